Context: an optimization exercise on an open-source flow, tuned for small area, a short achievable clock period and few clock cycles per item. The choices shown serve that exercise and are no tape-out recipe.
Where RTL was checked, it was by simulation tests only, not by an equivalence proof against the original.
The runs stand in the order in which they began. Some may have run side by side, so a run need not build on the results above it, and the first need not be the original design.
The series may have gaps, and a smaller design here may also do less where the tests do not look.
No functional check of the RTL was part of runs 20, 22, 23 and 26.

==> design.v <==
module sha256_k (
    input  wire [5:0]  t,
    output reg  [31:0] k
);
    always @* begin
        case (t)
            6'd0: k = 32'h428a2f98;
            6'd1: k = 32'h71374491;
            6'd2: k = 32'hb5c0fbcf;
            6'd3: k = 32'he9b5dba5;
            6'd4: k = 32'h3956c25b;
            6'd5: k = 32'h59f111f1;
            6'd6: k = 32'h923f82a4;
            6'd7: k = 32'hab1c5ed5;
            6'd8: k = 32'hd807aa98;
            6'd9: k = 32'h12835b01;
            6'd10: k = 32'h243185be;
            6'd11: k = 32'h550c7dc3;
            6'd12: k = 32'h72be5d74;
            6'd13: k = 32'h80deb1fe;
            6'd14: k = 32'h9bdc06a7;
            6'd15: k = 32'hc19bf174;
            6'd16: k = 32'he49b69c1;
            6'd17: k = 32'hefbe4786;
            6'd18: k = 32'h0fc19dc6;
            6'd19: k = 32'h240ca1cc;
            6'd20: k = 32'h2de92c6f;
            6'd21: k = 32'h4a7484aa;
            6'd22: k = 32'h5cb0a9dc;
            6'd23: k = 32'h76f988da;
            6'd24: k = 32'h983e5152;
            6'd25: k = 32'ha831c66d;
            6'd26: k = 32'hb00327c8;
            6'd27: k = 32'hbf597fc7;
            6'd28: k = 32'hc6e00bf3;
            6'd29: k = 32'hd5a79147;
            6'd30: k = 32'h06ca6351;
            6'd31: k = 32'h14292967;
            6'd32: k = 32'h27b70a85;
            6'd33: k = 32'h2e1b2138;
            6'd34: k = 32'h4d2c6dfc;
            6'd35: k = 32'h53380d13;
            6'd36: k = 32'h650a7354;
            6'd37: k = 32'h766a0abb;
            6'd38: k = 32'h81c2c92e;
            6'd39: k = 32'h92722c85;
            6'd40: k = 32'ha2bfe8a1;
            6'd41: k = 32'ha81a664b;
            6'd42: k = 32'hc24b8b70;
            6'd43: k = 32'hc76c51a3;
            6'd44: k = 32'hd192e819;
            6'd45: k = 32'hd6990624;
            6'd46: k = 32'hf40e3585;
            6'd47: k = 32'h106aa070;
            6'd48: k = 32'h19a4c116;
            6'd49: k = 32'h1e376c08;
            6'd50: k = 32'h2748774c;
            6'd51: k = 32'h34b0bcb5;
            6'd52: k = 32'h391c0cb3;
            6'd53: k = 32'h4ed8aa4a;
            6'd54: k = 32'h5b9cca4f;
            6'd55: k = 32'h682e6ff3;
            6'd56: k = 32'h748f82ee;
            6'd57: k = 32'h78a5636f;
            6'd58: k = 32'h84c87814;
            6'd59: k = 32'h8cc70208;
            6'd60: k = 32'h90befffa;
            6'd61: k = 32'ha4506ceb;
            6'd62: k = 32'hbef9a3f7;
            6'd63: k = 32'hc67178f2;
        endcase
    end
endmodule
module kh64_hash (
    input  wire         clk,
    input  wire         rst,
    input  wire         in_valid,
    output wire         in_ready,
    input  wire [127:0] in_key,
    output reg          out_valid,
    output reg  [63:0]  out_kh
);
    localparam [1:0] S_IDLE = 2'd0,
                     S_RUN  = 2'd1,
                     S_FIN  = 2'd2;
    localparam [31:0] IV0 = 32'h6a09e667, IV1 = 32'hbb67ae85,
                      IV2 = 32'h3c6ef372, IV3 = 32'ha54ff53a,
                      IV4 = 32'h510e527f, IV5 = 32'h9b05688c,
                      IV6 = 32'h1f83d9ab, IV7 = 32'h5be0cd19;
    reg  [1:0]  state;
    reg  [5:0]  t;
    reg  [31:0] a, b, c, d, e, f, g, h;
    reg  [31:0] w [0:15];    
    assign in_ready = (state == S_IDLE);
    wire accept = in_valid && in_ready;
    wire [511:0] block = {in_key[7:0],     in_key[15:8],   in_key[23:16],  in_key[31:24],
                          in_key[39:32],   in_key[47:40],  in_key[55:48],  in_key[63:56],
                          in_key[71:64],   in_key[79:72],  in_key[87:80],  in_key[95:88],
                          in_key[103:96],  in_key[111:104], in_key[119:112], in_key[127:120],
                          32'h80000000, 320'd0, 32'h00000080};
    wire [31:0] k_t;
    sha256_k u_k (.t(t), .k(k_t));
    wire [31:0] bsig1 = {e[5:0], e[31:6]} ^ {e[10:0], e[31:11]} ^ {e[24:0], e[31:25]};
    wire [31:0] bsig0 = {a[1:0], a[31:2]} ^ {a[12:0], a[31:13]} ^ {a[21:0], a[31:22]};
    wire [31:0] ch    = (e & f) ^ (~e & g);
    wire [31:0] maj   = (a & b) ^ (a & c) ^ (b & c);
    wire [31:0] t1    = h + bsig1 + ch + k_t + w[0];
    wire [31:0] t2    = bsig0 + maj;
    wire [31:0] w1 = w[1];
    wire [31:0] w14 = w[14];
    wire [31:0] ssig0 = {w1[6:0], w1[31:7]} ^ {w1[17:0], w1[31:18]} ^ {3'b000, w1[31:3]};
    wire [31:0] ssig1 = {w14[16:0], w14[31:17]} ^ {w14[18:0], w14[31:19]} ^ {10'd0, w14[31:10]};
    wire [31:0] w_new = ssig1 + w[9] + ssig0 + w[0];
    wire [31:0] h0 = IV0 + a;
    wire [31:0] h1 = IV1 + b;
    integer i;
    always @(posedge clk) begin
        if (rst) begin
            state     <= S_IDLE;
            out_valid <= 1'b0;
        end else begin
            out_valid <= 1'b0;
            case (state)
                S_IDLE: if (accept) begin
                    a <= IV0; b <= IV1; c <= IV2; d <= IV3;
                    e <= IV4; f <= IV5; g <= IV6; h <= IV7;
                    for (i = 0; i < 16; i = i + 1)
                        w[i] <= block[511 - 32*i -: 32];
                    t     <= 6'd0;
                    state <= S_RUN;
                end
                S_RUN: begin
                    h <= g;
                    g <= f;
                    f <= e;
                    e <= d + t1;
                    d <= c;
                    c <= b;
                    b <= a;
                    a <= t1 + t2;
                    for (i = 0; i < 15; i = i + 1)
                        w[i] <= w[i+1];
                    w[15] <= w_new;
                    t <= t + 6'd1;
                    if (t == 6'd63) state <= S_FIN;
                end
                default: begin
                    out_valid <= 1'b1;
                    out_kh    <= {h1[7:0], h1[15:8], h1[23:16], h1[31:24],
                                  h0[7:0], h0[15:8], h0[23:16], h0[31:24]};
                    state <= S_IDLE;
                end
            endcase
        end
    end
endmodule
==> run.sh <==
#!/bin/bash
# synth_recipe.tcl (not shown) runs the flow's synth.tcl, then flattens the netlist and writes it again
# the make line also repeats each setting of config.mk as NAME=value (left out here)
make -C /OpenROAD-flow-scripts/flow DESIGN_CONFIG=/design/flow/config.mk WORK_HOME=/design/flow/orfs CLKGATE_MAP_FILE= SYNTH_SCRIPT=/design/flow/synth_recipe.tcl finish
==> config.mk <==
export PLATFORM = sky130hd
export DESIGN_NAME = kh64_hash
export DESIGN_NICKNAME = kh64_hash
export VERILOG_FILES = /design/flow/design.v
export SDC_FILE = /design/flow/constraint.sdc
export NUM_CORES = 4
export LEC_CHECK = 0
export CAP_MARGIN = 20
export CORE_MARGIN = 2
export CORE_UTILIZATION = 40
export SLEW_MARGIN = 20
==> constraint.sdc <==
create_clock -name core_clock -period 9.0 [get_ports {clk}]
set_input_delay 1.8000 -clock core_clock [delete_from_list [all_inputs] [get_ports {clk}]]
set_output_delay 1.8000 -clock core_clock [all_outputs]
set_load 0.01 [all_outputs]
==> results of run 1 <==
## path summary, 6_finish.rpt
check | endpoint | startpoint
worst max register to register | a[29]$_SDFFCE_PN1P_ | e[27]$_SDFFCE_PN0P_
worst max-delay path | a[29]$_SDFFCE_PN1P_ | e[27]$_SDFFCE_PN0P_
worst min-delay path | w[9][21]$_SDFFCE_PN0P_ | w[10][21]$_SDFFCE_PN0P_
worst min register to register | w[9][21]$_SDFFCE_PN0P_ | w[10][21]$_SDFFCE_PN0P_
## per-stage QoR
stage / instance area [um2] / hold slack (ns) / util, % / worst slack (ns) / instances
2_1_floorplan: 49520 / 0.4773 / - / 0.8891 / 4373
3_3_place_gp: 53010 / 0.4870 / 42.99 / 1.018 / 6010
3_5_place_dp: 53010 / 0.4941 / 42.99 / 0.8457 / 6010
4_1_cts: 56040 / 0.4920 / 45.45 / 0.8121 / 6190
5_1_grt: 56070 / 0.5157 / 45.47 / 0.3246 / 6191
6_report: 56070 / 0.4928 / 45.47 / 0.8484 / 6192
## cell usage in the layout (no fill, tap or decap), drive strengths merged, types with 14 or more instances in the layout
master and instances:
o21ai 144, o21a 18, xnor2 290, clkdlybuf4s50 196
edfxtp 838, a31oi 20, xor2 118, a21o 72
and3 14, nor2 189, nand2b 135, nand2 566
dfxtp 35, fa 187, or3 15, o21bai 16
o311ai 15, nor2b 14, a21oi 186, inv 304
a211oi 29, and2 452, nand3 39, maj3 18
mux2 29, ha 143, buf 40, clkinv 53
nor3 39, clkbuf 118, mux2i 14
## critical path, stage by stage (launching register included)
cell	delay [ns]
edfxtp_1	0.53
xor2_1	0.35
xnor2_1	0.13
fa_1	0.49
inv_1	0.05
fa_1	0.47
inv_1	0.05
fa_1	0.47
inv_1	0.06
ha_1	0.27
a21o_1	0.16
a21oi_1	0.29
o21ai_0	0.20
a21oi_1	0.36
o21ai_1	0.25
o31ai_2	0.34
a21boi_0	0.44
fa_1	0.52
ha_1	0.30
a2111oi_0	0.30
o21ai_0	0.18
a221oi_1	0.40
nand2_1	0.09
nor3_1	0.49
nor2_1	0.17
a31oi_1	0.25
xor2_1	0.17
nand2_1	0.07
## synth_stat cells, drive strengths merged (72+ instances only)
cell type / number
a21o: 72
a21oi: 186
and2: 452
clkbuf: 208
edfxtp: 838
fa: 187
ha: 143
inv: 300
nand2: 566
nand2b: 135
nor2: 189
o21ai: 144
xnor2: 290
xor2: 118
## layout make-up
cell class	count	area, um2
multi-input combinational	2965	21660
fill	11410	67240
sequential	873	25860
inverter	300	1152
clock inverter	62	476.7
timing repair buffer	236	2323
clock buffer	118	2549
tap	1637	2048
antenna	1	2.502
## per-layer routing
layer | vias to the layer above | global-route usage [%] | wire [um]
met1 | 15810 | 31.13 | 62290
met4 | 2 | 5.713 | 3340
met5 | - | 0 | 13
met3 | 197 | 3.278 | 8823
li1 | 15150 | - | -
met2 | 1024 | 33.91 | 62800
## cell families (layout without fill, tap and decap cells)
| group | count (synthesis) | after routing | share of synthesized area, % |
|---|---|---|---|
| buffers and inverters | 535 | 716 | 4.134 |
| xor gates and xnor gates | 409 | 409 | 7.262 |
| adders and majority gates | 348 | 348 | 11.54 |
| AOI/OAI and AO/OA | 648 | 648 | 8.576 |
| and+or+nand+nor | 1516 | 1516 | 15.26 |
| DFF | 873 | 873 | 52.23 |
| other | 0 | 1 | 0 |
| muxes | 44 | 44 | 0.9956 |
==> out/qor.yml, run 1 <==
sta:
  finalSetupTns_ns: 0
  slew_headroom_pct: 30.94
  worstMarginPinSlew_ns: 1.036
  skew_ns: 0.04215
  hold_viol_final: 0
  final.min_clock_period_ns: 8.152
  maxSlewViolCount: 0
  rsz0062_at_grt: "false"
  setup_violations: 0
  timing.fmax_mhz: 122.7
  min_period_over_period_pct: 90.57
yosys:
  yosys.area.top_type: "edfxtp_1"
  netlist_top_cells_area: "edfxtp_1 (51%), fa_1 (7.6%), and2_1 (5.7%)"
  synth_edf_count: 838
  netlist_area_mm2: 0.04952
  synth.top_cell.area_share_pct: 50.82
  synth.net_count: 4834
  syn_inst: 4373
  ys_warn_count: 3
  syn_avg_cell_area_um2: 11.32
  ys_seq_elements: 873
  synth.distinct_cells: 92
  ys_seq_area_share_pct: 52.23
  synth-main-ff-cell: "edfxtp_1"
  synthArstFlopShare_pct: 0
routing:
  dr.pass1.iters: 6
  antenna_left: 0
  avgViaCountPerCell: 5.197
  routed_wl_um: 137300
  wire_per_inst_um: 22.17
  drc: 0
  drt-initial-drc-count: 2858
  via_count: 32180
outcome:
  status: "complete, no violations"
cts:
  cts-resized-gates: 0
  clkSinkCount: 873
  htreeDepth: 3
  cts_tree: "done"
  ctsHoldBuffers: 0
  post_cts_buffers: 0
  clk_pin_slew_worst_paths_ns: 0.06
  clock_path_buffers: 3
  cts_root_buffer: "clkbuf_16"
  cts_made_buffers: 97
  clock_latency_ns: 0.70
setup_path:
  cp_max_fo: 8
  cp.required_ns: 9.41
  cp_data_arrival_time_ns: 8.56
  setup.worst_path.class: "reg -> reg"
  rrSetupSlack_ns: 0.85
  cp-end-kind: "register"
  reg2reg_depth: 27
  start_kind: "register"
hold_path:
  hp-class: "reg -> reg"
  min_delay_path_depth: 1
cells_and_area:
  largest_reg_flops: 512
  top_regs: "w x512, out_kh x64"
  fin_nets: 4934
  largest-register: "w"
  area_growth_pct: 13.24
  drive_above_1_share_pct: 5.534
floorplan:
  die-height_um: 355.8
  rows: 129
  ioPinCount: 197
  die_x_um: 355.8
  core_area_mm2: 0.1233
  dieArea_mm2: 0.1266
  start_util_pct: 40.15
global_route:
  grt_overflow: 0
  grt_pass1_wl_um: 204400
  first_global_vias: 31470
  grt_max_degree: 238
  track_usage_pct: 21.56
  antenna_found_initial: 6
run:
  maxCapViolCount: 0
place:
  place_hpwl_um: 97680
  place.gp.congestion: 0.9223
  numPortBuffers: 196
Testbench counts, summed over its fixed seeds: cycles 135,176, items 2,048.
Power of run 1 is not shown: default switching activity piles up to over one toggle a cycle in this logic, so the estimate is an artifact.
==> run 2, diff against run 1 <==
==> design.v (replaced) <==
module sha256_k (
    input  wire [5:0]  t,
    output reg  [31:0] k
);
    always @* begin
        case (t)
            6'd0: k = 32'h71374491;
            6'd1: k = 32'hb5c0fbcf;
            6'd2: k = 32'he9b5dba5;
            6'd3: k = 32'h3956c25b;
            6'd4: k = 32'h59f111f1;
            6'd5: k = 32'h923f82a4;
            6'd6: k = 32'hab1c5ed5;
            6'd7: k = 32'hd807aa98;
            6'd8: k = 32'h12835b01;
            6'd9: k = 32'h243185be;
            6'd10: k = 32'h550c7dc3;
            6'd11: k = 32'h72be5d74;
            6'd12: k = 32'h80deb1fe;
            6'd13: k = 32'h9bdc06a7;
            6'd14: k = 32'hc19bf174;
            6'd15: k = 32'he49b69c1;
            6'd16: k = 32'hefbe4786;
            6'd17: k = 32'h0fc19dc6;
            6'd18: k = 32'h240ca1cc;
            6'd19: k = 32'h2de92c6f;
            6'd20: k = 32'h4a7484aa;
            6'd21: k = 32'h5cb0a9dc;
            6'd22: k = 32'h76f988da;
            6'd23: k = 32'h983e5152;
            6'd24: k = 32'ha831c66d;
            6'd25: k = 32'hb00327c8;
            6'd26: k = 32'hbf597fc7;
            6'd27: k = 32'hc6e00bf3;
            6'd28: k = 32'hd5a79147;
            6'd29: k = 32'h06ca6351;
            6'd30: k = 32'h14292967;
            6'd31: k = 32'h27b70a85;
            6'd32: k = 32'h2e1b2138;
            6'd33: k = 32'h4d2c6dfc;
            6'd34: k = 32'h53380d13;
            6'd35: k = 32'h650a7354;
            6'd36: k = 32'h766a0abb;
            6'd37: k = 32'h81c2c92e;
            6'd38: k = 32'h92722c85;
            6'd39: k = 32'ha2bfe8a1;
            6'd40: k = 32'ha81a664b;
            6'd41: k = 32'hc24b8b70;
            6'd42: k = 32'hc76c51a3;
            6'd43: k = 32'hd192e819;
            6'd44: k = 32'hd6990624;
            6'd45: k = 32'hf40e3585;
            6'd46: k = 32'h106aa070;
            6'd47: k = 32'h19a4c116;
            6'd48: k = 32'h1e376c08;
            6'd49: k = 32'h2748774c;
            6'd50: k = 32'h34b0bcb5;
            6'd51: k = 32'h391c0cb3;
            6'd52: k = 32'h4ed8aa4a;
            6'd53: k = 32'h5b9cca4f;
            6'd54: k = 32'h682e6ff3;
            6'd55: k = 32'h748f82ee;
            6'd56: k = 32'h78a5636f;
            6'd57: k = 32'h84c87814;
            6'd58: k = 32'h8cc70208;
            6'd59: k = 32'h90befffa;
            6'd60: k = 32'ha4506ceb;
            6'd61: k = 32'hbef9a3f7;
            6'd62: k = 32'h307b5f59;
            6'd63: k = 32'h9e6afcb1;
        endcase
    end
endmodule
module kh64_hash (
    input  wire         clk,
    input  wire         rst,
    input  wire         in_valid,
    output wire         in_ready,
    input  wire [127:0] in_key,
    output reg          out_valid,
    output reg  [63:0]  out_kh
);
    localparam [31:0] IV0 = 32'h6a09e667, IV1 = 32'hbb67ae85,
                      IV2 = 32'h3c6ef372, IV3 = 32'ha54ff53a,
                      IV4 = 32'h510e527f, IV5 = 32'h9b05688c,
                      IV6 = 32'h1f83d9ab;
    reg  [5:0]  t;
    reg         busy;       
    reg         pend;       
    reg  [31:0] a, b, c, d, e, f, g;
    reg  [31:0] p;          
    reg  [31:0] w [0:15];   
    wire last = (t == 6'd63);
    wire load = (t == 6'd62);
    assign in_ready = load;
    wire accept = in_valid && load;
    wire [31:0] bsig1 = {e[5:0], e[31:6]} ^ {e[10:0], e[31:11]} ^ {e[24:0], e[31:25]};
    wire [31:0] bsig0 = {a[1:0], a[31:2]} ^ {a[12:0], a[31:13]} ^ {a[21:0], a[31:22]};
    wire [31:0] ch    = (e & f) ^ (~e & g);
    wire [31:0] maj   = (a & b) ^ (a & c) ^ (b & c);
    wire [31:0] x1s = p ^ ch ^ maj;
    wire [31:0] x1c = ((p & ch) | (p & maj) | (ch & maj)) << 1;
    wire [31:0] x2s = x1s ^ x1c ^ bsig0;
    wire [31:0] x2c = ((x1s & x1c) | (x1s & bsig0) | (x1c & bsig0)) << 1;
    wire [31:0] x3s = x2s ^ x2c ^ bsig1;
    wire [31:0] x3c = ((x2s & x2c) | (x2s & bsig1) | (x2c & bsig1)) << 1;
    wire [31:0] a_new = x3s + x3c;
    wire [31:0] y1s = p ^ ch ^ d;
    wire [31:0] y1c = ((p & ch) | (p & d) | (ch & d)) << 1;
    wire [31:0] y2s = y1s ^ y1c ^ bsig1;
    wire [31:0] y2c = ((y1s & y1c) | (y1s & bsig1) | (y1c & bsig1)) << 1;
    wire [31:0] e_new = y2s + y2c;
    wire [31:0] k_n;
    sha256_k u_k (.t(t), .k(k_n));
    wire [31:0] h_n = last ? 32'd0 : g;       
    wire [31:0] w_n = w[1];
    wire [31:0] z1s = h_n ^ k_n ^ w_n;
    wire [31:0] z1c = ((h_n & k_n) | (h_n & w_n) | (k_n & w_n)) << 1;
    wire [31:0] p_new = z1s + z1c;
    wire [31:0] w1  = w[1];
    wire [31:0] w14 = w[14];
    wire [31:0] ssig0 = {w1[6:0], w1[31:7]} ^ {w1[17:0], w1[31:18]} ^ {3'b000, w1[31:3]};
    wire [31:0] ssig1 = {w14[16:0], w14[31:17]} ^ {w14[18:0], w14[31:19]} ^ {10'd0, w14[31:10]};
    wire [31:0] s1s = ssig1 ^ w[9] ^ ssig0;
    wire [31:0] s1c = ((ssig1 & w[9]) | (ssig1 & ssig0) | (w[9] & ssig0)) << 1;
    wire [31:0] s2s = s1s ^ s1c ^ w[0];
    wire [31:0] s2c = ((s1s & s1c) | (s1s & w[0]) | (s1c & w[0])) << 1;
    wire [31:0] w_sched = s2s + s2c;
    wire sched_on = ~(t[5] & t[4]);
    wire [31:0] w_tail = (sched_on ? w_sched : 32'd0)
                       | {(t == 6'd52), 31'd0}
                       | {24'd0, last, 7'd0};
    wire [31:0] h1 = IV1 + a;
    integer i;
    always @(posedge clk) begin
        for (i = 0; i < 15; i = i + 1)
            w[i] <= w[i+1];
        w[15] <= w_tail;
        if (load) begin
            w[1] <= {in_key[7:0],    in_key[15:8],   in_key[23:16],  in_key[31:24]};
            w[2] <= {in_key[39:32],  in_key[47:40],  in_key[55:48],  in_key[63:56]};
            w[3] <= {in_key[71:64],  in_key[79:72],  in_key[87:80],  in_key[95:88]};
            w[4] <= {in_key[103:96], in_key[111:104], in_key[119:112], in_key[127:120]};
        end
        p <= p_new;
        if (last) begin
            a <= IV0; b <= IV1; c <= IV2; d <= IV3;
            e <= IV4; f <= IV5; g <= IV6;
        end else begin
            a <= a_new; b <= a; c <= b; d <= c;
            e <= e_new; f <= e; g <= f;
        end
        out_kh <= {h1[7:0],    h1[15:8],    h1[23:16],    h1[31:24],
                   a_new[7:0], a_new[15:8], a_new[23:16], a_new[31:24]};
        if (rst) begin
            t         <= 6'd52;
            busy      <= 1'b0;
            pend      <= 1'b0;
            out_valid <= 1'b0;
        end else begin
            t         <= t + 6'd1;
            out_valid <= last & busy;
            if (load) pend <= accept;
            if (last) busy <= pend;
        end
    end
endmodule
==> out/qor.yml, run 2 <==
outcome:
  status: "complete, no violations"
global_route:
  antenna_found_initial: 2  # -4
  grt_pass1_wl_um: 166200  # -19%
  first_global_vias: 26060  # -17%
  grt_max_degree: 164  # -31%
  grt_overflow: 0  # unchanged
  track_usage_pct: 22.12  # +0.56 points
sta:
  skew_ns: 0.05684  # +0.01469 ns
  final.min_clock_period_ns: 5.333  # -2.818 ns
  setup_violations: 0  # unchanged
  min_period_over_period_pct: 59.26  # -31 points
  maxSlewViolCount: 0  # unchanged
  worstMarginPinSlew_ns: 1.175  # +0.1394 ns
  hold_viol_final: 0  # unchanged
  slew_headroom_pct: 21.47  # -9.5 points
  rsz0062_at_grt: "false"
  finalSetupTns_ns: 0  # unchanged
  timing.fmax_mhz: 187.5  # +53%
run:
  maxCapViolCount: 0  # unchanged
floorplan:
  rows: 114  # -12%
  start_util_pct: 40.46  # +0.31 points
  ioPinCount: 197  # unchanged
  dieArea_mm2: 0.1006  # -21%
  core_area_mm2: 0.09699  # -21%
  die-height_um: 317.2  # -11%
  die_x_um: 317.2  # -11%
cells_and_area:
  fin_nets: 4360  # -12%
  top_regs: "w x512, out_kh x64"
  area_growth_pct: 16.25
  multi_input_area_mm2: 0.02001  # -7.6%
  antenna_cells: 0  # -1
  fillers: 8977  # -21%
  largest_reg_flops: 512  # unchanged
  regArea_mm2: 0.01748  # -32%
  final_cell_mix: "dfxtp_1 (873), xnor2_1 (292), inv_1 (283)"
  largest-register: "w"
  drive_above_1_share_pct: 8.811  # +3.3 points
  final_common_cell: "dfxtp_1"
yosys:
  synth.distinct_cells: 82  # -11%
  ys_warn_count: 3  # unchanged
  yosys.area.top_type: "dfxtp_1"
  syn_inst: 3694  # -16%
  ys_seq_area_share_pct: 44.53  # -7.7 points
  ys_top_cells_by_count: "dfxtp_1 (873), xnor2_1 (292), inv_1 (283), fa_1 (248), nor2_1 (192)"
  synth.top_cell.area_share_pct: 44.53  # -6.3 points
  synth-main-ff-cell: "dfxtp_1"
  syn_avg_cell_area_um2: 10.62  # -6.2%
  netlist_area_mm2: 0.03924  # -21%
  netlist_top_cells_area: "dfxtp_1 (45%), fa_1 (13%), xnor2_1 (6.5%)"
  ys_seq_elements: 873  # unchanged
  synth_edf_count: 0  # -100%
  synth.net_count: 4219  # -13%
  synthArstFlopShare_pct: 0  # unchanged
  yosysMostFrequentCell: "dfxtp_1"
setup_path:
  critPathSlowestCell: "dfxtp_1"
  crit_chain: "mux2i_1, inv_1, fa_1, inv_1, fa_1, fa_1, inv_1, ha_1, inv_1, fa_1, nor2b_1, o21a_1, o21ai_1, a21oi_1, nor2_1, o21a_1, o21ai_0, mux2i_1, a21oi_1"
  rrSetupSlack_ns: 3.67  # +2.82 ns
  crit_family: "adder cells"
  critPathBufInv: 4  # +1
  r2r-end: "a[31]$_SDFF_PP0_"
  reg2reg_depth: 19  # -30%
  reg2reg_from: "e[1]$_SDFF_PP1_"
  setup.worst_path.class: "reg -> reg"
  cp_max_fo: 5  # -3
  cp-end-kind: "register"
  cp_data_arrival_time_ns: 5.88  # -2.68 ns
  cp.required_ns: 9.54  # +0.13 ns
  start_kind: "register"
  slowest_delay_ns: 0.56  # +0.03 ns
cts:
  ctsHoldBuffers: 0  # unchanged
  cts-resized-gates: 0  # unchanged
  cts_root_buffer: "clkbuf_16"
  clock_path_buffers: 3  # unchanged
  clk_pin_slew_worst_paths_ns: 0.07  # about the same
  clkSinkCount: 873  # unchanged
  clock_latency_ns: 0.69  # about the same
  cts_made_buffers: 91  # -6.2%
  cts_tree: "done"
  htreeDepth: 3  # unchanged
  post_cts_buffers: 0  # unchanged
routing:
  antenna_left: 0  # unchanged
  wire_per_inst_um: 21.55  # -2.8%
  via_count: 26390  # -18%
  dr.pass1.iters: 8  # +2
  routed_wl_um: 111700  # -19%
  drt-initial-drc-count: 2147  # -25%
  avgViaCountPerCell: 5.094  # -2.0%
  drc: 0  # unchanged
hold_path:
  hold_path_end: "w[11][24]$_DFF_P_"
  min_delay_path_depth: 0  # -1
  hp-class: "reg -> reg"
  min-delay-start: "w[12][24]$_DFF_P_"
place:
  place_hpwl_um: 84270  # -14%
  numPortBuffers: 196  # unchanged
  place.gp.congestion: 0.9615  # +4.3%
==> run 2: cell count changes in the layout (fill, tap and decap cells not counted), sizes merged, moves of 21 or more <==
cell | previous run | this run
o21ai | 144 | 168
edfxtp | 838 | 0
nand2 | 566 | 151
mux2i | 14 | 37
nand2b | 135 | 109
dfxtp | 35 | 873
and2 | 452 | 126
clkinv | 53 | 19
xor2 | 118 | 97
fa | 187 | 248
mux2 | 29 | 128
==> run 2: cell type report <==
type,count,area share (%)
inverters,285,2.345
well taps,1276,3.500
flip-flops and latches,873,38.31
clock inverters,46,1.731
multi-input cells,2356,43.87
clock buffers,116,5.395
repair buffers,228,4.854
==> run 2: worst max path at each step <==
stage,from,to,slack [ns],cells after the start
floorplan,t[0]$_SDFF_PP0_,p[31]$_DFF_P_,4.22,22
global placement,rst,k_n[30]$_DFF_P_,3.50,10
detailed placement,rst,k_n[28]$_DFF_P_,3.41,11
CTS,a[0]$_SDFF_PP1_,a[31]$_SDFF_PP0_,3.71,19
global route,e[1]$_SDFF_PP1_,a[27]$_SDFF_PP1_,3.35,19
finish,e[1]$_SDFF_PP1_,a[31]$_SDFF_PP0_,3.67,19
==> run 2: layer usage <==
metal  part of all wire [%]  track usage (%)
met2                     45            34.42
met3                    5.7            3.169
met1                     47            31.83
met5                      0                0
met4                    2.8            6.701
==> run 2: kinds of logic after synthesis <==
kind of cell / count (synthesis) / share of synthesized area, %
AND/OR/NAND/NOR: 770 / 9.906
AO/OA/AOI/OAI: 634 / 10.30
XOR/XNOR: 390 / 8.723
flip-flops: 873 / 44.53
adder cells (fa/ha/maj): 397 / 17.38
multiplexers: 165 / 4.617
buffers and inverters: 465 / 4.537
==> run 2: worst reg2reg max path, delay by kind of cell, from the launching register on <==
kind	cells	cell delay [ns]
buf+inv	4	0.29
compound gates	6	1.34
simple gates	2	0.37
mux	2	0.61
flops	1	0.56
fa+ha+maj	5	2.09
==> run 2: stage by stage <==
stage | instance area [um2] | setup WS [ns] | std cells | util (%) | hold slack [ns]
final | 45620 | 3.667 | 5180 | 47.03 | 0.3083
after global routing | 45620 | 3.350 | 5180 | 47.03 | 0.3181
after CTS | 45620 | 3.707 | 5180 | 47.03 | 0.3147
after detailed placement | 42370 | 3.413 | 5018 | 43.68 | 0.3121
after global placement | 42370 | 3.505 | 5018 | 43.68 | 0.3097
after floorplan | 39240 | 4.216 | 3694 | - | 0.3096
Testbench counts for the RTL of run 2, summed over its fixed seeds: cycles 131,176, items 2,048.
Power of run 2 is left out for the same reason.
==> run 3, diff against run 2 <==
==> design.v (replaced) <==
module sha256_k (
    input  wire [5:0]  t,
    output wire [31:0] k
);
    localparam [2047:0] TABLE = {
        32'ha6fb9796,
        32'h307b5f59,
        32'hbef9a3f7,
        32'ha4506ceb,
        32'h90befffa,
        32'h8cc70208,
        32'h84c87814,
        32'h78a5636f,
        32'h748f82ee,
        32'h682e6ff3,
        32'h5b9cca4f,
        32'h4ed8aa4a,
        32'h391c0cb3,
        32'h34b0bcb5,
        32'h2748774c,
        32'h1e376c08,
        32'h19a4c116,
        32'h106aa070,
        32'hf40e3585,
        32'hd6990624,
        32'hd192e819,
        32'hc76c51a3,
        32'hc24b8b70,
        32'ha81a664b,
        32'ha2bfe8a1,
        32'h92722c85,
        32'h81c2c92e,
        32'h766a0abb,
        32'h650a7354,
        32'h53380d13,
        32'h4d2c6dfc,
        32'h2e1b2138,
        32'h27b70a85,
        32'h14292967,
        32'h06ca6351,
        32'hd5a79147,
        32'hc6e00bf3,
        32'hbf597fc7,
        32'hb00327c8,
        32'ha831c66d,
        32'h983e5152,
        32'h76f988da,
        32'h5cb0a9dc,
        32'h4a7484aa,
        32'h2de92c6f,
        32'h240ca1cc,
        32'h0fc19dc6,
        32'hefbe4786,
        32'he49b69c1,
        32'hc19bf174,
        32'h9bdc06a7,
        32'h80deb1fe,
        32'h72be5d74,
        32'h550c7dc3,
        32'h243185be,
        32'h12835b01,
        32'hd807aa98,
        32'hab1c5ed5,
        32'h923f82a4,
        32'h59f111f1,
        32'h3956c25b,
        32'he9b5dba5,
        32'hb5c0fbcf,
        32'h71374491
    };
    assign k = TABLE[32*t +: 32];
endmodule
module kh64_hash (
    input  wire         clk,
    input  wire         rst,
    input  wire         in_valid,
    output wire         in_ready,
    input  wire [127:0] in_key,
    output reg          out_valid,
    output wire [63:0]  out_kh
);
    localparam [31:0] IV0 = 32'h6a09e667, IV1 = 32'hbb67ae85,
                      IV2 = 32'h3c6ef372,
                      IV4 = 32'h510e527f, IV5 = 32'h9b05688c,
                      IV6 = 32'h1f83d9ab,
                      D0  = 32'h9cbf5a55;   
    reg  [5:0]  t;
    reg         first;      
    reg         busy;       
    reg         pend;       
    reg  [31:0] a, b, c, d, e, f, g;
    reg  [31:0] p;          
    reg  [31:0] w [0:15];   
    wire last = (t == 6'd63);
    wire load = (t == 6'd62);
    assign in_ready = load;
    wire accept = in_valid && load;
    assign out_kh = {b[7:0], b[15:8], b[23:16], b[31:24],
                     a[7:0], a[15:8], a[23:16], a[31:24]};
    wire [31:0] bsig1 = {e[5:0], e[31:6]} ^ {e[10:0], e[31:11]} ^ {e[24:0], e[31:25]};
    wire [31:0] bsig0 = {a[1:0], a[31:2]} ^ {a[12:0], a[31:13]} ^ {a[21:0], a[31:22]};
    wire [31:0] ch    = (e & f) ^ (~e & g);
    wire [31:0] maj   = (a & b) ^ (a & c) ^ (b & c);
    wire [31:0] s0m   = first ? 32'd0 : bsig0;
    wire [31:0] mjm   = first ? 32'd0 : maj;
    wire [31:0] x1s = p ^ ch ^ mjm;
    wire [31:0] x1c = ((p & ch) | (p & mjm) | (ch & mjm)) << 1;
    wire [31:0] x2s = x1s ^ x1c ^ s0m;
    wire [31:0] x2c = ((x1s & x1c) | (x1s & s0m) | (x1c & s0m)) << 1;
    wire [31:0] x3s = x2s ^ x2c ^ bsig1;
    wire [31:0] x3c = ((x2s & x2c) | (x2s & bsig1) | (x2c & bsig1)) << 1;
    wire [31:0] a_new = x3s + x3c;
    wire [31:0] y1s = p ^ ch ^ d;
    wire [31:0] y1c = ((p & ch) | (p & d) | (ch & d)) << 1;
    wire [31:0] y2s = y1s ^ y1c ^ bsig1;
    wire [31:0] y2c = ((y1s & y1c) | (y1s & bsig1) | (y1c & bsig1)) << 1;
    wire [31:0] e_new = y2s + y2c;
    wire [31:0] k_n;
    sha256_k u_k (.t(t), .k(k_n));
    wire [31:0] h_n = last ? 32'd0 : g;       
    wire [31:0] w_n = w[1];
    wire [31:0] z1s = h_n ^ k_n ^ w_n;
    wire [31:0] z1c = ((h_n & k_n) | (h_n & w_n) | (k_n & w_n)) << 1;
    wire [31:0] p_new = z1s + z1c;
    wire [31:0] w1  = w[1];
    wire [31:0] w14 = w[14];
    wire [31:0] ssig0 = {w1[6:0], w1[31:7]} ^ {w1[17:0], w1[31:18]} ^ {3'b000, w1[31:3]};
    wire [31:0] ssig1 = {w14[16:0], w14[31:17]} ^ {w14[18:0], w14[31:19]} ^ {10'd0, w14[31:10]};
    wire [31:0] s1s = ssig1 ^ w[9] ^ ssig0;
    wire [31:0] s1c = ((ssig1 & w[9]) | (ssig1 & ssig0) | (w[9] & ssig0)) << 1;
    wire [31:0] s2s = s1s ^ s1c ^ w[0];
    wire [31:0] s2c = ((s1s & s1c) | (s1s & w[0]) | (s1c & w[0])) << 1;
    wire [31:0] w_sched = s2s + s2c;
    wire sched_on = ~(t[5] & t[4]);
    wire [31:0] w_tail = (sched_on ? w_sched : 32'd0)
                       | {(t == 6'd52), 31'd0}
                       | {24'd0, last, 7'd0};
    wire [127:0] key_in = load ? in_key : 128'd0;
    integer i;
    always @(posedge clk) begin
        w[0] <= w[1];
        w[1] <= w[2] | {key_in[7:0],    key_in[15:8],    key_in[23:16],  key_in[31:24]};
        w[2] <= w[3] | {key_in[39:32],  key_in[47:40],   key_in[55:48],  key_in[63:56]};
        w[3] <= w[4] | {key_in[71:64],  key_in[79:72],   key_in[87:80],  key_in[95:88]};
        w[4] <= w[5] | {key_in[103:96], key_in[111:104], key_in[119:112], key_in[127:120]};
        for (i = 5; i < 15; i = i + 1)
            w[i] <= w[i+1];
        w[15] <= w_tail;
        p <= p_new;
        a <= a_new;
        b <= last ? IV1 + a : (first ? IV0 : a);
        c <= first ? IV1 : b;
        d <= last ? D0 : (first ? IV2 : c);
        e <= last ? IV4 : e_new;
        f <= last ? IV5 : e;
        g <= last ? IV6 : f;
        if (rst) begin
            t         <= 6'd48;
            first     <= 1'b0;
            busy      <= 1'b0;
            pend      <= 1'b0;
            out_valid <= 1'b0;
        end else begin
            t         <= t + 6'd1;
            first     <= last;
            out_valid <= last & busy;
            if (load) pend <= accept;
            if (last) busy <= pend;
        end
    end
endmodule
==> out/qor.yml, run 3 <==
outcome:
  status: "complete, no violations"
floorplan:
  rows: 112  # -1.8%
  start_util_pct: 40.49  # about the same
  dieArea_mm2: 0.09724  # -3.4%
  die-height_um: 311.8  # -1.7%
  core_area_mm2: 0.09361  # -3.5%
  ioPinCount: 197  # unchanged
  die_x_um: 311.8  # -1.7%
cells_and_area:
  final_cell_mix: "dfxtp_1 (773), inv_1 (430), xnor2_1 (276)"
  largest_reg_flops: 512  # unchanged
  area_growth_pct: 15.77
  largest-register: "w"
  finalNonFillerCells: 5315  # +2.6%
  fin_nets: 4513  # +3.5%
  final_common_cell: "dfxtp_1"
  fillers: 8856  # -1.3%
  design_area_mm2: 0.04389  # -3.8%
  drive_above_1_share_pct: 6.205  # -2.6 points
  antenna_cells: 0  # unchanged
  regArea_mm2: 0.01559  # -11%
  multi_input_area_mm2: 0.01992  # -0.44%
routing:
  wire_per_inst_um: 22.14  # +2.7%
  met1_length_um: 54150  # +3.4%
  highest_layer: "met4"
  routed_wl_um: 117700  # +5.4%
  antenna_left: 0  # unchanged
  wl_met2_um: 51660  # +3.7%
  drt-initial-drc-count: 2910  # +36%
  wl_met3_um: 7300  # +15%
  avgViaCountPerCell: 5.191  # +1.9%
  drc: 0  # unchanged
  dr.pass1.iters: 6  # -2
  via_count: 27590  # +4.6%
setup_path:
  rrSetupSlack_ns: 2.02  # -1.64 ns
  setup.worst_path.class: "reg -> reg"
  r2r-end: "p[31]$_DFF_P_"
  cp.required_ns: 9.52  # -0.02 ns
  cp_max_fo: 21  # +16
  reg2reg_depth: 22  # +3
  cp_data_arrival_time_ns: 7.49  # +1.61 ns
  start_kind: "register"
  reg2reg_from: "t[1]$_SDFF_PP0_"
  cp-end-kind: "register"
sta:
  rsz0062_at_grt: "false"
  timing.fmax_mhz: 143.4  # -24%
  min_period_over_period_pct: 77.50  # +18 points
  worstMarginPinSlew_ns: 1.059  # -0.1163 ns
  hold_viol_final: 0  # unchanged
  setup_violations: 0  # unchanged
  slew_headroom_pct: 29.23  # +7.8 points
  finalSetupTns_ns: 0  # unchanged
  maxSlewViolCount: 0  # unchanged
  final.min_clock_period_ns: 6.975  # +1.642 ns
  skew_ns: 0.04073  # -0.01611 ns
cts:
  clock_path_buffers: 3  # unchanged
  htreeDepth: 3  # unchanged
  post_cts_buffers: 0  # unchanged
  clk_pin_slew_worst_paths_ns: 0.06  # about the same
  cts_made_buffers: 82  # -9.9%
  cts_root_buffer: "clkbuf_16"
  cts_tree: "done"
  cts-resized-gates: 0  # unchanged
  clkSinkCount: 778  # -11%
  clock_latency_ns: 0.66  # -0.03 ns
  ctsHoldBuffers: 0  # unchanged
yosys:
  syn_inst: 3892  # +5.4%
  synth.distinct_cells: 92  # +12%
  netlist_top_cells_area: "dfxtp_1 (41%), fa_1 (13%), xnor2_1 (6.4%)"
  ys_warn_count: 2  # -1
  netlist_area_mm2: 0.03791  # -3.4%
  yosys.area.top_type: "dfxtp_1"
  syn_avg_cell_area_um2: 9.740  # -8.3%
  synth.net_count: 4411  # +4.6%
  ys_seq_elements: 778  # -11%
  synthArstFlopShare_pct: 0  # unchanged
  yosysMostFrequentCell: "dfxtp_1"
  synth_edf_count: 0  # unchanged
  ys_top_cells_by_count: "dfxtp_1 (778), inv_1 (430), xnor2_1 (276), fa_1 (248), nor2_1 (245)"
  ys_seq_area_share_pct: 41.09  # -3.4 points
  synth.top_cell.area_share_pct: 41.09  # -3.4 points
  synth-main-ff-cell: "dfxtp_1"
place:
  place.gp.congestion: 0.9510  # -1.1%
  place_inst: 5164  # +2.9%
  place_hpwl_um: 90100  # +6.9%
  numPortBuffers: 196  # unchanged
  placed_cell_area_mm2: 0.04083  # -3.6%
hold_path:
  min-delay-start: "w[15][1]$_SDFF_PP0_"
  min_delay_path_depth: 0  # unchanged
  hold_path_end: "w[14][1]$_DFF_P_"
  hp-class: "reg -> reg"
global_route:
  track_usage_pct: 24.05  # +1.9 points
  grt_overflow: 0  # unchanged
  antenna_found_initial: 4  # +2
  grt_pass1_wl_um: 175400  # +5.6%
  grt_max_degree: 78  # -52%
  first_global_vias: 27130  # +4.1%
run:
  maxCapViolCount: 0  # unchanged
==> run 3: critical path, stage by stage, from the launching register on <==
cell,delay (ns)
dfxtp_1,0.91
clkinv_1,0.65
ha_1,0.49
clkinv_1,0.24
nor2_1,0.13
a21oi_1,0.33
nor2_1,0.07
o21ai_0,0.14
o221ai_1,0.12
o21ai_0,0.63
fa_1,0.53
inv_1,0.06
ha_1,0.18
inv_1,0.07
fa_1,0.46
nor2b_1,0.17
o31ai_1,0.11
a21oi_1,0.31
nand2_1,0.12
a31oi_1,0.47
a41o_1,0.32
o221ai_1,0.16
xnor2_1,0.15
==> run 3: cell families (layout without fill, tap and decap cells) <==
family                     after synthesis  count (layout)  share of synthesized area [%]
muxes                                   42              42                          1.178
AOI/OAI and AO/OA                      868             868                          14.95
buffers and inverters                  633             802                          6.430
adders and majority gates              389             389                          17.74
xor gates and xnor gates               349             349                          8.064
DFF                                    778             778                          41.09
and+or+nand+nor                        833             833                          10.54
==> run 3: metal layers <==
metal  vias to the layer above  track usage (%)
met3                       213            3.600
met5                         -                0
met4                         0            9.200
met1                     13390            34.17
met2                      1021            36.83
li1                      12960                -
==> run 3: worst max path at each step <==
stage	from	endpoint	slack [ns]	cells past startpoint
after global routing	t[1]$_SDFF_PP0_	p[31]$_DFF_P_	1.56	22
final	t[1]$_SDFF_PP0_	p[31]$_DFF_P_	2.02	22
after floorplan	t[1]$_SDFF_PP0_	p[31]$_DFF_P_	3.73	22
after detailed placement	t[1]$_SDFF_PP0_	p[31]$_DFF_P_	2.26	21
after CTS	t[1]$_SDFF_PP0_	p[31]$_DFF_P_	2.28	21
after global placement	t[1]$_SDFF_PP0_	p[31]$_DFF_P_	2.41	21
==> run 3: cell type report <==
cell class	count	share of cell area, %
Clock buffer	99	5.118
Tap cell	1254	3.575
Multi-Input combinational cell	2481	45.40
Timing Repair Buffer	218	4.847
Clock inverter	52	1.842
Inverter	433	3.703
Sequential cell	778	35.52
==> run 3: through the flow <==
stage | setup WS [ns] | hold WS [ns] | util [%]
after global routing | 1.564 | 0.3031 | 46.88
after detailed placement | 2.262 | 0.3121 | 43.62
after CTS | 2.285 | 0.2948 | 46.88
final | 2.025 | 0.3005 | 46.88
after floorplan | 3.735 | 0.3096 | -
after global placement | 2.414 | 0.3096 | 43.62
Testbench counts for the RTL of run 3, summed over its fixed seeds: cycles 131,208, items 2,048.
Power of run 3 is left out for the same reason.
==> run 4, diff against run 3 <==
--- a/config.mk
+++ b/config.mk
@@ -10,2 +10,3 @@
 export CORE_UTILIZATION = 40
+export SETUP_SLACK_MARGIN = 5
 export SLEW_MARGIN = 20
==> out/qor.yml, run 4 <==
outcome:
  status: "complete, no violations"
routing:
  met1_length_um: 56290  # +3.9%
  antenna_left: 0  # unchanged
  highest_layer: "met4"
  drt-initial-drc-count: 3045  # +4.6%
  wl_met3_um: 10110  # +38%
  wl_met2_um: 55890  # +8.2%
  wire_per_inst_um: 22.90  # +3.5%
  via_count: 29670  # +7.5%
  dr.pass1.iters: 8  # +2
  routed_wl_um: 128000  # +8.8%
  drc: 0  # unchanged
  avgViaCountPerCell: 5.308  # +2.3%
yosys:
  synth-main-ff-cell: "dfxtp_1"
  synth_edf_count: 0  # unchanged
  synth.distinct_cells: 92  # unchanged
  netlist_area_mm2: 0.03791  # unchanged
  synthArstFlopShare_pct: 0  # unchanged
  yosysMostFrequentCell: "dfxtp_1"
  ys_top_cells_by_count: "dfxtp_1 (778), inv_1 (430), xnor2_1 (276), fa_1 (248), nor2_1 (245)"
  netlist_top_cells_area: "dfxtp_1 (41%), fa_1 (13%), xnor2_1 (6.4%)"
  syn_inst: 3892  # unchanged
  synth.net_count: 4411  # unchanged
  yosys.area.top_type: "dfxtp_1"
  syn_avg_cell_area_um2: 9.740  # unchanged
  ys_seq_area_share_pct: 41.09  # unchanged
  synth.top_cell.area_share_pct: 41.09  # unchanged
  ys_warn_count: 2  # unchanged
  ys_seq_elements: 778  # unchanged
sta:
  setup_violations: 0  # unchanged
  skew_ns: 0.05032  # +0.009595 ns
  worstMarginPinSlew_ns: 1.020  # -0.03907 ns
  slew_headroom_pct: 31.75  # +2.5 points
  finalSetupTns_ns: 0  # unchanged
  hold_viol_final: 0  # unchanged
  min_period_over_period_pct: 52.31  # -25 points
  timing.fmax_mhz: 212.4  # +48%
  rsz0062_at_grt: "true"
  maxSlewViolCount: 0  # unchanged
  final.min_clock_period_ns: 4.708  # -2.267 ns
floorplan:
  start_util_pct: 40.49  # unchanged
  dieArea_mm2: 0.09724  # unchanged
  die_x_um: 311.8  # unchanged
  die-height_um: 311.8  # unchanged
  core_area_mm2: 0.09361  # unchanged
  rows: 112  # unchanged
  ioPinCount: 197  # unchanged
cells_and_area:
  largest_reg_flops: 512  # unchanged
  fin_nets: 4789  # +6.1%
  fin_util_pct: 52.65  # +5.8 points
  drive_above_1_share_pct: 22.49  # +16 points
  area_growth_pct: 30.03
  final_common_cell: "dfxtp_1"
  fillers: 8358  # -5.6%
  final_cell_mix: "dfxtp_1 (663), inv_1 (418), fa_1 (242)"
  largest-register: "w"
  finalNonFillerCells: 5590  # +5.2%
setup_path:
  cp_data_arrival_time_ns: 5.30  # -2.19 ns
  path_common_cell: "buf_6"
  critPathBufInv: 6  # +2
  cp_max_fo: 11  # -48%
  start_kind: "register"
  critical_path_cell_count: 20  # -9.1%
  slowest_delay_ns: 0.53  # -0.38 ns
  crit_family: "compound AO/OA/AOI/OAI gates"
  cp-end-kind: "register"
  reg2reg_depth: 20  # -9.1%
  setup.worst_path.class: "reg -> reg"
  crit_chain: "buf_12, clkinvlp_4, buf_6, nand2_2, o21ai_1, mux4_2, a222oi_1, fa_1, inv_1, ha_4, a211oi_2, a211o_1, nand2_1, a311oi_2, a31oi_4, a41o_1, buf_6, buf_6, o221ai_2, xnor2_1"
  cp.required_ns: 9.59  # +0.07 ns
  critPathSlowestCell: "a222oi_1"
cts:
  cts_made_buffers: 81  # -1.2%
  ctsHoldBuffers: 0  # unchanged
  htreeDepth: 3  # unchanged
  cts_root_buffer: "clkbuf_16"
  clk_pin_slew_worst_paths_ns: 0.06  # about the same
  cts_tree: "done"
  clock_path_buffers: 3  # unchanged
  clkSinkCount: 778  # unchanged
  clock_latency_ns: 0.70  # +0.04 ns
place:
  place_hpwl_um: 89560  # -0.60%
  place.gp.congestion: 0.9965  # +4.8%
  place_inst: 5165  # +0.019%
  numPortBuffers: 196  # unchanged
global_route:
  antenna_found_initial: 2  # -2
  first_global_vias: 28640  # +5.6%
  track_usage_pct: 25.62  # +1.6 points
  grt_overflow: 0  # unchanged
  grt_pass1_wl_um: 187100  # +6.6%
  grt_max_degree: 82  # +5.1%
run:
  maxCapViolCount: 0  # unchanged
hold_path:
  min_delay_path_depth: 0  # unchanged
  hp-class: "reg -> reg"
run 4: cell counts after synthesis:
No cell type changed its count.
run 4: worst paths after layout:
check	from	slack (ns)	endpoint
setup / recovery	t[3]$_SDFF_PP0_	4.29	p[31]$_DFF_P_
hold / removal	w[11][16]$_DFF_P_	0.31	w[10][16]$_DFF_P_
setup reg to reg	t[3]$_SDFF_PP0_	4.29	p[31]$_DFF_P_
hold reg to reg	w[11][16]$_DFF_P_	0.31	w[10][16]$_DFF_P_
run 4: worst reg2reg max path: stages (launching register included):
cell,delay (ns)
dfxtp_4,0.39
buf_12,0.16
clkinvlp_4,0.15
buf_6,0.18
nand2_2,0.13
o21ai_1,0.18
mux4_2,0.49
a222oi_1,0.53
fa_1,0.30
inv_1,0.06
ha_4,0.25
a211oi_2,0.25
a211o_1,0.17
nand2_1,0.07
a311oi_2,0.36
a31oi_4,0.16
a41o_1,0.30
buf_6,0.13
buf_6,0.10
o221ai_2,0.13
xnor2_1,0.13
run 4: logic make-up after synthesis:
logic type / count (synthesis) / synth area share (%)
mux: 42 / 1.178
compound gates: 868 / 14.95
flops: 778 / 41.09
xor+xnor: 349 / 8.064
simple gates: 833 / 10.54
buf+inv: 633 / 6.430
fa+ha+maj: 389 / 17.74
run 4: layout make-up:
class / count / area, um2 / share of cell area [%]
multi-input cells: 2485 / 22470 / 45.59
well taps: 1254 / 1569 / 3.183
diodes: 1 / 2.502 / 0.005077
inverters: 433 / 1675 / 3.399
clock buffers: 103 / 2271 / 4.607
clock inverters: 45 / 594.3 / 1.206
repair buffers: 491 / 4796 / 9.730
flip-flops and latches: 778 / 15910 / 32.28
run 4: metal layers:
layer	vias up	track usage, %
met5	-	0
met4	0	9.561
met3	351	4.838
met2	1338	39.10
met1	14430	35.98
li1	13560	-
run 4: stage by stage:
step | hold slack (ns) | area (um2) | setup WS [ns]
finish | 0.3066 | 49290 | 4.292
detailed placement | 0.3121 | 41170 | 3.412
floorplan | 0.3096 | 38450 | 4.723
CTS | 0.3067 | 47340 | 4.381
global route | 0.3189 | 49290 | 4.216
global placement | 0.3097 | 41170 | 3.390
run 4: timing repair:
item | in CTS | in global routing
gates resized for setup | 445 | 246
endpoints found under the setup margin | 121 | 76
pin swaps | 106 | 123
cloned | 12 | 3
setup buffers | 160 | 101
Power of run 4 is left out for the same reason.
==> run 5, diff against run 4 <==
--- a/design.v
+++ b/design.v
@@ -5,2 +5,3 @@
     localparam [2047:0] TABLE = {
+        32'h71374491,
         32'ha6fb9796,
@@ -67,4 +68,3 @@
         32'he9b5dba5,
-        32'hb5c0fbcf,
-        32'h71374491
+        32'hb5c0fbcf
     };
@@ -87,2 +87,4 @@
     reg  [5:0]  t;
+    reg         load;       
+    reg         last;       
     reg         first;      
@@ -93,4 +95,2 @@
     reg  [31:0] w [0:15];   
-    wire last = (t == 6'd63);
-    wire load = (t == 6'd62);
     assign in_ready = load;
@@ -105,16 +105,15 @@
     wire [31:0] mjm   = first ? 32'd0 : maj;
-    wire [31:0] x1s = p ^ ch ^ mjm;
-    wire [31:0] x1c = ((p & ch) | (p & mjm) | (ch & mjm)) << 1;
-    wire [31:0] x2s = x1s ^ x1c ^ s0m;
-    wire [31:0] x2c = ((x1s & x1c) | (x1s & s0m) | (x1c & s0m)) << 1;
-    wire [31:0] x3s = x2s ^ x2c ^ bsig1;
-    wire [31:0] x3c = ((x2s & x2c) | (x2s & bsig1) | (x2c & bsig1)) << 1;
+    wire [31:0] u_s = p ^ ch ^ bsig1;
+    wire [31:0] u_c = ((p & ch) | (p & bsig1) | (ch & bsig1)) << 1;
+    wire [31:0] x2s = u_s ^ u_c ^ s0m;
+    wire [31:0] x2c = ((u_s & u_c) | (u_s & s0m) | (u_c & s0m)) << 1;
+    wire [31:0] x3s = x2s ^ x2c ^ mjm;
+    wire [31:0] x3c = ((x2s & x2c) | (x2s & mjm) | (x2c & mjm)) << 1;
     wire [31:0] a_new = x3s + x3c;
-    wire [31:0] y1s = p ^ ch ^ d;
-    wire [31:0] y1c = ((p & ch) | (p & d) | (ch & d)) << 1;
-    wire [31:0] y2s = y1s ^ y1c ^ bsig1;
-    wire [31:0] y2c = ((y1s & y1c) | (y1s & bsig1) | (y1c & bsig1)) << 1;
+    wire [31:0] y2s = u_s ^ u_c ^ d;
+    wire [31:0] y2c = ((u_s & u_c) | (u_s & d) | (u_c & d)) << 1;
     wire [31:0] e_new = y2s + y2c;
-    wire [31:0] k_n;
-    sha256_k u_k (.t(t), .k(k_n));
+    wire [31:0] k_rom;
+    reg  [31:0] k_n;        
+    sha256_k u_k (.t(t), .k(k_rom));
     wire [31:0] h_n = last ? 32'd0 : g;       
@@ -149,2 +148,3 @@
         p <= p_new;
+        k_n <= k_rom;
         a <= a_new;
@@ -158,2 +158,4 @@
             t         <= 6'd48;
+            load      <= 1'b0;
+            last      <= 1'b0;
             first     <= 1'b0;
@@ -164,2 +166,4 @@
             t         <= t + 6'd1;
+            load      <= (t == 6'd61);
+            last      <= load;
             first     <= last;
--- a/config.mk
+++ b/config.mk
@@ -10,3 +10,2 @@
 export CORE_UTILIZATION = 40
-export SETUP_SLACK_MARGIN = 5
 export SLEW_MARGIN = 20
==> out/qor.yml, run 5 <==
outcome:
  status: "complete, no violations"
yosys:
  synth-main-ff-cell: "dfxtp_1"
  syn_avg_cell_area_um2: 10.25  # +5.2%
  yosys.area.top_type: "dfxtp_1"
  ys_seq_area_share_pct: 44.21  # +3.1 points
  synth.top_cell.area_share_pct: 44.21  # +3.1 points
  synth_xor_area_share_pct: 9.053  # +0.99 points
  netlist_top_cells_area: "dfxtp_1 (44%), fa_1 (12%), xnor2_1 (6.6%)"
  syn_inst: 3588  # -7.8%
  yosysMostFrequentCell: "dfxtp_1"
  yosys.area_share.simple_pct: 10.22  # -0.32 points
  synth_comb_area_leader: "adder cells"
  synth.distinct_cells: 86  # -6.5%
  synth_fa_ha_area_share_pct: 17.12  # -0.63 points
  synth_compound_area_share_pct: 13.80  # -1.1 points
  synthArstFlopShare_pct: 0  # unchanged
  ys_seq_elements: 812  # +4.4%
  synth_edf_count: 0  # unchanged
  netlist_area_mm2: 0.03677  # -3.0%
  ys_warn_count: 2  # unchanged
  synth.net_count: 4079  # -7.5%
  ys_top_cells_by_count: "dfxtp_1 (812), xnor2_1 (278), inv_1 (242), nand2_1 (229), fa_1 (217)"
  muxShareOfSynthArea_pct: 1.212  # +0.033 points
cells_and_area:
  drive_above_1_share_pct: 7.050  # -15 points
  largest-register: "w"
  area_growth_pct: 16.53
  final_common_cell: "dfxtp_1"
  regArea_mm2: 0.01627  # +2.3%
  fillers: 8563  # +2.5%
  fin_nets: 4206  # -12%
  final_cell_mix: "dfxtp_1 (806), xnor2_1 (278), inv_1 (242)"
  finalNonFillerCells: 4974  # -11%
  largest_reg_flops: 512  # unchanged
  fin_util_pct: 46.88  # -5.8 points
  multi_input_area_mm2: 0.01891  # -16%
sta:
  skew_ns: 0.02881  # -0.02151 ns
  maxSlewViolCount: 0  # unchanged
  timing.fmax_mhz: 190.6  # -10%
  finalSetupTns_ns: 0  # unchanged
  hold_viol_final: 0  # unchanged
  worstMarginPinSlew_ns: 1.029  # +0.009422 ns
  holdWs_ns: 0.3118  # +0.005146 ns
  setup_violations: 0  # unchanged
  rsz0062_at_grt: "false"
  final.min_clock_period_ns: 5.246  # +0.5381 ns
  min_period_over_period_pct: 58.29  # +6.0 points
  slew_headroom_pct: 31.21  # -0.54 points
routing:
  wire_per_inst_um: 20.73  # -9.5%
  via_count: 25700  # -13%
  avgViaCountPerCell: 5.168  # -2.6%
  dr.pass1.iters: 6  # -2
  drc: 0  # unchanged
  routed_wl_um: 103100  # -19%
  drt-initial-drc-count: 2168  # -29%
  antenna_left: 0  # unchanged
setup_path:
  reg2reg_depth: 18  # -10%
  crit_family: "compound AO/OA/AOI/OAI gates"
  start_kind: "register"
  cp_max_fo: 43  # +32
  crit_chain: "clkinv_1, buf_4, nand2_1, fa_1, inv_1, fa_1, ha_1, inv_1, fa_1, nor2b_1, o21a_1, o21ai_0, a211o_1, a31oi_4, a2111oi_4, o31ai_1, a21oi_1, xnor2_1"
  slowest_delay_ns: 0.66  # +0.13 ns
  cp-end-kind: "register"
  rrSetupSlack_ns: 3.75  # -0.54 ns
  r2r-end: "a[31]$_DFF_P_"
  critPathBufInv: 4  # -2
  path_common_cell: "fa_1"
  cp_data_arrival_time_ns: 5.82  # +0.52 ns
  cp.required_ns: 9.57  # -0.02 ns
  critPathSlowestCell: "dfxtp_2"
  reg2reg_from: "first$_SDFF_PP0_"
  setup.worst_path.class: "reg -> reg"
global_route:
  grt_pass1_wl_um: 152800  # -18%
  track_usage_pct: 21.56  # -4.1 points
  antenna_found_initial: 9  # +7
  grt_overflow: 0  # unchanged
  first_global_vias: 24770  # -13%
  grt_max_degree: 89  # +8.5%
cts:
  cts_root_buffer: "clkbuf_16"
  cts_tree: "done"
  cts-resized-gates: 0  # -100%
  clkSinkCount: 812  # +4.4%
  clock_path_buffers: 3  # unchanged
  clk_pin_slew_worst_paths_ns: 0.06  # about the same
  htreeDepth: 3  # unchanged
  post_cts_buffers: 0  # -100%
  cts_made_buffers: 87  # +7.4%
  clock_latency_ns: 0.66  # -0.04 ns
  ctsHoldBuffers: 0  # unchanged
hold_path:
  min_delay_path_depth: 0  # unchanged
  hp-class: "reg -> reg"
  min-delay-start: "w[15][11]$_SDFF_PP0_"
  hold_path_end: "w[14][11]$_DFF_P_"
place:
  place_inst: 4812  # -6.8%
  place_hpwl_um: 77430  # -14%
  numPortBuffers: 196  # unchanged
  place.gp.congestion: 0.9743  # -2.2%
run:
  maxCapViolCount: 0  # unchanged
floorplan:
  dieArea_mm2: 0.09435  # -3.0%
  ioPinCount: 197  # unchanged
  start_util_pct: 40.23  # -0.26 points
  die-height_um: 307.2  # -1.5%
  core_area_mm2: 0.09139  # -2.4%
  rows: 111  # -0.89%
  die_x_um: 307.2  # -1.5%
[run 5: logic make-up (layout without fill, tap and decap cells)]
kind of cell,after synthesis,after routing
flip-flops,812,812
AND/OR/NAND/NOR,782,782
AO/OA/AOI/OAI,771,771
buffers and inverters,425,624
XOR/XNOR,380,380
adder cells (fa/ha/maj),376,376
multiplexers,42,42
other,0,1
[run 5: per-layer routing]
| layer | GRT usage, % | share of wire (%) | vias to the layer above |
|---|---|---|---|
| met1 | 30.29 | 45 | 12410 |
| li1 | - | - | 12160 |
| met2 | 32.89 | 44 | 953 |
| met5 | 0 | 0.023 | - |
| met4 | 7.102 | 2.8 | 4 |
| met3 | 4.700 | 7.9 | 171 |
[run 5: layout make-up]
type | instances | area share (%)
multi-input combinational | 2351 | 44.13
sequential | 812 | 37.98
clock buffer | 122 | 5.978
timing repair buffer | 220 | 5.000
tap | 1186 | 3.464
inverter | 243 | 2.129
clock inverter | 39 | 1.320
antenna | 1 | 0.005841
[run 5: metrics by stage]
stage / cell area, um2 / setup WS, ns
final: 42840 / 3.754
after global routing: 42840 / 3.317
after CTS: 42840 / 3.799
after detailed placement: 39710 / 3.856
after global placement: 39710 / 3.964
after floorplan: 36770 / 4.422
[run 5: how the worst max path moves through the flow]
stage | start | cells past startpoint | end
floorplan | e[12]$_SDFF_PP1_ | 19 | a[31]$_DFF_P_
global placement | e[28]$_SDFF_PP1_ | 16 | a[31]$_DFF_P_
detailed placement | first$_SDFF_PP0_ | 18 | a[31]$_DFF_P_
CTS | first$_SDFF_PP0_ | 18 | a[31]$_DFF_P_
global route | first$_SDFF_PP0_ | 18 | a[31]$_DFF_P_
finish | first$_SDFF_PP0_ | 18 | a[31]$_DFF_P_
Testbench counts for the RTL of run 5, summed over its fixed seeds: cycles 131,208, items 2,048.
Power of run 5 is left out for the same reason.
==> run 6, diff against run 5 <==
--- a/config.mk
+++ b/config.mk
@@ -10,2 +10,3 @@
 export CORE_UTILIZATION = 40
+export SETUP_SLACK_MARGIN = 4.5
 export SLEW_MARGIN = 20
==> out/qor.yml, run 6 <==
global_route:
  antenna_found_initial: 4  # -5
  grt_overflow: 0  # unchanged
  track_usage_pct: 22.04  # +0.48 points
  grt_pass1_wl_um: 156300  # +2.3%
  grt_max_degree: 96  # +7.9%
  first_global_vias: 25080  # +1.3%
place:
  numPortBuffers: 196  # unchanged
  place.gp.congestion: 0.9553  # -2.0%
  place_hpwl_um: 78590  # +1.5%
sta:
  hold_viol_final: 0  # unchanged
  final.min_clock_period_ns: 4.645  # -0.6010 ns
  worstMarginPinSlew_ns: 1.035  # +0.005514 ns
  finalSetupTns_ns: 0  # unchanged
  setup_violations: 0  # unchanged
  rsz0062_at_grt: "true"
  min_period_over_period_pct: 51.61  # -6.7 points
  slew_headroom_pct: 30.93  # -0.28 points
  skew_ns: 0.04742  # +0.01861 ns
  maxSlewViolCount: 0  # unchanged
  timing.fmax_mhz: 215.3  # +13%
setup_path:
  reg2reg_from: "e[7]$_SDFF_PP0_"
  start_kind: "register"
  r2r-end: "a[23]$_DFF_P_"
  setup.worst_path.class: "reg -> reg"
  cp_data_arrival_time_ns: 5.17  # -0.65 ns
  rrSetupSlack_ns: 4.35  # +0.60 ns
  reg2reg_depth: 20  # +2
  cp.required_ns: 9.53  # -0.04 ns
  cp-end-kind: "register"
  cp_max_fo: 3  # -93%
floorplan:
  core_area_mm2: 0.09139  # unchanged
  die-height_um: 307.2  # unchanged
  rows: 111  # unchanged
  dieArea_mm2: 0.09435  # unchanged
  start_util_pct: 40.23  # unchanged
  die_x_um: 307.2  # unchanged
  ioPinCount: 197  # unchanged
yosys:
  ys_seq_elements: 812  # unchanged
  synth.distinct_cells: 86  # unchanged
  ys_warn_count: 2  # unchanged
  synth.net_count: 4079  # unchanged
  synth_edf_count: 0  # unchanged
  synthArstFlopShare_pct: 0  # unchanged
  yosysMostFrequentCell: "dfxtp_1"
  netlist_top_cells_area: "dfxtp_1 (44%), fa_1 (12%), xnor2_1 (6.6%)"
  synth-main-ff-cell: "dfxtp_1"
  syn_inst: 3588  # unchanged
  syn_avg_cell_area_um2: 10.25  # unchanged
  netlist_area_mm2: 0.03677  # unchanged
  yosys.area.top_type: "dfxtp_1"
  synth.top_cell.area_share_pct: 44.21  # unchanged
  ys_seq_area_share_pct: 44.21  # unchanged
  ys_top_cells_by_count: "dfxtp_1 (812), xnor2_1 (278), inv_1 (242), nand2_1 (229), fa_1 (217)"
routing:
  wire_per_inst_um: 21.14  # +2.0%
  dr.pass1.iters: 7  # +1
  avgViaCountPerCell: 5.145  # -0.43%
  routed_wl_um: 106000  # +2.8%
  antenna_left: 0  # unchanged
  drc: 0  # unchanged
  via_count: 25790  # +0.35%
  drt-initial-drc-count: 2328  # +7.4%
cts:
  cts_made_buffers: 87  # unchanged
  clock_latency_ns: 0.67  # about the same
  clk_pin_slew_worst_paths_ns: 0.06  # about the same
  clock_path_buffers: 3  # unchanged
  clkSinkCount: 812  # unchanged
  ctsHoldBuffers: 0  # unchanged
  cts_tree: "done"
  htreeDepth: 3  # unchanged
  cts_root_buffer: "clkbuf_16"
cells_and_area:
  fin_nets: 4249  # +1.0%
  area_growth_pct: 20.00
  fillers: 8338  # -2.6%
  final_cell_mix: "dfxtp_1 (724), xnor2_1 (254), inv_1 (239)"
  largest-register: "w"
  drive_above_1_share_pct: 12.84  # +5.8 points
  largest_reg_flops: 512  # unchanged
  final_common_cell: "dfxtp_1"
outcome:
  status: "complete, no violations"
hold_path:
  min-delay-start: "w[13][21]$_DFF_P_"
  hp-class: "reg -> reg"
  min_delay_path_depth: 0  # unchanged
  hold_path_end: "w[12][21]$_DFF_P_"
run:
  maxCapViolCount: 0  # unchanged
[run 6: cell counts after synthesis]
Identical to the previous run, type by type.
[run 6: worst max-delay path by stage]
stage,startpoint,to,slack (ns),depth (start not counted)
floorplan,e[5]$_SDFF_PP1_,a[31]$_DFF_P_,4.51,17
finish,e[7]$_SDFF_PP0_,a[23]$_DFF_P_,4.35,20
global route,e[7]$_SDFF_PP0_,a[23]$_DFF_P_,4.21,20
CTS,e[7]$_SDFF_PP0_,a[29]$_DFF_P_,4.33,18
global placement,a[3]$_DFF_P_,a[31]$_DFF_P_,4.04,18
detailed placement,e[7]$_SDFF_PP0_,a[29]$_DFF_P_,4.00,18
[run 6: per-layer routing]
layer	global-route usage, %	up-vias	part of all wire [%]	wire, um
met4	5.808	0	2.1	2233
met5	0	-	0	0
met2	33.94	834	45	47300
li1	-	12230	-	-
met3	3.723	157	6.6	7012
met1	31.95	12570	47	49440
[run 6: cell type report]
type                            count  area, um2  share of cell area, %
Inverter                          243      912.1                  2.067
Multi-Input combinational cell   2351      19690                  44.63
Sequential cell                   812      16460                  37.32
Timing Repair Buffer              263       2489                  5.641
Clock buffer                      118       2464                  5.584
Tap cell                         1186       1484                  3.364
Clock inverter                     38      609.3                  1.381
Antenna cell                        2      5.005                0.01134
[run 6: stage by stage]
| step | setup slack, ns | hold slack (ns) | cells | utilization, % | area (um2) |
|---|---|---|---|---|---|
| detailed placement | 4.002 | 0.3121 | 4813 | 43.47 | 39720 |
| finish | 4.355 | 0.3039 | 5013 | 48.28 | 44120 |
| floorplan | 4.507 | 0.3096 | 3588 | - | 36770 |
| CTS | 4.334 | 0.2988 | 4980 | 47.29 | 43210 |
| global route | 4.211 | 0.2985 | 5011 | 48.27 | 44110 |
| global placement | 4.035 | 0.3097 | 4813 | 43.47 | 39720 |
[run 6: logic make-up (layout without fill, tap and decap cells)]
kind of cell	Yosys count	count (layout)	synth area share [%]
AO/OA/AOI/OAI	771	771	13.80
XOR/XNOR	380	380	9.053
adder cells (fa/ha/maj)	376	376	17.12
buffers and inverters	425	662	4.377
flip-flops	812	812	44.21
multiplexers	42	42	1.212
other	0	2	0
AND/OR/NAND/NOR	782	782	10.22
[run 6: timing repair]
item                       4_1_cts  5_1_grt
setup buffers                   11       31
resized for setup              107      151
setup endpoints to repair       37       41
pin swaps                       22       56
[run 6: worst max-delay path: stages (launching register included)]
cell	delay, ns
dfxtp_4	0.35
xor2_2	0.18
xnor2_2	0.25
fa_1	0.49
fa_1	0.50
inv_1	0.05
fa_1	0.49
ha_2	0.19
inv_2	0.04
fa_2	0.34
nor2b_1	0.12
o21a_1	0.15
o21ai_2	0.10
a211o_4	0.37
a31oi_4	0.22
buf_6	0.13
buf_4	0.09
buf_4	0.11
o21ai_0	0.07
nor2b_1	0.15
xnor2_1	0.12
Power of run 6 is left out for the same reason.
==> run 7, diff against run 6 <==
--- a/config.mk
+++ b/config.mk
@@ -10,3 +10,3 @@
 export CORE_UTILIZATION = 40
-export SETUP_SLACK_MARGIN = 4.5
+export SETUP_SLACK_MARGIN = 4.0
 export SLEW_MARGIN = 20
==> out/qor.yml, run 7 <==
sta:
  rsz0062_at_grt: "false"
  min_period_over_period_pct: 53.81  # +2.2 points
  skew_ns: 0.02922  # -0.01820 ns
  hold_viol_final: 0  # unchanged
  worstMarginPinSlew_ns: 1.011  # -0.02385 ns
  slew_headroom_pct: 32.43  # +1.5 points
  finalSetupTns_ns: 0  # unchanged
  maxSlewViolCount: 0  # unchanged
  timing.fmax_mhz: 206.5  # -4.1%
  worst_slack_ns: 4.157  # -0.1980 ns
  final.min_clock_period_ns: 4.843  # +0.1980 ns
  setup_violations: 0  # unchanged
routing:
  routed_wl_um: 103400  # -2.4%
  drc: 0  # unchanged
  antenna_left: 0  # unchanged
  avgViaCountPerCell: 5.155  # +0.18%
  dr.pass1.iters: 5  # -2
  via_count: 25660  # -0.54%
  drt-initial-drc-count: 2365  # +1.6%
  wire_per_inst_um: 20.78  # -1.7%
yosys:
  ys_top_cells_by_count: "dfxtp_1 (812), xnor2_1 (278), inv_1 (242), nand2_1 (229), fa_1 (217)"
  synth.distinct_cells: 86  # unchanged
  synth_fa_ha_area_share_pct: 17.12  # unchanged
  netlist_top_cells_area: "dfxtp_1 (44%), fa_1 (12%), xnor2_1 (6.6%)"
  syn_avg_cell_area_um2: 10.25  # unchanged
  netlist_area_mm2: 0.03677  # unchanged
  synth.net_count: 4079  # unchanged
  synth_edf_count: 0  # unchanged
  yosysMostFrequentCell: "dfxtp_1"
  synth.top_cell.area_share_pct: 44.21  # unchanged
  synth_xor_area_share_pct: 9.053  # unchanged
  muxShareOfSynthArea_pct: 1.212  # unchanged
  synth_compound_area_share_pct: 13.80  # unchanged
  ys_seq_elements: 812  # unchanged
  ys_warn_count: 2  # unchanged
  ys_seq_area_share_pct: 44.21  # unchanged
  syn_inst: 3588  # unchanged
  synth_comb_area_leader: "adder cells"
  yosys.area.top_type: "dfxtp_1"
  yosys.area_share.simple_pct: 10.22  # unchanged
  synthArstFlopShare_pct: 0  # unchanged
  synth-main-ff-cell: "dfxtp_1"
cells_and_area:
  largest-register: "w"
  fin_nets: 4210  # -0.92%
  final_common_cell: "dfxtp_1"
  drive_above_1_share_pct: 8.441  # -4.4 points
  final_cell_mix: "dfxtp_1 (773), xnor2_1 (274), inv_1 (242)"
  area_growth_pct: 17.00
  largest_reg_flops: 512  # unchanged
  antenna_cells: 0  # -2
setup_path:
  cp_data_arrival_time_ns: 5.41  # +0.24 ns
  cp_max_fo: 5  # +2
  r2r-end: "a[30]$_DFF_P_"
  reg2reg_depth: 16  # -20%
  rrSetupSlack_ns: 4.16  # -0.20 ns
  cp.required_ns: 9.57  # +0.04 ns
  setup.worst_path.class: "reg -> reg"
  reg2reg_from: "e[18]$_SDFF_PP1_"
  cp-end-kind: "register"
  start_kind: "register"
hold_path:
  hp-class: "reg -> reg"
  min_delay_path_depth: 0  # unchanged
  min-delay-start: "w[15][31]$_DFF_P_"
  hold_path_end: "w[14][31]$_DFF_P_"
cts:
  clk_pin_slew_worst_paths_ns: 0.06  # about the same
  clock_latency_ns: 0.66  # about the same
  cts_made_buffers: 87  # unchanged
  clkSinkCount: 812  # unchanged
  clock_path_buffers: 3  # unchanged
  cts_tree: "done"
  htreeDepth: 3  # unchanged
  cts_root_buffer: "clkbuf_16"
  ctsHoldBuffers: 0  # unchanged
run:
  maxCapViolCount: 0  # unchanged
global_route:
  grt_overflow: 0  # unchanged
  grt_pass1_wl_um: 152800  # -2.2%
  grt_max_degree: 89  # -7.3%
  track_usage_pct: 21.56  # -0.48 points
  first_global_vias: 24780  # -1.2%
  antenna_found_initial: 9  # +5
outcome:
  status: "complete, no violations"
floorplan:
  die_x_um: 307.2  # unchanged
  die-height_um: 307.2  # unchanged
  rows: 111  # unchanged
  ioPinCount: 197  # unchanged
  dieArea_mm2: 0.09435  # unchanged
  core_area_mm2: 0.09139  # unchanged
  start_util_pct: 40.23  # unchanged
place:
  numPortBuffers: 196  # unchanged
  place.gp.congestion: 0.9743  # +2.0%
  place_hpwl_um: 77430  # -1.5%
  post-place-ws_ns: 3.856  # -0.1457 ns
-- run 7: layer usage --
metal  track usage, %  vias up  part of all wire [%]
met1            30.29    12430                    45
met3            4.700      161                   7.8
li1                 -    12170                     -
met2            32.88      891                    44
met4            7.102        4                   2.8
met5                0        -                 0.023
-- run 7: area by class of cell --
class                   instances  area (um2)
well taps                    1186        1484
multi-input cells            2351       18990
repair buffers                224        2188
flip-flops and latches        812       16320
fillers                      8543       48370
inverters                     243       913.4
clock buffers                 122        2561
clock inverters                39       565.5
-- run 7: worst max-delay path, cell delays in order, from the launching register on --
cell       delay (ns)
dfxtp_2          0.43
xor2_1           0.29
xnor2_1          0.19
fa_1             0.49
fa_1             0.50
inv_1            0.05
fa_1             0.44
ha_1             0.35
a2111oi_0        0.38
o21ai_0          0.20
nand2_1          0.19
o21ai_2          0.13
a41oi_2          0.27
nand3_1          0.12
a31o_2           0.28
a311oi_2         0.29
xnor2_1          0.15
-- run 7: how the worst max path moves through the flow --
| stage | from | endpoint | slack (ns) | cells past startpoint |
|---|---|---|---|---|
| after floorplan | e[12]$_SDFF_PP1_ | a[31]$_DFF_P_ | 4.42 | 19 |
| after global placement | e[28]$_SDFF_PP1_ | a[31]$_DFF_P_ | 3.96 | 16 |
| after CTS | e[6]$_SDFF_PP1_ | a[31]$_DFF_P_ | 4.00 | 18 |
| after detailed placement | first$_SDFF_PP0_ | a[31]$_DFF_P_ | 3.86 | 18 |
| after global routing | e[2]$_SDFF_PP1_ | a[30]$_DFF_P_ | 3.97 | 15 |
| final | e[18]$_SDFF_PP1_ | a[30]$_DFF_P_ | 4.16 | 16 |
-- run 7: cells by family after synthesis --
group,Yosys count
flip-flops,812
AND/OR/NAND/NOR,782
AO/OA/AOI/OAI,771
buffers and inverters,425
XOR/XNOR,380
adder cells (fa/ha/maj),376
multiplexers,42
-- run 7: repair_timing --
item | CTS | global route
setup buffers | 0 | 4
pin swaps | 0 | 10
gates cloned | 0 | 0
resized for setup | 5 | 49
setup endpoints to repair | 5 | 15
-- run 7: per-stage QoR --
stage                     utilization [%]  cell area, um2  std cells  hold slack [ns]
final                               47.07           43020       4977           0.3159
after global routing                47.07           43020       4977           0.3217
after CTS                           46.90           42860       4973           0.3055
after detailed placement            43.46           39710       4812           0.3121
after global placement              43.46           39710       4812           0.3096
after floorplan                         -           36770       3588           0.3096
Power of run 7 is left out for the same reason.
==> run 8, diff against run 7 <==
--- a/design.v
+++ b/design.v
@@ -90,2 +90,4 @@
     reg         first;      
+    reg         first_s;    
+    reg         first_m;    
     reg         busy;       
@@ -103,4 +105,4 @@
     wire [31:0] maj   = (a & b) ^ (a & c) ^ (b & c);
-    wire [31:0] s0m   = first ? 32'd0 : bsig0;
-    wire [31:0] mjm   = first ? 32'd0 : maj;
+    wire [31:0] s0m   = first_s ? 32'd0 : bsig0;
+    wire [31:0] mjm   = first_m ? 32'd0 : maj;
     wire [31:0] u_s = p ^ ch ^ bsig1;
@@ -149,2 +151,3 @@
         k_n <= k_rom;
+        first_m <= last;    
         a <= a_new;
@@ -161,2 +164,3 @@
             first     <= 1'b0;
+            first_s   <= 1'b0;
             busy      <= 1'b0;
@@ -169,2 +173,3 @@
             first     <= last;
+            first_s   <= (t == 6'd63);
             out_valid <= last & busy;
--- a/config.mk
+++ b/config.mk
@@ -10,3 +10,5 @@
 export CORE_UTILIZATION = 40
-export SETUP_SLACK_MARGIN = 4.0
+export CTS_BUF_LIST = sky130_fd_sc_hd__clkbuf_8
+export CTS_CLUSTER_SIZE = 30
+export SETUP_SLACK_MARGIN = 4.5
 export SLEW_MARGIN = 20
==> out/qor.yml, run 8 <==
global_route:
  grt_overflow: 0  # unchanged
  grt_pass1_wl_um: 159100  # +4.1%
  track_usage_pct: 22.51  # +0.95 points
  grt_max_degree: 69  # -22%
  first_global_vias: 25720  # +3.8%
  antenna_found_initial: 7  # -2
floorplan:
  die-height_um: 307.7  # +0.16%
  core_area_mm2: 0.09152  # +0.15%
  ioPinCount: 197  # unchanged
  die_x_um: 307.7  # +0.16%
  rows: 111  # unchanged
  start_util_pct: 40.30  # +0.072 points
  dieArea_mm2: 0.09466  # +0.33%
place:
  place_hpwl_um: 80040  # +3.4%
  placed_cell_area_mm2: 0.03981  # +0.25%
  place.gp.congestion: 0.9730  # -0.13%
  numPortBuffers: 196  # unchanged
cells_and_area:
  drive_above_1_share_pct: 13.02  # +4.6 points
  final_cell_mix: "dfxtp_1 (749), xnor2_1 (271), inv_1 (261)"
  fin_nets: 4276  # +1.6%
  final_common_cell: "dfxtp_1"
  area_growth_pct: 18.67
  largest_reg_flops: 512  # unchanged
  design_area_mm2: 0.04377  # +1.8%
  largest-register: "w"
routing:
  via_count: 25990  # +1.3%
  drc: 0  # unchanged
  drt-initial-drc-count: 2010  # -15%
  routed_wl_um: 106800  # +3.3%
  wire_per_inst_um: 21.05  # +1.3%
  dr.pass1.iters: 6  # +1
  avgViaCountPerCell: 5.124  # -0.60%
  antenna_left: 0  # unchanged
setup_path:
  start_kind: "register"
  cp_data_arrival_time_ns: 5.42  # about the same
  setup.worst_path.class: "reg -> reg"
  cp.required_ns: 9.72  # +0.15 ns
  cp-end-kind: "register"
  cp_max_fo: 5  # unchanged
yosys:
  ys_warn_count: 2  # unchanged
  synth_edf_count: 0  # unchanged
  synthArstFlopShare_pct: 0  # unchanged
  yosysMostFrequentCell: "dfxtp_1"
  ys_top_cells_by_count: "dfxtp_1 (814), xnor2_1 (288), inv_1 (234), fa_1 (217), a21o_1 (214)"
  netlist_top_cells_area: "dfxtp_1 (44%), fa_1 (12%), xnor2_1 (6.8%)"
  syn_avg_cell_area_um2: 10.33  # +0.84%
  synth.top_cell.area_share_pct: 44.18  # about the same
  netlist_area_mm2: 0.03689  # +0.33%
  yosys.area.top_type: "dfxtp_1"
  ys_seq_area_share_pct: 44.18  # about the same
  synth.distinct_cells: 83  # -3.5%
  syn_inst: 3570  # -0.50%
  synth-main-ff-cell: "dfxtp_1"
  synth.net_count: 4067  # -0.29%
  ys_seq_elements: 814  # +0.25%
cts:
  cts_tree: "done"
  clk_pin_slew_worst_paths_ns: 0.07  # about the same
  cts_made_buffers: 138  # +59%
  cts_root_buffer: "clkbuf_8"
  clkSinkCount: 814  # +0.25%
  ctsHoldBuffers: 0  # unchanged
  clock_path_buffers: 3  # unchanged
  htreeDepth: 4  # +1
  clock_latency_ns: 0.81  # +0.15 ns
outcome:
  status: "complete, no violations"
sta:
  worstMarginPinSlew_ns: 0.9976  # -0.01347 ns
  timing.fmax_mhz: 212.8  # +3.0%
  finalSetupTns_ns: 0  # unchanged
  maxSlewViolCount: 0  # unchanged
  skew_ns: 0.03946  # +0.01024 ns
  rsz0062_at_grt: "true"
  final.min_clock_period_ns: 4.700  # -0.1428 ns
  slew_headroom_pct: 33.25  # +0.82 points
  hold_viol_final: 0  # unchanged
  setup_violations: 0  # unchanged
  min_period_over_period_pct: 52.22  # -1.6 points
hold_path:
  hp-class: "reg -> reg"
run:
  maxCapViolCount: 0  # unchanged
[run 8: cell count changes after synthesis, sizes merged, moves of 10 or more]
cell    previous run  this run
maj3              16         0
nand2            229       204
nand3             55        37
a21o             176       214
nor2             191       171
xnor2            278       288
o21ai            180       167
nand2b            27        57
[run 8: per-layer routing]
layer  track usage (%)  wire length [um]  up-vias
met5                 0                 0        -
li1                  -                 -    12290
met1             32.60             51000    12800
met2             34.16             47720      743
met3             4.047              5669      153
met4             6.580              2378        0
[run 8: stage by stage]
stage	util (%)	hold slack, ns	setup slack, ns	std cells
finish	47.83	0.3110	4.300	5073
global route	47.83	0.3060	4.124	5073
CTS	47.29	0.3058	4.289	5050
detailed placement	43.50	0.3121	3.658	4793
global placement	43.50	0.3096	3.640	4793
floorplan	-	0.3096	4.500	3570
[run 8: cell type report]
cell class	count	area [um2]
clock buffer	177	2436
sequential	814	16420
antenna	2	5.005
inverter	234	878.3
clock inverter	69	606.8
tap	1186	1484
timing repair buffer	249	2371
fill	8545	47750
multi-input combinational	2342	19570
[run 8: path summary, 6_finish.rpt]
path / endpoint / start / depth (start not counted) / slack [ns]
hold / removal: w[10][19]$_DFF_P_ / w[11][19]$_DFF_P_ / 0 / 0.31
setup reg to reg: a[29]$_DFF_P_ / e[28]$_SDFF_PP1_ / 17 / 4.30
setup / recovery: a[29]$_DFF_P_ / e[28]$_SDFF_PP1_ / 17 / 4.30
hold reg to reg: w[10][19]$_DFF_P_ / w[11][19]$_DFF_P_ / 0 / 0.31
[run 8: cell families after synthesis]
group | count (synthesis) | synth area share, %
xor gates and xnor gates | 388 | 9.213
muxes | 44 | 1.367
adders and majority gates | 366 | 16.83
buffers and inverters | 414 | 4.294
DFF | 814 | 44.18
AOI/OAI and AO/OA | 778 | 13.81
and+or+nand+nor | 766 | 10.31
[run 8: critical path, cell delays in order, from the launching register on]
cell and delay, ns:
dfxtp_4 0.38, xor2_2 0.19, xnor2_2 0.17, fa_1 0.56, fa_1 0.50, inv_1 0.05, fa_1 0.52, ha_4 0.21
nor2b_1 0.13, o31a_1 0.32, o311a_4 0.33, a21o_4 0.25, o211ai_4 0.23, nor2_2 0.06, a21bo_2 0.22, a41oi_2 0.21
and2b_1 0.17, xnor2_1 0.11
[run 8: repair_timing]
| action | 4_1_cts | 5_1_grt |
|---|---|---|
| pin swaps | 26 | 37 |
| gates resized for setup | 97 | 73 |
| hold endpoints to repair | 0 | 0 |
| setup buffers | 11 | 21 |
| endpoints found under the setup margin | 39 | 33 |
Testbench counts for the RTL of run 8, summed over its fixed seeds: cycles 131,208, items 2,048.
Power of run 8 is left out for the same reason.
==> run 9, diff against run 8 <==
--- a/config.mk
+++ b/config.mk
@@ -10,5 +10,3 @@
 export CORE_UTILIZATION = 40
-export CTS_BUF_LIST = sky130_fd_sc_hd__clkbuf_8
-export CTS_CLUSTER_SIZE = 30
-export SETUP_SLACK_MARGIN = 4.5
+export SETUP_SLACK_MARGIN = 5
 export SLEW_MARGIN = 20
==> out/qor.yml, run 9 <==
place:
  numPortBuffers: 196  # unchanged
  post-place-ws_ns: 4.043  # +0.3847 ns
  place_inst: 4794  # +0.021%
  place.gp.congestion: 0.9603  # -1.3%
  place_hpwl_um: 80900  # +1.1%
setup_path:
  cp_data_arrival_time_ns: 5.10  # -0.32 ns
  crit_start: "e[28]$_SDFF_PP1_"
  cp_max_fo: 4  # -1
  setup.worst_path.class: "reg -> reg"
  cp.required_ns: 9.52  # -0.20 ns
  reg2reg_from: "e[28]$_SDFF_PP1_"
  cp-end-kind: "register"
  start_kind: "register"
yosys:
  syn_inst: 3570  # unchanged
  ys_seq_area_share_pct: 44.18  # unchanged
  synthArstFlopShare_pct: 0  # unchanged
  yosysMostFrequentCell: "dfxtp_1"
  yosys.area.top_type: "dfxtp_1"
  ys_seq_elements: 814  # unchanged
  synth.net_count: 4067  # unchanged
  netlist_area_mm2: 0.03689  # unchanged
  syn_avg_cell_area_um2: 10.33  # unchanged
  ys_warn_count: 2  # unchanged
  netlist_top_cells_area: "dfxtp_1 (44%), fa_1 (12%), xnor2_1 (6.8%)"
  synth.distinct_cells: 83  # unchanged
  synth_edf_count: 0  # unchanged
  synth.top_cell.area_share_pct: 44.18  # unchanged
  ys_top_cells_by_count: "dfxtp_1 (814), xnor2_1 (288), inv_1 (234), fa_1 (217), a21o_1 (214)"
  synth-main-ff-cell: "dfxtp_1"
routing:
  antenna_left: 0  # unchanged
  wire_per_inst_um: 21.69  # +3.1%
  dr.pass1.iters: 6  # unchanged
  drc: 0  # unchanged
  drt-initial-drc-count: 2060  # +2.5%
  avgViaCountPerCell: 5.206  # +1.6%
  via_count: 26190  # +0.75%
  routed_wl_um: 109100  # +2.2%
sta:
  min_period_over_period_pct: 50.92  # -1.3 points
  worstMarginPinSlew_ns: 1.022  # +0.02462 ns
  final.min_clock_period_ns: 4.583  # -0.1172 ns
  setup_violations: 0  # unchanged
  rsz0062_at_grt: "true"
  skew_ns: 0.03592  # -0.003536 ns
  timing.fmax_mhz: 218.2  # +2.6%
  maxSlewViolCount: 0  # unchanged
  finalSetupTns_ns: 0  # unchanged
  hold_viol_final: 0  # unchanged
  worst_slack_ns: 4.417  # +0.1172 ns
  slew_headroom_pct: 31.85  # -1.4 points
outcome:
  status: "complete, no violations"
floorplan:
  die_x_um: 307.7  # unchanged
  core_area_mm2: 0.09152  # unchanged
  start_util_pct: 40.30  # unchanged
  die-height_um: 307.7  # unchanged
  ioPinCount: 197  # unchanged
  rows: 111  # unchanged
  dieArea_mm2: 0.09466  # unchanged
cells_and_area:
  finalNonFillerCells: 5030  # -0.85%
  largest_reg_flops: 512  # unchanged
  fin_util_pct: 49.04  # +1.2 points
  area_growth_pct: 21.68
  drive_above_1_share_pct: 15.17  # +2.1 points
  fin_nets: 4271  # -0.12%
  largest-register: "w"
  final_common_cell: "dfxtp_1"
  final_cell_mix: "dfxtp_1 (724), xnor2_1 (257), inv_1 (230)"
cts:
  clock_path_buffers: 3  # unchanged
  cts_root_buffer: "clkbuf_16"
  clkSinkCount: 814  # unchanged
  ctsHoldBuffers: 0  # unchanged
  cts_made_buffers: 86  # -38%
  cts_tree: "done"
  clock_latency_ns: 0.66  # -0.15 ns
  clk_pin_slew_worst_paths_ns: 0.06  # about the same
  htreeDepth: 3  # -1
global_route:
  grt_pass1_wl_um: 161000  # +1.2%
  first_global_vias: 25390  # -1.3%
  grt_max_degree: 94  # +36%
  grt_overflow: 0  # unchanged
  antenna_found_initial: 6  # -1
  track_usage_pct: 22.72  # +0.21 points
hold_path:
  min-delay-start: "w[11][17]$_DFF_P_"
  hp-class: "reg -> reg"
run:
  maxCapViolCount: 0  # unchanged
## run 9: cell counts after synthesis
Identical to the previous run, type by type.
## run 9: critical path, cell delays in order (launching register included)
cell and delay [ns]:
dfxtp_4 0.37, xor2_4 0.19, xnor2_2 0.25, fa_1 0.47
fa_1 0.49, inv_1 0.05, fa_1 0.54, ha_4 0.21
nor2b_2 0.15, o31a_1 0.26, o311a_4 0.35, a21o_4 0.24
o211ai_4 0.19, nor2_2 0.06, a21bo_2 0.23, a41oi_2 0.14
a21oi_1 0.10, xnor2_1 0.13
## run 9: final timing paths
check                           cells past startpoint                 to  slack (ns)
worst min-delay path                                0  w[10][17]$_DFF_P_        0.31
worst max register to register                     17      a[31]$_DFF_P_        4.42
worst max-delay path                               17      a[31]$_DFF_P_        4.42
worst min register to register                      0  w[10][17]$_DFF_P_        0.31
## run 9: cell families after synthesis
family	synth area share (%)
flops	44.18
compound gates	13.81
simple gates	10.31
buf+inv	4.294
xor+xnor	9.213
fa+ha+maj	16.83
mux	1.367
## run 9: area by class of cell
type	count	area, um2
sequential	814	16520
antenna	2	5.005
tap	1186	1484
timing repair buffer	296	2760
clock inverter	40	649.4
multi-input combinational	2342	20130
inverter	234	878.3
fill	8242	46640
clock buffer	116	2456
## run 9: what timing repair did
action / in CTS / in global routing
setup endpoints to repair: 71 / 66
pin swaps: 91 / 65
setup buffers: 44 / 34
resized for setup: 217 / 104
## run 9: metal layers
layer	share of wire, %	global-route usage [%]
met5	0	0
met4	2.4	6.160
met2	45	35.49
met1	46	32.86
met3	6.3	3.090
## run 9: through the flow
| stage | hold slack, ns | cell area, um2 |
|---|---|---|
| after floorplan | 0.3096 | 36970 |
| after global placement | 0.3095 | 39870 |
| after detailed placement | 0.3121 | 39870 |
| after CTS | 0.3002 | 44100 |
| after global routing | 0.3038 | 44880 |
| final | 0.3054 | 44880 |
Power of run 9 is left out for the same reason.
==> run 10, diff against run 9 <==
--- a/config.mk
+++ b/config.mk
@@ -9,4 +9,4 @@
 export CORE_MARGIN = 2
-export CORE_UTILIZATION = 40
-export SETUP_SLACK_MARGIN = 5
+export CORE_UTILIZATION = 60
+export SETUP_SLACK_MARGIN = 4.5
 export SLEW_MARGIN = 20
==> out/qor.yml, run 10 <==
sta:
  timing.fmax_mhz: 204.8  # -6.1%
  min_period_over_period_pct: 54.24  # +3.3 points
  setup_violations: 0  # unchanged
  skew_ns: 0.03950  # +0.003581 ns
  rsz0062_at_grt: "true"
  hold_viol_final: 0  # unchanged
  slew_headroom_pct: 24.72  # -7.1 points
  finalSetupTns_ns: 0  # unchanged
  worstMarginPinSlew_ns: 1.127  # +0.1047 ns
  final.min_clock_period_ns: 4.882  # +0.2989 ns
  maxSlewViolCount: 0  # unchanged
floorplan:
  core_area_mm2: 0.06058  # -34%
  dieArea_mm2: 0.06348  # -33%
  ioPinCount: 197  # unchanged
  die_x_um: 251.9  # -18%
  start_util_pct: 60.89  # +21 points
  die-height_um: 251.9  # -18%
  rows: 90  # -19%
cells_and_area:
  final_cell_mix: "dfxtp_1 (734), xnor2_1 (268), inv_1 (230)"
  fin_nets: 4233  # -0.89%
  drive_above_1_share_pct: 12.43  # -2.7 points
  fillers: 4191  # -49%
  regArea_mm2: 0.01646  # -0.36%
  multi_input_area_mm2: 0.01978  # -1.7%
  final_common_cell: "dfxtp_1"
  area_growth_pct: 17.81
  largest-register: "w"
  largest_reg_flops: 512  # unchanged
routing:
  dr.pass1.iters: 6  # unchanged
  antenna_left: 0  # unchanged
  drt-initial-drc-count: 3083  # +50%
  wire_per_inst_um: 24.66  # +14%
  routed_wl_um: 112900  # +3.5%
  drc: 0  # unchanged
  via_count: 27240  # +4.0%
  avgViaCountPerCell: 5.948  # +14%
yosys:
  netlist_area_mm2: 0.03689  # unchanged
  syn_inst: 3570  # unchanged
  ys_top_cells_by_count: "dfxtp_1 (814), xnor2_1 (288), inv_1 (234), fa_1 (217), a21o_1 (214)"
  synthArstFlopShare_pct: 0  # unchanged
  ys_seq_elements: 814  # unchanged
  synth.net_count: 4067  # unchanged
  synth.top_cell.area_share_pct: 44.18  # unchanged
  yosys.area.top_type: "dfxtp_1"
  synth.distinct_cells: 83  # unchanged
  synth-main-ff-cell: "dfxtp_1"
  netlist_top_cells_area: "dfxtp_1 (44%), fa_1 (12%), xnor2_1 (6.8%)"
  syn_avg_cell_area_um2: 10.33  # unchanged
  ys_seq_area_share_pct: 44.18  # unchanged
  yosysMostFrequentCell: "dfxtp_1"
  ys_warn_count: 2  # unchanged
  synth_edf_count: 0  # unchanged
setup_path:
  reg2reg_depth: 19  # +2
  cp.required_ns: 9.52  # about the same
  cp-end-kind: "register"
  cp_data_arrival_time_ns: 5.41  # +0.31 ns
  start_kind: "register"
  cp_max_fo: 3  # -1
  setup.worst_path.class: "reg -> reg"
cts:
  clkSinkCount: 814  # unchanged
  clk_pin_slew_worst_paths_ns: 0.07  # about the same
  cts_root_buffer: "clkbuf_16"
  cts_tree: "done"
  ctsHoldBuffers: 0  # unchanged
  htreeDepth: 3  # unchanged
  clock_path_buffers: 3  # unchanged
  clock_latency_ns: 0.65  # about the same
  cts_made_buffers: 80  # -7.0%
global_route:
  first_global_vias: 27480  # +8.2%
  grt_max_degree: 101  # +7.4%
  grt_overflow: 0  # unchanged
  grt_pass1_wl_um: 166700  # +3.5%
  antenna_found_initial: 6  # unchanged
  track_usage_pct: 34.91  # +12 points
hold_path:
  hp-class: "reg -> reg"
  min_delay_path_depth: 0  # unchanged
outcome:
  status: "complete, no violations"
place:
  place_hpwl_um: 79890  # -1.2%
  numPortBuffers: 196  # unchanged
  place.gp.congestion: 0.9852  # +2.6%
run:
  maxCapViolCount: 0  # unchanged
## run 10: logic make-up (layout without fill, tap and decap cells)
| group | count (synthesis) | in the layout | share of synthesized area [%] |
|---|---|---|---|
| AOI/OAI and AO/OA | 778 | 778 | 13.81 |
| xor gates and xnor gates | 388 | 388 | 9.213 |
| adders and majority gates | 366 | 366 | 16.83 |
| buffers and inverters | 414 | 641 | 4.294 |
| DFF | 814 | 814 | 44.18 |
| muxes | 44 | 44 | 1.367 |
| other | 0 | 1 | 0 |
| and+or+nand+nor | 766 | 766 | 10.31 |
## run 10: final timing paths
path,from,end,slack (ns)
worst max-delay path,e[7]$_SDFF_PP0_,e[25]$_SDFF_PP0_,4.12
worst min-delay path,w[12][26]$_DFF_P_,w[11][26]$_DFF_P_,0.30
worst max register to register,e[7]$_SDFF_PP0_,e[25]$_SDFF_PP0_,4.12
worst min register to register,w[12][26]$_DFF_P_,w[11][26]$_DFF_P_,0.30
## run 10: stage by stage
stage	hold slack (ns)	instances	setup slack (ns)	cell area, um2	util (%)
after floorplan	0.3096	3570	4.500	36920	-
after global placement	0.3096	4386	3.504	39280	64.84
after detailed placement	0.3121	4386	3.353	39280	64.84
after CTS	0.3113	4553	4.214	42700	70.48
after global routing	0.3167	4580	4.063	43460	71.73
final	0.3037	4580	4.118	43460	71.73
## run 10: timing repair
item                                    in CTS  in global routing
endpoints found under the setup margin      57                 47
gates cloned                                 0                  1
pin swaps                                   36                 56
gates resized for setup                    110                123
setup buffers                               24                 25
## run 10: critical path, stage by stage, from the launching register on
cell,delay (ns)
dfxtp_4,0.38
xor2_4,0.21
xnor2_4,0.11
fa_1,0.59
buf_4,0.12
buf_6,0.08
inv_2,0.03
fa_1,0.52
ha_2,0.23
inv_2,0.05
fa_2,0.41
nor2b_4,0.13
o21a_1,0.17
o21ai_2,0.09
a21o_1,0.20
o21a_1,0.25
o31a_1,0.42
o31ai_4,0.32
a21oi_2,0.11
a311o_1,0.32
## run 10: metal layers
| metal | GRT usage, % | wire length [um] | up-vias |
|---|---|---|---|
| met5 | 0 | 31 | - |
| met4 | 11.89 | 4054 | 6 |
| met3 | 6.830 | 10770 | 287 |
| met2 | 54.45 | 50950 | 1413 |
| met1 | 48.85 | 47140 | 13380 |
| li1 | - | - | 12160 |
## run 10: final cells by class
type	instances	share of cell area (%)
Antenna cell	1	0.005758
Clock buffer	109	5.298
Clock inverter	34	1.166
Inverter	234	2.030
Multi-Input combinational cell	2342	45.52
Sequential cell	814	37.88
Tap cell	782	2.251
Timing Repair Buffer	264	5.847
Power of run 10 is left out for the same reason.
==> run 11, diff against run 10 <==
--- a/config.mk
+++ b/config.mk
@@ -10,3 +10,4 @@
 export CORE_UTILIZATION = 60
-export SETUP_SLACK_MARGIN = 4.5
+export PLACE_DENSITY = 0.75
+export SETUP_SLACK_MARGIN = 5
 export SLEW_MARGIN = 20
==> out/qor.yml, run 11 <==
sta:
  slew_headroom_pct: 28.86  # +4.1 points
  hold_viol_final: 0  # unchanged
  holdWs_ns: 0.2980  # -0.005736 ns
  min_period_over_period_pct: 52.55  # -1.7 points
  setup_violations: 0  # unchanged
  worstMarginPinSlew_ns: 1.063  # -0.06362 ns
  skew_ns: 0.05618  # +0.01668 ns
  maxSlewViolCount: 0  # unchanged
  rsz0062_at_grt: "true"
  finalSetupTns_ns: 0  # unchanged
  timing.fmax_mhz: 211.4  # +3.2%
  final.min_clock_period_ns: 4.730  # -0.1520 ns
yosys:
  synth.net_count: 4067  # unchanged
  syn_avg_cell_area_um2: 10.33  # unchanged
  syn_inst: 3570  # unchanged
  synth_edf_count: 0  # unchanged
  synth.distinct_cells: 83  # unchanged
  ys_top_cells_by_count: "dfxtp_1 (814), xnor2_1 (288), inv_1 (234), fa_1 (217), a21o_1 (214)"
  netlist_top_cells_area: "dfxtp_1 (44%), fa_1 (12%), xnor2_1 (6.8%)"
  ys_seq_elements: 814  # unchanged
  synthArstFlopShare_pct: 0  # unchanged
  yosysMostFrequentCell: "dfxtp_1"
  yosys.area.top_type: "dfxtp_1"
  synth.top_cell.area_share_pct: 44.18  # unchanged
  netlist_area_mm2: 0.03689  # unchanged
  synth-main-ff-cell: "dfxtp_1"
  ys_seq_area_share_pct: 44.18  # unchanged
  ys_warn_count: 2  # unchanged
cts:
  ctsHoldBuffers: 0  # unchanged
  clock_path_buffers: 3  # unchanged
  htreeDepth: 3  # unchanged
  cts_tree: "done"
  clkSinkCount: 814  # unchanged
  clock_latency_ns: 0.65  # about the same
  cts_made_buffers: 81  # +1.3%
  clk_pin_slew_worst_paths_ns: 0.07  # about the same
  cts_root_buffer: "clkbuf_16"
global_route:
  antenna_found_initial: 3  # -3
  first_global_vias: 27820  # +1.2%
  track_usage_pct: 36.31  # +1.4 points
  grt_overflow: 0  # unchanged
  grt_max_degree: 104  # +3.0%
  grt_pass1_wl_um: 171900  # +3.1%
floorplan:
  die-height_um: 251.9  # unchanged
  ioPinCount: 197  # unchanged
  dieArea_mm2: 0.06348  # unchanged
  start_util_pct: 60.89  # unchanged
  die_x_um: 251.9  # unchanged
  core_area_mm2: 0.06058  # unchanged
  rows: 90  # unchanged
place:
  place_hpwl_um: 80140  # +0.32%
  numPortBuffers: 196  # unchanged
  place.gp.congestion: 0.9932  # +0.81%
  place_inst: 4387  # +0.023%
  placed_cell_area_mm2: 0.03934  # +0.15%
routing:
  via_count: 27780  # +2.0%
  routed_wl_um: 120100  # +6.4%
  drc: 0  # unchanged
  wire_per_inst_um: 25.93  # +5.2%
  dr.pass1.iters: 5  # -1
  avgViaCountPerCell: 5.998  # +0.83%
  antenna_left: 0  # unchanged
  drt-initial-drc-count: 2673  # -13%
setup_path:
  crit_chain: "xor2_2, xnor2_2, fa_1, inv_1, fa_1, ha_2, inv_2, fa_2, nor2b_4, o21a_1, o21ai_2, a21o_1, o21a_1, o31a_1, o31ai_4, a21oi_2, nor4b_2, a311o_1"
  slowest_delay_ns: 0.57  # -0.02 ns
  cp-end-kind: "register"
  start_kind: "register"
  rrSetupSlack_ns: 4.27  # +0.15 ns
  critPathSlowestCell: "fa_1"
  cp_data_arrival_time_ns: 5.30  # -0.11 ns
  crit_family: "compound AO/OA/AOI/OAI gates"
  cp_max_fo: 2  # -1
  critPathBufInv: 2  # -2
  setup.worst_path.class: "reg -> reg"
  cp.required_ns: 9.57  # +0.05 ns
cells_and_area:
  final_cell_mix: "dfxtp_1 (724), xnor2_1 (258), inv_1 (230)"
  fin_nets: 4279  # +1.1%
  design_area_mm2: 0.04463  # +2.7%
  finalNonFillerCells: 4632  # +1.1%
  fillers: 3956  # -5.6%
  area_growth_pct: 20.99
  regArea_mm2: 0.01651  # +0.29%
  antenna_cells: 0  # -1
  largest-register: "w"
  multi_input_area_mm2: 0.02043  # +3.3%
  final_common_cell: "dfxtp_1"
  largest_reg_flops: 512  # unchanged
  drive_above_1_share_pct: 15.90  # +3.5 points
run:
  maxCapViolCount: 0  # unchanged
hold_path:
  hp-class: "reg -> reg"
outcome:
  status: "complete, no violations"
## run 11: logic make-up (layout without fill, tap and decap cells)
group           Yosys count  in the layout  share of synthesized area, %
fa+ha+maj               366            366                         16.83
buf+inv                 414            694                         4.294
simple gates            766            766                         10.31
mux                      44             44                         1.367
xor+xnor                388            388                         9.213
compound gates          778            778                         13.81
flops                   814            814                         44.18
## run 11: worst paths after layout
path                              from                 to  depth (start not counted)
setup reg to reg       e[7]$_SDFF_PP0_   e[25]$_SDFF_PP0_                         18
hold / removal    w[15][29]$_SDFF_PP0_  w[14][29]$_DFF_P_                          0
setup / recovery       e[7]$_SDFF_PP0_   e[25]$_SDFF_PP0_                         18
hold reg to reg   w[15][29]$_SDFF_PP0_  w[14][29]$_DFF_P_                          0
## run 11: cell type report
cell class / instances / share of cell area [%]
multi-input combinational: 2342 / 45.78
sequential: 814 / 36.99
timing repair buffer: 309 / 6.583
clock buffer: 113 / 5.243
tap: 782 / 2.192
inverter: 234 / 1.974
clock inverter: 38 / 1.239
## run 11: per-layer routing
| metal | share of wire, % | GRT usage (%) |
|---|---|---|
| met4 | 4.8 | 14.51 |
| met5 | 0.0092 | 0 |
| met3 | 10 | 8.697 |
| met1 | 40 | 49.17 |
| met2 | 45 | 56.34 |
## run 11: timing repair
action / 4_1_cts / 5_1_grt
setup buffers: 56 / 38
pin swaps: 88 / 104
setup endpoints to repair: 82 / 73
resized for setup: 231 / 150
cloned: 0 / 0
## run 11: through the flow
stage	utilization, %	worst slack [ns]
global route	73.67	4.139
global placement	64.94	3.901
floorplan	-	4.581
detailed placement	64.94	3.835
finish	73.67	4.270
CTS	71.98	4.282
Power of run 11 is left out for the same reason.
==> run 12, diff against run 11 <==
--- a/config.mk
+++ b/config.mk
@@ -9,5 +9,4 @@
 export CORE_MARGIN = 2
-export CORE_UTILIZATION = 60
-export PLACE_DENSITY = 0.75
-export SETUP_SLACK_MARGIN = 5
+export CORE_UTILIZATION = 40
+export SETUP_SLACK_MARGIN = 4.5
 export SLEW_MARGIN = 20
==> out/qor.yml, run 12 <==
global_route:
  first_global_vias: 25240  # -9.3%
  grt_max_degree: 69  # -34%
  busiest_layer: "met2"
  grt_use_met1_pct: 32.82  # -16 points
  antenna_found_initial: 5  # +2
  track_usage_pct: 22.30  # -14 points
  use_met3_pct: 3.193  # -5.5 points
  grt_overflow: 0  # unchanged
  grt_pass1_wl_um: 158500  # -7.8%
  use_met2_pct: 34.32  # -22 points
place:
  place.gp.congestion: 0.9730  # -2.0%
  placed_cell_area_mm2: 0.03981  # +1.2%
  post-place-ws_ns: 3.658  # -0.1773 ns
  numPortBuffers: 196  # unchanged
  place_hpwl_um: 80040  # -0.13%
setup_path:
  crit_chain: "xor2_2, xnor2_2, fa_1, fa_1, inv_1, fa_1, ha_4, nor2b_1, o31a_1, o311a_4, a21o_4, o211ai_4, nor2_2, a21bo_2, a41oi_2, and2b_1, xnor2_1"
  slowest_delay_ns: 0.52  # -0.05 ns
  cp_max_fo: 5  # +3
  setup.worst_path.class: "reg -> reg"
  cp_data_arrival_time_ns: 5.25  # -0.05 ns
  path_common_cell: "fa_1"
  start_kind: "register"
  critPathSlowestCell: "fa_1"
  cp-end-kind: "register"
  rrSetupSlack_ns: 4.32  # +0.05 ns
  reg2reg_depth: 17  # -1
  cp.required_ns: 9.57  # about the same
sta:
  worst_slack_ns: 4.321  # +0.05123 ns
  final.min_clock_period_ns: 4.679  # -0.05123 ns
  timing.fmax_mhz: 213.7  # +1.1%
  finalSetupTns_ns: 0  # unchanged
  slew_headroom_pct: 34.87  # +6.0 points
  setup_violations: 0  # unchanged
  maxSlewViolCount: 0  # unchanged
  worstMarginPinSlew_ns: 0.9733  # -0.08995 ns
  hold_viol_final: 0  # unchanged
  skew_ns: 0.02888  # -0.02730 ns
  min_period_over_period_pct: 51.99  # -0.57 points
  rsz0062_at_grt: "true"
yosys:
  ys_top_cells_by_count: "dfxtp_1 (814), xnor2_1 (288), inv_1 (234), fa_1 (217), a21o_1 (214)"
  ys_seq_elements: 814  # unchanged
  yosys.area.top_type: "dfxtp_1"
  synth.top_cell.area_share_pct: 44.18  # unchanged
  syn_avg_cell_area_um2: 10.33  # unchanged
  synth.distinct_cells: 83  # unchanged
  syn_inst: 3570  # unchanged
  synth.net_count: 4067  # unchanged
  ys_seq_area_share_pct: 44.18  # unchanged
  netlist_top_cells_area: "dfxtp_1 (44%), fa_1 (12%), xnor2_1 (6.8%)"
  synth-main-ff-cell: "dfxtp_1"
  netlist_area_mm2: 0.03689  # unchanged
  yosysMostFrequentCell: "dfxtp_1"
  synthArstFlopShare_pct: 0  # unchanged
  ys_warn_count: 2  # unchanged
  synth_edf_count: 0  # unchanged
cells_and_area:
  drive_above_1_share_pct: 11.28  # -4.6 points
  fin_nets: 4223  # -1.3%
  largest-register: "w"
  final_common_cell: "dfxtp_1"
  final_cell_mix: "dfxtp_1 (740), xnor2_1 (274), inv_1 (233)"
  area_growth_pct: 18.67
  antenna_cells: 0  # unchanged
  fin_util_pct: 47.83  # -26 points
  design_area_mm2: 0.04377  # -1.9%
  largest_reg_flops: 512  # unchanged
  fillers: 8443  # +110%
cts:
  cts_tree: "done"
  cts_root_buffer: "clkbuf_16"
  ctsHoldBuffers: 0  # unchanged
  clkSinkCount: 814  # unchanged
  clock_latency_ns: 0.66  # about the same
  cts_made_buffers: 86  # +6.2%
  htreeDepth: 3  # unchanged
  clock_path_buffers: 3  # unchanged
  clk_pin_slew_worst_paths_ns: 0.06  # about the same
floorplan:
  die-height_um: 307.7  # +22%
  ioPinCount: 197  # unchanged
  dieArea_mm2: 0.09466  # +49%
  start_util_pct: 40.30  # -21 points
  core_area_mm2: 0.09152  # +51%
  die_x_um: 307.7  # +22%
  rows: 111  # +23%
hold_path:
  min_delay_path_depth: 0  # unchanged
  hp-class: "reg -> reg"
outcome:
  status: "complete, no violations"
routing:
  antenna_left: 0  # unchanged
  via_count: 25620  # -7.8%
  routed_wl_um: 106400  # -11%
  wire_per_inst_um: 21.38  # -18%
  drt-initial-drc-count: 2076  # -22%
  dr.pass1.iters: 7  # +2
  drc: 0  # unchanged
  avgViaCountPerCell: 5.146  # -14%
run:
  maxCapViolCount: 0  # unchanged
==> run 12: cell types whose count changed in the layout (fill, tap and decap cells not counted), sizes merged <==
| cell | previous run | this run |
|---|---|---|
| buf | 113 | 52 |
| clkbuf | 113 | 107 |
| clkinvlp | 7 | 3 |
| clkinv | 20 | 26 |
| inv | 237 | 238 |
| bufinv | 8 | 15 |
==> run 12: cells by family (layout without fill, tap and decap cells) <==
logic type,after synthesis,after routing,share of synthesized area (%)
flops,814,814,44.18
compound gates,778,778,13.81
simple gates,766,766,10.31
buf+inv,414,637,4.294
xor+xnor,388,388,9.213
fa+ha+maj,366,366,16.83
mux,44,44,1.367
==> run 12: area by class of cell <==
class                   count  area (um2)  area share [%]
flip-flops and latches    814       16420           37.51
repair buffers            248        2367           5.408
inverters                 234       878.3           2.007
clock buffers             107        2331           5.325
well taps                1186        1484           3.390
multi-input cells        2342       19470           44.48
clock inverters            48       819.5           1.872
==> run 12: what timing repair did <==
item / CTS / global route
pin swaps: 30 / 26
setup endpoints to repair: 40 / 36
gates resized for setup: 92 / 70
setup buffers: 19 / 12
==> run 12: per-stage QoR <==
stage / hold WS [ns] / cells
after global placement: 0.3096 / 4793
final: 0.3100 / 4979
after floorplan: 0.3096 / 3570
after CTS: 0.2993 / 4967
after detailed placement: 0.3121 / 4793
after global routing: 0.3080 / 4979
==> run 12: worst max-delay path: cells and delay by family (launching register included) <==
family	cells	cell delay, ns
flip-flops	1	0.38
AND/OR/NAND/NOR	3	0.37
buffers and inverters	1	0.05
AO/OA/AOI/OAI	6	1.52
adder cells (fa/ha/maj)	4	1.75
XOR/XNOR	3	0.55
==> run 12: path summary, 6_finish.rpt <==
check	startpoint	end
setup / recovery	e[28]$_SDFF_PP1_	a[29]$_DFF_P_
hold reg to reg	w[11][31]$_DFF_P_	w[10][31]$_DFF_P_
setup reg to reg	e[28]$_SDFF_PP1_	a[29]$_DFF_P_
hold / removal	w[11][31]$_DFF_P_	w[10][31]$_DFF_P_
==> run 12: routing by layer <==
metal	up-vias	wire [um]
li1	12160	-
met1	12590	50300
met2	743	47570
met3	121	6499
met4	0	2080
met5	-	0
Power of run 12 is left out for the same reason.
==> run 13, diff against run 12 <==
==> flow/run.sh (new file) <==
#!/bin/bash
# The standard layout (standard.sh, standard synthesis unchanged),
# with one change: the buffers that placement puts on every input and output
# port are the small sky130_fd_sc_hd__buf_1 instead of ORFS's default pick.
# ORFS writes each step's full log under orfs/logs/; make's own output goes
# to standard.log here.
set -euo pipefail
export BUFFER_PORTS_ARGS="-buffer_cell sky130_fd_sc_hd__buf_1"
bash standard.sh > standard.log 2>&1
==> standard.sh (new file) <==
#!/bin/bash
# synth_recipe.tcl (not shown) runs the flow's synth.tcl, then flattens the netlist and writes it again
# the make line also repeats each setting of config.mk as NAME=value (left out here)
make -C /OpenROAD-flow-scripts/flow DESIGN_CONFIG=/design/flow/config.mk WORK_HOME=/design/flow/orfs CLKGATE_MAP_FILE= SYNTH_SCRIPT=/design/flow/synth_recipe.tcl "${@:-finish}"
removed: run.sh
==> out/qor.yml, run 13 <==
outcome:
  status: "complete, no violations"
yosys:
  netlist_top_cells_area: "dfxtp_1 (44%), fa_1 (12%), xnor2_1 (6.8%)"
  synth-main-ff-cell: "dfxtp_1"
  synth_edf_count: 0  # unchanged
  ys_seq_area_share_pct: 44.18  # unchanged
  yosys.area.top_type: "dfxtp_1"
  ys_top_cells_by_count: "dfxtp_1 (814), xnor2_1 (288), inv_1 (234), fa_1 (217), a21o_1 (214)"
  synthArstFlopShare_pct: 0  # unchanged
  syn_inst: 3570  # unchanged
  yosysMostFrequentCell: "dfxtp_1"
  synth.distinct_cells: 83  # unchanged
  syn_avg_cell_area_um2: 10.33  # unchanged
  ys_seq_elements: 814  # unchanged
  synth.top_cell.area_share_pct: 44.18  # unchanged
  synth.net_count: 4067  # unchanged
  netlist_area_mm2: 0.03689  # unchanged
  ys_warn_count: 2  # unchanged
sta:
  rsz0062_at_grt: "true"
  final.min_clock_period_ns: 4.704  # +0.02507 ns
  hold_viol_final: 0  # unchanged
  setup_violations: 0  # unchanged
  worstMarginPinSlew_ns: 1.044  # +0.07063 ns
  skew_ns: 0.04846  # +0.01958 ns
  maxSlewViolCount: 0  # unchanged
  min_period_over_period_pct: 52.26  # +0.28 points
  slew_headroom_pct: 30.41  # -4.5 points
  timing.fmax_mhz: 212.6  # -0.53%
  finalSetupTns_ns: 0  # unchanged
cts:
  clk_pin_slew_worst_paths_ns: 0.06  # about the same
  cts_made_buffers: 86  # unchanged
  cts_tree: "done"
  ctsHoldBuffers: 0  # unchanged
  clock_latency_ns: 0.67  # about the same
  cts_root_buffer: "clkbuf_16"
  clock_path_buffers: 3  # unchanged
  clkSinkCount: 814  # unchanged
  htreeDepth: 3  # unchanged
place:
  place.gp.congestion: 0.9745  # +0.15%
  place_hpwl_um: 79400  # -0.80%
  numPortBuffers: 196  # unchanged
setup_path:
  cp.required_ns: 9.57  # about the same
  cp-end-kind: "register"
  cp_data_arrival_time_ns: 5.27  # +0.02 ns
  rrSetupSlack_ns: 4.30  # -0.03 ns
  reg2reg_from: "e[12]$_SDFF_PP1_"
  setup.worst_path.class: "reg -> reg"
  r2r-end: "a[29]$_DFF_P_"
  cp_max_fo: 2  # -3
  start_kind: "register"
  reg2reg_depth: 19  # +2
cells_and_area:
  regArea_mm2: 0.01643  # about the same
  largest_reg_flops: 512  # unchanged
  fillers: 8549  # +1.3%
  final_common_cell: "dfxtp_1"
  largest-register: "w"
  drive_above_1_share_pct: 11.48  # +0.20 points
  fin_nets: 4216  # -0.17%
  final_cell_mix: "dfxtp_1 (745), xnor2_1 (271), inv_1 (231)"
  multi_input_area_mm2: 0.01956  # +0.48%
  area_growth_pct: 15.49
floorplan:
  ioPinCount: 197  # unchanged
  die_x_um: 307.7  # unchanged
  rows: 111  # unchanged
  core_area_mm2: 0.09152  # unchanged
  start_util_pct: 40.30  # unchanged
  die-height_um: 307.7  # unchanged
  dieArea_mm2: 0.09466  # unchanged
hold_path:
  hold_path_end: "w[12][24]$_DFF_P_"
  min-delay-start: "w[13][24]$_DFF_P_"
  hp-class: "reg -> reg"
  min_delay_path_depth: 0  # unchanged
routing:
  routed_wl_um: 105600  # -0.78%
  antenna_left: 0  # unchanged
  avgViaCountPerCell: 5.125  # -0.40%
  drc: 0  # unchanged
  drt-initial-drc-count: 1879  # -9.5%
  met1_length_um: 49340  # -1.9%
  wl_met3_um: 6376  # -1.9%
  wire_per_inst_um: 21.22  # -0.74%
  dr.pass1.iters: 6  # -1
  highest_layer: "met4"
  wl_met2_um: 47640  # +0.16%
  via_count: 25510  # -0.44%
global_route:
  antenna_found_initial: 3  # -2
  grt_pass1_wl_um: 156400  # -1.3%
  track_usage_pct: 22.07  # -0.23 points
  grt_overflow: 0  # unchanged
  grt_max_degree: 84  # +22%
  first_global_vias: 24900  # -1.3%
run:
  maxCapViolCount: 0  # unchanged
-- run 13: cell counts after synthesis --
No cell type changed its count.
-- run 13: area by class of cell --
type | instances | area share (%)
tap | 1186 | 3.483
timing repair buffer | 241 | 2.632
antenna | 2 | 0.01175
clock inverter | 44 | 1.612
multi-input combinational | 2342 | 45.92
clock buffer | 114 | 5.698
sequential | 814 | 38.58
inverter | 234 | 2.062
-- run 13: metal layers --
layer,GRT usage (%),vias up
li1,-,12140
met1,31.88,12480
met2,34.41,747
met3,3.585,142
met4,5.355,0
met5,0,-
-- run 13: cells by family (layout without fill, tap and decap cells) --
kind of cell	count (synthesis)	in the layout	share of synthesized area, %
flops	814	814	44.18
compound gates	778	778	13.81
simple gates	766	766	10.31
buf+inv	414	633	4.294
xor+xnor	388	388	9.213
fa+ha+maj	366	366	16.83
mux	44	44	1.367
other cells	0	2	0
-- run 13: per-stage QoR --
step | cell area, um2 | utilization [%] | hold WS, ns | setup slack (ns) | instances
6_report | 42600 | 46.55 | 0.3068 | 4.296 | 4977
3_5_place_dp | 38570 | 42.14 | 0.3121 | 3.604 | 4791
3_3_place_gp | 38570 | 42.14 | 0.3097 | 3.634 | 4791
2_1_floorplan | 36920 | - | 0.3096 | 4.500 | 3570
4_1_cts | 42120 | 46.02 | 0.2989 | 4.277 | 4966
5_1_grt | 42600 | 46.54 | 0.3024 | 4.142 | 4975
-- run 13: worst max path at each step --
stage | startpoint | to | slack [ns] | cells after the start
2_1_floorplan | e[7]$_SDFF_PP0_ | a[31]$_DFF_P_ | 4.50 | 20
3_3_place_gp | e[27]$_SDFF_PP0_ | a[30]$_DFF_P_ | 3.63 | 17
3_5_place_dp | e[27]$_SDFF_PP0_ | a[28]$_DFF_P_ | 3.60 | 17
4_1_cts | e[12]$_SDFF_PP1_ | a[29]$_DFF_P_ | 4.28 | 19
5_1_grt | e[12]$_SDFF_PP1_ | a[29]$_DFF_P_ | 4.14 | 19
6_report | e[12]$_SDFF_PP1_ | a[29]$_DFF_P_ | 4.30 | 19
-- run 13: critical path, stage by stage (launching register included) --
cell and delay (ns):
dfxtp_4 0.35, xor2_2 0.18, xnor2_2 0.16, fa_1 0.54
fa_1 0.53, inv_2 0.04, fa_1 0.43, ha_2 0.21
inv_2 0.06, fa_2 0.21, nor2b_2 0.05, o31a_1 0.27
o311a_4 0.34, a21o_4 0.24, o211ai_4 0.19, nor2_2 0.06
a21bo_2 0.23, a41oi_2 0.24, and2b_1 0.17, xnor2_1 0.10
-- run 13: repair_timing --
item | CTS | global route
pin swaps | 30 | 31
resized for setup | 88 | 95
endpoints found under the setup margin | 48 | 41
setup buffers | 17 | 9
Power of run 13 is left out for the same reason.
==> run 14, diff against run 13 <==
==> flow/run.sh (replaced) <==
#!/bin/bash
# The standard layout (standard.sh, standard synthesis unchanged),
# with two changes:
#  * the buffers that placement puts on every input and output port are the
#    small sky130_fd_sc_hd__buf_1 instead of ORFS's default pick;
#  * clock tree synthesis inserts no dummy loads (its other arguments are
#    ORFS's defaults).
# ORFS writes each step's full log under orfs/logs/; make's own output goes
# to standard.log here.
set -euo pipefail
export BUFFER_PORTS_ARGS="-buffer_cell sky130_fd_sc_hd__buf_1"
export CTS_ARGS="-sink_clustering_enable -repair_clock_nets -dont_use_dummy_load"
bash standard.sh > standard.log 2>&1
==> out/qor.yml, run 14 <==
yosys:
  yosys.area_share.simple_pct: 10.31  # unchanged
  syn_inst: 3570  # unchanged
  ys_seq_elements: 814  # unchanged
  synth.distinct_cells: 83  # unchanged
  synthArstFlopShare_pct: 0  # unchanged
  synth-main-ff-cell: "dfxtp_1"
  synth.top_cell.area_share_pct: 44.18  # unchanged
  synth_compound_area_share_pct: 13.81  # unchanged
  syn_avg_cell_area_um2: 10.33  # unchanged
  ys_warn_count: 2  # unchanged
  muxShareOfSynthArea_pct: 1.367  # unchanged
  synth.net_count: 4067  # unchanged
  synth_fa_ha_area_share_pct: 16.83  # unchanged
  netlist_top_cells_area: "dfxtp_1 (44%), fa_1 (12%), xnor2_1 (6.8%)"
  synth_edf_count: 0  # unchanged
  ys_top_cells_by_count: "dfxtp_1 (814), xnor2_1 (288), inv_1 (234), fa_1 (217), a21o_1 (214)"
  ys_seq_area_share_pct: 44.18  # unchanged
  yosysMostFrequentCell: "dfxtp_1"
  netlist_area_mm2: 0.03689  # unchanged
  yosys.area.top_type: "dfxtp_1"
  synth_comb_area_leader: "adder cells"
  synth_xor_area_share_pct: 9.213  # unchanged
global_route:
  grt_max_degree: 84  # unchanged
  track_usage_pct: 22.04  # -0.030 points
  antenna_found_initial: 2  # -1
  grt_overflow: 0  # unchanged
  first_global_vias: 24840  # -0.28%
  grt_pass1_wl_um: 156000  # -0.26%
setup_path:
  crit_chain: "xor2_2, xnor2_2, fa_1, fa_1, inv_1, fa_1, ha_4, nor2b_2, o31a_1, o311a_4, a21o_4, o211ai_4, nor2_2, a21bo_2, a41oi_2, and2b_1, xnor2_1"
  start_kind: "register"
  critPathBufInv: 1  # -1
  reg2reg_from: "e[28]$_SDFF_PP1_"
  setup.worst_path.class: "reg -> reg"
  slowest_delay_ns: 0.55  # about the same
  critPathSlowestCell: "fa_1"
  cp-end-kind: "register"
  crit_family: "adder cells"
  cp_data_arrival_time_ns: 5.18  # -0.09 ns
  cp_max_fo: 5  # +3
  crit_start: "e[28]$_SDFF_PP1_"
  cp.required_ns: 9.53  # -0.04 ns
  path_common_cell: "fa_1"
cts:
  cts_root_buffer: "clkbuf_16"
  htreeDepth: 3  # unchanged
  ctsHoldBuffers: 0  # unchanged
  clock_latency_ns: 0.68  # about the same
  clock_path_buffers: 3  # unchanged
  cts_tree: "done"
  cts_made_buffers: 86  # unchanged
  clk_pin_slew_worst_paths_ns: 0.06  # about the same
  clkSinkCount: 814  # unchanged
cells_and_area:
  largest_reg_flops: 512  # unchanged
  final_cell_mix: "dfxtp_1 (746), xnor2_1 (275), inv_1 (231)"
  multi_input_area_mm2: 0.01953  # -0.19%
  final_common_cell: "dfxtp_1"
  fillers: 8639  # +1.1%
  fin_nets: 4229  # +0.31%
  largest-register: "w"
  antenna_cells: 0  # -2
  regArea_mm2: 0.01643  # about the same
  drive_above_1_share_pct: 10.21  # -1.3 points
  area_growth_pct: 13.03
routing:
  via_count: 25510  # +0.024%
  routed_wl_um: 105500  # -0.11%
  drt-initial-drc-count: 1935  # +3.0%
  wl_met2_um: 47460  # -0.37%
  highest_layer: "met4"
  drc: 0  # unchanged
  wire_per_inst_um: 21.46  # +1.1%
  dr.pass1.iters: 6  # unchanged
  met1_length_um: 49100  # -0.50%
  antenna_left: 0  # unchanged
  wl_met3_um: 6569  # +3.0%
  avgViaCountPerCell: 5.190  # +1.3%
outcome:
  status: "complete, no violations"
floorplan:
  ioPinCount: 197  # unchanged
  rows: 111  # unchanged
  die_x_um: 307.7  # unchanged
  dieArea_mm2: 0.09466  # unchanged
  start_util_pct: 40.30  # unchanged
  die-height_um: 307.7  # unchanged
  core_area_mm2: 0.09152  # unchanged
sta:
  finalSetupTns_ns: 0  # unchanged
  skew_ns: 0.08781  # +0.03935 ns
  maxSlewViolCount: 0  # unchanged
  timing.fmax_mhz: 215.0  # +1.1%
  slew_headroom_pct: 29.76  # -0.65 points
  rsz0062_at_grt: "true"
  worstMarginPinSlew_ns: 1.054  # +0.009718 ns
  setup_violations: 0  # unchanged
  final.min_clock_period_ns: 4.651  # -0.05324 ns
  min_period_over_period_pct: 51.67  # -0.59 points
  hold_viol_final: 0  # unchanged
place:
  place_hpwl_um: 79400  # unchanged
  numPortBuffers: 196  # unchanged
  place.gp.congestion: 0.9745  # unchanged
hold_path:
  min-delay-start: "w[12][8]$_DFF_P_"
  hp-class: "reg -> reg"
run:
  maxCapViolCount: 0  # unchanged
[run 14: layout make-up]
class | count | share of cell area, %
Multi-Input combinational cell | 2342 | 46.84
Sequential cell | 814 | 39.41
Clock buffer | 86 | 5.162
Tap cell | 1186 | 3.559
Timing Repair Buffer | 254 | 2.923
Inverter | 234 | 2.107
[run 14: kinds of logic (layout without fill, tap and decap cells)]
group	Yosys count	after routing
flops	814	814
fa+ha+maj	366	366
simple gates	766	766
xor+xnor	388	388
buf+inv	414	574
compound gates	778	778
mux	44	44
[run 14: through the flow]
stage	utilization, %	setup WS (ns)	cells	area [um2]	hold slack (ns)
floorplan	-	4.500	3570	36920	0.3096
global placement	42.14	3.634	4791	38570	0.3097
detailed placement	42.14	3.604	4791	38570	0.3121
CTS	45.09	4.282	4905	41270	0.2629
global route	45.56	4.196	4916	41690	0.2599
finish	45.56	4.349	4916	41690	0.2659
[run 14: what timing repair did]
item                       4_1_cts  5_1_grt
setup endpoints to repair       44       41
gates cloned                     0        0
resized for setup               91       86
pin swaps                       30       29
hold endpoints to repair         0        0
setup buffers                   28       11
[run 14: worst paths after layout]
path | end | slack (ns) | cells past startpoint
worst max register to register | a[29]$_DFF_P_ | 4.35 | 17
worst min-delay path | w[11][8]$_DFF_P_ | 0.27 | 0
worst min register to register | w[11][8]$_DFF_P_ | 0.27 | 0
worst max-delay path | a[29]$_DFF_P_ | 4.35 | 17
[run 14: layer usage]
metal  GRT usage, %  vias to the layer above
met1          31.73                    12540
met3          3.771                      138
met5              0                        -
met4          5.661                        0
li1               -                    12100
met2          34.20                      738
Power of run 14 is left out for the same reason.
==> run 15, diff against run 14 <==
--- a/flow/run.sh
+++ b/flow/run.sh
@@ -6,3 +6,3 @@
 #  * clock tree synthesis inserts no dummy loads (its other arguments are
-#    ORFS's defaults).
+#    ORFS defaults, with sink clusters of up to 24 flip-flops within 100 um).
 # ORFS writes each step's full log under orfs/logs/; make's own output goes
@@ -11,3 +11,3 @@
 export BUFFER_PORTS_ARGS="-buffer_cell sky130_fd_sc_hd__buf_1"
-export CTS_ARGS="-sink_clustering_enable -repair_clock_nets -dont_use_dummy_load"
+export CTS_ARGS="-sink_clustering_enable -repair_clock_nets -dont_use_dummy_load -sink_clustering_size 24 -sink_clustering_max_diameter 100"
 bash standard.sh > standard.log 2>&1
==> out/qor.yml, run 15 <==
sta:
  holdWs_ns: 0.2956  # +0.02968 ns
  finalSetupTns_ns: 0  # unchanged
  skew_ns: 0.07579  # -0.01203 ns
  slew_headroom_pct: 29.72  # -0.040 points
  final.min_clock_period_ns: 4.657  # +0.006880 ns
  timing.fmax_mhz: 214.7  # -0.15%
  maxSlewViolCount: 0  # unchanged
  setup_violations: 0  # unchanged
  rsz0062_at_grt: "true"
  worstMarginPinSlew_ns: 1.054  # +0.0005972 ns
  hold_viol_final: 0  # unchanged
  min_period_over_period_pct: 51.75  # +0.076 points
cells_and_area:
  largest_reg_flops: 512  # unchanged
  final_common_cell: "dfxtp_1"
  fin_nets: 4172  # -1.3%
  design_area_mm2: 0.04057  # -2.7%
  final_cell_mix: "dfxtp_1 (733), xnor2_1 (273), inv_1 (232)"
  drive_above_1_share_pct: 9.148  # -1.1 points
  antenna_cells: 0  # unchanged
  largest-register: "w"
  area_growth_pct: 9.973
hold_path:
  hp-class: "reg -> reg"
setup_path:
  cp-end-kind: "register"
  crit_chain: "xor2_2, xnor2_2, fa_1, fa_1, inv_1, fa_1, ha_2, inv_2, fa_2, nor2b_1, o31a_1, o311a_4, a21o_4, o211ai_4, nor2_2, a21bo_2, a41oi_2, and2b_1, xnor2_1"
  cp_max_fo: 2  # -3
  cp_data_arrival_time_ns: 5.19  # about the same
  r2r-end: "a[29]$_DFF_P_"
  reg2reg_depth: 19  # +2
  rrSetupSlack_ns: 4.34  # about the same
  start_kind: "register"
  cp.required_ns: 9.53  # about the same
  critPathSlowestCell: "fa_1"
  crit_start: "e[7]$_SDFF_PP0_"
  critPathBufInv: 2  # +1
  path_common_cell: "fa_1"
  reg2reg_from: "e[7]$_SDFF_PP0_"
  setup.worst_path.end: "a[29]$_DFF_P_"
  crit_family: "adder cells"
  setup.worst_path.class: "reg -> reg"
  slowest_delay_ns: 0.52  # -0.03 ns
  critical_path_cell_count: 19  # +2
run:
  maxCapViolCount: 0  # unchanged
floorplan:
  dieArea_mm2: 0.09466  # unchanged
  start_util_pct: 40.30  # unchanged
  core_area_mm2: 0.09152  # unchanged
  rows: 111  # unchanged
  die_x_um: 307.7  # unchanged
  ioPinCount: 197  # unchanged
  die-height_um: 307.7  # unchanged
yosys:
  synthArstFlopShare_pct: 0  # unchanged
  netlist_top_cells_area: "dfxtp_1 (44%), fa_1 (12%), xnor2_1 (6.8%)"
  yosysMostFrequentCell: "dfxtp_1"
  synth_edf_count: 0  # unchanged
  syn_avg_cell_area_um2: 10.33  # unchanged
  netlist_area_mm2: 0.03689  # unchanged
  synth.net_count: 4067  # unchanged
  yosys.area.top_type: "dfxtp_1"
  ys_top_cells_by_count: "dfxtp_1 (814), xnor2_1 (288), inv_1 (234), fa_1 (217), a21o_1 (214)"
  ys_warn_count: 2  # unchanged
  ys_seq_elements: 814  # unchanged
  synth.top_cell.area_share_pct: 44.18  # unchanged
  syn_inst: 3570  # unchanged
  ys_seq_area_share_pct: 44.18  # unchanged
  synth-main-ff-cell: "dfxtp_1"
  synth.distinct_cells: 83  # unchanged
outcome:
  status: "complete, no violations"
routing:
  wire_per_inst_um: 21.47  # about the same
  avgViaCountPerCell: 5.181  # -0.18%
  antenna_left: 0  # unchanged
  drc: 0  # unchanged
  dr.pass1.iters: 6  # unchanged
  via_count: 25170  # -1.3%
  routed_wl_um: 104300  # -1.1%
  drt-initial-drc-count: 1850  # -4.4%
cts:
  cts_tree: "done"
  clk_pin_slew_worst_paths_ns: 0.10  # +0.04 ns
  cts_root_buffer: "clkbuf_16"
  clock_path_buffers: 3  # unchanged
  clock_latency_ns: 0.62  # -0.06 ns
  cts_made_buffers: 43  # -50%
  clkSinkCount: 814  # unchanged
  htreeDepth: 2  # -1
place:
  numPortBuffers: 196  # unchanged
  place.gp.congestion: 0.9745  # unchanged
  placed_cell_area_mm2: 0.03857  # unchanged
  place_hpwl_um: 79400  # unchanged
global_route:
  grt_max_degree: 84  # unchanged
  grt_pass1_wl_um: 154000  # -1.2%
  antenna_found_initial: 5  # +3
  track_usage_pct: 21.69  # -0.35 points
  first_global_vias: 24360  # -1.9%
  grt_overflow: 0  # unchanged
[run 15: how the worst min path moves through the flow]
stage                      startpoint           endpoint  cells past startpoint
finish              w[12][21]$_DFF_P_  w[11][21]$_DFF_P_                      0
global placement    w[10][16]$_DFF_P_   w[9][16]$_DFF_P_                      0
detailed placement   w[10][4]$_DFF_P_    w[9][4]$_DFF_P_                      0
floorplan            w[11][0]$_DFF_P_   w[10][0]$_DFF_P_                      0
global route        w[12][21]$_DFF_P_  w[11][21]$_DFF_P_                      0
CTS                 w[12][21]$_DFF_P_  w[11][21]$_DFF_P_                      0
[run 15: worst register-to-register path, cell delays in order (launching register included)]
cell      delay [ns]
dfxtp_4         0.37
xor2_2          0.18
xnor2_2         0.17
fa_1            0.52
fa_1            0.52
inv_1           0.06
fa_1            0.43
ha_2            0.19
inv_2           0.06
fa_2            0.20
nor2b_1         0.06
o31a_1          0.27
o311a_4         0.33
a21o_4          0.24
o211ai_4        0.22
nor2_2          0.06
a21bo_2         0.22
a41oi_2         0.23
and2b_1         0.16
xnor2_1         0.10
[run 15: logic make-up after synthesis]
group | Yosys count | share of synthesized area [%]
AO/OA/AOI/OAI | 778 | 13.81
buffers and inverters | 414 | 4.294
AND/OR/NAND/NOR | 766 | 10.31
adder cells (fa/ha/maj) | 366 | 16.83
flip-flops | 814 | 44.18
XOR/XNOR | 388 | 9.213
multiplexers | 44 | 1.367
[run 15: repair_timing]
item,in CTS,in global routing
endpoints found under the setup margin,48,41
setup buffers,17,8
resized for setup,87,102
pin swaps,24,20
hold buffers,0,0
[run 15: layout make-up]
| class | instances | area, um2 |
|---|---|---|
| fill | 8736 | 50960 |
| timing repair buffer | 240 | 1115 |
| clock buffer | 43 | 1076 |
| sequential | 814 | 16440 |
| inverter | 234 | 878.3 |
| multi-input combinational | 2342 | 19570 |
| tap | 1186 | 1484 |
[run 15: layer usage]
metal | track usage, % | part of all wire (%) | routed length (um) | vias to the layer above
met5 | 0 | 0 | 0 | -
met4 | 4.753 | 2.1 | 2163 | 0
met3 | 3.145 | 5.5 | 5755 | 109
met2 | 34.02 | 45 | 47260 | 663
met1 | 31.59 | 47 | 49150 | 12440
li1 | - | - | - | 11970
[run 15: stage by stage]
step | worst slack (ns) | std cells | util (%)
after global routing | 4.164 | 4859 | 44.32
after CTS | 4.319 | 4851 | 43.80
final | 4.343 | 4859 | 44.32
after floorplan | 4.500 | 3570 | -
after global placement | 3.634 | 4791 | 42.14
after detailed placement | 3.604 | 4791 | 42.14
Power of run 15 is left out for the same reason.
==> run 16, diff against run 15 <==
--- a/config.mk
+++ b/config.mk
@@ -12 +12,2 @@
 export SLEW_MARGIN = 20
+export TNS_END_PERCENT = 20
==> out/qor.yml, run 16 <==
yosys:
  ys_seq_elements: 814  # unchanged
  yosys.area_share.simple_pct: 10.31  # unchanged
  synth_xor_area_share_pct: 9.213  # unchanged
  syn_inst: 3570  # unchanged
  synth.distinct_cells: 83  # unchanged
  ys_seq_area_share_pct: 44.18  # unchanged
  synth-main-ff-cell: "dfxtp_1"
  ys_warn_count: 2  # unchanged
  ys_top_cells_by_count: "dfxtp_1 (814), xnor2_1 (288), inv_1 (234), fa_1 (217), a21o_1 (214)"
  synth_fa_ha_area_share_pct: 16.83  # unchanged
  yosysMostFrequentCell: "dfxtp_1"
  yosys.area.top_type: "dfxtp_1"
  netlist_top_cells_area: "dfxtp_1 (44%), fa_1 (12%), xnor2_1 (6.8%)"
  synth.top_cell.area_share_pct: 44.18  # unchanged
  synthArstFlopShare_pct: 0  # unchanged
  synth_comb_area_leader: "adder cells"
  netlist_area_mm2: 0.03689  # unchanged
  muxShareOfSynthArea_pct: 1.367  # unchanged
  synth_edf_count: 0  # unchanged
  synth_compound_area_share_pct: 13.81  # unchanged
  synth.net_count: 4067  # unchanged
  syn_avg_cell_area_um2: 10.33  # unchanged
routing:
  dr.pass1.iters: 5  # -1
  via_count: 25180  # +0.016%
  avgViaCountPerCell: 5.183  # about the same
  antenna_left: 0  # unchanged
  drt-initial-drc-count: 1907  # +3.1%
  wire_per_inst_um: 21.43  # -0.20%
  routed_wl_um: 104100  # -0.22%
  drc: 0  # unchanged
setup_path:
  cp-end-kind: "register"
  cp.required_ns: 9.53  # about the same
  cp_data_arrival_time_ns: 5.20  # about the same
  setup.worst_path.class: "reg -> reg"
  crit_start: "e[7]$_SDFF_PP0_"
  r2r-end: "a[29]$_DFF_P_"
  critPathSlowestCell: "fa_1"
  slowest_delay_ns: 0.53  # about the same
  reg2reg_from: "e[7]$_SDFF_PP0_"
  reg2reg_depth: 19  # unchanged
  path_common_cell: "fa_1"
  start_kind: "register"
  rrSetupSlack_ns: 4.33  # about the same
  crit_chain: "xor2_2, xnor2_2, fa_1, fa_1, inv_2, fa_1, ha_2, inv_2, fa_2, nor2b_2, o31a_1, o311a_4, a21o_4, o211ai_4, nor2_2, a21bo_2, a41oi_2, and2b_1, xnor2_1"
  cp_max_fo: 2  # unchanged
cts:
  clock_latency_ns: 0.62  # about the same
  clk_pin_slew_worst_paths_ns: 0.10  # about the same
  cts_root_buffer: "clkbuf_16"
  cts_made_buffers: 43  # unchanged
  ctsHoldBuffers: 0  # unchanged
  htreeDepth: 2  # unchanged
  cts_tree: "done"
  clock_path_buffers: 3  # unchanged
  clkSinkCount: 814  # unchanged
run:
  maxCapViolCount: 0  # unchanged
sta:
  timing.fmax_mhz: 214.2  # -0.24%
  setup_violations: 0  # unchanged
  slew_headroom_pct: 30.80  # +1.1 points
  worst_slack_ns: 4.332  # -0.01099 ns
  final.min_clock_period_ns: 4.668  # +0.01099 ns
  worstMarginPinSlew_ns: 1.038  # -0.01620 ns
  finalSetupTns_ns: 0  # unchanged
  maxSlewViolCount: 0  # unchanged
  min_period_over_period_pct: 51.87  # +0.12 points
  hold_viol_final: 0  # unchanged
  rsz0062_at_grt: "true"
  skew_ns: 0.07391  # -0.001879 ns
global_route:
  first_global_vias: 24340  # -0.094%
  antenna_found_initial: 5  # unchanged
  grt_overflow: 0  # unchanged
  grt_max_degree: 84  # unchanged
  track_usage_pct: 21.69  # about the same
  grt_pass1_wl_um: 154000  # about the same
cells_and_area:
  drive_above_1_share_pct: 7.956  # -1.2 points
  fin_util_pct: 44.08  # -0.24 points
  area_growth_pct: 9.365
  final_common_cell: "dfxtp_1"
  finalNonFillerCells: 4858  # -0.021%
  final_cell_mix: "dfxtp_1 (751), xnor2_1 (276), inv_1 (232)"
  fin_nets: 4169  # -0.072%
  largest-register: "w"
  largest_reg_flops: 512  # unchanged
floorplan:
  die-height_um: 307.7  # unchanged
  dieArea_mm2: 0.09466  # unchanged
  ioPinCount: 197  # unchanged
  start_util_pct: 40.30  # unchanged
  core_area_mm2: 0.09152  # unchanged
  rows: 111  # unchanged
  die_x_um: 307.7  # unchanged
hold_path:
  hold_path_end: "w[11][21]$_DFF_P_"
  min-delay-start: "w[12][21]$_DFF_P_"
  hp-class: "reg -> reg"
  min_delay_path_depth: 0  # unchanged
place:
  numPortBuffers: 196  # unchanged
  place.gp.congestion: 0.9745  # unchanged
  place_hpwl_um: 79400  # unchanged
  place_inst: 4791  # unchanged
  post-place-ws_ns: 3.604  # unchanged
outcome:
  status: "complete, no violations"
## run 16: routing by layer
metal / vias up / GRT usage, % / wire (um)
li1: 11970 / - / -
met1: 12410 / 31.65 / 48930
met2: 670 / 34.06 / 46880
met3: 123 / 3.042 / 6075
met4: 0 / 4.663 / 2212
met5: - / 0 / 0
## run 16: final cells by class
cell class	instances	area (um2)
inverter	234	878.3
tap	1186	1484
fill	8741	51180
multi-input combinational	2342	19410
timing repair buffer	237	1089
antenna	2	5.005
clock buffer	43	1076
sequential	814	16400
## run 16: how the worst max path moves through the flow
stage               endpoint  cells past startpoint
3_5_place_dp   a[28]$_DFF_P_                     17
2_1_floorplan  a[31]$_DFF_P_                     20
5_1_grt        a[29]$_DFF_P_                     19
4_1_cts        a[29]$_DFF_P_                     19
6_report       a[29]$_DFF_P_                     19
3_3_place_gp   a[30]$_DFF_P_                     17
## run 16: cells by family after synthesis
group	count (synthesis)
buffers and inverters	414
adders and majority gates	366
muxes	44
DFF	814
xor gates and xnor gates	388
and+or+nand+nor	766
AOI/OAI and AO/OA	778
## run 16: worst max-delay path, delay by kind of cell (launching register included)
family	cells	cell delay (ns)
compound gates	6	1.50
buf+inv	2	0.10
simple gates	3	0.27
fa+ha+maj	5	1.88
flops	1	0.37
xor+xnor	3	0.45
## run 16: per-stage QoR
stage                     hold WS, ns  area, um2
final                          0.2953      40340
after global routing           0.3013      40340
after CTS                      0.2914      40060
after detailed placement       0.3121      38570
after global placement         0.3097      38570
after floorplan                0.3096      36920
## run 16: timing repair
action,4_1_cts,5_1_grt
setup endpoints to repair,48,50
resized for setup,81,53
pin swaps,24,10
setup buffers,17,5
Power of run 16 is left out for the same reason.
==> run 17, diff against run 16 <==
--- a/config.mk
+++ b/config.mk
@@ -9,5 +9,4 @@
 export CORE_MARGIN = 2
-export CORE_UTILIZATION = 40
+export CORE_UTILIZATION = 30
 export SETUP_SLACK_MARGIN = 4.5
 export SLEW_MARGIN = 20
-export TNS_END_PERCENT = 20
==> out/qor.yml, run 17 <==
run:
  maxCapViolCount: 0  # unchanged
global_route:
  grt_overflow: 0  # unchanged
  grt_pass1_wl_um: 155200  # +0.78%
  grt_max_degree: 74  # -12%
  antenna_found_initial: 5  # unchanged
  track_usage_pct: 16.36  # -5.3 points
  first_global_vias: 24540  # +0.85%
sta:
  hold_viol_final: 0  # unchanged
  skew_ns: 0.1069  # +0.03303 ns
  final.min_clock_period_ns: 4.607  # -0.06177 ns
  setup_violations: 0  # unchanged
  maxSlewViolCount: 0  # unchanged
  min_period_over_period_pct: 51.19  # -0.69 points
  finalSetupTns_ns: 0  # unchanged
  timing.fmax_mhz: 217.1  # +1.3%
  slew_headroom_pct: 34.83  # +4.0 points
  rsz0062_at_grt: "true"
  worstMarginPinSlew_ns: 0.9739  # -0.06409 ns
yosys:
  ys_warn_count: 2  # unchanged
  synth_edf_count: 0  # unchanged
  synth.top_cell.area_share_pct: 44.18  # unchanged
  synth_compound_area_share_pct: 13.81  # unchanged
  muxShareOfSynthArea_pct: 1.367  # unchanged
  yosysMostFrequentCell: "dfxtp_1"
  yosys.area_share.simple_pct: 10.31  # unchanged
  syn_inst: 3570  # unchanged
  ys_seq_area_share_pct: 44.18  # unchanged
  synth_xor_area_share_pct: 9.213  # unchanged
  synth_fa_ha_area_share_pct: 16.83  # unchanged
  ys_top_cells_by_count: "dfxtp_1 (814), xnor2_1 (288), inv_1 (234), fa_1 (217), a21o_1 (214)"
  netlist_top_cells_area: "dfxtp_1 (44%), fa_1 (12%), xnor2_1 (6.8%)"
  ys_seq_elements: 814  # unchanged
  yosys.area.top_type: "dfxtp_1"
  synth.distinct_cells: 83  # unchanged
  synth.net_count: 4067  # unchanged
  syn_avg_cell_area_um2: 10.33  # unchanged
  synth_comb_area_leader: "adder cells"
  synthArstFlopShare_pct: 0  # unchanged
  synth-main-ff-cell: "dfxtp_1"
  netlist_area_mm2: 0.03689  # unchanged
setup_path:
  slowest_delay_ns: 0.49  # -0.04 ns
  critPathSlowestCell: "fa_1"
  reg2reg_from: "e[7]$_SDFF_PP0_"
  cp.required_ns: 9.54  # about the same
  cp_max_fo: 3  # +1
  r2r-end: "a[29]$_DFF_P_"
  cp_data_arrival_time_ns: 5.15  # -0.05 ns
  setup.worst_path.class: "reg -> reg"
  crit_start: "e[7]$_SDFF_PP0_"
  start_kind: "register"
  cp-end-kind: "register"
  path_common_cell: "fa_1"
  rrSetupSlack_ns: 4.39  # +0.06 ns
  setup.worst_path.end: "a[29]$_DFF_P_"
  crit_chain: "xor2_2, xnor2_2, fa_1, fa_1, inv_1, fa_1, ha_2, inv_2, fa_2, nor2b_2, o31a_1, o311a_4, a21o_4, o211ai_4, nor2_2, a21bo_2, a41oi_2, and2b_1, xnor2_1"
  reg2reg_depth: 19  # unchanged
cts:
  clock_path_buffers: 3  # unchanged
  cts_tree: "done"
  htreeDepth: 2  # unchanged
  clock_latency_ns: 0.66  # +0.04 ns
  clkSinkCount: 814  # unchanged
  cts_root_buffer: "clkbuf_16"
  cts_made_buffers: 45  # +4.7%
  clk_pin_slew_worst_paths_ns: 0.10  # about the same
routing:
  antenna_left: 0  # unchanged
  wire_per_inst_um: 19.92  # -7.0%
  avgViaCountPerCell: 4.736  # -8.6%
  dr.pass1.iters: 7  # +2
  drt-initial-drc-count: 1983  # +4.0%
  routed_wl_um: 105700  # +1.5%
  via_count: 25130  # -0.20%
  drc: 0  # unchanged
cells_and_area:
  antenna_cells: 0  # -2
  final_cell_mix: "dfxtp_1 (741), xnor2_1 (272), inv_1 (233)"
  fin_nets: 4179  # +0.24%
  largest_reg_flops: 512  # unchanged
  area_growth_pct: 11.28
  finalNonFillerCells: 5305  # +9.2%
  largest-register: "w"
  fillers: 12380  # +42%
  drive_above_1_share_pct: 8.804  # +0.85 points
  final_common_cell: "dfxtp_1"
hold_path:
  hp-class: "reg -> reg"
  min-delay-start: "w[11][18]$_DFF_P_"
floorplan:
  dieArea_mm2: 0.1258  # +33%
  die_x_um: 354.7  # +15%
  core_area_mm2: 0.1219  # +33%
  start_util_pct: 30.27  # -10 points
  rows: 128  # +15%
  ioPinCount: 197  # unchanged
  die-height_um: 354.7  # +15%
outcome:
  status: "complete, no violations"
place:
  place_inst: 5237  # +9.3%
  place.gp.congestion: 0.9376  # -3.8%
  place_hpwl_um: 80110  # +0.89%
  numPortBuffers: 196  # unchanged
[run 17: worst min-delay path by stage]
stage | cells after the start | slack (ns) | to
2_1_floorplan | 0 | 0.31 | w[10][0]$_DFF_P_
3_3_place_gp | 0 | 0.31 | w[10][29]$_DFF_P_
3_5_place_dp | 0 | 0.31 | w[10][17]$_DFF_P_
4_1_cts | 0 | 0.28 | w[10][18]$_DFF_P_
5_1_grt | 0 | 0.28 | w[10][18]$_DFF_P_
6_report | 0 | 0.28 | w[10][18]$_DFF_P_
[run 17: routing by layer]
metal	up-vias	wire, um	global-route usage, %
met5	-	13	0
met4	2	2624	4.534
met3	137	5754	2.206
met2	662	50200	27.05
met1	12330	47110	22.32
li1	11990	-	-
[run 17: worst max-delay path: cells and delay by family, from the launching register on]
kind                       cells  cell delay [ns]
AOI/OAI and AO/OA              6             1.49
xor gates and xnor gates       3             0.53
adders and majority gates      5             1.80
buffers and inverters          2             0.10
DFF                            1             0.36
and+or+nand+nor                3             0.28
[run 17: kinds of logic (layout without fill, tap and decap cells)]
family | Yosys count | count (layout)
XOR/XNOR | 388 | 388
adder cells (fa/ha/maj) | 366 | 366
buffers and inverters | 414 | 524
AND/OR/NAND/NOR | 766 | 766
multiplexers | 44 | 44
flip-flops | 814 | 814
AO/OA/AOI/OAI | 778 | 778
[run 17: what timing repair did]
| item | 4_1_cts | 5_1_grt |
|---|---|---|
| setup endpoints to repair | 38 | 43 |
| gates resized for setup | 69 | 87 |
| setup buffers | 13 | 10 |
| pin swaps | 24 | 23 |
| hold buffers | 0 | 0 |
[run 17: area by class of cell]
type	instances	area [um2]	share of cell area (%)
Multi-Input combinational cell	2342	19470	47.43
Sequential cell	814	16420	40.01
Tap cell	1625	2033	4.953
Clock buffer	45	1126	2.743
Timing Repair Buffer	245	1120	2.728
Inverter	234	878.3	2.140
[run 17: metrics by stage]
stage	utilization, %	area, um2	hold slack (ns)	setup WS, ns
final	33.68	41050	0.2845	4.393
after global routing	33.68	41050	0.2756	4.220
after CTS	33.34	40630	0.2802	4.335
after detailed placement	32.14	39170	0.3121	3.947
after global placement	32.14	39170	0.3097	3.974
after floorplan	-	36920	0.3096	4.500
Power of run 17 is left out for the same reason.
==> run 18, diff against run 17 <==
--- a/config.mk
+++ b/config.mk
@@ -10,3 +10,3 @@
 export CORE_UTILIZATION = 30
-export SETUP_SLACK_MARGIN = 4.5
+export SETUP_SLACK_MARGIN = 5
 export SLEW_MARGIN = 20
==> out/qor.yml, run 18 <==
outcome:
  status: "complete, no violations"
cells_and_area:
  multi_input_area_mm2: 0.02036  # +4.6%
  regArea_mm2: 0.01654  # +0.72%
  antenna_cells: 0  # unchanged
  fillers: 12170  # -1.7%
  largest_reg_flops: 512  # unchanged
  drive_above_1_share_pct: 14.11  # +5.3 points
  largest-register: "w"
  area_growth_pct: 15.32
  fin_nets: 4233  # +1.3%
  final_cell_mix: "dfxtp_1 (721), xnor2_1 (236), inv_1 (230)"
  finalNonFillerCells: 5359  # +1.0%
  final_common_cell: "dfxtp_1"
hold_path:
  min_delay_path_depth: 0  # unchanged
  hp-class: "reg -> reg"
setup_path:
  setup.worst_path.class: "reg -> reg"
  path_common_cell: "fa_1"
  crit_family: "adder cells"
  cp.required_ns: 9.49  # -0.05 ns
  reg2reg_depth: 16  # -3
  critPathBufInv: 1  # -1
  cp-end-kind: "register"
  start_kind: "register"
  cp_max_fo: 5  # +2
  critical_path_cell_count: 16  # -3
  slowest_delay_ns: 0.55  # +0.06 ns
  critPathSlowestCell: "dfxtp_1"
  crit_chain: "mux2i_1, fa_1, fa_1, inv_1, fa_1, ha_4, nor2b_2, o31a_1, o311a_4, a21o_4, o211ai_2, nor2_1, a21bo_2, a41oi_2, a21oi_1, xnor2_1"
  cp_data_arrival_time_ns: 5.10  # -0.05 ns
sta:
  worstMarginPinSlew_ns: 1.246  # +0.2723 ns
  slew_headroom_pct: 15.86  # -19 points
  skew_ns: 0.08981  # -0.01713 ns
  min_period_over_period_pct: 51.23  # about the same
  hold_viol_final: 0  # unchanged
  finalSetupTns_ns: 0  # unchanged
  final.min_clock_period_ns: 4.610  # +0.003830 ns
  timing.fmax_mhz: 216.9  # about the same
  setup_violations: 0  # unchanged
  maxSlewViolCount: 0  # unchanged
  rsz0062_at_grt: "true"
routing:
  avgViaCountPerCell: 4.800  # +1.3%
  drc: 0  # unchanged
  dr.pass1.iters: 6  # -1
  routed_wl_um: 106300  # +0.60%
  antenna_left: 0  # unchanged
  drt-initial-drc-count: 2064  # +4.1%
  wire_per_inst_um: 19.84  # -0.41%
  via_count: 25720  # +2.4%
place:
  place.gp.congestion: 0.9580  # +2.2%
  place_inst: 5233  # -0.076%
  numPortBuffers: 196  # unchanged
  place_hpwl_um: 79810  # -0.38%
cts:
  cts_root_buffer: "clkbuf_16"
  clock_path_buffers: 3  # unchanged
  cts_made_buffers: 44  # -2.2%
  clock_latency_ns: 0.65  # about the same
  clkSinkCount: 814  # unchanged
  ctsHoldBuffers: 0  # unchanged
  clk_pin_slew_worst_paths_ns: 0.10  # about the same
  htreeDepth: 2  # unchanged
  cts_tree: "done"
floorplan:
  die_x_um: 354.7  # unchanged
  ioPinCount: 197  # unchanged
  start_util_pct: 30.27  # unchanged
  rows: 128  # unchanged
  dieArea_mm2: 0.1258  # unchanged
  core_area_mm2: 0.1219  # unchanged
  die-height_um: 354.7  # unchanged
yosys:
  synth_edf_count: 0  # unchanged
  synth-main-ff-cell: "dfxtp_1"
  syn_inst: 3570  # unchanged
  synth.top_cell.area_share_pct: 44.18  # unchanged
  ys_seq_area_share_pct: 44.18  # unchanged
  ys_warn_count: 2  # unchanged
  synthArstFlopShare_pct: 0  # unchanged
  synth.distinct_cells: 83  # unchanged
  ys_top_cells_by_count: "dfxtp_1 (814), xnor2_1 (288), inv_1 (234), fa_1 (217), a21o_1 (214)"
  yosys.area.top_type: "dfxtp_1"
  netlist_top_cells_area: "dfxtp_1 (44%), fa_1 (12%), xnor2_1 (6.8%)"
  netlist_area_mm2: 0.03689  # unchanged
  synth.net_count: 4067  # unchanged
  yosysMostFrequentCell: "dfxtp_1"
  syn_avg_cell_area_um2: 10.33  # unchanged
  ys_seq_elements: 814  # unchanged
run:
  maxCapViolCount: 0  # unchanged
global_route:
  grt_overflow: 0  # unchanged
  antenna_found_initial: 4  # -1
  first_global_vias: 25040  # +2.0%
  grt_max_degree: 81  # +9.5%
  track_usage_pct: 16.46  # +0.11 points
  grt_pass1_wl_um: 157400  # +1.4%
-- run 18: per-layer routing --
layer / up-vias / GRT usage (%) / part of all wire (%)
met5: - / 0 / 0.032
met4: 4 / 4.110 / 2.5
met3: 144 / 2.093 / 5.6
met2: 768 / 27.64 / 48
met1: 12710 / 22.39 / 44
li1: 12100 / - / -
-- run 18: cell type report --
cell class	instances	area share, %
repair buffers	300	3.832
multi-input cells	2342	47.85
flip-flops and latches	814	38.88
inverters	234	2.065
well taps	1625	4.780
clock buffers	44	2.588
-- run 18: per-stage QoR --
stage	util (%)	hold slack [ns]	instance area (um2)	setup WS, ns
2_1_floorplan	-	0.3096	36970	4.581
3_3_place_gp	32.16	0.3098	39190	4.075
3_5_place_dp	32.16	0.3121	39190	4.047
4_1_cts	34.15	0.2900	41620	4.441
5_1_grt	34.90	0.2888	42540	4.275
6_report	34.90	0.2867	42540	4.390
-- run 18: cells by family (layout without fill, tap and decap cells) --
group,count (synthesis),in the layout,synth area share [%]
xor gates and xnor gates,388,388,9.213
DFF,814,814,44.18
muxes,44,44,1.367
AOI/OAI and AO/OA,778,778,13.81
buffers and inverters,414,578,4.294
adders and majority gates,366,366,16.83
and+or+nand+nor,766,766,10.31
-- run 18: what timing repair did --
item,CTS,global route
setup endpoints to repair,74,63
pin swaps,84,108
endpoints found under the hold margin,0,0
resized for setup,234,146
setup buffers,45,36
gates cloned,1,0
-- run 18: path summary, 6_finish.rpt --
kind | end | startpoint | slack [ns]
worst max register to register | a[31]$_DFF_P_ | e[3]$_SDFF_PP1_ | 4.39
worst max-delay path | a[31]$_DFF_P_ | e[3]$_SDFF_PP1_ | 4.39
worst min register to register | w[9][5]$_DFF_P_ | w[10][5]$_DFF_P_ | 0.29
worst min-delay path | w[9][5]$_DFF_P_ | w[10][5]$_DFF_P_ | 0.29
-- run 18: worst register-to-register path, stage by stage (launching register included) --
cell and delay, ns:
dfxtp_1 0.55, mux2i_1 0.30, fa_1 0.50, fa_1 0.50
inv_1 0.05, fa_1 0.51, ha_4 0.22, nor2b_2 0.16
o31a_1 0.27, o311a_4 0.35, a21o_4 0.24, o211ai_2 0.17
nor2_1 0.08, a21bo_2 0.24, a41oi_2 0.14, a21oi_1 0.10
xnor2_1 0.13
Power of run 18 is left out for the same reason.
==> run 19, diff against run 18 <==
==> flow/run.sh (replaced) <==
#!/bin/bash
# The standard layout (standard.sh, standard synthesis unchanged),
# with three changes:
#  * the buffers that placement puts on every input and output port are the
#    small sky130_fd_sc_hd__buf_1 instead of ORFS's default pick;
#  * clock tree synthesis inserts no dummy loads, and clusters up to 24
#    flip-flops within 100 um per sink buffer (other arguments as ORFS's);
#  * after global routing's timing repair, ORFS's power recovery downsizes
#    gates on paths that have slack to spare (RECOVER_POWER).
# ORFS writes each step's full log under orfs/logs/; make's own output goes
# to standard.log here.
set -euo pipefail
export BUFFER_PORTS_ARGS="-buffer_cell sky130_fd_sc_hd__buf_1"
export CTS_ARGS="-sink_clustering_enable -repair_clock_nets -dont_use_dummy_load -sink_clustering_size 24 -sink_clustering_max_diameter 100"
export RECOVER_POWER=100
bash standard.sh > standard.log 2>&1
--- a/config.mk
+++ b/config.mk
@@ -9,4 +9,4 @@
 export CORE_MARGIN = 2
-export CORE_UTILIZATION = 30
-export SETUP_SLACK_MARGIN = 5
+export CORE_UTILIZATION = 40
+export SETUP_SLACK_MARGIN = 4.5
 export SLEW_MARGIN = 20
==> out/qor.yml, run 19 <==
outcome:
  status: "finished with violations"
  so_faults: "capacitance limit, slew limit"
sta:
  finalSetupTns_ns: 0  # unchanged
  holdWs_ns: 0.2951  # +0.008363 ns
  final.min_clock_period_ns: 6.196  # +1.586 ns
  hold_viol_final: 0  # unchanged
  timing.fmax_mhz: 161.4  # -26%
  maxSlewViolCount: 501  # +501
  rsz0062_at_grt: "true"
  min_period_over_period_pct: 68.84  # +18 points
  setup_violations: 0  # unchanged
  worstMarginPinSlew_ns: 3.501  # +2.255 ns
  skew_ns: 0.07475  # -0.01505 ns
  slew_headroom_pct: -133.4  # -150 points
cts:
  cts_root_buffer: "clkbuf_16"
  clk_pin_slew_worst_paths_ns: 0.09  # about the same
  clock_latency_ns: 0.62  # -0.03 ns
  htreeDepth: 2  # unchanged
  clock_path_buffers: 3  # unchanged
  cts_made_buffers: 43  # -2.3%
  cts_tree: "done"
  clkSinkCount: 814  # unchanged
  ctsHoldBuffers: 0  # unchanged
setup_path:
  crit_family: "compound AO/OA/AOI/OAI gates"
  crit_chain: "clkbuf_1, nor2b_1, fa_1, ha_1, a211o_1, a41oi_1, a211oi_1, a21o_1, and4_1, o31a_1, o21ai_0, nand2_1, a41oi_1, xnor2_1"
  cp.required_ns: 9.49  # about the same
  setup.worst_path.class: "reg -> reg"
  cp-end-kind: "register"
  cp_data_arrival_time_ns: 6.69  # +1.59 ns
  slowest_delay_ns: 1.62  # +1.07 ns
  cp_max_fo: 47  # +42
  path_common_cell: "a41oi_1"
  critPathSlowestCell: "clkbuf_1"
  start_kind: "register"
  critPathBufInv: 1  # unchanged
global_route:
  grt_max_degree: 84  # +3.7%
  track_usage_pct: 21.69  # +5.2 points
  grt_overflow: 0  # unchanged
  grt_pass1_wl_um: 154000  # -2.1%
  antenna_found_initial: 5  # +1
  first_global_vias: 24360  # -2.7%
routing:
  wire_per_inst_um: 21.50  # +8.4%
  dr.pass1.iters: 6  # unchanged
  routed_wl_um: 104500  # -1.7%
  antenna_left: 0  # unchanged
  drc: 0  # unchanged
  drt-initial-drc-count: 1864  # -9.7%
  avgViaCountPerCell: 5.180  # +7.9%
  via_count: 25170  # -2.1%
place:
  place.gp.congestion: 0.9745  # +1.7%
  place_inst: 4791  # -8.4%
  numPortBuffers: 196  # unchanged
  place_hpwl_um: 79400  # -0.51%
cells_and_area:
  drive_above_1_share_pct: 6.425  # -7.7 points
  final_cell_mix: "dfxtp_1 (786), xnor2_1 (274), inv_1 (232)"
  antenna_cells: 0  # unchanged
  fin_util_pct: 43.89  # +9.0 points
  fillers: 8832  # -27%
  finalNonFillerCells: 4859  # -9.3%
  fin_nets: 4172  # -1.4%
  largest_reg_flops: 512  # unchanged
  largest-register: "w"
  final_common_cell: "dfxtp_1"
  area_growth_pct: 8.904
yosys:
  synth.top_cell.area_share_pct: 44.18  # unchanged
  synth-main-ff-cell: "dfxtp_1"
  ys_warn_count: 2  # unchanged
  ys_seq_elements: 814  # unchanged
  synthArstFlopShare_pct: 0  # unchanged
  ys_top_cells_by_count: "dfxtp_1 (814), xnor2_1 (288), inv_1 (234), fa_1 (217), a21o_1 (214)"
  netlist_top_cells_area: "dfxtp_1 (44%), fa_1 (12%), xnor2_1 (6.8%)"
  synth_edf_count: 0  # unchanged
  ys_seq_area_share_pct: 44.18  # unchanged
  syn_inst: 3570  # unchanged
  syn_avg_cell_area_um2: 10.33  # unchanged
  yosys.area.top_type: "dfxtp_1"
  netlist_area_mm2: 0.03689  # unchanged
  synth.distinct_cells: 83  # unchanged
  yosysMostFrequentCell: "dfxtp_1"
  synth.net_count: 4067  # unchanged
floorplan:
  die_x_um: 307.7  # -13%
  die-height_um: 307.7  # -13%
  dieArea_mm2: 0.09466  # -25%
  rows: 111  # -13%
  start_util_pct: 40.30  # +10 points
  core_area_mm2: 0.09152  # -25%
  ioPinCount: 197  # unchanged
run:
  maxCapViolCount: 8  # +8
hold_path:
  hp-class: "reg -> reg"
==> run 19: cell type report <==
class,instances,area (um2),area share [%]
Tap cell,1186,1484,3.694
Multi-Input combinational cell,2342,19360,48.21
Inverter,234,878.3,2.187
Timing Repair Buffer,240,1012,2.520
Sequential cell,814,16360,40.72
Clock buffer,43,1076,2.679
==> run 19: cells by family (layout without fill, tap and decap cells) <==
group,count (synthesis),after routing,synth area share [%]
flip-flops,814,814,44.18
buffers and inverters,414,517,4.294
AO/OA/AOI/OAI,778,778,13.81
adder cells (fa/ha/maj),366,366,16.83
AND/OR/NAND/NOR,766,766,10.31
multiplexers,44,44,1.367
XOR/XNOR,388,388,9.213
==> run 19: final timing paths <==
check                         start                end  slack, ns  cells after the start
setup / recovery    last$_SDFF_PP0_      p[28]$_DFF_P_       2.80                     14
hold / removal    w[12][21]$_DFF_P_  w[11][21]$_DFF_P_       0.30                      0
setup reg to reg    last$_SDFF_PP0_      p[28]$_DFF_P_       2.80                     14
hold reg to reg   w[12][21]$_DFF_P_  w[11][21]$_DFF_P_       0.30                      0
==> run 19: what timing repair did <==
action,in CTS,in global routing
setup endpoints to repair,48,41
pin swaps,24,20
gates cloned,0,0
gates resized for setup,87,102
setup buffers,17,8
hold endpoints to repair,0,0
==> run 19: per-stage QoR <==
| stage | area [um2] | setup slack (ns) |
|---|---|---|
| finish | 40170 | 2.804 |
| global route | 40170 | 2.268 |
| CTS | 40080 | 4.319 |
| detailed placement | 38570 | 3.604 |
| global placement | 38570 | 3.634 |
| floorplan | 36920 | 4.500 |
==> run 19: layer usage <==
metal,vias to the layer above,GRT usage (%),routed length [um]
met5,-,0,0
li1,11970,-,-
met4,0,4.753,2268
met3,117,3.145,5729
met1,12430,31.59,49560
met2,647,34.02,46940
Power of run 19 is left out for the same reason.
==> run 20, diff against run 19 <==
--- a/design.v
+++ b/design.v
@@ -107,11 +107,13 @@
     wire [31:0] mjm   = first_m ? 32'd0 : maj;
-    wire [31:0] u_s = p ^ ch ^ bsig1;
-    wire [31:0] u_c = ((p & ch) | (p & bsig1) | (ch & bsig1)) << 1;
-    wire [31:0] x2s = u_s ^ u_c ^ s0m;
-    wire [31:0] x2c = ((u_s & u_c) | (u_s & s0m) | (u_c & s0m)) << 1;
-    wire [31:0] x3s = x2s ^ x2c ^ mjm;
-    wire [31:0] x3c = ((x2s & x2c) | (x2s & mjm) | (x2c & mjm)) << 1;
+    wire [31:0] x1s = p ^ ch ^ mjm;
+    wire [31:0] x1c = ((p & ch) | (p & mjm) | (ch & mjm)) << 1;
+    wire [31:0] x2s = x1s ^ x1c ^ s0m;
+    wire [31:0] x2c = ((x1s & x1c) | (x1s & s0m) | (x1c & s0m)) << 1;
+    wire [31:0] x3s = x2s ^ x2c ^ bsig1;
+    wire [31:0] x3c = ((x2s & x2c) | (x2s & bsig1) | (x2c & bsig1)) << 1;
     wire [31:0] a_new = x3s + x3c;
-    wire [31:0] y2s = u_s ^ u_c ^ d;
-    wire [31:0] y2c = ((u_s & u_c) | (u_s & d) | (u_c & d)) << 1;
+    wire [31:0] y1s = p ^ ch ^ d;
+    wire [31:0] y1c = ((p & ch) | (p & d) | (ch & d)) << 1;
+    wire [31:0] y2s = y1s ^ y1c ^ bsig1;
+    wire [31:0] y2c = ((y1s & y1c) | (y1s & bsig1) | (y1c & bsig1)) << 1;
     wire [31:0] e_new = y2s + y2c;
==> flow/run.sh (replaced) <==
#!/bin/bash
# The standard layout (standard.sh, standard synthesis unchanged),
# with two changes:
#  * the buffers that placement puts on every input and output port are the
#    small sky130_fd_sc_hd__buf_1 instead of ORFS's default pick;
#  * clock tree synthesis inserts no dummy loads (its other arguments are
#    ORFS defaults, with sink clusters of up to 24 flip-flops within 100 um).
# ORFS writes each step's full log under orfs/logs/; make's own output goes
# to standard.log here.
set -euo pipefail
export BUFFER_PORTS_ARGS="-buffer_cell sky130_fd_sc_hd__buf_1"
export CTS_ARGS="-sink_clustering_enable -repair_clock_nets -dont_use_dummy_load -sink_clustering_size 24 -sink_clustering_max_diameter 100"
bash standard.sh > standard.log 2>&1
--- a/config.mk
+++ b/config.mk
@@ -9,4 +9,5 @@
 export CORE_MARGIN = 2
-export CORE_UTILIZATION = 40
+export CORE_UTILIZATION = 30
 export SETUP_SLACK_MARGIN = 4.5
 export SLEW_MARGIN = 20
+export TNS_END_PERCENT = 20
==> out/qor.yml, run 20 <==
setup_path:
  path_common_cell: "fa_1"
  reg2reg_depth: 19  # +5
  cp.required_ns: 9.55  # +0.06 ns
  cp-end-kind: "register"
  cp_max_fo: 14  # -70%
  setup.worst_path.class: "reg -> reg"
  cp_data_arrival_time_ns: 5.13  # -1.56 ns
  critPathSlowestCell: "fa_1"
  start_kind: "register"
  crit_chain: "buf_12, a21oi_4, fa_1, fa_1, inv_1, fa_1, inv_1, ha_2, inv_2, fa_2, nor2b_2, o31a_1, o31ai_2, a211o_1, a31oi_4, o2111ai_4, a31o_4, a21oi_2, xnor2_1"
  slowest_delay_ns: 0.50  # -1.12 ns
routing:
  routed_wl_um: 108200  # +3.5%
  antenna_left: 0  # unchanged
  avgViaCountPerCell: 4.782  # -7.7%
  via_count: 26140  # +3.9%
  drt-initial-drc-count: 2243  # +20%
  dr.pass1.iters: 6  # unchanged
  drc: 0  # unchanged
  wire_per_inst_um: 19.79  # -8.0%
yosys:
  synth_comb_area_leader: "adder cells"
  synth.top_cell.area_share_pct: 43.05  # -1.1 points
  ys_top_cells_by_count: "dfxtp_1 (814), inv_1 (332), xnor2_1 (296), fa_1 (248), nor2_1 (199)"
  ys_seq_elements: 814  # unchanged
  synth_edf_count: 0  # unchanged
  muxShareOfSynthArea_pct: 1.507  # +0.14 points
  synth-main-ff-cell: "dfxtp_1"
  netlist_area_mm2: 0.03785  # +2.6%
  syn_avg_cell_area_um2: 10.18  # -1.5%
  synth.distinct_cells: 73  # -12%
  yosys.area_share.simple_pct: 10.11  # -0.20 points
  ys_seq_area_share_pct: 43.05  # -1.1 points
  synth_fa_ha_area_share_pct: 18.04  # +1.2 points
  yosysMostFrequentCell: "dfxtp_1"
  yosys.area.top_type: "dfxtp_1"
  synth_xor_area_share_pct: 8.816  # -0.40 points
  ys_warn_count: 2  # unchanged
  netlist_top_cells_area: "dfxtp_1 (43%), fa_1 (13%), xnor2_1 (6.8%)"
  syn_inst: 3719  # +4.2%
  synth.net_count: 4247  # +4.4%
  synth_compound_area_share_pct: 13.32  # -0.48 points
  synthArstFlopShare_pct: 0  # unchanged
cts:
  htreeDepth: 2  # unchanged
  clkSinkCount: 814  # unchanged
  clock_path_buffers: 3  # unchanged
  clock_latency_ns: 0.62  # about the same
  cts_root_buffer: "clkbuf_16"
  cts_tree: "done"
  cts_made_buffers: 43  # unchanged
  clk_pin_slew_worst_paths_ns: 0.10  # about the same
global_route:
  grt_overflow: 0  # unchanged
  grt_max_degree: 103  # +23%
  grt_pass1_wl_um: 160100  # +4.0%
  first_global_vias: 25350  # +4.1%
  antenna_found_initial: 6  # +1
  track_usage_pct: 16.33  # -5.4 points
floorplan:
  start_util_pct: 30.18  # -10 points
  die-height_um: 359.2  # +17%
  ioPinCount: 197  # unchanged
  rows: 130  # +17%
  die_x_um: 359.2  # +17%
  core_area_mm2: 0.1254  # +37%
  dieArea_mm2: 0.1290  # +36%
cells_and_area:
  final_common_cell: "dfxtp_1"
  antenna_cells: 0  # unchanged
  area_growth_pct: 10.93
  regArea_mm2: 0.01649  # +0.80%
  fillers: 12760  # +45%
  largest-register: "w"
  drive_above_1_share_pct: 8.333  # +1.9 points
  fin_nets: 4346  # +4.2%
  largest_reg_flops: 512  # unchanged
  final_cell_mix: "dfxtp_1 (725), inv_1 (330), xnor2_1 (292)"
  multi_input_area_mm2: 0.01997  # +3.1%
sta:
  slew_headroom_pct: 33.14  # +170 points
  min_period_over_period_pct: 50.95  # -18 points
  maxSlewViolCount: 0  # -100%
  final.min_clock_period_ns: 4.586  # -1.610 ns
  rsz0062_at_grt: "true"
  setup_violations: 0  # unchanged
  skew_ns: 0.05823  # -0.01652 ns
  timing.fmax_mhz: 218.1  # +35%
  finalSetupTns_ns: 0  # unchanged
  worstMarginPinSlew_ns: 1.003  # -2.498 ns
  hold_viol_final: 0  # unchanged
run:
  maxCapViolCount: 0  # -8
place:
  numPortBuffers: 196  # unchanged
  place_hpwl_um: 82310  # +3.7%
  place.gp.congestion: 0.9430  # -3.2%
outcome:
  status: "complete, no violations"
hold_path:
  min_delay_path_depth: 0  # unchanged
  hp-class: "reg -> reg"
-- run 20: cell families after synthesis --
group,after synthesis
flip-flops,814
XOR/XNOR,381
AND/OR/NAND/NOR,779
adder cells (fa/ha/maj),397
AO/OA/AOI/OAI,781
multiplexers,48
buffers and inverters,519
-- run 20: worst max-delay path, delay by kind of cell (launching register included) --
family / cells / cell delay, ns
adder cells (fa/ha/maj): 5 / 1.94
AO/OA/AOI/OAI: 8 / 1.60
flip-flops: 1 / 0.38
buffers and inverters: 4 / 0.32
AND/OR/NAND/NOR: 1 / 0.13
XOR/XNOR: 1 / 0.13
-- run 20: per-stage QoR --
step / area [um2] / util [%] / setup slack, ns / instances / hold slack (ns)
finish: 41990 / 33.48 / 4.414 / 5466 / 0.2860
global placement: 40140 / 32.01 / 3.850 / 5401 / 0.3096
detailed placement: 40140 / 32.01 / 3.841 / 5401 / 0.3121
CTS: 41780 / 33.32 / 4.333 / 5462 / 0.2936
floorplan: 37860 / - / 4.388 / 3719 / 0.3096
global route: 41990 / 33.48 / 4.228 / 5466 / 0.2875
-- run 20: final cells by class --
class / instances / share of cell area [%]
Timing Repair Buffer: 239 / 2.706
Multi-Input combinational cell: 2386 / 47.56
Inverter: 334 / 2.986
Sequential cell: 814 / 39.27
Clock buffer: 43 / 2.563
Tap cell: 1650 / 4.917
-- run 20: path summary, 6_finish.rpt --
path / startpoint / endpoint / slack (ns)
hold / removal: w[6][5]$_DFF_P_ / w[5][5]$_DFF_P_ / 0.29
setup / recovery: first_m$_DFF_P_ / a[31]$_DFF_P_ / 4.41
setup reg to reg: first_m$_DFF_P_ / a[31]$_DFF_P_ / 4.41
hold reg to reg: w[6][5]$_DFF_P_ / w[5][5]$_DFF_P_ / 0.29
-- run 20: timing repair --
item | in CTS | in global routing
setup endpoints to repair | 26 | 32
hold buffers | 0 | 0
cloned | 1 | 0
hold endpoints to repair | 0 | 0
setup buffers | 17 | 4
resized for setup | 144 | 55
pin swaps | 13 | 6
-- run 20: routing by layer --
metal / GRT usage (%) / wire length [um]
met5: 0 / 0
met4: 4.790 / 3307
met3: 1.988 / 5422
met2: 27.66 / 52490
met1: 21.75 / 46940
Power of run 20 is left out for the same reason.
==> run 21, diff against run 20 <==
--- a/design.v
+++ b/design.v
@@ -107,13 +107,11 @@
     wire [31:0] mjm   = first_m ? 32'd0 : maj;
-    wire [31:0] x1s = p ^ ch ^ mjm;
-    wire [31:0] x1c = ((p & ch) | (p & mjm) | (ch & mjm)) << 1;
-    wire [31:0] x2s = x1s ^ x1c ^ s0m;
-    wire [31:0] x2c = ((x1s & x1c) | (x1s & s0m) | (x1c & s0m)) << 1;
-    wire [31:0] x3s = x2s ^ x2c ^ bsig1;
-    wire [31:0] x3c = ((x2s & x2c) | (x2s & bsig1) | (x2c & bsig1)) << 1;
+    wire [31:0] u_s = p ^ ch ^ bsig1;
+    wire [31:0] u_c = ((p & ch) | (p & bsig1) | (ch & bsig1)) << 1;
+    wire [31:0] x2s = u_s ^ u_c ^ s0m;
+    wire [31:0] x2c = ((u_s & u_c) | (u_s & s0m) | (u_c & s0m)) << 1;
+    wire [31:0] x3s = x2s ^ x2c ^ mjm;
+    wire [31:0] x3c = ((x2s & x2c) | (x2s & mjm) | (x2c & mjm)) << 1;
     wire [31:0] a_new = x3s + x3c;
-    wire [31:0] y1s = p ^ ch ^ d;
-    wire [31:0] y1c = ((p & ch) | (p & d) | (ch & d)) << 1;
-    wire [31:0] y2s = y1s ^ y1c ^ bsig1;
-    wire [31:0] y2c = ((y1s & y1c) | (y1s & bsig1) | (y1c & bsig1)) << 1;
+    wire [31:0] y2s = u_s ^ u_c ^ d;
+    wire [31:0] y2c = ((u_s & u_c) | (u_s & d) | (u_c & d)) << 1;
     wire [31:0] e_new = y2s + y2c;
==> out/qor.yml, run 21 <==
yosys:
  ys_seq_area_share_pct: 44.18  # +1.1 points
  yosysMostFrequentCell: "dfxtp_1"
  netlist_area_mm2: 0.03689  # -2.6%
  muxShareOfSynthArea_pct: 1.367  # -0.14 points
  yosys.area.top_type: "dfxtp_1"
  synthArstFlopShare_pct: 0  # unchanged
  syn_inst: 3570  # -4.0%
  synth_comb_area_leader: "adder cells"
  synth_compound_area_share_pct: 13.81  # +0.48 points
  synth_xor_area_share_pct: 9.213  # +0.40 points
  synth.net_count: 4067  # -4.2%
  synth.distinct_cells: 83  # +14%
  yosys.area_share.simple_pct: 10.31  # +0.20 points
  synth.top_cell.area_share_pct: 44.18  # +1.1 points
  ys_warn_count: 2  # unchanged
  ys_top_cells_by_count: "dfxtp_1 (814), xnor2_1 (288), inv_1 (234), fa_1 (217), a21o_1 (214)"
  ys_seq_elements: 814  # unchanged
  synth_edf_count: 0  # unchanged
  netlist_top_cells_area: "dfxtp_1 (44%), fa_1 (12%), xnor2_1 (6.8%)"
  synth_fa_ha_area_share_pct: 16.83  # -1.2 points
  syn_avg_cell_area_um2: 10.33  # +1.5%
  synth-main-ff-cell: "dfxtp_1"
setup_path:
  reg2reg_from: "e[28]$_SDFF_PP1_"
  reg2reg_depth: 17  # -2
  critPathBufInv: 1  # -3
  path_common_cell: "fa_1"
  rrSetupSlack_ns: 4.39  # -0.03 ns
  crit_start: "e[28]$_SDFF_PP1_"
  cp_max_fo: 3  # -11
  cp.required_ns: 9.54  # about the same
  cp-end-kind: "register"
  setup.worst_path.end: "a[29]$_DFF_P_"
  r2r-end: "a[29]$_DFF_P_"
  critical_path_cell_count: 17  # -2
  critPathSlowestCell: "fa_1"
  start_kind: "register"
  cp_data_arrival_time_ns: 5.15  # +0.02 ns
  setup.worst_path.class: "reg -> reg"
  slowest_delay_ns: 0.52  # +0.02 ns
  crit_family: "adder cells"
  crit_chain: "xor2_2, xnor2_2, fa_1, fa_1, inv_1, fa_1, ha_4, nor2b_2, o31a_1, o311a_4, a21o_4, o211ai_4, nor2_2, a21bo_2, a41oi_2, and2b_1, xnor2_1"
cells_and_area:
  drive_above_1_share_pct: 8.512  # +0.18 points
  final_cell_mix: "dfxtp_1 (743), xnor2_1 (271), inv_1 (231)"
  final_common_cell: "dfxtp_1"
  largest-register: "w"
  area_growth_pct: 11.08
  fin_nets: 4176  # -3.9%
  largest_reg_flops: 512  # unchanged
run:
  maxCapViolCount: 0  # unchanged
place:
  place.gp.congestion: 0.9376  # -0.57%
  numPortBuffers: 196  # unchanged
  place_hpwl_um: 80110  # -2.7%
cts:
  clock_latency_ns: 0.66  # +0.04 ns
  cts_tree: "done"
  clk_pin_slew_worst_paths_ns: 0.10  # about the same
  clkSinkCount: 814  # unchanged
  cts_root_buffer: "clkbuf_16"
  cts_made_buffers: 45  # +4.7%
  htreeDepth: 2  # unchanged
  clock_path_buffers: 3  # unchanged
sta:
  maxSlewViolCount: 0  # unchanged
  timing.fmax_mhz: 216.7  # -0.61%
  final.min_clock_period_ns: 4.614  # +0.02835 ns
  min_period_over_period_pct: 51.27  # +0.31 points
  hold_viol_final: 0  # unchanged
  finalSetupTns_ns: 0  # unchanged
  worstMarginPinSlew_ns: 0.9589  # -0.04403 ns
  slew_headroom_pct: 35.84  # +2.7 points
  skew_ns: 0.1060  # +0.04780 ns
  setup_violations: 0  # unchanged
  rsz0062_at_grt: "true"
floorplan:
  dieArea_mm2: 0.1258  # -2.5%
  ioPinCount: 197  # unchanged
  core_area_mm2: 0.1219  # -2.8%
  die_x_um: 354.7  # -1.3%
  die-height_um: 354.7  # -1.3%
  start_util_pct: 30.27  # +0.082 points
  rows: 128  # -1.5%
routing:
  dr.pass1.iters: 6  # unchanged
  drc: 0  # unchanged
  avgViaCountPerCell: 4.754  # -0.59%
  via_count: 25210  # -3.6%
  antenna_left: 0  # unchanged
  wire_per_inst_um: 19.88  # +0.45%
  routed_wl_um: 105400  # -2.5%
  drt-initial-drc-count: 1984  # -12%
outcome:
  status: "complete, no violations"
global_route:
  first_global_vias: 24520  # -3.3%
  track_usage_pct: 16.35  # +0.025 points
  grt_overflow: 0  # unchanged
  grt_max_degree: 74  # -28%
  grt_pass1_wl_um: 155100  # -3.2%
  antenna_found_initial: 5  # -1
hold_path:
  hp-class: "reg -> reg"
[run 21: cell types whose count changed after synthesis, sizes merged, moves of 15 or more]
| cell | delta |
|---|---|
| nor2 | -28 |
| inv | -99 |
| o21ai | -26 |
| xor2 | +15 |
| nand2b | +25 |
| nand2 | +23 |
| fa | -31 |
| a21o | +40 |
[run 21: per-layer routing]
metal  GRT usage (%)  routed length, um  share of wire [%]  vias to the layer above
met3           2.195               5547                5.3                      138
met5               0                 13              0.012                        -
met2           27.02              50150                 48                      670
met1           22.31              47010                 45                    12410
met4           4.602               2681                2.5                        2
li1                -                  -                  -                    11990
[run 21: what timing repair did]
item                       CTS  global route
hold buffers                 0             0
pin swaps                   17            29
setup endpoints to repair   38            47
gates resized for setup     57            87
setup buffers                8            12
[run 21: worst min-delay path by stage]
| stage | depth (start not counted) | end | start | slack, ns |
|---|---|---|---|---|
| final | 0 | w[10][18]$_DFF_P_ | w[11][18]$_DFF_P_ | 0.28 |
| after global routing | 0 | w[10][18]$_DFF_P_ | w[11][18]$_DFF_P_ | 0.28 |
| after CTS | 0 | w[10][18]$_DFF_P_ | w[11][18]$_DFF_P_ | 0.28 |
| after detailed placement | 0 | w[10][17]$_DFF_P_ | w[11][17]$_DFF_P_ | 0.31 |
| after global placement | 0 | w[10][29]$_DFF_P_ | w[11][29]$_DFF_P_ | 0.31 |
| after floorplan | 0 | w[10][0]$_DFF_P_ | w[11][0]$_DFF_P_ | 0.31 |
[run 21: cell type report]
class,instances,area (um2)
diodes,1,2.502
clock buffers,45,1126
fillers,12380,80900
inverters,234,878.3
multi-input cells,2342,19420
flip-flops and latches,814,16410
well taps,1625,2033
repair buffers,242,1097
[run 21: cells by family after synthesis]
logic type | count (synthesis)
simple gates | 766
buf+inv | 414
flops | 814
fa+ha+maj | 366
xor+xnor | 388
compound gates | 778
mux | 44
[run 21: metrics by stage]
stage / hold WS (ns) / std cells / utilization [%] / worst slack [ns] / area [um2]
6_report: 0.2845 / 5303 / 33.62 / 4.386 / 40980
5_1_grt: 0.2756 / 5302 / 33.62 / 4.212 / 40970
4_1_cts: 0.2802 / 5290 / 33.28 / 4.324 / 40560
3_5_place_dp: 0.3121 / 5237 / 32.14 / 3.947 / 39170
3_3_place_gp: 0.3097 / 5237 / 32.14 / 3.974 / 39170
2_1_floorplan: 0.3096 / 3570 / - / 4.500 / 36920
Testbench counts for the RTL of run 21, summed over its fixed seeds: cycles 131,208, items 2,048.
Power of run 21 is left out for the same reason.
==> run 22, diff against run 21 <==
--- a/design.v
+++ b/design.v
@@ -78,4 +78,116 @@
     input  wire [127:0] in_key,
-    output reg          out_valid,
+    output wire         out_valid,
     output wire [63:0]  out_kh
+);
+    localparam integer LANES = 2;
+    reg  [5:0]  t;
+    reg         load0;      
+    reg         last0;      
+    reg         first0;     
+    reg         first_s0;   
+    reg         first_m0;   
+    wire [31:0] k_rom;
+    reg  [31:0] k0;         
+    sha256_k u_k (.t(t), .k(k_rom));
+    always @(posedge clk) begin
+        k0       <= k_rom;
+        first_m0 <= last0;      
+        if (rst) begin
+            t        <= 6'd48;
+            load0    <= 1'b0;
+            last0    <= 1'b0;
+            first0   <= 1'b0;
+            first_s0 <= 1'b0;
+        end else begin
+            t        <= t + 6'd1;
+            load0    <= (t == 6'd61);
+            last0    <= load0;
+            first0   <= last0;
+            first_s0 <= (t == 6'd63);
+        end
+    end
+    wire [LANES-1:0] sched_on, is52, load, last, first, first_s, first_m;
+    wire [31:0]      kn   [0:LANES-1];
+    wire [31:0]      la   [0:LANES-1];
+    wire [31:0]      lb   [0:LANES-1];
+    wire [LANES-1:0] lvalid;
+    assign sched_on[0] = ~(t[5] & t[4]);    
+    assign is52[0]     = (t == 6'd52);
+    assign load[0]     = load0;
+    assign last[0]     = last0;
+    assign first[0]    = first0;
+    assign first_s[0]  = first_s0;
+    assign first_m[0]  = first_m0;
+    assign kn[0]       = k0;
+    genvar gi;
+    generate
+        for (gi = 1; gi < LANES; gi = gi + 1) begin : dly
+            reg        sched_on_q, is52_q, first_m_q;
+            reg        load_q, last_q, first_q, first_s_q;
+            reg [31:0] k_q;
+            always @(posedge clk) begin
+                sched_on_q <= sched_on[gi-1];
+                is52_q     <= is52[gi-1];
+                first_m_q  <= first_m[gi-1];
+                k_q        <= kn[gi-1];
+                if (rst) begin
+                    load_q    <= 1'b0;
+                    last_q    <= 1'b0;
+                    first_q   <= 1'b0;
+                    first_s_q <= 1'b0;
+                end else begin
+                    load_q    <= load[gi-1];
+                    last_q    <= last[gi-1];
+                    first_q   <= first[gi-1];
+                    first_s_q <= first_s[gi-1];
+                end
+            end
+            assign sched_on[gi] = sched_on_q;
+            assign is52[gi]     = is52_q;
+            assign load[gi]     = load_q;
+            assign last[gi]     = last_q;
+            assign first[gi]    = first_q;
+            assign first_s[gi]  = first_s_q;
+            assign first_m[gi]  = first_m_q;
+            assign kn[gi]       = k_q;
+        end
+        for (gi = 0; gi < LANES; gi = gi + 1) begin : lane
+            kh64_lane u_lane (
+                .clk(clk), .rst(rst),
+                .in_valid(in_valid), .in_key(in_key),
+                .sched_on(sched_on[gi]), .is52(is52[gi]), .load(load[gi]),
+                .last(last[gi]), .first(first[gi]), .first_s(first_s[gi]),
+                .first_m(first_m[gi]), .k_n(kn[gi]),
+                .a(la[gi]), .b(lb[gi]), .out_valid(lvalid[gi])
+            );
+        end
+    endgenerate
+    assign in_ready  = |load;
+    assign out_valid = |lvalid;
+    reg [63:0] res;
+    integer i;
+    always @* begin
+        res = {lb[0], la[0]};
+        for (i = 1; i < LANES; i = i + 1)
+            if (lvalid[i]) res = {lb[i], la[i]};
+    end
+    assign out_kh = {res[39:32], res[47:40], res[55:48], res[63:56],
+                     res[7:0],   res[15:8],  res[23:16], res[31:24]};
+endmodule
+module kh64_lane (
+    input  wire         clk,
+    input  wire         rst,
+    input  wire         in_valid,
+    input  wire [127:0] in_key,
+    input  wire         sched_on,
+    input  wire         is52,
+    input  wire         load,
+    input  wire         last,
+    input  wire         first,
+    input  wire         first_s,
+    input  wire         first_m,
+    input  wire [31:0]  k_n,
+    output reg  [31:0]  a,
+    output reg  [31:0]  b,
+    output reg          out_valid
 );
@@ -86,17 +198,8 @@
                       D0  = 32'h9cbf5a55;   
-    reg  [5:0]  t;
-    reg         load;       
-    reg         last;       
-    reg         first;      
-    reg         first_s;    
-    reg         first_m;    
     reg         busy;       
     reg         pend;       
-    reg  [31:0] a, b, c, d, e, f, g;
+    reg  [31:0] c, d, e, f, g;
     reg  [31:0] p;          
     reg  [31:0] w [0:15];   
-    assign in_ready = load;
     wire accept = in_valid && load;
-    assign out_kh = {b[7:0], b[15:8], b[23:16], b[31:24],
-                     a[7:0], a[15:8], a[23:16], a[31:24]};
     wire [31:0] bsig1 = {e[5:0], e[31:6]} ^ {e[10:0], e[31:11]} ^ {e[24:0], e[31:25]};
@@ -117,5 +220,2 @@
     wire [31:0] e_new = y2s + y2c;
-    wire [31:0] k_rom;
-    reg  [31:0] k_n;        
-    sha256_k u_k (.t(t), .k(k_rom));
     wire [31:0] h_n = last ? 32'd0 : g;       
@@ -134,5 +234,4 @@
     wire [31:0] w_sched = s2s + s2c;
-    wire sched_on = ~(t[5] & t[4]);
     wire [31:0] w_tail = (sched_on ? w_sched : 32'd0)
-                       | {(t == 6'd52), 31'd0}
+                       | {is52, 31'd0}
                        | {24'd0, last, 7'd0};
@@ -150,4 +249,2 @@
         p <= p_new;
-        k_n <= k_rom;
-        first_m <= last;    
         a <= a_new;
@@ -160,7 +257,2 @@
         if (rst) begin
-            t         <= 6'd48;
-            load      <= 1'b0;
-            last      <= 1'b0;
-            first     <= 1'b0;
-            first_s   <= 1'b0;
             busy      <= 1'b0;
@@ -169,7 +261,2 @@
         end else begin
-            t         <= t + 6'd1;
-            load      <= (t == 6'd61);
-            last      <= load;
-            first     <= last;
-            first_s   <= (t == 6'd63);
             out_valid <= last & busy;
==> out/qor.yml, run 22 <==
yosys:
  synth-main-ff-cell: "dfxtp_1"
  ys_warn_count: 3  # +1
  synth.top_cell.area_share_pct: 45.32  # +1.1 points
  syn_inst: 6779  # +90%
  syn_avg_cell_area_um2: 10.57  # +2.3%
  ys_seq_elements: 1622  # +99%
  synthArstFlopShare_pct: 0  # unchanged
  ys_top_cells_by_count: "dfxtp_1 (1,622), xnor2_1 (562), inv_1 (512), fa_1 (434), a21o_1 (386)"
  ys_seq_area_share_pct: 45.32  # +1.1 points
  synth_edf_count: 0  # unchanged
  synth.distinct_cells: 90  # +8.4%
  yosysMostFrequentCell: "dfxtp_1"
  synth.net_count: 7612  # +87%
  netlist_top_cells_area: "dfxtp_1 (45%), fa_1 (12%), xnor2_1 (6.9%)"
  yosys.area.top_type: "dfxtp_1"
  netlist_area_mm2: 0.07165  # +94%
setup_path:
  cp.required_ns: 9.65  # +0.11 ns
  crit_start: "lane[1].u_lane.e[7]$_SDFF_PP0_"
  rrSetupSlack_ns: 4.17  # -0.22 ns
  cp_data_arrival_time_ns: 5.48  # +0.33 ns
  reg2reg_from: "lane[1].u_lane.e[7]$_SDFF_PP0_"
  reg2reg_depth: 18  # +1
  critical_path_cell_count: 18  # +1
  r2r-end: "lane[1].u_lane.a[29]$_DFF_P_"
  cp_max_fo: 3  # unchanged
  setup.worst_path.end: "lane[1].u_lane.a[29]$_DFF_P_"
  path_common_cell: "fa_1"
  cp-end-kind: "register"
  start_kind: "register"
  slowest_delay_ns: 0.55  # +0.03 ns
  crit_chain: "xor2_2, xnor2_2, fa_1, fa_1, inv_1, fa_1, ha_2, inv_2, fa_2, nor2b_2, o31a_1, o2111ai_2, a21oi_2, o21a_2, a211oi_2, o41a_1, o21bai_1, xor2_1"
  critPathSlowestCell: "fa_1"
  crit_family: "adder cells"
  setup.worst_path.class: "reg -> reg"
  critPathBufInv: 2  # +1
sta:
  slew_headroom_pct: 27.87  # -8.0 points
  rsz0062_at_grt: "true"
  worstMarginPinSlew_ns: 1.081  # +0.1219 ns
  final.min_clock_period_ns: 4.830  # +0.2153 ns
  hold_viol_final: 0  # unchanged
  timing.fmax_mhz: 207.1  # -4.5%
  maxSlewViolCount: 0  # unchanged
  min_period_over_period_pct: 53.66  # +2.4 points
  finalSetupTns_ns: 0  # unchanged
  skew_ns: 0.07399  # -0.03203 ns
  setup_violations: 0  # unchanged
global_route:
  grt_pass1_wl_um: 329000  # +110%
  track_usage_pct: 18.39  # +2.0 points
  grt_overflow: 0  # unchanged
  antenna_found_initial: 24  # +19
  grt_max_degree: 112  # +51%
  first_global_vias: 48080  # +96%
floorplan:
  ioPinCount: 197  # unchanged
  die-height_um: 492.7  # +39%
  core_area_mm2: 0.2376  # +95%
  die_x_um: 492.7  # +39%
  dieArea_mm2: 0.2428  # +93%
  rows: 179  # +40%
  start_util_pct: 30.15  # -0.11 points
run:
  maxCapViolCount: 0  # unchanged
cts:
  cts_root_buffer: "clkbuf_16"
  cts_made_buffers: 81  # +80%
  clock_path_buffers: 3  # unchanged
  ctsHoldBuffers: 0  # unchanged
  clkSinkCount: 1622  # +99%
  clock_latency_ns: 0.75  # +0.09 ns
  clk_pin_slew_worst_paths_ns: 0.11  # about the same
  cts_tree: "done"
  htreeDepth: 3  # +1
routing:
  avgViaCountPerCell: 4.782  # +0.59%
  routed_wl_um: 229800  # +120%
  antenna_left: 0  # unchanged
  dr.pass1.iters: 10  # +4
  wire_per_inst_um: 22.92  # +15%
  via_count: 47940  # +90%
  drc: 0  # unchanged
  drt-initial-drc-count: 4162  # +110%
outcome:
  status: "complete, no violations"
hold_path:
  hp-class: "reg -> reg"
  min_delay_path_depth: 0  # unchanged
cells_and_area:
  drive_above_1_share_pct: 10.83  # +2.3 points
  area_growth_pct: 10.83
  final_common_cell: "dfxtp_1"
  final_cell_mix: "dfxtp_1 (1,472), xnor2_1 (533), inv_1 (504)"
  largest-register: "lane.u_lane.w"
  largest_reg_flops: 1024  # +100%
  fin_nets: 7678  # +84%
place:
  numPortBuffers: 196  # unchanged
  place_hpwl_um: 177700  # +120%
  place.gp.congestion: 0.9387  # +0.12%
-- run 22: worst min-delay path by stage --
stage               slack, ns                            start                         endpoint
floorplan                0.31  lane[0].u_lane.w[11][0]$_DFF_P_  lane[0].u_lane.w[10][0]$_DFF_P_
global placement         0.31  lane[0].u_lane.w[12][8]$_DFF_P_  lane[0].u_lane.w[11][8]$_DFF_P_
detailed placement       0.31  lane[0].u_lane.w[10][0]$_DFF_P_   lane[0].u_lane.w[9][0]$_DFF_P_
CTS                      0.28   lane[1].u_lane.w[8][9]$_DFF_P_   lane[1].u_lane.w[7][9]$_DFF_P_
global route             0.28   lane[1].u_lane.w[8][9]$_DFF_P_   lane[1].u_lane.w[7][9]$_DFF_P_
finish                   0.28   lane[1].u_lane.w[8][9]$_DFF_P_   lane[1].u_lane.w[7][9]$_DFF_P_
-- run 22: routing by layer --
layer,GRT usage (%),vias to the layer above,wire length (um)
met5,0,-,27
met4,6.762,4,8129
met3,2.038,322,10690
met2,32.11,1363,114500
met1,23.30,23910,96520
li1,-,22340,-
-- run 22: worst reg2reg max path, delay by kind of cell, from the launching register on --
| family | cells | cell delay [ns] |
|---|---|---|
| AO/OA/AOI/OAI | 7 | 1.51 |
| XOR/XNOR | 3 | 0.51 |
| buffers and inverters | 2 | 0.09 |
| adder cells (fa/ha/maj) | 5 | 2.13 |
| AND/OR/NAND/NOR | 1 | 0.14 |
| flip-flops | 1 | 0.37 |
-- run 22: kinds of logic (layout without fill, tap and decap cells) --
group | count (synthesis) | after routing | synth area share [%]
compound gates | 1391 | 1391 | 12.66
mux | 146 | 146 | 2.305
xor+xnor | 771 | 771 | 9.425
simple gates | 1307 | 1307 | 9.061
buf+inv | 840 | 904 | 4.423
other cells | 0 | 15 | 0
fa+ha+maj | 702 | 702 | 16.81
flops | 1622 | 1622 | 45.32
-- run 22: layout make-up --
cell class                 count  area (um2)
fill                       23760      158200
multi-input combinational   4317       37070
sequential                  1622       32790
tap                         3167        3963
clock buffer                  81        2027
inverter                     519        1948
timing repair buffer         304        1579
antenna                       15       37.54
-- run 22: what timing repair did --
action / CTS / global route
endpoints found under the setup margin: 75 / 97
setup buffers: 43 / 25
pin swaps: 73 / 47
resized for setup: 241 / 140
-- run 22: per-stage QoR --
step                util [%]  hold slack (ns)  setup WS, ns  area [um2]  std cells
CTS                    33.12           0.2788         4.199       78690       9985
detailed placement     31.78           0.3121         3.780       75510       9861
floorplan                  -           0.3096         4.470       71710       6779
global placement       31.78           0.3096         3.773       75510       9861
global route           33.41           0.2753         4.033       79400      10020
finish                 33.42           0.2759         4.170       79410      10030
Power of run 22 is left out for the same reason.
==> run 23, diff against run 22 <==
--- a/config.mk
+++ b/config.mk
@@ -9,3 +9,3 @@
 export CORE_MARGIN = 2
-export CORE_UTILIZATION = 30
+export CORE_UTILIZATION = 45
 export SETUP_SLACK_MARGIN = 4.5
==> out/qor.yml, run 23 <==
outcome:
  status: "complete, no violations"
cts:
  clock_path_buffers: 3  # unchanged
  clk_pin_slew_worst_paths_ns: 0.09  # -0.02 ns
  htreeDepth: 3  # unchanged
  clkSinkCount: 1622  # unchanged
  cts_made_buffers: 82  # +1.2%
  cts_tree: "done"
  cts_root_buffer: "clkbuf_16"
  clock_latency_ns: 0.74  # about the same
yosys:
  netlist_top_cells_area: "dfxtp_1 (45%), fa_1 (12%), xnor2_1 (6.9%)"
  ys_warn_count: 3  # unchanged
  synth.net_count: 7612  # unchanged
  synth.distinct_cells: 90  # unchanged
  synth_edf_count: 0  # unchanged
  netlist_area_mm2: 0.07165  # unchanged
  ys_seq_area_share_pct: 45.32  # unchanged
  synthArstFlopShare_pct: 0  # unchanged
  yosys.area.top_type: "dfxtp_1"
  syn_inst: 6779  # unchanged
  synth-main-ff-cell: "dfxtp_1"
  syn_avg_cell_area_um2: 10.57  # unchanged
  synth.top_cell.area_share_pct: 45.32  # unchanged
  yosysMostFrequentCell: "dfxtp_1"
  ys_seq_elements: 1622  # unchanged
  ys_top_cells_by_count: "dfxtp_1 (1,622), xnor2_1 (562), inv_1 (512), fa_1 (434), a21o_1 (386)"
routing:
  wire_per_inst_um: 24.71  # +7.8%
  highest_layer: "met5"
  met1_length_um: 99940  # +3.5%
  antenna_left: 0  # unchanged
  drt-initial-drc-count: 4287  # +3.0%
  routed_wl_um: 220600  # -4.0%
  wl_met2_um: 100500  # -12%
  avgViaCountPerCell: 5.376  # +12%
  drc: 0  # unchanged
  dr.pass1.iters: 6  # -4
  wl_met3_um: 13500  # +26%
  via_count: 48000  # +0.13%
sta:
  rsz0062_at_grt: "true"
  timing.fmax_mhz: 211.9  # +2.3%
  setup_violations: 0  # unchanged
  final.min_clock_period_ns: 4.719  # -0.1108 ns
  min_period_over_period_pct: 52.43  # -1.2 points
  worstMarginPinSlew_ns: 1.092  # +0.01108 ns
  maxSlewViolCount: 0  # unchanged
  finalSetupTns_ns: 0  # unchanged
  hold_viol_final: 0  # unchanged
  skew_ns: 0.08266  # +0.008665 ns
  slew_headroom_pct: 27.11  # -0.76 points
setup_path:
  cp_max_fo: 5  # +2
  cp.required_ns: 9.59  # -0.06 ns
  crit_family: "adder cells"
  slowest_delay_ns: 0.61  # +0.06 ns
  cp-end-kind: "register"
  crit_chain: "xnor2_2, xnor2_1, fa_2, inv_1, fa_1, inv_1, fa_1, ha_4, nand3_4, nor4b_4, a211oi_4, buf_6, o31ai_4, nand3_2, a31o_4, o2111ai_4, a21oi_2, xor2_1"
  start_kind: "register"
  setup.worst_path.class: "reg -> reg"
  critPathBufInv: 3  # +1
  cp_data_arrival_time_ns: 5.31  # -0.17 ns
  critPathSlowestCell: "fa_2"
floorplan:
  rows: 146  # -18%
  ioPinCount: 197  # unchanged
  die_x_um: 403.0  # -18%
  core_area_mm2: 0.1582  # -33%
  dieArea_mm2: 0.1624  # -33%
  start_util_pct: 45.29  # +15 points
  die-height_um: 403.0  # -18%
place:
  numPortBuffers: 196  # unchanged
  place_hpwl_um: 169000  # -4.9%
  place_inst: 8772  # -11%
  placed_cell_area_mm2: 0.07418  # -1.8%
  place.gp.congestion: 0.9700  # +3.3%
cells_and_area:
  finalNonFillerCells: 8929  # -11%
  final_cell_mix: "dfxtp_1 (1,488), xnor2_1 (525), inv_1 (501)"
  drive_above_1_share_pct: 10.85  # +0.021 points
  largest-register: "lane.u_lane.w"
  multi_input_area_mm2: 0.03721  # +0.38%
  design_area_mm2: 0.07823  # -1.5%
  regArea_mm2: 0.03276  # about the same
  area_growth_pct: 9.178
  fillers: 14560  # -39%
  fin_util_pct: 49.45  # +16 points
  largest_reg_flops: 1024  # unchanged
  fin_nets: 7683  # +0.065%
  final_common_cell: "dfxtp_1"
global_route:
  antenna_found_initial: 25  # +4.2%
  first_global_vias: 47170  # -1.9%
  grt_overflow: 0  # unchanged
  track_usage_pct: 26.72  # +8.3 points
  grt_max_degree: 120  # +7.1%
  grt_pass1_wl_um: 319300  # -3.0%
run:
  maxCapViolCount: 0  # unchanged
hold_path:
  hp-class: "reg -> reg"
==> run 23: routing by layer <==
metal  track usage (%)  up-vias
met1             38.05    23770
met5                 0        -
met2             42.70     1606
met3             3.263      320
li1                  -    22300
met4             7.569        2
==> run 23: metrics by stage <==
| step | setup slack (ns) | hold WS [ns] |
|---|---|---|
| 2_1_floorplan | 4.470 | 0.3096 |
| 3_3_place_gp | 3.687 | 0.3097 |
| 3_5_place_dp | 3.701 | 0.3121 |
| 4_1_cts | 4.230 | 0.2988 |
| 5_1_grt | 4.058 | 0.3055 |
| 6_report | 4.281 | 0.3057 |
==> run 23: final cells by class <==
class / instances / area share (%)
Clock buffer: 82 / 2.623
Tap cell: 2072 / 3.314
Timing Repair Buffer: 308 / 2.100
Inverter: 519 / 2.490
Sequential cell: 1622 / 41.88
Antenna cell: 9 / 0.02879
Multi-Input combinational cell: 4317 / 47.57
==> run 23: what timing repair did <==
action                                  4_1_cts  5_1_grt
pin swaps                                    84       76
cloned                                        0        0
gates resized for setup                     257      135
endpoints found under the setup margin       78       93
setup buffers                                42       24
hold buffers                                  0        0
==> run 23: kinds of logic (layout without fill, tap and decap cells) <==
family / Yosys count / in the layout / share of synthesized area, %
other cells: 0 / 9 / 0
xor+xnor: 771 / 771 / 9.425
flops: 1622 / 1622 / 45.32
fa+ha+maj: 702 / 702 / 16.81
buf+inv: 840 / 909 / 4.423
simple gates: 1307 / 1307 / 9.061
compound gates: 1391 / 1391 / 12.66
mux: 146 / 146 / 2.305
==> run 23: worst reg2reg max path, stage by stage, from the launching register on <==
cell	delay [ns]
dfxtp_4	0.40
xnor2_2	0.24
xnor2_1	0.13
fa_2	0.61
inv_1	0.07
fa_1	0.49
inv_1	0.05
fa_1	0.49
ha_4	0.33
nand3_4	0.12
nor4b_4	0.32
a211oi_4	0.10
buf_6	0.15
o31ai_4	0.31
nand3_2	0.13
a31o_4	0.27
o2111ai_4	0.19
a21oi_2	0.08
xor2_1	0.16
==> run 23: path summary, 6_finish.rpt <==
check / start / endpoint / slack, ns / cells past startpoint
max: lane[0].u_lane.e[21]$_SDFF_PP0_ / lane[0].u_lane.a[31]$_DFF_P_ / 4.28 / 18
min: lane[0].u_lane.w[6][6]$_DFF_P_ / lane[0].u_lane.w[5][6]$_DFF_P_ / 0.31 / 0
max reg2reg: lane[0].u_lane.e[21]$_SDFF_PP0_ / lane[0].u_lane.a[31]$_DFF_P_ / 4.28 / 18
min reg2reg: lane[0].u_lane.w[6][6]$_DFF_P_ / lane[0].u_lane.w[5][6]$_DFF_P_ / 0.31 / 0
Power of run 23 is left out for the same reason.
==> run 24, diff against run 23 <==
==> design.v: back to that of run 8 <==
--- a/config.mk
+++ b/config.mk
@@ -9,4 +9,4 @@
 export CORE_MARGIN = 2
-export CORE_UTILIZATION = 45
-export SETUP_SLACK_MARGIN = 4.5
+export CORE_UTILIZATION = 30
+export SETUP_SLACK_MARGIN = 4.25
 export SLEW_MARGIN = 20
==> out/qor.yml, run 24 <==
setup_path:
  slowest_delay_ns: 0.55  # -0.06 ns
  crit_chain: "xor2_2, xnor2_2, fa_1, fa_1, inv_1, fa_1, ha_4, nor2b_1, o31a_1, o311a_4, a21o_4, o211ai_4, nor2_2, a21bo_2, a41oi_2, and2b_1, xnor2_1"
  r2r-end: "a[29]$_DFF_P_"
  reg2reg_from: "e[28]$_SDFF_PP1_"
  critPathSlowestCell: "fa_1"
  path_common_cell: "fa_1"
  cp.required_ns: 9.57  # -0.02 ns
  setup.worst_path.class: "reg -> reg"
  setup.worst_path.end: "a[29]$_DFF_P_"
  rrSetupSlack_ns: 4.32  # +0.04 ns
  cp-end-kind: "register"
  reg2reg_depth: 17  # -1
  crit_start: "e[28]$_SDFF_PP1_"
  start_kind: "register"
  cp_max_fo: 5  # unchanged
  cp_data_arrival_time_ns: 5.24  # -0.07 ns
yosys:
  synth.top_cell.area_share_pct: 44.18  # -1.1 points
  synth.distinct_cells: 83  # -7.8%
  syn_inst: 3570  # -47%
  synth_edf_count: 0  # unchanged
  netlist_top_cells_area: "dfxtp_1 (44%), fa_1 (12%), xnor2_1 (6.8%)"
  synthArstFlopShare_pct: 0  # unchanged
  ys_seq_elements: 814  # -50%
  synth-main-ff-cell: "dfxtp_1"
  ys_top_cells_by_count: "dfxtp_1 (814), xnor2_1 (288), inv_1 (234), fa_1 (217), a21o_1 (214)"
  synth.net_count: 4067  # -47%
  ys_seq_area_share_pct: 44.18  # -1.1 points
  syn_avg_cell_area_um2: 10.33  # -2.2%
  ys_warn_count: 2  # -1
  netlist_area_mm2: 0.03689  # -49%
  yosys.area.top_type: "dfxtp_1"
  yosysMostFrequentCell: "dfxtp_1"
place:
  place.gp.congestion: 0.9665  # -0.36%
  placed_cell_area_mm2: 0.03912  # -47%
  place_inst: 5232  # -40%
  numPortBuffers: 196  # unchanged
  place_hpwl_um: 79890  # -53%
routing:
  via_count: 25090  # -48%
  avgViaCountPerCell: 4.744  # -12%
  wire_per_inst_um: 19.78  # -20%
  drc: 0  # unchanged
  dr.pass1.iters: 6  # unchanged
  drt-initial-drc-count: 1888  # -56%
  routed_wl_um: 104600  # -53%
  antenna_left: 0  # unchanged
sta:
  holdWs_ns: 0.2797  # -0.02599 ns
  min_period_over_period_pct: 51.95  # -0.48 points
  hold_viol_final: 0  # unchanged
  timing.fmax_mhz: 213.9  # +0.93%
  finalSetupTns_ns: 0  # unchanged
  skew_ns: 0.05738  # -0.02527 ns
  slew_headroom_pct: 31.71  # +4.6 points
  worstMarginPinSlew_ns: 1.021  # -0.07127 ns
  rsz0062_at_grt: "true"
  maxSlewViolCount: 0  # unchanged
  final.min_clock_period_ns: 4.675  # -0.04342 ns
  setup_violations: 0  # unchanged
run:
  maxCapViolCount: 0  # unchanged
global_route:
  grt_use_met1_pct: 21.64  # -16 points
  use_met2_pct: 27.07  # -16 points
  grt_pass1_wl_um: 154900  # -51%
  grt_max_degree: 80  # -33%
  grt_overflow: 0  # unchanged
  track_usage_pct: 16.36  # -10 points
  use_met3_pct: 2.689  # -0.57 points
  first_global_vias: 24610  # -48%
  antenna_found_initial: 5  # -80%
  busiest_layer: "met2"
cells_and_area:
  fillers: 12420  # -15%
  largest_reg_flops: 512  # -50%
  largest-register: "w"
  finalNonFillerCells: 5288  # -41%
  multi_input_area_mm2: 0.01921  # -48%
  fin_nets: 4159  # -46%
  design_area_mm2: 0.04058  # -48%
  regArea_mm2: 0.01637  # -50%
  area_growth_pct: 10.00
  final_cell_mix: "dfxtp_1 (768), xnor2_1 (281), inv_1 (234)"
  final_common_cell: "dfxtp_1"
  drive_above_1_share_pct: 6.503  # -4.3 points
floorplan:
  ioPinCount: 197  # unchanged
  start_util_pct: 30.27  # -15 points
  die-height_um: 354.7  # -12%
  core_area_mm2: 0.1219  # -23%
  die_x_um: 354.7  # -12%
  dieArea_mm2: 0.1258  # -23%
  rows: 128  # -12%
cts:
  ctsHoldBuffers: 0  # unchanged
  htreeDepth: 2  # -1
  cts_tree: "done"
  cts_root_buffer: "clkbuf_16"
  clock_latency_ns: 0.66  # -0.08 ns
  cts_made_buffers: 45  # -45%
  clk_pin_slew_worst_paths_ns: 0.10  # about the same
  clock_path_buffers: 3  # unchanged
  clkSinkCount: 814  # -50%
outcome:
  status: "complete, no violations"
hold_path:
  hp-class: "reg -> reg"
## run 24: cell count changes in the layout (fill, tap and decap cells not counted), moves of 77 or more
cell and delta:
a21o_1 -173, a21oi_1 -130, buf_4 -77, dfxtp_1 -720, fa_1 -199, ha_1 -99, inv_1 -267, mux2_2 -80
nand2_1 -126, nor2_1 -114, nor2b_1 -77, o21ai_0 -117, xnor2_1 -244, xor2_1 -102
## run 24: kinds of logic after synthesis
logic type / after synthesis / synth area share, %
simple gates: 766 / 10.31
compound gates: 778 / 13.81
mux: 44 / 1.367
fa+ha+maj: 366 / 16.83
flops: 814 / 44.18
buf+inv: 414 / 4.294
xor+xnor: 388 / 9.213
## run 24: cell type report
| cell class | instances | share of cell area [%] |
|---|---|---|
| antenna | 3 | 0.01850 |
| sequential | 814 | 40.33 |
| timing repair buffer | 225 | 2.350 |
| multi-input combinational | 2342 | 47.35 |
| clock buffer | 45 | 2.775 |
| inverter | 234 | 2.165 |
| tap | 1625 | 5.011 |
## run 24: worst min-delay path by stage
stage                      startpoint                 to  slack, ns  depth (start not counted)
floorplan            w[11][0]$_DFF_P_   w[10][0]$_DFF_P_       0.31                          0
global route         w[11][5]$_DFF_P_   w[10][5]$_DFF_P_       0.28                          0
finish               w[11][5]$_DFF_P_   w[10][5]$_DFF_P_       0.28                          0
detailed placement  w[11][26]$_DFF_P_  w[10][26]$_DFF_P_       0.31                          0
CTS                  w[11][5]$_DFF_P_   w[10][5]$_DFF_P_       0.29                          0
global placement      w[8][3]$_DFF_P_    w[7][3]$_DFF_P_       0.31                          0
## run 24: routing by layer
layer | routed length (um) | vias up
met5 | 16 | -
met4 | 3435 | 2
met3 | 6001 | 168
met2 | 49500 | 679
met1 | 45670 | 12280
li1 | - | 11950
## run 24: critical path: cells and delay by family, from the launching register on
| kind | cells | cell delay, ns |
|---|---|---|
| adder cells (fa/ha/maj) | 4 | 1.80 |
| flip-flops | 1 | 0.38 |
| AO/OA/AOI/OAI | 6 | 1.55 |
| XOR/XNOR | 3 | 0.46 |
| buffers and inverters | 1 | 0.04 |
| AND/OR/NAND/NOR | 3 | 0.36 |
## run 24: per-stage QoR
stage / utilization (%) / setup slack, ns
CTS: 33.12 / 4.264
global route: 33.29 / 4.152
detailed placement: 32.10 / 3.918
floorplan: - / 4.385
global placement: 32.10 / 3.987
finish: 33.29 / 4.325
## run 24: what timing repair did
item,CTS,global route
gates resized for setup,31,45
setup buffers,0,8
setup endpoints to repair,14,27
pin swaps,2,11
Testbench counts for the RTL of run 24, summed over its fixed seeds: cycles 131,208, items 2,048.
Power of run 24 is left out for the same reason.
==> run 25, diff against run 24 <==
--- a/config.mk
+++ b/config.mk
@@ -9,4 +9,4 @@
 export CORE_MARGIN = 2
-export CORE_UTILIZATION = 30
-export SETUP_SLACK_MARGIN = 4.25
+export CORE_UTILIZATION = 45
+export SETUP_SLACK_MARGIN = 4.5
 export SLEW_MARGIN = 20
==> out/qor.yml, run 25 <==
setup_path:
  setup.worst_path.end: "a[29]$_DFF_P_"
  cp_max_fo: 5  # unchanged
  reg2reg_from: "e[4]$_SDFF_PP1_"
  start_kind: "register"
  cp.required_ns: 9.50  # -0.07 ns
  r2r-end: "a[29]$_DFF_P_"
  crit_start: "e[4]$_SDFF_PP1_"
  reg2reg_depth: 16  # -1
  cp_data_arrival_time_ns: 5.14  # -0.10 ns
  cp-end-kind: "register"
  rrSetupSlack_ns: 4.36  # +0.04 ns
  setup.worst_path.class: "reg -> reg"
yosys:
  synth_comb_area_leader: "adder cells"
  synth_edf_count: 0  # unchanged
  ys_top_cells_by_count: "dfxtp_1 (814), xnor2_1 (288), inv_1 (234), fa_1 (217), a21o_1 (214)"
  synth.distinct_cells: 83  # unchanged
  syn_inst: 3570  # unchanged
  muxShareOfSynthArea_pct: 1.367  # unchanged
  synthArstFlopShare_pct: 0  # unchanged
  ys_warn_count: 2  # unchanged
  netlist_top_cells_area: "dfxtp_1 (44%), fa_1 (12%), xnor2_1 (6.8%)"
  netlist_area_mm2: 0.03689  # unchanged
  synth_xor_area_share_pct: 9.213  # unchanged
  yosysMostFrequentCell: "dfxtp_1"
  synth.top_cell.area_share_pct: 44.18  # unchanged
  synth-main-ff-cell: "dfxtp_1"
  syn_avg_cell_area_um2: 10.33  # unchanged
  synth_compound_area_share_pct: 13.81  # unchanged
  yosys.area.top_type: "dfxtp_1"
  synth.net_count: 4067  # unchanged
  yosys.area_share.simple_pct: 10.31  # unchanged
  ys_seq_area_share_pct: 44.18  # unchanged
  synth_fa_ha_area_share_pct: 16.83  # unchanged
  ys_seq_elements: 814  # unchanged
floorplan:
  die-height_um: 290.3  # -18%
  core_area_mm2: 0.08081  # -34%
  start_util_pct: 45.65  # +15 points
  ioPinCount: 197  # unchanged
  die_x_um: 290.3  # -18%
  dieArea_mm2: 0.08428  # -33%
  rows: 104  # -19%
sta:
  slew_headroom_pct: 36.42  # +4.7 points
  min_period_over_period_pct: 51.54  # -0.41 points
  holdWs_ns: 0.2660  # -0.01368 ns
  final.min_clock_period_ns: 4.639  # -0.03649 ns
  setup_violations: 0  # unchanged
  rsz0062_at_grt: "true"
  timing.fmax_mhz: 215.6  # +0.79%
  hold_viol_final: 0  # unchanged
  worst_slack_ns: 4.361  # +0.03649 ns
  maxSlewViolCount: 0  # unchanged
  skew_ns: 0.08037  # +0.02299 ns
  finalSetupTns_ns: 0  # unchanged
  worstMarginPinSlew_ns: 0.9518  # -0.06882 ns
routing:
  drc: 0  # unchanged
  wire_per_inst_um: 21.60  # +9.2%
  antenna_left: 0  # unchanged
  avgViaCountPerCell: 5.303  # +12%
  drt-initial-drc-count: 2047  # +8.4%
  dr.pass1.iters: 6  # unchanged
  routed_wl_um: 102200  # -2.4%
  via_count: 25080  # -0.024%
run:
  maxCapViolCount: 0  # unchanged
cells_and_area:
  drive_above_1_share_pct: 8.045  # +1.5 points
  fillers: 7502  # -40%
  fin_nets: 4166  # +0.17%
  area_growth_pct: 8.639
  final_cell_mix: "dfxtp_1 (742), xnor2_1 (278), inv_1 (233)"
  final_common_cell: "dfxtp_1"
  regArea_mm2: 0.01643  # +0.37%
  largest_reg_flops: 512  # unchanged
  largest-register: "w"
  finalNonFillerCells: 4729  # -11%
  multi_input_area_mm2: 0.01934  # +0.66%
cts:
  clkSinkCount: 814  # unchanged
  clock_path_buffers: 3  # unchanged
  cts_root_buffer: "clkbuf_16"
  cts_made_buffers: 41  # -8.9%
  htreeDepth: 2  # unchanged
  clock_latency_ns: 0.62  # -0.04 ns
  cts_tree: "done"
  ctsHoldBuffers: 0  # unchanged
  clk_pin_slew_worst_paths_ns: 0.09  # about the same
global_route:
  grt_max_degree: 88  # +10%
  antenna_found_initial: 7  # +2
  track_usage_pct: 23.88  # +7.5 points
  use_met3_pct: 3.556  # +0.87 points
  grt_use_met1_pct: 35.65  # +14 points
  grt_pass1_wl_um: 152400  # -1.6%
  grt_overflow: 0  # unchanged
  first_global_vias: 24310  # -1.2%
  busiest_layer: "met2"
  use_met2_pct: 36.23  # +9.2 points
place:
  post-place-ws_ns: 3.916  # -0.002140 ns
  place.gp.congestion: 0.9563  # -1.1%
  place_inst: 4667  # -11%
  numPortBuffers: 196  # unchanged
  place_hpwl_um: 78290  # -2.0%
outcome:
  status: "complete, no violations"
hold_path:
  hp-class: "reg -> reg"
==> run 25: how the worst min path moves through the flow <==
stage	from	endpoint	slack, ns	cells past startpoint
global route	w[6][20]$_DFF_P_	w[5][20]$_DFF_P_	0.26	0
finish	w[6][20]$_DFF_P_	w[5][20]$_DFF_P_	0.27	0
detailed placement	w[11][29]$_DFF_P_	w[10][29]$_DFF_P_	0.31	0
CTS	w[6][20]$_DFF_P_	w[5][20]$_DFF_P_	0.26	0
global placement	w[11][17]$_DFF_P_	w[10][17]$_DFF_P_	0.31	0
floorplan	w[11][0]$_DFF_P_	w[10][0]$_DFF_P_	0.31	0
==> run 25: layer usage <==
metal | vias up | share of wire [%] | routed length [um]
met3 | 117 | 5.9 | 6038
met2 | 709 | 44 | 44500
met4 | 0 | 2.2 | 2294
li1 | 11960 | - | -
met5 | - | 0 | 0
met1 | 12300 | 48 | 49330
==> run 25: critical path: stages (launching register included) <==
cell	delay [ns]
dfxtp_1	0.59
mux2i_1	0.27
fa_1	0.50
fa_1	0.47
fa_1	0.49
inv_1	0.04
ha_1	0.33
o21a_1	0.20
o31a_1	0.12
o311a_4	0.34
a21o_4	0.24
o211ai_4	0.21
nor2_2	0.06
a21bo_2	0.23
a41oi_2	0.17
and2b_1	0.16
xnor2_1	0.10
==> run 25: metrics by stage <==
stage | utilization [%] | area [um2]
4_1_cts | 49.20 | 39760
3_5_place_dp | 47.55 | 38430
2_1_floorplan | - | 36920
5_1_grt | 49.59 | 40070
3_3_place_gp | 47.55 | 38430
6_report | 49.59 | 40070
==> run 25: cell families after synthesis <==
kind of cell    after synthesis
compound gates              778
xor+xnor                    388
fa+ha+maj                   366
buf+inv                     414
flops                       814
mux                          44
simple gates                766
==> run 25: timing repair <==
item / in CTS / in global routing
pin swaps: 11 / 20
gates resized for setup: 86 / 55
setup buffers: 7 / 12
endpoints found under the setup margin: 41 / 48
==> run 25: cell type report <==
| type | count | share of cell area [%] |
|---|---|---|
| antenna | 2 | 0.01249 |
| clock buffer | 41 | 2.560 |
| inverter | 234 | 2.192 |
| multi-input combinational | 2342 | 48.25 |
| sequential | 814 | 40.99 |
| tap | 1060 | 3.310 |
| timing repair buffer | 236 | 2.682 |
Power of run 25 is left out for the same reason.
==> run 26, diff against run 25 <==
==> design.v: back to that of run 22 <==
--- a/config.mk
+++ b/config.mk
@@ -9,3 +9,3 @@
 export CORE_MARGIN = 2
-export CORE_UTILIZATION = 45
+export CORE_UTILIZATION = 55
 export SETUP_SLACK_MARGIN = 4.5
==> out/qor.yml, run 26 <==
setup_path:
  cp_data_arrival_time_ns: 5.33  # +0.19 ns
  crit_chain: "xor2_1, xnor2_1, fa_1, fa_1, fa_1, inv_1, ha_1, o21a_1, o31a_1, o2111ai_2, a21oi_2, o21a_2, a211oi_2, o41a_1, o21bai_1, xor2_1"
  crit_family: "adder cells"
  rrSetupSlack_ns: 4.28  # -0.08 ns
  critPathSlowestCell: "fa_1"
  cp_max_fo: 5  # unchanged
  path_common_cell: "fa_1"
  start_kind: "register"
  crit_start: "lane[1].u_lane.e[11]$_SDFF_PP0_"
  critPathBufInv: 1  # unchanged
  setup.worst_path.class: "reg -> reg"
  cp.required_ns: 9.61  # +0.11 ns
  r2r-end: "lane[1].u_lane.a[29]$_DFF_P_"
  setup.worst_path.end: "lane[1].u_lane.a[29]$_DFF_P_"
  cp-end-kind: "register"
  reg2reg_depth: 16  # unchanged
  reg2reg_from: "lane[1].u_lane.e[11]$_SDFF_PP0_"
  critical_path_cell_count: 16  # unchanged
  slowest_delay_ns: 0.58  # about the same
yosys:
  ys_seq_area_share_pct: 45.32  # +1.1 points
  netlist_top_cells_area: "dfxtp_1 (45%), fa_1 (12%), xnor2_1 (6.9%)"
  ys_warn_count: 3  # +1
  syn_inst: 6779  # +90%
  netlist_area_mm2: 0.07165  # +94%
  ys_top_cells_by_count: "dfxtp_1 (1,622), xnor2_1 (562), inv_1 (512), fa_1 (434), a21o_1 (386)"
  synthArstFlopShare_pct: 0  # unchanged
  yosysMostFrequentCell: "dfxtp_1"
  syn_avg_cell_area_um2: 10.57  # +2.3%
  synth_edf_count: 0  # unchanged
  synth.net_count: 7612  # +87%
  ys_seq_elements: 1622  # +99%
  synth.distinct_cells: 90  # +8.4%
  synth-main-ff-cell: "dfxtp_1"
  synth.top_cell.area_share_pct: 45.32  # +1.1 points
  yosys.area.top_type: "dfxtp_1"
cts:
  cts_root_buffer: "clkbuf_16"
  cts_tree: "done"
  clkSinkCount: 1622  # +99%
  htreeDepth: 3  # +1
  clock_path_buffers: 3  # unchanged
  ctsHoldBuffers: 0  # unchanged
  clk_pin_slew_worst_paths_ns: 0.10  # about the same
  cts_made_buffers: 80  # +95%
  clock_latency_ns: 0.69  # +0.07 ns
floorplan:
  die-height_um: 364.9  # +26%
  ioPinCount: 197  # unchanged
  rows: 132  # +27%
  die_x_um: 364.9  # +26%
  dieArea_mm2: 0.1332  # +58%
  core_area_mm2: 0.1293  # +60%
  start_util_pct: 55.41  # +9.8 points
sta:
  setup_violations: 0  # unchanged
  skew_ns: 0.07108  # -0.009294 ns
  final.min_clock_period_ns: 4.718  # +0.07947 ns
  min_period_over_period_pct: 52.43  # +0.88 points
  rsz0062_at_grt: "true"
  finalSetupTns_ns: 0  # unchanged
  maxSlewViolCount: 0  # unchanged
  hold_viol_final: 0  # unchanged
  worstMarginPinSlew_ns: 0.9741  # +0.02231 ns
  slew_headroom_pct: 34.82  # -1.6 points
  timing.fmax_mhz: 211.9  # -1.7%
global_route:
  track_usage_pct: 32.81  # +8.9 points
  grt_max_degree: 90  # +2.3%
  first_global_vias: 46750  # +92%
  grt_pass1_wl_um: 315900  # +110%
  antenna_found_initial: 32  # +25
  grt_overflow: 0  # unchanged
cells_and_area:
  final_common_cell: "dfxtp_1"
  fin_nets: 7675  # +84%
  largest-register: "lane.u_lane.w"
  finalNonFillerCells: 8588  # +82%
  largest_reg_flops: 1024  # +100%
  final_cell_mix: "dfxtp_1 (1,482), xnor2_1 (532), inv_1 (505)"
  area_growth_pct: 8.237
  drive_above_1_share_pct: 10.39  # +2.4 points
place:
  place_hpwl_um: 168900  # +120%
  place_inst: 8439  # +81%
  place.gp.congestion: 0.9920  # +3.7%
  numPortBuffers: 196  # unchanged
routing:
  routed_wl_um: 220400  # +120%
  wire_per_inst_um: 25.66  # +19%
  antenna_left: 0  # unchanged
  drc: 0  # unchanged
  dr.pass1.iters: 9  # +3
  via_count: 48500  # +93%
  avgViaCountPerCell: 5.647  # +6.5%
  drt-initial-drc-count: 4942  # +140%
hold_path:
  hp-class: "reg -> reg"
run:
  maxCapViolCount: 0  # unchanged
outcome:
  status: "complete, no violations"
==> run 26: per-layer routing <==
layer	track usage, %	vias up	wire length [um]
met3	6.157	286	17680
met4	7.698	4	5743
met5	0	-	26
met1	48.75	24100	101300
met2	49.41	1799	95640
li1	-	22310	-
==> run 26: how the worst min path moves through the flow <==
stage / start / to / slack [ns] / cells after the start
2_1_floorplan: lane[0].u_lane.w[11][0]$_DFF_P_ / lane[0].u_lane.w[10][0]$_DFF_P_ / 0.31 / 0
3_3_place_gp: lane[0].u_lane.w[12][17]$_DFF_P_ / lane[0].u_lane.w[11][17]$_DFF_P_ / 0.31 / 0
3_5_place_dp: lane[0].u_lane.w[13][27]$_DFF_P_ / lane[0].u_lane.w[12][27]$_DFF_P_ / 0.31 / 0
4_1_cts: lane[0].u_lane.w[15][2]$_SDFF_PP0_ / lane[0].u_lane.w[14][2]$_DFF_P_ / 0.29 / 0
5_1_grt: lane[0].u_lane.w[15][2]$_SDFF_PP0_ / lane[0].u_lane.w[14][2]$_DFF_P_ / 0.31 / 0
6_report: lane[0].u_lane.w[15][2]$_SDFF_PP0_ / lane[0].u_lane.w[14][2]$_DFF_P_ / 0.29 / 0
==> run 26: worst register-to-register path: stages, from the launching register on <==
cell       delay (ns)
dfxtp_2          0.38
xor2_1           0.18
xnor2_1          0.38
fa_1             0.58
fa_1             0.49
fa_1             0.49
inv_1            0.04
ha_1             0.34
o21a_1           0.14
o31a_1           0.19
o2111ai_2        0.15
a21oi_2          0.27
o21a_2           0.21
a211oi_2         0.09
o41a_1           0.37
o21bai_1         0.17
xor2_1           0.15
==> run 26: metrics by stage <==
step	worst slack, ns	utilization [%]	hold WS [ns]	instance area, um2
2_1_floorplan	4.470	-	0.3096	71710
3_3_place_gp	3.714	57.02	0.3096	73740
3_5_place_dp	3.703	57.02	0.3121	73740
4_1_cts	4.288	59.64	0.2950	77120
5_1_grt	4.117	59.97	0.3056	77550
6_report	4.282	59.97	0.2920	77550
==> run 26: layout make-up <==
| type | instances | area, um2 |
|---|---|---|
| well taps | 1742 | 2180 |
| clock buffers | 80 | 2002 |
| diodes | 6 | 15.01 |
| flip-flops and latches | 1622 | 32770 |
| repair buffers | 302 | 1602 |
| fillers | 11010 | 51770 |
| multi-input cells | 4317 | 37040 |
| inverters | 519 | 1948 |
==> run 26: cells by family (layout without fill, tap and decap cells) <==
| kind of cell | count (synthesis) | after routing | share of synthesized area [%] |
|---|---|---|---|
| flops | 1622 | 1622 | 45.32 |
| compound gates | 1391 | 1391 | 12.66 |
| other cells | 0 | 6 | 0 |
| xor+xnor | 771 | 771 | 9.425 |
| fa+ha+maj | 702 | 702 | 16.81 |
| mux | 146 | 146 | 2.305 |
| simple gates | 1307 | 1307 | 9.061 |
| buf+inv | 840 | 901 | 4.423 |
==> run 26: timing repair <==
| action | in CTS | in global routing |
|---|---|---|
| setup endpoints to repair | 84 | 92 |
| setup buffers | 51 | 12 |
| gates resized for setup | 254 | 104 |
| pin swaps | 76 | 43 |
Power of run 26 is left out for the same reason.

what the ideal ports hide:
The results above use ideal ports. As a check the final layouts listed here were re-extracted and re-timed, cells and wires unchanged. Step 1 sets driving cells, clkbuf_16 on the clock port and buf_2 on the other inputs (assumed; they add their load-dependent delay and slew). Step 2 moves the port delays by t, midway between the first and last clock arrival at a register: inputs arrive t later, outputs are due t later. That takes back most of the time a late clock gives input paths. Three values: ideal ports, drivers, drivers and shift; two values: the first two.
| run | shift t [ns] | setup slack, ns | cell pins on the clock port's net |
|---|---|---|---|
| run 1 | 0.759 | 0.848 / 0.848 / 0.848 | 1 |
| run 2 | 0.725 | 3.667 / 3.667 / 3.290 | 1 |
| run 3 | 0.706 | 2.025 / 2.025 / 2.025 | 1 |
| run 4 | 0.738 | 4.292 / 4.292 / 4.292 | 1 |
| run 5 | 0.714 | 3.754 / 3.754 / 3.754 | 1 |
| run 6 | 0.717 | 4.355 / 4.355 / 4.355 | 1 |
| run 7 | 0.713 | 4.157 / 4.157 / 4.157 | 1 |
| run 8 | 0.859 | 4.300 / 4.300 / 4.300 | 1 |
| run 9 | 0.718 | 4.417 / 4.417 / 4.417 | 1 |
| run 10 | 0.699 | 4.118 / 4.118 / 4.118 | 1 |
| run 11 | 0.684 | 4.270 / 4.270 / 4.270 | 1 |
| run 12 | 0.716 | 4.321 / 4.321 / 4.321 | 1 |
| run 13 | 0.720 | 4.296 / 4.296 / 4.296 | 1 |
| run 14 | 0.697 | 4.349 / 4.349 / 4.349 | 1 |
| run 15 | 0.653 | 4.343 / 4.343 / 4.343 | 1 |
| run 16 | 0.652 | 4.332 / 4.332 / 4.332 | 1 |
| run 17 | 0.677 | 4.393 / 4.393 / 4.393 | 1 |
| run 18 | 0.665 | 4.390 / 4.390 / 4.390 | 1 |
| run 19 | 0.650 | 2.804 / 2.804 / 2.804 | 1 |
| run 20 | 0.662 | 4.414 / 4.414 / 4.414 | 1 |
| run 21 | 0.676 | 4.386 / 4.386 / 4.386 | 1 |
| run 22 | 0.784 | 4.170 / 4.170 / 4.170 | 1 |
| run 23 | 0.773 | 4.281 / 4.281 / 4.281 | 1 |
| run 24 | 0.692 | 4.325 / 4.325 / 4.325 | 1 |
| run 25 | 0.643 | 4.361 / 4.361 / 4.361 | 1 |
| run 26 | 0.748 | 4.282 / 4.282 / 4.282 | 1 |
The setup slack of run 2, which loses most, moves by 0.000 ns with the drivers and by -0.377 ns with both steps.
